From an optimization exercise on the open Yosys and OpenROAD flow, aimed at small area, a short achievable clock period and few clock cycles; shortcuts taken in it are not production practice. The RTL was checked by simulation tests, not by an equivalence proof against the original design. Order is by start time. A run may have started before the one above it ended, and the first run may already hold edits. Some runs may be left out. An edit can pass the tests and still lose a function that they never use.

===== design/flow/config.mk =====
export PLATFORM = sky130hd
export DESIGN_NAME = par_core
export DESIGN_NICKNAME = par_core
export VERILOG_FILES = /design/flow/design.v
export SDC_FILE = /design/flow/constraint.sdc
export NUM_CORES = 4
export LEC_CHECK = 0
export CAP_MARGIN = 20
export CORE_MARGIN = 2
export CORE_UTILIZATION = 30
export PLACE_DENSITY = 0.5
export SLEW_MARGIN = 20

===== design/flow/design.v =====
module gf_mul (
    input  wire [7:0] a,
    input  wire [7:0] b,
    output wire [7:0] r
);
    wire [7:0] t [0:7];
    wire [7:0] s [0:8];
    assign t[0] = a;
    assign s[0] = 8'h00;
    genvar i;
    generate
        for (i = 0; i < 8; i = i + 1) begin : g_bit
            if (i < 7) begin : g_dbl
                assign t[i+1] = {t[i][6:0], 1'b0} ^ (t[i][7] ? 8'h1d : 8'h00);
            end
            assign s[i+1] = s[i] ^ (b[i] ? t[i] : 8'h00);
        end
    endgenerate
    assign r = s[8];
endmodule
module gf_exp (
    input  wire [7:0] i,
    output reg  [7:0] o
);
    always @(*) begin
        case (i)
            8'h00: o = 8'h01;
            8'h01: o = 8'h02;
            8'h02: o = 8'h04;
            8'h03: o = 8'h08;
            8'h04: o = 8'h10;
            8'h05: o = 8'h20;
            8'h06: o = 8'h40;
            8'h07: o = 8'h80;
            8'h08: o = 8'h1d;
            8'h09: o = 8'h3a;
            8'h0a: o = 8'h74;
            8'h0b: o = 8'he8;
            8'h0c: o = 8'hcd;
            8'h0d: o = 8'h87;
            8'h0e: o = 8'h13;
            8'h0f: o = 8'h26;
            8'h10: o = 8'h4c;
            8'h11: o = 8'h98;
            8'h12: o = 8'h2d;
            8'h13: o = 8'h5a;
            8'h14: o = 8'hb4;
            8'h15: o = 8'h75;
            8'h16: o = 8'hea;
            8'h17: o = 8'hc9;
            8'h18: o = 8'h8f;
            8'h19: o = 8'h03;
            8'h1a: o = 8'h06;
            8'h1b: o = 8'h0c;
            8'h1c: o = 8'h18;
            8'h1d: o = 8'h30;
            8'h1e: o = 8'h60;
            8'h1f: o = 8'hc0;
            8'h20: o = 8'h9d;
            8'h21: o = 8'h27;
            8'h22: o = 8'h4e;
            8'h23: o = 8'h9c;
            8'h24: o = 8'h25;
            8'h25: o = 8'h4a;
            8'h26: o = 8'h94;
            8'h27: o = 8'h35;
            8'h28: o = 8'h6a;
            8'h29: o = 8'hd4;
            8'h2a: o = 8'hb5;
            8'h2b: o = 8'h77;
            8'h2c: o = 8'hee;
            8'h2d: o = 8'hc1;
            8'h2e: o = 8'h9f;
            8'h2f: o = 8'h23;
            8'h30: o = 8'h46;
            8'h31: o = 8'h8c;
            8'h32: o = 8'h05;
            8'h33: o = 8'h0a;
            8'h34: o = 8'h14;
            8'h35: o = 8'h28;
            8'h36: o = 8'h50;
            8'h37: o = 8'ha0;
            8'h38: o = 8'h5d;
            8'h39: o = 8'hba;
            8'h3a: o = 8'h69;
            8'h3b: o = 8'hd2;
            8'h3c: o = 8'hb9;
            8'h3d: o = 8'h6f;
            8'h3e: o = 8'hde;
            8'h3f: o = 8'ha1;
            8'h40: o = 8'h5f;
            8'h41: o = 8'hbe;
            8'h42: o = 8'h61;
            8'h43: o = 8'hc2;
            8'h44: o = 8'h99;
            8'h45: o = 8'h2f;
            8'h46: o = 8'h5e;
            8'h47: o = 8'hbc;
            8'h48: o = 8'h65;
            8'h49: o = 8'hca;
            8'h4a: o = 8'h89;
            8'h4b: o = 8'h0f;
            8'h4c: o = 8'h1e;
            8'h4d: o = 8'h3c;
            8'h4e: o = 8'h78;
            8'h4f: o = 8'hf0;
            8'h50: o = 8'hfd;
            8'h51: o = 8'he7;
            8'h52: o = 8'hd3;
            8'h53: o = 8'hbb;
            8'h54: o = 8'h6b;
            8'h55: o = 8'hd6;
            8'h56: o = 8'hb1;
            8'h57: o = 8'h7f;
            8'h58: o = 8'hfe;
            8'h59: o = 8'he1;
            8'h5a: o = 8'hdf;
            8'h5b: o = 8'ha3;
            8'h5c: o = 8'h5b;
            8'h5d: o = 8'hb6;
            8'h5e: o = 8'h71;
            8'h5f: o = 8'he2;
            8'h60: o = 8'hd9;
            8'h61: o = 8'haf;
            8'h62: o = 8'h43;
            8'h63: o = 8'h86;
            8'h64: o = 8'h11;
            8'h65: o = 8'h22;
            8'h66: o = 8'h44;
            8'h67: o = 8'h88;
            8'h68: o = 8'h0d;
            8'h69: o = 8'h1a;
            8'h6a: o = 8'h34;
            8'h6b: o = 8'h68;
            8'h6c: o = 8'hd0;
            8'h6d: o = 8'hbd;
            8'h6e: o = 8'h67;
            8'h6f: o = 8'hce;
            8'h70: o = 8'h81;
            8'h71: o = 8'h1f;
            8'h72: o = 8'h3e;
            8'h73: o = 8'h7c;
            8'h74: o = 8'hf8;
            8'h75: o = 8'hed;
            8'h76: o = 8'hc7;
            8'h77: o = 8'h93;
            8'h78: o = 8'h3b;
            8'h79: o = 8'h76;
            8'h7a: o = 8'hec;
            8'h7b: o = 8'hc5;
            8'h7c: o = 8'h97;
            8'h7d: o = 8'h33;
            8'h7e: o = 8'h66;
            8'h7f: o = 8'hcc;
            8'h80: o = 8'h85;
            8'h81: o = 8'h17;
            8'h82: o = 8'h2e;
            8'h83: o = 8'h5c;
            8'h84: o = 8'hb8;
            8'h85: o = 8'h6d;
            8'h86: o = 8'hda;
            8'h87: o = 8'ha9;
            8'h88: o = 8'h4f;
            8'h89: o = 8'h9e;
            8'h8a: o = 8'h21;
            8'h8b: o = 8'h42;
            8'h8c: o = 8'h84;
            8'h8d: o = 8'h15;
            8'h8e: o = 8'h2a;
            8'h8f: o = 8'h54;
            8'h90: o = 8'ha8;
            8'h91: o = 8'h4d;
            8'h92: o = 8'h9a;
            8'h93: o = 8'h29;
            8'h94: o = 8'h52;
            8'h95: o = 8'ha4;
            8'h96: o = 8'h55;
            8'h97: o = 8'haa;
            8'h98: o = 8'h49;
            8'h99: o = 8'h92;
            8'h9a: o = 8'h39;
            8'h9b: o = 8'h72;
            8'h9c: o = 8'he4;
            8'h9d: o = 8'hd5;
            8'h9e: o = 8'hb7;
            8'h9f: o = 8'h73;
            8'ha0: o = 8'he6;
            8'ha1: o = 8'hd1;
            8'ha2: o = 8'hbf;
            8'ha3: o = 8'h63;
            8'ha4: o = 8'hc6;
            8'ha5: o = 8'h91;
            8'ha6: o = 8'h3f;
            8'ha7: o = 8'h7e;
            8'ha8: o = 8'hfc;
            8'ha9: o = 8'he5;
            8'haa: o = 8'hd7;
            8'hab: o = 8'hb3;
            8'hac: o = 8'h7b;
            8'had: o = 8'hf6;
            8'hae: o = 8'hf1;
            8'haf: o = 8'hff;
            8'hb0: o = 8'he3;
            8'hb1: o = 8'hdb;
            8'hb2: o = 8'hab;
            8'hb3: o = 8'h4b;
            8'hb4: o = 8'h96;
            8'hb5: o = 8'h31;
            8'hb6: o = 8'h62;
            8'hb7: o = 8'hc4;
            8'hb8: o = 8'h95;
            8'hb9: o = 8'h37;
            8'hba: o = 8'h6e;
            8'hbb: o = 8'hdc;
            8'hbc: o = 8'ha5;
            8'hbd: o = 8'h57;
            8'hbe: o = 8'hae;
            8'hbf: o = 8'h41;
            8'hc0: o = 8'h82;
            8'hc1: o = 8'h19;
            8'hc2: o = 8'h32;
            8'hc3: o = 8'h64;
            8'hc4: o = 8'hc8;
            8'hc5: o = 8'h8d;
            8'hc6: o = 8'h07;
            8'hc7: o = 8'h0e;
            8'hc8: o = 8'h1c;
            8'hc9: o = 8'h38;
            8'hca: o = 8'h70;
            8'hcb: o = 8'he0;
            8'hcc: o = 8'hdd;
            8'hcd: o = 8'ha7;
            8'hce: o = 8'h53;
            8'hcf: o = 8'ha6;
            8'hd0: o = 8'h51;
            8'hd1: o = 8'ha2;
            8'hd2: o = 8'h59;
            8'hd3: o = 8'hb2;
            8'hd4: o = 8'h79;
            8'hd5: o = 8'hf2;
            8'hd6: o = 8'hf9;
            8'hd7: o = 8'hef;
            8'hd8: o = 8'hc3;
            8'hd9: o = 8'h9b;
            8'hda: o = 8'h2b;
            8'hdb: o = 8'h56;
            8'hdc: o = 8'hac;
            8'hdd: o = 8'h45;
            8'hde: o = 8'h8a;
            8'hdf: o = 8'h09;
            8'he0: o = 8'h12;
            8'he1: o = 8'h24;
            8'he2: o = 8'h48;
            8'he3: o = 8'h90;
            8'he4: o = 8'h3d;
            8'he5: o = 8'h7a;
            8'he6: o = 8'hf4;
            8'he7: o = 8'hf5;
            8'he8: o = 8'hf7;
            8'he9: o = 8'hf3;
            8'hea: o = 8'hfb;
            8'heb: o = 8'heb;
            8'hec: o = 8'hcb;
            8'hed: o = 8'h8b;
            8'hee: o = 8'h0b;
            8'hef: o = 8'h16;
            8'hf0: o = 8'h2c;
            8'hf1: o = 8'h58;
            8'hf2: o = 8'hb0;
            8'hf3: o = 8'h7d;
            8'hf4: o = 8'hfa;
            8'hf5: o = 8'he9;
            8'hf6: o = 8'hcf;
            8'hf7: o = 8'h83;
            8'hf8: o = 8'h1b;
            8'hf9: o = 8'h36;
            8'hfa: o = 8'h6c;
            8'hfb: o = 8'hd8;
            8'hfc: o = 8'had;
            8'hfd: o = 8'h47;
            8'hfe: o = 8'h8e;
            8'hff: o = 8'h01;
            default: o = 8'h00;
        endcase
    end
endmodule
module gf_log (
    input  wire [7:0] i,
    output reg  [7:0] o
);
    always @(*) begin
        case (i)
            8'h00: o = 8'h00;
            8'h01: o = 8'h00;
            8'h02: o = 8'h01;
            8'h03: o = 8'h19;
            8'h04: o = 8'h02;
            8'h05: o = 8'h32;
            8'h06: o = 8'h1a;
            8'h07: o = 8'hc6;
            8'h08: o = 8'h03;
            8'h09: o = 8'hdf;
            8'h0a: o = 8'h33;
            8'h0b: o = 8'hee;
            8'h0c: o = 8'h1b;
            8'h0d: o = 8'h68;
            8'h0e: o = 8'hc7;
            8'h0f: o = 8'h4b;
            8'h10: o = 8'h04;
            8'h11: o = 8'h64;
            8'h12: o = 8'he0;
            8'h13: o = 8'h0e;
            8'h14: o = 8'h34;
            8'h15: o = 8'h8d;
            8'h16: o = 8'hef;
            8'h17: o = 8'h81;
            8'h18: o = 8'h1c;
            8'h19: o = 8'hc1;
            8'h1a: o = 8'h69;
            8'h1b: o = 8'hf8;
            8'h1c: o = 8'hc8;
            8'h1d: o = 8'h08;
            8'h1e: o = 8'h4c;
            8'h1f: o = 8'h71;
            8'h20: o = 8'h05;
            8'h21: o = 8'h8a;
            8'h22: o = 8'h65;
            8'h23: o = 8'h2f;
            8'h24: o = 8'he1;
            8'h25: o = 8'h24;
            8'h26: o = 8'h0f;
            8'h27: o = 8'h21;
            8'h28: o = 8'h35;
            8'h29: o = 8'h93;
            8'h2a: o = 8'h8e;
            8'h2b: o = 8'hda;
            8'h2c: o = 8'hf0;
            8'h2d: o = 8'h12;
            8'h2e: o = 8'h82;
            8'h2f: o = 8'h45;
            8'h30: o = 8'h1d;
            8'h31: o = 8'hb5;
            8'h32: o = 8'hc2;
            8'h33: o = 8'h7d;
            8'h34: o = 8'h6a;
            8'h35: o = 8'h27;
            8'h36: o = 8'hf9;
            8'h37: o = 8'hb9;
            8'h38: o = 8'hc9;
            8'h39: o = 8'h9a;
            8'h3a: o = 8'h09;
            8'h3b: o = 8'h78;
            8'h3c: o = 8'h4d;
            8'h3d: o = 8'he4;
            8'h3e: o = 8'h72;
            8'h3f: o = 8'ha6;
            8'h40: o = 8'h06;
            8'h41: o = 8'hbf;
            8'h42: o = 8'h8b;
            8'h43: o = 8'h62;
            8'h44: o = 8'h66;
            8'h45: o = 8'hdd;
            8'h46: o = 8'h30;
            8'h47: o = 8'hfd;
            8'h48: o = 8'he2;
            8'h49: o = 8'h98;
            8'h4a: o = 8'h25;
            8'h4b: o = 8'hb3;
            8'h4c: o = 8'h10;
            8'h4d: o = 8'h91;
            8'h4e: o = 8'h22;
            8'h4f: o = 8'h88;
            8'h50: o = 8'h36;
            8'h51: o = 8'hd0;
            8'h52: o = 8'h94;
            8'h53: o = 8'hce;
            8'h54: o = 8'h8f;
            8'h55: o = 8'h96;
            8'h56: o = 8'hdb;
            8'h57: o = 8'hbd;
            8'h58: o = 8'hf1;
            8'h59: o = 8'hd2;
            8'h5a: o = 8'h13;
            8'h5b: o = 8'h5c;
            8'h5c: o = 8'h83;
            8'h5d: o = 8'h38;
            8'h5e: o = 8'h46;
            8'h5f: o = 8'h40;
            8'h60: o = 8'h1e;
            8'h61: o = 8'h42;
            8'h62: o = 8'hb6;
            8'h63: o = 8'ha3;
            8'h64: o = 8'hc3;
            8'h65: o = 8'h48;
            8'h66: o = 8'h7e;
            8'h67: o = 8'h6e;
            8'h68: o = 8'h6b;
            8'h69: o = 8'h3a;
            8'h6a: o = 8'h28;
            8'h6b: o = 8'h54;
            8'h6c: o = 8'hfa;
            8'h6d: o = 8'h85;
            8'h6e: o = 8'hba;
            8'h6f: o = 8'h3d;
            8'h70: o = 8'hca;
            8'h71: o = 8'h5e;
            8'h72: o = 8'h9b;
            8'h73: o = 8'h9f;
            8'h74: o = 8'h0a;
            8'h75: o = 8'h15;
            8'h76: o = 8'h79;
            8'h77: o = 8'h2b;
            8'h78: o = 8'h4e;
            8'h79: o = 8'hd4;
            8'h7a: o = 8'he5;
            8'h7b: o = 8'hac;
            8'h7c: o = 8'h73;
            8'h7d: o = 8'hf3;
            8'h7e: o = 8'ha7;
            8'h7f: o = 8'h57;
            8'h80: o = 8'h07;
            8'h81: o = 8'h70;
            8'h82: o = 8'hc0;
            8'h83: o = 8'hf7;
            8'h84: o = 8'h8c;
            8'h85: o = 8'h80;
            8'h86: o = 8'h63;
            8'h87: o = 8'h0d;
            8'h88: o = 8'h67;
            8'h89: o = 8'h4a;
            8'h8a: o = 8'hde;
            8'h8b: o = 8'hed;
            8'h8c: o = 8'h31;
            8'h8d: o = 8'hc5;
            8'h8e: o = 8'hfe;
            8'h8f: o = 8'h18;
            8'h90: o = 8'he3;
            8'h91: o = 8'ha5;
            8'h92: o = 8'h99;
            8'h93: o = 8'h77;
            8'h94: o = 8'h26;
            8'h95: o = 8'hb8;
            8'h96: o = 8'hb4;
            8'h97: o = 8'h7c;
            8'h98: o = 8'h11;
            8'h99: o = 8'h44;
            8'h9a: o = 8'h92;
            8'h9b: o = 8'hd9;
            8'h9c: o = 8'h23;
            8'h9d: o = 8'h20;
            8'h9e: o = 8'h89;
            8'h9f: o = 8'h2e;
            8'ha0: o = 8'h37;
            8'ha1: o = 8'h3f;
            8'ha2: o = 8'hd1;
            8'ha3: o = 8'h5b;
            8'ha4: o = 8'h95;
            8'ha5: o = 8'hbc;
            8'ha6: o = 8'hcf;
            8'ha7: o = 8'hcd;
            8'ha8: o = 8'h90;
            8'ha9: o = 8'h87;
            8'haa: o = 8'h97;
            8'hab: o = 8'hb2;
            8'hac: o = 8'hdc;
            8'had: o = 8'hfc;
            8'hae: o = 8'hbe;
            8'haf: o = 8'h61;
            8'hb0: o = 8'hf2;
            8'hb1: o = 8'h56;
            8'hb2: o = 8'hd3;
            8'hb3: o = 8'hab;
            8'hb4: o = 8'h14;
            8'hb5: o = 8'h2a;
            8'hb6: o = 8'h5d;
            8'hb7: o = 8'h9e;
            8'hb8: o = 8'h84;
            8'hb9: o = 8'h3c;
            8'hba: o = 8'h39;
            8'hbb: o = 8'h53;
            8'hbc: o = 8'h47;
            8'hbd: o = 8'h6d;
            8'hbe: o = 8'h41;
            8'hbf: o = 8'ha2;
            8'hc0: o = 8'h1f;
            8'hc1: o = 8'h2d;
            8'hc2: o = 8'h43;
            8'hc3: o = 8'hd8;
            8'hc4: o = 8'hb7;
            8'hc5: o = 8'h7b;
            8'hc6: o = 8'ha4;
            8'hc7: o = 8'h76;
            8'hc8: o = 8'hc4;
            8'hc9: o = 8'h17;
            8'hca: o = 8'h49;
            8'hcb: o = 8'hec;
            8'hcc: o = 8'h7f;
            8'hcd: o = 8'h0c;
            8'hce: o = 8'h6f;
            8'hcf: o = 8'hf6;
            8'hd0: o = 8'h6c;
            8'hd1: o = 8'ha1;
            8'hd2: o = 8'h3b;
            8'hd3: o = 8'h52;
            8'hd4: o = 8'h29;
            8'hd5: o = 8'h9d;
            8'hd6: o = 8'h55;
            8'hd7: o = 8'haa;
            8'hd8: o = 8'hfb;
            8'hd9: o = 8'h60;
            8'hda: o = 8'h86;
            8'hdb: o = 8'hb1;
            8'hdc: o = 8'hbb;
            8'hdd: o = 8'hcc;
            8'hde: o = 8'h3e;
            8'hdf: o = 8'h5a;
            8'he0: o = 8'hcb;
            8'he1: o = 8'h59;
            8'he2: o = 8'h5f;
            8'he3: o = 8'hb0;
            8'he4: o = 8'h9c;
            8'he5: o = 8'ha9;
            8'he6: o = 8'ha0;
            8'he7: o = 8'h51;
            8'he8: o = 8'h0b;
            8'he9: o = 8'hf5;
            8'hea: o = 8'h16;
            8'heb: o = 8'heb;
            8'hec: o = 8'h7a;
            8'hed: o = 8'h75;
            8'hee: o = 8'h2c;
            8'hef: o = 8'hd7;
            8'hf0: o = 8'h4f;
            8'hf1: o = 8'hae;
            8'hf2: o = 8'hd5;
            8'hf3: o = 8'he9;
            8'hf4: o = 8'he6;
            8'hf5: o = 8'he7;
            8'hf6: o = 8'had;
            8'hf7: o = 8'he8;
            8'hf8: o = 8'h74;
            8'hf9: o = 8'hd6;
            8'hfa: o = 8'hf4;
            8'hfb: o = 8'hea;
            8'hfc: o = 8'ha8;
            8'hfd: o = 8'h50;
            8'hfe: o = 8'h58;
            8'hff: o = 8'haf;
            default: o = 8'h00;
        endcase
    end
endmodule
module par_core (
    input  wire         clk,
    input  wire         rst,
    input  wire         cmd_valid,
    output wire         cmd_ready,
    input  wire [7:0]   cmd_op,
    input  wire [7:0]   cmd_k,
    input  wire [7:0]   cmd_e1,
    input  wire [7:0]   cmd_e2,
    input  wire [15:0]  cmd_ncols,
    input  wire         in_valid,
    output wire         in_ready,
    input  wire [63:0] in_data,
    output wire         out_valid,
    input  wire         out_ready,
    output wire [63:0] out_data,
    output wire         done,
    output wire [1:0]   done_status,
    output wire [1:0]   done_result
);
    localparam OP_PQ  = 2'd0;
    localparam OP_P   = 2'd1;
    localparam OP_REC = 2'd2;
    localparam OP_CHK = 2'd3;
    localparam ST_OK       = 2'd0;
    localparam ST_MISMATCH = 2'd1;
    localparam ST_BAD      = 2'd2;
    localparam S_IDLE  = 3'd0;
    localparam S_SETUP = 3'd1;
    localparam S_IN    = 3'd2;
    localparam S_CALC  = 3'd3;
    localparam S_OUT   = 3'd4;
    localparam S_DONE  = 3'd5;
    reg [2:0]   state;
    reg [1:0]   op;
    reg [4:0]   k;
    reg [7:0]   e1, e2;
    reg [13:0]  cols_left;
    reg [1:0]   status;
    reg [1:0]   mism;
    reg [4:0]   first_m;      
    reg [5:0]   top_m;        
    reg         one_out;      
    reg [1:0]   nd;           
    reg         e_p;          
    reg [4:0]   x_m, y_m;     
    reg [7:0]   s_gx;         
    reg [7:0]   s_px;         
    reg [7:0]   s_inv;        
    reg [4:0]   m;            
    reg [63:0] p_acc;        
    reg [63:0] q_acc;        
    reg [63:0] pin, qin;     
    reg [63:0] r0, r1;       
    reg         oidx;
    wire [7:0] ck = cmd_k;
    wire cmd_e_none = (cmd_e1 == 8'hff) && (cmd_e2 == 8'hff);
    wire cmd_e_ok   = (cmd_e1 != 8'hff) && (cmd_e1 != cmd_e2) &&
                      ({1'b0, cmd_e1} <= {1'b0, ck} + 9'd1) &&
                      ((cmd_e2 == 8'hff) || ({1'b0, cmd_e2} <= {1'b0, ck} + 9'd1));
    wire cmd_bad = (cmd_op > 8'd3) || (ck < 8'd1) || (ck > 8'd30) ||
                   (cmd_ncols == 16'd0) || (cmd_ncols > 16'd8192) ||
                   ((cmd_op == 8'd2) ? !cmd_e_ok : !cmd_e_none);
    assign cmd_ready = (state == S_IDLE);
    wire cmd_fire = cmd_valid && cmd_ready;
    function is_read;
        input [5:0] mm;
        begin
            if (mm > top_m)
                is_read = 1'b0;
            else if (op == OP_REC)
                is_read = ({2'b00, mm} != e1) && ({2'b00, mm} != e2);
            else
                is_read = 1'b1;
        end
    endfunction
    wire [5:0] m1 = {1'b0, m} + 6'd1;
    wire [5:0] m2 = {1'b0, m} + 6'd2;
    wire [5:0] m3 = {1'b0, m} + 6'd3;
    wire [5:0] next_m = is_read(m1) ? m1 : is_read(m2) ? m2 : m3;
    wire       last_beat = next_m > top_m;
    wire d1 = (op == OP_REC) && (e1 < {3'b000, k});
    wire d2 = (op == OP_REC) && (e2 != 8'hff) && (e2 < {3'b000, k});
    wire [4:0] lo_m = (d1 && d2) ? ((e1 < e2) ? e1[4:0] : e2[4:0]) : d1 ? e1[4:0] : e2[4:0];
    wire [4:0] hi_m = (e1 < e2) ? e2[4:0] : e1[4:0];
    wire [7:0] gx_w, gy_w, px_w, log_w, inv_w;
    gf_exp u_exp_x   (.i({3'b000, lo_m}),        .o(gx_w));
    gf_exp u_exp_y   (.i({3'b000, hi_m}),        .o(gy_w));
    gf_exp u_exp_px  (.i(8'd255 - {3'b000, lo_m}), .o(px_w));
    gf_log u_log_xy  (.i(gx_w ^ gy_w),           .o(log_w));
    gf_exp u_exp_inv (.i(8'd255 - log_w),        .o(inv_w));
    wire [5:0] setup_top = (op == OP_PQ || op == OP_P) ? ({1'b0, k} - 6'd1) : ({1'b0, k} + 6'd1);
    wire       read0 = (op != OP_REC) || ((e1 != 8'd0) && (e2 != 8'd0));
    wire       read1 = (op != OP_REC) || ((e1 != 8'd1) && (e2 != 8'd1));
    wire [7:0] coef;
    gf_exp u_exp_m (.i({3'b000, m}), .o(coef));
    wire [63:0] q_term;
    wire [63:0] pxy = pin ^ p_acc;
    wire [63:0] qxy = qin ^ q_acc;
    wire [63:0] dx, dy, pw, qw;
    genvar j;
    generate
        for (j = 0; j < 8; j = j + 1) begin : g_lane
            wire [7:0] d_in = in_data[8*j +: 8];
            wire [7:0] px   = pxy[8*j +: 8];
            wire [7:0] qx   = qxy[8*j +: 8];
            wire [7:0] pa   = p_acc[8*j +: 8];
            wire [7:0] qa   = q_acc[8*j +: 8];
            wire [7:0] dx_p, gx_dx, gx_pxy, dy2;
            wire [7:0] dx1;
            gf_mul u_acc (.a(coef), .b(d_in), .r(q_term[8*j +: 8]));
            gf_mul u_dxp (.a(qx), .b(s_px), .r(dx_p));
            assign dx1 = (e_p) ? dx_p : px;
            gf_mul u_qre (.a(s_gx), .b(dx1), .r(gx_dx));
            gf_mul u_gxp (.a(s_gx), .b(px), .r(gx_pxy));
            gf_mul u_dy  (.a(gx_pxy ^ qx), .b(s_inv), .r(dy2));
            assign dx[8*j +: 8] = (nd == 2'd2) ? (px ^ dy2) : dx1;
            assign dy[8*j +: 8] = dy2;
            assign pw[8*j +: 8] = (nd == 2'd0) ? pa : (pa ^ dx1);
            assign qw[8*j +: 8] = (nd == 2'd0) ? qa : (qa ^ gx_dx);
        end
    endgenerate
    function [63:0] rec_word;
        input [7:0] e;
        begin
            if (e == {3'b000, x_m} && nd != 2'd0)
                rec_word = dx;
            else if (e == {3'b000, y_m} && nd == 2'd2)
                rec_word = dy;
            else if (e == {3'b000, k})
                rec_word = pw;
            else
                rec_word = qw;
        end
    endfunction
    wire in_fire  = (state == S_IN) && in_valid;
    wire out_fire = (state == S_OUT) && out_ready;
    always @(posedge clk) begin
        if (rst) begin
            state <= S_IDLE;
            oidx  <= 1'b0;
        end else begin
            case (state)
            S_IDLE: begin
                if (cmd_fire) begin
                    op        <= cmd_op[1:0];
                    k         <= cmd_k[4:0];
                    e1        <= cmd_e1;
                    e2        <= cmd_e2;
                    cols_left <= cmd_ncols[13:0];
                    mism      <= 2'b00;
                    if (cmd_bad) begin
                        status <= ST_BAD;
                        state  <= S_DONE;
                    end else begin
                        status <= ST_OK;
                        state  <= S_SETUP;
                    end
                end
            end
            S_SETUP: begin
                top_m   <= setup_top;
                first_m <= read0 ? 5'd0 : read1 ? 5'd1 : 5'd2;
                m       <= read0 ? 5'd0 : read1 ? 5'd1 : 5'd2;
                one_out <= (op == OP_P) || ((op == OP_REC) && (e2 == 8'hff));
                nd      <= {1'b0, d1} + {1'b0, d2};
                e_p     <= (op == OP_REC) && ((e1 == {3'b000, k}) || (e2 == {3'b000, k}));
                x_m     <= lo_m;
                y_m     <= hi_m;
                s_gx    <= gx_w;
                s_px    <= px_w;
                s_inv   <= inv_w;
                p_acc   <= 64'd0;
                q_acc   <= 64'd0;
                oidx    <= 1'b0;
                state   <= S_IN;
            end
            S_IN: begin
                if (in_fire) begin
                    if ({1'b0, m} < {1'b0, k}) begin
                        p_acc <= p_acc ^ in_data;
                        q_acc <= q_acc ^ q_term;
                    end else if (m == k) begin
                        pin <= in_data;
                    end else begin
                        qin <= in_data;
                    end
                    m <= next_m[4:0];
                    if (last_beat)
                        state <= S_CALC;
                end
            end
            S_CALC: begin
                case (op)
                OP_PQ: begin
                    r0 <= p_acc;
                    r1 <= q_acc;
                end
                OP_P: begin
                    r0 <= p_acc;
                end
                OP_REC: begin
                    r0 <= rec_word(e1);
                    r1 <= rec_word(e2);
                end
                default: begin
                    mism <= mism | {(q_acc != qin), (p_acc != pin)};
                end
                endcase
                p_acc <= 64'd0;
                q_acc <= 64'd0;
                m     <= first_m;
                oidx  <= 1'b0;
                if (op == OP_CHK) begin
                    cols_left <= cols_left - 14'd1;
                    state     <= (cols_left == 14'd1) ? S_DONE : S_IN;
                end else begin
                    state <= S_OUT;
                end
            end
            S_OUT: begin
                if (out_fire) begin
                    if (!one_out && !oidx) begin
                        oidx <= 1'b1;
                    end else begin
                        oidx      <= 1'b0;
                        cols_left <= cols_left - 14'd1;
                        state     <= (cols_left == 14'd1) ? S_DONE : S_IN;
                    end
                end
            end
            S_DONE: begin
                state <= S_IDLE;
            end
            default: state <= S_IDLE;
            endcase
        end
    end
    assign in_ready    = (state == S_IN);
    assign out_valid   = (state == S_OUT);
    assign out_data    = oidx ? r1 : r0;
    assign done        = (state == S_DONE);
    assign done_status = (status == ST_BAD) ? ST_BAD : (mism != 2'b00) ? ST_MISMATCH : ST_OK;
    assign done_result = (status == ST_BAD) ? 2'b00 : mism;
endmodule

===== design/flow/constraint.sdc =====
create_clock -name core_clock -period 10.0 [get_ports {clk}]
set_input_delay 2.0000 -clock core_clock [delete_from_list [all_inputs] [get_ports {clk}]]
set_output_delay 2.0000 -clock core_clock [all_outputs]
set_load 0.01 [all_outputs]

===== design/flow/run.sh =====
#!/bin/bash
# synth_recipe.tcl (not shown) runs the flow's synth.tcl, then flattens the netlist and writes it again
# the make line also repeats each setting of config.mk as NAME=value (left out here)
make -C /OpenROAD-flow-scripts/flow DESIGN_CONFIG=/design/flow/config.mk WORK_HOME=/design/flow/orfs CLKGATE_MAP_FILE= SYNTH_SCRIPT=/design/flow/synth_recipe.tcl finish

==> results of run 1 <==
## final cells by class
class | count | area share
multi-input cells | 9606 | 0.6926
flip-flops and latches | 487 | 0.1560
repair buffers | 831 | 0.07441
well taps | 3589 | 0.04826
clock buffers | 72 | 0.01845
clock inverters | 49 | 0.005647
inverters | 108 | 0.004383
diodes | 12 | 0.0003227
## worst max-delay path, delay by kind of cell (launching register included)
family / cells / cell delay, ps
AOI/OAI and AO/OA: 13 / 3600
buffers and inverters: 6 / 1540
and+or+nand+nor: 6 / 2120
muxes: 1 / 600
DFF: 1 / 360
adders and majority gates: 3 / 1050
## kinds of logic (layout without fill, tap and decap cells)
logic type,after synthesis,in the layout,synth area share
other,0,12,0
xor gates and xnor gates,2890,2890,0.3401
AOI/OAI and AO/OA,2194,2194,0.1729
adders and majority gates,127,127,0.01938
buffers and inverters,1071,1060,0.05154
muxes,253,253,0.03313
DFF,487,487,0.1760
and+or+nand+nor,4142,4142,0.2069
## synth_stat cells, types with 16 or more instances
cell type     n
a311oi_1     27
o21ai_1      23
inv_1        88
buf_2        80
a211oi_1    149
or3_1        21
and2_1       30
nor2_1     1239
xnor3_1     181
o31ai_1      27
o32ai_1      16
nand2_1    2206
clkbuf_1    765
nor2b_1      43
a21oi_1     487
a21o_1       53
o22ai_1      82
o211ai_1    126
buf_1        95
a32oi_1      24
mux2_2      127
nand2b_1     60
o21a_1       33
mux2i_1     122
ha_1        126
nor4_1       41
a22o_1       20
o311ai_0     26
xnor2_1    2118
nor3_1      208
o21ai_0     616
nand4_1      51
nand3_1     136
edfxtp_1    475
a22oi_1     131
a2bb2oi_1    20
a221oi_1     23
xor2_1      574
a211o_1      20
and3_1       20
o221ai_1     23
a31oi_1      54
a2111oi_0    20
## what timing repair did
action	CTS	global route
setup endpoints to repair	0	4
gates resized for setup	0	3
hold endpoints to repair	0	0
## flip-flops by register name, indices dropped and copies added (netlist names), 6 cells and up
register and count:
r1 64, e1 8, s_px 8, g_lane.u_acc.t 8, q_acc 64, pin 64
p_acc 64, e2 8, r0 64, cols_left 14, s_inv 8, top_m 6
s_gx 8, qin 64
## final timing paths
path | cells after the start | endpoint | start | slack [ps]
min | 3 | oidx$_SDFFE_PP0P_ | one_out$_DFFE_PP_ | 660
min reg2reg | 3 | oidx$_SDFFE_PP0P_ | one_out$_DFFE_PP_ | 660
max | 29 | s_inv[6]$_DFFE_PP_ | e2[2]$_DFFE_PP_ | 430
max reg2reg | 29 | s_inv[6]$_DFFE_PP_ | e2[2]$_DFFE_PP_ | 430
## per-layer routing
layer | GRT usage | wire length [um]
met4 | 0.1941 | 32840
met2 | 0.4591 | 187900
met5 | 0 | 307
met3 | 0.08017 | 54140
met1 | 0.4151 | 184200
## metrics by stage
stage          setup WS [ps]    util  std cells
3_5_place_dp           542.4  0.3318      14620
2_1_floorplan           1594       -      11160
5_1_grt                9.564  0.3403      14750
4_1_cts                497.3  0.3400      14740
6_report               431.6  0.3404      14750
3_3_place_gp           358.6  0.3316      14620
==> flow_metrics.py, run 1 <==
metrics = {
    "run_status": {
        "status": "finished clean",
    },
    "cells_and_area": {
        "layout_common_cells": "nand2_1 (2,205), xnor2_1 (2,079), nor2_1 (1,231)",
        "final_cell_area_um2": 93050,
        "final_common_cell": "nand2_1",
        "area_delta_synth_final_pct": 12.93,
        "multiInputGateArea_um2": 64450,
        "seqCellArea_um2": 14510,
        "layout.nets": 11350,
        "drive_above_1_share": 0.09818,
        "n_fill_cell": 28770,
    },
    "timing": {
        "fin_crit_ps": 9568,
        "min_period_over_period": 0.9568,
        "finalSetupViolCount": 0,
        "fin_worst_skew_ps": 59.94,
        "fmax_mhz": 104.5,
        "tightest_slew_ps": 1292,
        "maxSlewViolCount": 0,
        "whs_ps": 660.8,
        "rsz0062_at_grt": "false",
        "setup_tns_ps": 0,
        "hold_violations": 0,
        "maxSlewHeadroom": 0.1359,
    },
    "floorplanning": {
        "placementRows": 192,
        "initial_utilization": 0.3014,
        "die_x_um": 528.1,
        "ioPinCount": 189,
        "core_um2": 273400,
        "die_h_um": 528.1,
        "dieArea_um2": 278900,
    },
    "grt": {
        "globalRouteOverflowTotal": 0,
        "grt_antenna_before_repair": 40,
        "grt_pass1_wl_um": 635800,
        "grt_max_degree": 151,
        "track_usage": 0.3156,
        "grt_pass1_vias": 81270,
    },
    "logic_synthesis": {
        "ys_seq_area_frac": 0.1760,
        "synth_edf_count": 475,
        "synth_area_leader_cell": "xnor2_1",
        "ys_async_sr_fraction": 0,
        "syn_inst": 11160,
        "synth_area_leaders": "xnor2_1 (23%), edfxtp_1 (17%), nand2_1 (10%)",
        "synth_cell_type_count": 124,
        "ys.flop_type": "edfxtp_1",
        "synth_top_area_share": 0.2251,
        "syn-cell-area_um2": 82400,
        "syn_area_per_cell_um2": 7.381,
        "synth-seq-cells": 487,
        "syn_nets": 11410,
        "yosysWarnings": 4,
    },
    "clocking": {
        "clock_latency_ps": 740,
        "h-tree-depth": 3,
        "root_buffer": "clkbuf_16",
        "cts_sinks": 487,
        "cts_buffer_depth": 3,
        "cts_setup_buffers": 0,
        "cts_tree": "built",
        "numCtsBuffers": 68,
        "clkTransAtPathRegs_ps": 60,
        "cts_hold_repair.buffers": 0,
    },
    "setup_path": {
        "crit_path_frequent_cell": "buf_4",
        "slowest_stage": "mux2i_1",
        "critPathKind": "reg -> reg",
        "slowest_delay_ps": 600,
        "arrival_ps": 10010,
        "crit_required_ps": 10450,
        "path_max_fanout": 22,
        "critPathLaunchType": "flop",
        "end_kind": "flop",
    },
    "detailed_routing": {
        "vias": 87370,
        "ant_nets": 0,
        "route.detailed.drc": 0,
        "drtIter0Drc": 12380,
        "first_pass_iters": 7,
        "wl_per_cell_um": 31.13,
        "viasPerCell": 5.922,
        "drt-total-wl_um": 459300,
    },
    "job": {
        "maxCapViolations": 0,
    },
    "placement": {
        "place_area_um2": 90710,
        "port_buffers": 188,
        "place_congestion": 1.022,
        "dp_hpwl_um": 328000,
    },
    "worst_hold_path": {
        "min_path_type": "reg -> reg",
    },
}
Testbench counts, summed over its fixed seeds: cycles 134,617.
Power of run 1 is not shown: default switching activity piles up to over one toggle a cycle in this logic, so the estimate is an artifact.
==> inputs of run 2 (changes only) <==
==> design/flow/design.v (replaced) <==
module gf_mul (
    input  wire [7:0] a,
    input  wire [7:0] b,
    output wire [7:0] r
);
    reg [14:0] p;
    reg [7:0]  q;
    integer i, j;
    always @(*) begin
        p = 15'd0;
        for (i = 0; i < 8; i = i + 1)
            for (j = 0; j < 8; j = j + 1)
                p[i+j] = p[i+j] ^ (a[i] & b[j]);
        for (i = 14; i >= 8; i = i - 1) begin
            p[i-4] = p[i-4] ^ p[i];
            p[i-5] = p[i-5] ^ p[i];
            p[i-6] = p[i-6] ^ p[i];
            p[i-8] = p[i-8] ^ p[i];
        end
        q = p[7:0];
    end
    assign r = q;
endmodule
module gf_exp5 (input wire [4:0] i, output reg [7:0] o);
    always @(*) begin
        case (i)
            5'd0: o = 8'h01;
            5'd1: o = 8'h02;
            5'd2: o = 8'h04;
            5'd3: o = 8'h08;
            5'd4: o = 8'h10;
            5'd5: o = 8'h20;
            5'd6: o = 8'h40;
            5'd7: o = 8'h80;
            5'd8: o = 8'h1d;
            5'd9: o = 8'h3a;
            5'd10: o = 8'h74;
            5'd11: o = 8'he8;
            5'd12: o = 8'hcd;
            5'd13: o = 8'h87;
            5'd14: o = 8'h13;
            5'd15: o = 8'h26;
            5'd16: o = 8'h4c;
            5'd17: o = 8'h98;
            5'd18: o = 8'h2d;
            5'd19: o = 8'h5a;
            5'd20: o = 8'hb4;
            5'd21: o = 8'h75;
            5'd22: o = 8'hea;
            5'd23: o = 8'hc9;
            5'd24: o = 8'h8f;
            5'd25: o = 8'h03;
            5'd26: o = 8'h06;
            5'd27: o = 8'h0c;
            5'd28: o = 8'h18;
            5'd29: o = 8'h30;
            5'd30: o = 8'h60;
            5'd31: o = 8'hc0;
            default: o = 8'h00;
        endcase
    end
endmodule
module gf_nexp5 (input wire [4:0] i, output reg [7:0] o);
    always @(*) begin
        case (i)
            5'd0: o = 8'h01;
            5'd1: o = 8'h8e;
            5'd2: o = 8'h47;
            5'd3: o = 8'had;
            5'd4: o = 8'hd8;
            5'd5: o = 8'h6c;
            5'd6: o = 8'h36;
            5'd7: o = 8'h1b;
            5'd8: o = 8'h83;
            5'd9: o = 8'hcf;
            5'd10: o = 8'he9;
            5'd11: o = 8'hfa;
            5'd12: o = 8'h7d;
            5'd13: o = 8'hb0;
            5'd14: o = 8'h58;
            5'd15: o = 8'h2c;
            5'd16: o = 8'h16;
            5'd17: o = 8'h0b;
            5'd18: o = 8'h8b;
            5'd19: o = 8'hcb;
            5'd20: o = 8'heb;
            5'd21: o = 8'hfb;
            5'd22: o = 8'hf3;
            5'd23: o = 8'hf7;
            5'd24: o = 8'hf5;
            5'd25: o = 8'hf4;
            5'd26: o = 8'h7a;
            5'd27: o = 8'h3d;
            5'd28: o = 8'h90;
            5'd29: o = 8'h48;
            5'd30: o = 8'h24;
            5'd31: o = 8'h12;
            default: o = 8'h00;
        endcase
    end
endmodule
module gf_tinv5 (input wire [4:0] i, output reg [7:0] o);
    always @(*) begin
        case (i)
            5'd0: o = 8'h00;
            5'd1: o = 8'hf4;
            5'd2: o = 8'ha7;
            5'd3: o = 8'h9d;
            5'd4: o = 8'h72;
            5'd5: o = 8'hed;
            5'd6: o = 8'h5f;
            5'd7: o = 8'h54;
            5'd8: o = 8'ha0;
            5'd9: o = 8'ha9;
            5'd10: o = 8'hfb;
            5'd11: o = 8'h74;
            5'd12: o = 8'h85;
            5'd13: o = 8'he4;
            5'd14: o = 8'hc0;
            5'd15: o = 8'h8a;
            5'd16: o = 8'h67;
            5'd17: o = 8'hdc;
            5'd18: o = 8'h26;
            5'd19: o = 8'h63;
            5'd20: o = 8'hf2;
            5'd21: o = 8'he9;
            5'd22: o = 8'hb4;
            5'd23: o = 8'hd2;
            5'd24: o = 8'h02;
            5'd25: o = 8'h8e;
            5'd26: o = 8'hba;
            5'd27: o = 8'haa;
            5'd28: o = 8'hde;
            5'd29: o = 8'h89;
            5'd30: o = 8'h57;
            5'd31: o = 8'h59;
            default: o = 8'h00;
        endcase
    end
endmodule
module par_core (
    input  wire         clk,
    input  wire         rst,
    input  wire         cmd_valid,
    output wire         cmd_ready,
    input  wire [7:0]   cmd_op,
    input  wire [7:0]   cmd_k,
    input  wire [7:0]   cmd_e1,
    input  wire [7:0]   cmd_e2,
    input  wire [15:0]  cmd_ncols,
    input  wire         in_valid,
    output wire         in_ready,
    input  wire [63:0] in_data,
    output wire         out_valid,
    input  wire         out_ready,
    output wire [63:0] out_data,
    output wire         done,
    output wire [1:0]   done_status,
    output wire [1:0]   done_result
);
    localparam W_A = 2'd0;    
    localparam W_B = 2'd1;    
    localparam W_C = 2'd2;    
    reg         pv;
    reg         crdy;
    reg [7:0]   p_op, p_k, p_e1, p_e2;
    reg [15:0]  p_nc;
    assign cmd_ready = crdy;
    always @(posedge clk) begin
        if (!pv) begin
            p_op <= cmd_op;
            p_k  <= cmd_k;
            p_e1 <= cmd_e1;
            p_e2 <= cmd_e2;
            p_nc <= cmd_ncols;
        end
    end
    wire [8:0] p_kp1 = {1'b0, p_k} + 9'd1;
    wire p_e_none = (p_e1 == 8'hff) && (p_e2 == 8'hff);
    wire p_e_ok   = (p_e1 != 8'hff) && (p_e1 != p_e2) &&
                    ({1'b0, p_e1} <= p_kp1) &&
                    ((p_e2 == 8'hff) || ({1'b0, p_e2} <= p_kp1));
    wire p_bad = (p_op > 8'd3) || (p_k == 8'd0) || (p_k > 8'd30) ||
                 (p_nc == 16'd0) || (p_nc > 16'd8192) ||
                 ((p_op == 8'd2) ? !p_e_ok : !p_e_none);
    wire [1:0] q_op  = p_op[1:0];
    wire [4:0] q_k   = p_k[4:0];
    wire       q_rec = (q_op == 2'd2);
    wire [4:0] q_e1  = p_e1[4:0];
    wire [4:0] q_e2  = p_e2[4:0];
    wire       q_e2n = (p_e2 == 8'hff);
    wire [4:0] q_kp1 = q_k + 5'd1;
    wire       q_d1  = q_rec && (q_e1 < q_k);
    wire       q_d2  = q_rec && !q_e2n && (q_e2 < q_k);
    wire       q_pe  = q_rec && ((q_e1 == q_k) || (!q_e2n && q_e2 == q_k));
    wire       q_qe  = q_rec && ((q_e1 == q_kp1) || (!q_e2n && q_e2 == q_kp1));
    wire [4:0] q_x   = (q_d1 && q_d2) ? ((q_e1 < q_e2) ? q_e1 : q_e2) : (q_d1 ? q_e1 : q_e2);
    wire [4:0] q_y   = (q_e1 < q_e2) ? q_e2 : q_e1;
    wire       q_xy  = q_d1 && q_d2;
    wire       q_x1  = q_d1 ^ q_d2;
    wire       q_xp  = q_x1 && q_pe;
    wire       q_xq  = q_x1 && q_qe;
    wire [1:0] q_npost = q_xy ? 2'd2 : (q_xp || q_xq) ? 2'd1 : 2'd0;
    wire [4:0] q_top = (q_op == 2'd0 || q_op == 2'd1) ? (q_k - 5'd1) : q_kp1;
    function q_rd;
        input [4:0] mm;
        begin
            q_rd = !q_rec || ((mm != q_e1) && (q_e2n || mm != q_e2));
        end
    endfunction
    wire [4:0] q_fm = q_rd(5'd0) ? 5'd0 : q_rd(5'd1) ? 5'd1 : 5'd2;
    wire [4:0] q_lm = q_rd(q_top) ? q_top : q_rd(q_top - 5'd1) ? (q_top - 5'd1) : (q_top - 5'd2);
    function q_map1;
        input [4:0] e;
        begin
            if (e == q_kp1)      q_map1 = 1'b1;               
            else if (e == q_k)   q_map1 = 1'b0;               
            else if (q_xp)       q_map1 = 1'b1;               
            else if (q_xy)       q_map1 = (e == q_y);         
            else                 q_map1 = 1'b0;
        end
    endfunction
    wire [1:0] q_nout = (q_op == 2'd0) ? 2'd2 : (q_op == 2'd1) ? 2'd1 :
                        (q_op == 2'd3) ? 2'd0 : (q_e2n ? 2'd1 : 2'd2);
    wire       q_sel  = q_rec && q_map1(q_e1);
    reg         a_valid;
    reg [1:0]   a_op;
    reg [4:0]   a_k, a_e1, a_e2;
    reg         a_e2n;
    reg [4:0]   a_fm, a_lm;
    reg [4:0]   a_x, a_y;
    reg         a_xq;
    reg [1:0]   a_npost;
    reg [1:0]   a_nout;
    reg         a_sel;
    reg [12:0]  cols_left;
    reg [4:0]   m;
    reg [7:0]   cA, cB;
    reg [2:0]   pst;
    reg         in_rdy;
    reg         r_busy;
    assign in_ready = in_rdy;
    wire fire = in_valid && in_rdy;
    function a_rd;
        input [4:0] mm;
        begin
            a_rd = (a_op != 2'd2) || ((mm != a_e1) && (a_e2n || mm != a_e2));
        end
    endfunction
    wire [4:0] m1 = m + 5'd1;
    wire [4:0] m2 = m + 5'd2;
    wire [4:0] m3 = m + 5'd3;
    wire [4:0] next_m = a_rd(m1) ? m1 : a_rd(m2) ? m2 : m3;
    wire colend   = (m == a_lm);
    wire lastcol  = (cols_left == 13'd0);
    wire lastword = colend && lastcol;
    wire [7:0] gm, gx, gnx, tinv;
    gf_exp5  u_gm  (.i(m),         .o(gm));
    gf_exp5  u_gx  (.i(a_x),       .o(gx));
    gf_nexp5 u_gnx (.i(a_x),       .o(gnx));
    gf_tinv5 u_ti  (.i(a_y - a_x), .o(tinv));
    wire pslot = (pst == 3'd2) || (pst == 3'd4);
    reg [2:0] pst_n;
    always @(*) begin
        case (pst)
        3'd0: pst_n = (fire && colend && a_npost != 2'd0) ? 3'd1 : 3'd0;
        3'd1: pst_n = 3'd2;
        3'd2: pst_n = (a_npost == 2'd2) ? 3'd3 : 3'd0;
        3'd3: pst_n = 3'd4;
        default: pst_n = 3'd0;
        endcase
    end
    wire r_release;
    wire a_free_nf = !a_valid && (pst_n == 3'd0);
    wire a_free_f  = lastword && (a_npost == 2'd0);
    wire a_free    = a_free_nf || (fire && a_free_f);
    wire load      = pv && !p_bad && a_free;
    wire r_busy_n  = (r_busy && !r_release) || (fire && colend);
    wire bad_take  = pv && p_bad && !a_valid && (pst == 3'd0) && !r_busy;
    wire take      = load || bad_take;
    wire        av_n  = load ? 1'b1 : (fire && lastword) ? 1'b0 : a_valid;
    wire [4:0]  m_n   = load ? q_fm : (fire ? (colend ? a_fm : next_m) : m);
    wire [4:0]  lm_n  = load ? q_lm : a_lm;
    wire        ce_n  = (m_n == lm_n);
    wire        in_rdy_n = av_n && !((pst_n == 3'd2) || (pst_n == 3'd4)) &&
                           !(ce_n && r_busy_n);
    always @(posedge clk) begin
        if (rst) begin
            pv      <= 1'b0;
            crdy    <= 1'b1;
            a_valid <= 1'b0;
            pst     <= 3'd0;
            in_rdy  <= 1'b0;
            r_busy  <= 1'b0;
        end else begin
            pv      <= pv ? !take : cmd_valid;
            crdy    <= pv ? take : !cmd_valid;
            a_valid <= av_n;
            pst     <= pst_n;
            in_rdy  <= in_rdy_n;
            r_busy  <= r_busy_n;
        end
        m <= m_n;
        if (load) begin
            a_op    <= q_op;
            a_k     <= q_k;
            a_e1    <= q_e1;
            a_e2    <= q_e2;
            a_e2n   <= q_e2n;
            a_fm    <= q_fm;
            a_lm    <= q_lm;
            a_x     <= q_x;
            a_y     <= q_y;
            a_xq    <= q_xq;
            a_npost <= q_npost;
            a_nout  <= q_nout;
            a_sel   <= q_sel;
            cols_left <= p_nc[12:0] - 13'd1;
        end else if (fire && colend) begin
            cols_left <= cols_left - 13'd1;
        end
        cA <= a_xq ? gx : gnx;
        cB <= tinv;
    end
    reg [63:0]  D;
    reg         dv, d_post;
    reg [1:0]   d_pw;
    reg [7:0]   d_c;
    reg         d_s0, d_first, d_last, d_lastcol, d_chk, d_sel;
    reg [1:0]   d_npost, d_nout;
    reg [63:0]  S0, S1, R0, R1;
    wire is_data = (m < a_k);
    wire is_p    = (m == a_k);
    always @(posedge clk) begin
        if (rst) begin
            dv     <= 1'b0;
            d_post <= 1'b0;
        end else begin
            dv     <= fire;
            d_post <= pslot;
        end
        D <= pslot ? ((pst == 3'd2 && a_xq) ? R0 : R1) : in_data;
        d_pw    <= (pst == 3'd4) ? W_A : a_xq ? W_B : (a_npost == 2'd2) ? W_C : W_A;
        d_c     <= pslot ? ((pst == 3'd2) ? cA : cB) :
                   is_data ? gm : is_p ? 8'h00 : 8'h01;
        d_s0    <= is_data || is_p;
        d_first <= (m == a_fm);
        d_last  <= colend;
        d_lastcol <= lastcol;
        d_chk   <= (a_op == 2'd3);
        d_sel   <= a_sel;
        d_npost <= a_npost;
        d_nout  <= a_nout;
    end
    wire [63:0] M;
    genvar j;
    generate
        for (j = 0; j < 8; j = j + 1) begin : g_lane
            gf_mul u_mul (.a(d_c), .b(D[8*j +: 8]), .r(M[8*j +: 8]));
        end
    endgenerate
    wire [63:0] S0n = (d_first ? 64'd0 : S0) ^ (d_s0 ? D : 64'd0);
    wire [63:0] S1n = (d_first ? 64'd0 : S1) ^ M;
    always @(posedge clk) begin
        if (dv) begin
            S0 <= S0n;
            S1 <= S1n;
        end
        if (dv && d_last) begin
            R0 <= S0n;
            R1 <= S1n;
        end else if (d_post) begin
            case (d_pw)
            W_A: begin R1 <= M; R0 <= R0 ^ M; end
            W_B: R1 <= R1 ^ M;
            default: R1 <= R0 ^ M;
            endcase
        end
    end
    reg         r_loaded;
    reg [1:0]   r_npost, r_nout;
    reg         r_sel, r_chk, r_lastcol;
    reg         ov;
    reg [1:0]   mism;
    reg         done_r;
    reg [1:0]   dst_r, dres_r;
    wire ofire = ov && out_ready;
    wire chk_now = r_loaded && r_chk;
    assign r_release = (ofire && r_nout == 2'd1) || chk_now;
    wire [1:0] mism_n = mism | {(|R1), (|R0)};
    wire        rl_n = (dv && d_last) ? 1'b1 : r_release ? 1'b0 : r_loaded;
    wire [1:0]  rp_n = (dv && d_last) ? d_npost : d_post ? (r_npost - 2'd1) : r_npost;
    wire [1:0]  rn_n = (dv && d_last) ? d_nout : ofire ? (r_nout - 2'd1) : r_nout;
    wire        rc_n = (dv && d_last) ? d_chk : r_chk;
    always @(posedge clk) begin
        if (rst) begin
            r_loaded <= 1'b0;
            ov       <= 1'b0;
            mism     <= 2'b00;
            done_r   <= 1'b0;
        end else begin
            r_loaded <= rl_n;
            ov       <= rl_n && !rc_n && (rp_n == 2'd0) && (rn_n != 2'd0);
            done_r   <= (r_release && r_lastcol) || bad_take;
            if (chk_now)
                mism <= r_lastcol ? 2'b00 : mism_n;
        end
        r_npost <= rp_n;
        r_nout  <= rn_n;
        r_chk   <= rc_n;
        if (dv && d_last) begin
            r_sel     <= d_sel;
            r_lastcol <= d_lastcol;
        end else if (ofire) begin
            r_sel     <= !r_sel;
        end
        if (bad_take) begin
            dst_r  <= 2'd2;
            dres_r <= 2'b00;
        end else if (chk_now) begin
            dst_r  <= (mism_n != 2'b00) ? 2'd1 : 2'd0;
            dres_r <= mism_n;
        end else begin
            dst_r  <= 2'd0;
            dres_r <= 2'b00;
        end
    end
    assign out_valid   = ov;
    assign out_data    = r_sel ? R1 : R0;
    assign done        = done_r;
    assign done_status = dst_r;
    assign done_result = dres_r;
endmodule
==> run 2 against run 1 <==
Register-to-register slack better by 4000 ps. Core utilization up 0.80 points. Cell count down 63%. Cell area down 56%. Wire length down 75%. Clock-buffer cell count up 22. Synthesized cell count down 66%. Highest routed layer is now met4. Worst setup slack better by 4000 ps. Critical path depth down 13.
==> flow_metrics.py, run 2 <==
metrics = {
    "clocking": {
        "root_buffer": "clkbuf_16",
        "cts_tree": "built",
        "clock_latency_ps": 640,
        "h-tree-depth": 3,
        "cts_setup_buffers": 0,
        "clkTransAtPathRegs_ps": 60,
        "cts_resized": 0,
        "cts_buffer_depth": 3,
        "cts_sinks": 513,
        "cts_hold_repair.buffers": 0,
        "numCtsBuffers": 70,
    },
    "logic_synthesis": {
        "yosys.area_share.adder": 0.02473,
        "synth_area_leaders": "edfxtp_1 (30%), xnor2_1 (17%), dfxtp_1 (8.9%)",
        "syn-cell-area_um2": 35620,
        "synth_cell_type_count": 98,
        "syn_inst": 3828,
        "yosysMostFrequentCell": "nand2_1",
        "ys_top_cells_by_count": "nand2_1 (835), xnor2_1 (704), edfxtp_1 (355)",
        "synth_compound_area_frac": 0.08726,
        "synth_area_leader_cell": "edfxtp_1",
        "syn_area_per_cell_um2": 9.305,
        "ys_async_sr_fraction": 0,
        "ys_seq_area_frac": 0.3881,
        "synth_mux_area_frac": 0.06822,
        "synth_edf_count": 355,
        "synth_xor_area_frac": 0.2281,
        "yosysWarnings": 5,
        "ys.flop_type": "edfxtp_1",
        "synth_top_area_share": 0.2993,
        "synth_comb_area_leader": "XOR/XNOR gates",
        "synth-simple-area-share": 0.1681,
        "synth-seq-cells": 513,
        "syn_nets": 4014,
    },
    "floorplanning": {
        "placementRows": 126,
        "dieArea_um2": 121500,
        "die_h_um": 348.6,
        "die_x_um": 348.6,
        "core_um2": 117900,
        "initial_utilization": 0.3020,
        "ioPinCount": 189,
    },
    "timing": {
        "fmax_mhz": 178.5,
        "fin_worst_skew_ps": 39.40,
        "rsz0062_at_grt": "false",
        "setup_tns_ps": 0,
        "maxSlewHeadroom": 0.2271,
        "finalSetupViolCount": 0,
        "hold_violations": 0,
        "tightest_slew_ps": 1155,
        "min_period_over_period": 0.5601,
        "maxSlewViolCount": 0,
        "fin_crit_ps": 5601,
    },
    "worst_hold_path": {
        "min_path_type": "reg -> reg",
    },
    "detailed_routing": {
        "drt-total-wl_um": 113100,
        "wl_per_cell_um": 20.71,
        "route.detailed.drc": 0,
        "viasPerCell": 5.010,
        "first_pass_iters": 6,
        "ant_nets": 0,
        "vias": 27350,
        "drtIter0Drc": 1978,
    },
    "cells_and_area": {
        "area_delta_synth_final_pct": 15.33,
        "n_fill_cell": 12040,
        "n_antenna_cell": 0,
        "layout.nets": 4054,
        "layout_common_cells": "nand2_1 (834), xnor2_1 (704), edfxtp_1 (355)",
        "drive_above_1_share": 0.07673,
        "final_common_cell": "nand2_1",
    },
    "setup_path": {
        "crit_required_ps": 10510,
        "end_kind": "flop",
        "critPathKind": "reg -> reg",
        "critPathLaunchType": "flop",
        "arrival_ps": 6110,
        "path_max_fanout": 24,
    },
    "grt": {
        "grt_pass1_vias": 26890,
        "globalRouteOverflowTotal": 0,
        "track_usage": 0.1835,
        "grt_antenna_before_repair": 3,
        "grt_max_degree": 77,
        "grt_pass1_wl_um": 172700,
    },
    "job": {
        "maxCapViolations": 0,
    },
    "placement": {
        "port_buffers": 188,
        "place_congestion": 0.8485,
        "dp_hpwl_um": 73550,
    },
    "run_status": {
        "status": "finished clean",
    },
}
## run 2: through the flow
stage | hold slack, ps | setup WS (ps) | std cells | util | instance area (um^2)
floorplan | 323.3 | 2352 | 3828 | - | 35620
global placement | 323.7 | 4042 | 5332 | 0.3286 | 38740
detailed placement | 331.1 | 3890 | 5332 | 0.3286 | 38740
CTS | 344.7 | 4514 | 5459 | 0.3483 | 41080
global route | 346.0 | 4082 | 5459 | 0.3483 | 41080
finish | 341.5 | 4399 | 5459 | 0.3483 | 41080
## run 2: routing by layer
layer,routed length [um],vias up,track usage
met2,51030,784,0.2924
li1,-,13100,-
met5,0,-,0
met4,2747,0,0.05032
met3,6128,149,0.02297
met1,53140,13320,0.2600
## run 2: logic make-up (layout without fill, tap and decap cells)
family / Yosys count / in the layout
AND/OR/NAND/NOR: 1329 / 1329
XOR/XNOR: 917 / 917
flip-flops: 513 / 513
AO/OA/AOI/OAI: 456 / 456
buffers and inverters: 316 / 411
multiplexers: 227 / 227
adder cells (fa/ha/maj): 70 / 70
## run 2: worst max-delay path, cell delays in order (launching register included)
cell,delay [ps]
edfxtp_1,700
inv_1,230
ha_1,490
inv_1,170
ha_1,340
nand2_1,70
o21ai_0,120
a31oi_1,200
a211oi_1,90
o2111ai_1,600
o211a_1,250
buf_4,320
mux2i_1,760
inv_1,220
ha_1,370
o221a_2,300
o211a_1,210
## run 2: cell type report
class | count | area (um^2) | area share
Clock buffer | 94 | 1944 | 0.04733
Tap cell | 1536 | 1922 | 0.04679
Sequential cell | 513 | 13850 | 0.3371
Clock inverter | 33 | 389.1 | 0.009473
Timing Repair Buffer | 230 | 2197 | 0.05349
Inverter | 54 | 206.4 | 0.005026
Multi-Input combinational cell | 2999 | 20570 | 0.5008
## run 2: worst paths after layout
| check | startpoint | end | slack, ps | cells past startpoint |
|---|---|---|---|---|
| setup / recovery | p_k[0]$_DFFE_PN_ | gm[6]$_DFF_P_ | 4400 | 16 |
| hold reg to reg | a_sel$_DFFE_PN_ | d_sel$_DFF_P_ | 340 | 0 |
| setup reg to reg | p_k[0]$_DFFE_PN_ | gm[6]$_DFF_P_ | 4400 | 16 |
| hold / removal | a_sel$_DFFE_PN_ | d_sel$_DFF_P_ | 340 | 0 |
Testbench counts for the RTL of run 2, summed over its fixed seeds: cycles 116,977.
Power of run 2 is not shown: the default activity estimate is doubtful for this run.
==> inputs of run 3 (changes only) <==
==> design/flow/design.v (replaced) <==
module gf_pow8 (
    input  wire [7:0]  c,
    output wire [63:0] cg
);
    assign cg[7:0] = c;
    genvar i;
    generate
        for (i = 1; i < 8; i = i + 1) begin : g_cg
            assign cg[8*i +: 8] = {cg[8*i-2 -: 7], 1'b0} ^ (cg[8*i-1] ? 8'h1d : 8'h00);
        end
    endgenerate
endmodule
module gf_mul8 (
    input  wire [63:0] cg,
    input  wire [63:0] d,
    output wire [63:0] r
);
    genvar j, b;
    generate
        for (j = 0; j < 8; j = j + 1) begin : g_lane
            for (b = 0; b < 8; b = b + 1) begin : g_bit
                assign r[8*j+b] = ^{cg[56+b] & d[8*j+7], cg[48+b] & d[8*j+6],
                                    cg[40+b] & d[8*j+5], cg[32+b] & d[8*j+4],
                                    cg[24+b] & d[8*j+3], cg[16+b] & d[8*j+2],
                                    cg[8+b]  & d[8*j+1], cg[b]    & d[8*j+0]};
            end
        end
    endgenerate
endmodule
module gf_exp5 (input wire [4:0] i, output wire [7:0] o);
    localparam [31:0] T0 = 32'h03a47101;
    localparam [31:0] T1 = 32'h0748e202;
    localparam [31:0] T2 = 32'h0d35b504;
    localparam [31:0] T3 = 32'h19cf1b08;
    localparam [31:0] T4 = 32'h303a4710;
    localparam [31:0] T5 = 32'h60748e20;
    localparam [31:0] T6 = 32'hc0e91c40;
    localparam [31:0] T7 = 32'h81d23880;
    assign o[0] = T0[i];
    assign o[1] = T1[i];
    assign o[2] = T2[i];
    assign o[3] = T3[i];
    assign o[4] = T4[i];
    assign o[5] = T5[i];
    assign o[6] = T6[i];
    assign o[7] = T7[i];
endmodule
module gf_nexp5 (input wire [4:0] i, output wire [7:0] o);
    localparam [31:0] T0 = 32'h09fe178d;
    localparam [31:0] T1 = 32'h84ff0bc6;
    localparam [31:0] T2 = 32'h4b81926e;
    localparam [31:0] T3 = 32'h2c3edeba;
    localparam [31:0] T4 = 32'h9fe178d0;
    localparam [31:0] T5 = 32'h4ff0bc68;
    localparam [31:0] T6 = 32'h27f85e34;
    localparam [31:0] T7 = 32'h13fc2f1a;
    assign o[0] = T0[i];
    assign o[1] = T1[i];
    assign o[2] = T2[i];
    assign o[3] = T3[i];
    assign o[4] = T4[i];
    assign o[5] = T5[i];
    assign o[6] = T6[i];
    assign o[7] = T7[i];
endmodule
module gf_tinv5 (input wire [4:0] i, output wire [7:0] o);
    localparam [31:0] T0 = 32'he029166c;
    localparam [31:0] T1 = 32'h5f9d8454;
    localparam [31:0] T2 = 32'h524738ee;
    localparam [31:0] T3 = 32'hbe228668;
    localparam [31:0] T4 = 32'hd4d20cda;
    localparam [31:0] T5 = 32'h0c7d2f36;
    localparam [31:0] T6 = 32'hd0bb6cf2;
    localparam [31:0] T7 = 32'h3ef2f72e;
    assign o[0] = T0[i];
    assign o[1] = T1[i];
    assign o[2] = T2[i];
    assign o[3] = T3[i];
    assign o[4] = T4[i];
    assign o[5] = T5[i];
    assign o[6] = T6[i];
    assign o[7] = T7[i];
endmodule
module par_core (
    input  wire         clk,
    input  wire         rst,
    input  wire         cmd_valid,
    output wire         cmd_ready,
    input  wire [7:0]   cmd_op,
    input  wire [7:0]   cmd_k,
    input  wire [7:0]   cmd_e1,
    input  wire [7:0]   cmd_e2,
    input  wire [15:0]  cmd_ncols,
    input  wire         in_valid,
    output wire         in_ready,
    input  wire [63:0] in_data,
    output wire         out_valid,
    input  wire         out_ready,
    output wire [63:0] out_data,
    output wire         done,
    output wire [1:0]   done_status,
    output wire [1:0]   done_result
);
    localparam SRC_S0 = 2'd0;
    localparam SRC_S1 = 2'd1;
    localparam SRC_X  = 2'd2;    
    function [7:0] gf2;          
        input [7:0] x;
        begin
            gf2 = {x[6:0], 1'b0} ^ (x[7] ? 8'h1d : 8'h00);
        end
    endfunction
    reg         jv;           
    reg         jd;           
    reg         crdy;
    reg [1:0]   a_op;
    reg [4:0]   a_k, a_e1, a_e2;
    reg         j_opbad, j_kbad, j_ncbad, j_e1ff, j_e2ff, j_e1hi, j_e2hi;
    reg [12:0]  j_nc;         
    assign cmd_ready = crdy;
    always @(posedge clk) begin
        if (!jv) begin
            a_op    <= cmd_op[1:0];
            a_k     <= cmd_k[4:0];
            a_e1    <= cmd_e1[4:0];
            a_e2    <= cmd_e2[4:0];
            j_opbad <= (cmd_op > 8'd3);
            j_kbad  <= (cmd_k == 8'd0) || (cmd_k > 8'd30);
            j_ncbad <= (cmd_ncols == 16'd0) || (cmd_ncols > 16'd8192);
            j_e1ff  <= (cmd_e1 == 8'hff);
            j_e2ff  <= (cmd_e2 == 8'hff);
            j_e1hi  <= (cmd_e1[7:5] != 3'd0);
            j_e2hi  <= (cmd_e2[7:5] != 3'd0);
        end
    end
    wire       a_e2n = j_e2ff;
    wire       a_rec = (a_op == 2'd2);
    wire [4:0] kp1   = a_k + 5'd1;
    wire [4:0] km1   = a_k - 5'd1;
    wire       rec_ok = !j_e1ff && !j_e1hi && (a_e1 <= kp1) &&
                        (j_e2ff || (!j_e2hi && (a_e2 <= kp1) && (a_e1 != a_e2)));
    wire q_bad = j_opbad || j_kbad || j_ncbad ||
                 (a_rec ? !rec_ok : !(j_e1ff && j_e2ff));
    wire       q_d1  = a_rec && (a_e1 < a_k);
    wire       q_d2  = a_rec && !a_e2n && (a_e2 < a_k);
    wire       q_pe  = a_rec && ((a_e1 == a_k) || (!a_e2n && a_e2 == a_k));
    wire       q_qe  = a_rec && ((a_e1 == kp1) || (!a_e2n && a_e2 == kp1));
    wire       e1lt  = (a_e1 < a_e2);
    wire [4:0] q_x   = (q_d1 && (!q_d2 || e1lt)) ? a_e1 : a_e2;
    wire [4:0] q_dxy = e1lt ? (a_e2 - a_e1) : (a_e1 - a_e2);
    wire       q_xy  = q_d1 && q_d2;
    wire       q_x1  = q_d1 ^ q_d2;
    wire       q_xp  = q_x1 && q_pe;
    wire       q_xq  = q_x1 && q_qe;
    wire [4:0] q_lm = (a_op[1] == 1'b0) ? km1 :
                      !q_qe ? kp1 : q_pe ? km1 : a_k;
    wire       q_single = (a_k == 5'd1) && ((a_op[1] == 1'b0) || (a_rec && !a_e2n));
    wire       rd0 = !a_rec || ((a_e1 != 5'd0) && (a_e2n || a_e2 != 5'd0));
    wire       rd1 = !a_rec || ((a_e1 != 5'd1) && (a_e2n || a_e2 != 5'd1));
    wire [4:0] a_fm = rd0 ? 5'd0 : rd1 ? 5'd1 : 5'd2;
    wire       e1_d = (a_e1 < a_k);
    wire       e1_p = (a_e1 == a_k);
    wire [1:0] q_nout = (a_op == 2'd0) ? 2'd2 : (a_op == 2'd1) ? 2'd1 :
                        (a_op == 2'd3) ? 2'd0 : (a_e2n ? 2'd1 : 2'd2);
    reg         a_bad;
    reg [4:0]   a_lm;
    reg [1:0]   a_nout, a_w1, a_w2;
    reg [4:0]   a_x, a_dxy;
    reg         f_xy, f_xp, f_xq, f_x1, f_e1lt, f_e1d, f_e1p;
    reg [7:0]   b, k0;        
    reg [7:0]   sm_a;         
    reg [3:0]   sm_n;         
    wire [7:0] t_gx, t_gnx, t_inv;
    gf_exp5  u_gx  (.i(a_x),   .o(t_gx));
    gf_nexp5 u_gnx (.i(a_x),   .o(t_gnx));
    gf_tinv5 u_ti  (.i(a_dxy), .o(t_inv));
    reg  [1:0] s_w1, s_w2;
    always @(*) begin
        if (f_xy) begin
            s_w1 = f_e1lt ? SRC_X : SRC_S1;
            s_w2 = f_e1lt ? SRC_S1 : SRC_X;
        end else if (f_xp) begin
            s_w1 = f_e1d ? SRC_S1 : SRC_X;
            s_w2 = f_e1d ? SRC_X : SRC_S1;
        end else if (f_x1) begin
            s_w1 = f_e1d ? SRC_S0 : SRC_S1;
            s_w2 = f_e1d ? SRC_S1 : SRC_S0;
        end else begin
            s_w1 = f_e1p ? SRC_S0 : SRC_S1;
            s_w2 = f_e1p ? SRC_S1 : SRC_S0;
        end
    end
    reg         a_valid;      
    reg         a_setup;      
    reg         a_start;      
    reg [4:0]   m;            
    reg [7:0]   h;            
    reg         in_rdy;
    reg         r_busy;       
    assign in_ready = in_rdy;
    wire fire = in_valid && in_rdy;
    function a_rd;
        input [4:0] mm;
        begin
            a_rd = !a_rec || ((mm != a_e1) && (a_e2n || mm != a_e2));
        end
    endfunction
    wire       rdm1 = a_rd(m + 5'd1);
    wire       rdm2 = a_rd(m + 5'd2);
    wire [4:0] next_m = rdm1 ? (m + 5'd1) : rdm2 ? (m + 5'd2) : (m + 5'd3);
    wire [7:0] h1 = gf2(h);
    wire [7:0] h2 = gf2(h1);
    wire [7:0] next_h = rdm1 ? h1 : rdm2 ? h2 : gf2(h2);
    wire [7:0] b1 = gf2(b);
    wire [7:0] h_fm = rd0 ? b : rd1 ? b1 : gf2(b1);
    wire colend   = (m == a_lm);
    wire lastcol  = (j_nc == 13'd0);
    wire lastword = colend && lastcol;
    wire is_data = (m < a_k);
    wire is_p    = (m == a_k);
    wire [7:0] coef = is_data ? (h ^ k0) : is_p ? k0 : b;
    wire [63:0] coef_cg;
    gf_pow8 u_cg (.c(coef), .cg(coef_cg));
    reg  dv, t_v;             
    wire r_release;           
    wire r_keep = r_busy && !r_release;
    wire decode   = jv && !jd;
    wire bad_take = jd && a_bad && !r_busy && !dv && !t_v;
    wire free_f   = lastword;
    wire go_dec   = decode && !q_bad && !a_rec;         
    wire go_rec   = a_start;                             
    wire rdy_nf = (go_dec || go_rec) ? !(q_single && r_keep) :
                  (a_valid && !(colend && r_keep));
    wire ce_f   = colend ? (a_fm == a_lm) : (next_m == a_lm);
    wire rdy_f  = !lastword && !(ce_f && (r_keep || colend));
    always @(posedge clk) begin
        if (rst) begin
            jv      <= 1'b0;
            jd      <= 1'b0;
            crdy    <= 1'b1;
            a_valid <= 1'b0;
            a_setup <= 1'b0;
            a_start <= 1'b0;
            sm_n    <= 4'd0;
            in_rdy  <= 1'b0;
            r_busy  <= 1'b0;
        end else begin
            if (!jv) begin
                jv   <= cmd_valid;
                crdy <= !cmd_valid;
            end else if (bad_take || (fire && free_f)) begin
                jv   <= 1'b0;
                crdy <= 1'b1;
            end
            jd      <= jv && !(bad_take || (fire && free_f));
            if (go_dec || go_rec)
                a_valid <= 1'b1;
            else if (fire && lastword)
                a_valid <= 1'b0;
            a_setup <= decode && !q_bad && a_rec;
            a_start <= (a_setup && !f_xy) || (sm_n == 4'd1);
            if (a_setup)
                sm_n <= f_xy ? 4'd8 : 4'd0;
            else if (sm_n != 4'd0)
                sm_n <= sm_n - 4'd1;
            in_rdy  <= fire ? rdy_f : rdy_nf;
            r_busy  <= r_keep || (fire && colend && (a_nout != 2'd0));
        end
        if (!jv)
            j_nc <= cmd_ncols[12:0];
        else if (decode || (fire && colend))
            j_nc <= j_nc - 13'd1;
        if (decode) begin
            a_bad  <= q_bad;
            a_lm   <= q_lm;
            a_nout <= q_nout;
            a_w1   <= SRC_S0;
            a_w2   <= SRC_S1;
            a_x    <= q_x;
            a_dxy  <= q_dxy;
            f_xy   <= q_xy;
            f_xp   <= q_xp;
            f_xq   <= q_xq;
            f_x1   <= q_x1;
            f_e1lt <= e1lt;
            f_e1d  <= e1_d;
            f_e1p  <= e1_p;
            b      <= 8'h01;
            k0     <= 8'h00;
        end else if (a_setup) begin
            a_w1   <= s_w1;
            a_w2   <= s_w2;
            b      <= f_xp ? t_gnx : f_xy ? 8'h00 : 8'h01;
            k0     <= f_xq ? t_gx : f_xy ? t_inv : 8'h00;
            sm_a   <= t_gnx;
        end else if (sm_n != 4'd0) begin
            b      <= gf2(b) ^ (sm_a[7] ? k0 : 8'h00);
            sm_a   <= {sm_a[6:0], 1'b0};
        end
        if (decode)
            m <= a_fm;
        else if (fire)
            m <= colend ? a_fm : next_m;
        if (decode)
            h <= 8'h01;                  
        else if (go_rec || (fire && colend))
            h <= h_fm;
        else if (fire)
            h <= next_h;
    end
    reg [63:0]  D;
    reg [63:0]  d_cg;         
    reg         d_s0, d_first, d_last, d_chk, d_lastcol;
    reg [1:0]   d_nout, d_w1, d_w2;
    reg         s_first;      
    always @(posedge clk) begin
        if (rst)
            dv <= 1'b0;
        else
            dv <= fire;
        D         <= in_data;
        d_cg      <= coef_cg;
        d_s0      <= is_data || is_p;
        d_first   <= s_first;
        d_last    <= colend;
        d_chk     <= (a_op == 2'd3);
        d_lastcol <= lastcol;
        d_nout    <= a_nout;
        d_w1      <= a_w1;
        d_w2      <= a_w2;
        if (decode || go_rec || fire)
            s_first <= decode || go_rec || colend;
    end
    reg [63:0]  S0, S1;
    wire [63:0] M;
    gf_mul8 u_mul (.cg(d_cg), .d(D), .r(M));
    always @(posedge clk) begin
        if (dv) begin
            S0 <= (d_first ? 64'd0 : S0) ^ (d_s0 ? D : 64'd0);
            S1 <= (d_first ? 64'd0 : S1) ^ M;
        end
    end
    reg         t_chk, t_lastcol;
    reg [1:0]   t_nout, t_w1, t_w2;
    always @(posedge clk) begin
        if (rst)
            t_v <= 1'b0;
        else
            t_v <= dv && d_last;
        t_chk     <= d_chk;
        t_lastcol <= d_lastcol;
        t_nout    <= d_nout;
        t_w1      <= d_w1;
        t_w2      <= d_w2;
    end
    reg [63:0]  O, R1;
    reg [1:0]   r_nout;
    reg         r_lastcol;
    reg         ov;
    reg [1:0]   mism;
    reg         done_r;
    reg [1:0]   dst_r, dres_r;
    wire [63:0] SX = S0 ^ S1;
    function [63:0] src;
        input [1:0] s;
        begin
            src = (s == SRC_S0) ? S0 : (s == SRC_S1) ? S1 : SX;
        end
    endfunction
    wire ofire = ov && out_ready;
    wire load  = t_v && (t_nout != 2'd0);
    wire chk_now = t_v && t_chk;
    assign r_release = ofire && (r_nout == 2'd1);
    wire [1:0] mism_n = mism | {(|S1), (|S0)};
    wire [1:0] rn_n = load ? t_nout : ofire ? (r_nout - 2'd1) : r_nout;
    always @(posedge clk) begin
        if (rst) begin
            ov     <= 1'b0;
            r_nout <= 2'd0;
            mism   <= 2'b00;
            done_r <= 1'b0;
        end else begin
            r_nout <= rn_n;
            ov     <= (rn_n != 2'd0);
            done_r <= (r_release && r_lastcol) || (chk_now && t_lastcol) || bad_take;
            if (chk_now)
                mism <= t_lastcol ? 2'b00 : mism_n;
        end
        if (load) begin
            O         <= src(t_w1);
            R1        <= src(t_w2);
            r_lastcol <= t_lastcol;
        end else if (ofire) begin
            O         <= R1;
        end
        if (bad_take) begin
            dst_r  <= 2'd2;
            dres_r <= 2'b00;
        end else if (chk_now) begin
            dst_r  <= (mism_n != 2'b00) ? 2'd1 : 2'd0;
            dres_r <= mism_n;
        end else begin
            dst_r  <= 2'd0;
            dres_r <= 2'b00;
        end
    end
    assign out_valid   = ov;
    assign out_data    = O;
    assign done        = done_r;
    assign done_status = dst_r;
    assign done_result = dres_r;
endmodule
==> run 3 against run 2 <==
Area after synthesis down 9.4%. Hold slack got worse by 23 ps. Largest cell class unchanged. Critical path depth shrank 15. Maximum frequency rose by 52%. Clock-buffer cell count decreased by 1. First-iteration DRC count shrank 0.30%. Still clean on timing, DRC and antenna. Clock skew shrank 14 ps. Core utilization up 0.24 points. Synthesized cell count is 5.3% lower. Sequential cell count is 16 lower. Critical path type is now reg -> out. Die area fell by 9.3%. Wire length fell by 10%.
==> flow_metrics.py, run 3 <==
metrics = {
    "run_status": {
        "status": "finished clean",
    },
    "clocking": {
        "cts_sinks": 497,
        "clock_latency_ps": 620,
        "cts_tree": "built",
        "cts_resized": 0,
        "cts_setup_buffers": 0,
        "clkTransAtPathRegs_ps": 50,
        "cts_hold_repair.buffers": 0,
        "root_buffer": "clkbuf_16",
        "h-tree-depth": 3,
        "cts_buffer_depth": 3,
        "numCtsBuffers": 67,
    },
    "logic_synthesis": {
        "syn-cell-area_um2": 32260,
        "syn_area_per_cell_um2": 8.896,
        "syn_inst": 3626,
        "synth_area_leader_cell": "edfxtp_1",
        "ys_top_cells_by_count": "nand2_1 (760), xnor2_1 (577), edfxtp_1 (333)",
        "yosysMostFrequentCell": "nand2_1",
        "synth_edf_count": 333,
        "synth_top_area_share": 0.3100,
        "synth_area_leaders": "edfxtp_1 (31%), xnor2_1 (16%), dfxtp_1 (10%)",
        "ys_async_sr_fraction": 0,
        "synth_cell_type_count": 74,
        "ys_seq_area_frac": 0.4118,
        "yosysWarnings": 1,
        "ys.flop_type": "edfxtp_1",
        "synth-seq-cells": 497,
        "syn_nets": 3809,
    },
    "timing": {
        "rsz0062_at_grt": "false",
        "min_period_over_period": 0.3694,
        "maxSlewViolCount": 0,
        "fmax_mhz": 270.7,
        "maxSlewHeadroom": 0.2416,
        "finalSetupViolCount": 0,
        "hold_violations": 0,
        "fin_worst_skew_ps": 25.51,
        "fin_crit_ps": 3694,
        "tightest_slew_ps": 1136,
        "setup_tns_ps": 0,
    },
    "setup_path": {
        "path_max_fanout": 5,
        "critical_path.cell_chain": "clkdlybuf4s50_1",
        "critPathKind": "reg -> out",
        "end_kind": "output pin",
        "r2r_cells": 11,
        "slowest_stage": "clkdlybuf4s50_1",
        "cp_num_buf_inv": 1,
        "slowest_delay_ps": 630,
        "cp.depth": 1,
        "crit_required_ps": 8000,
        "arrival_ps": 1690,
        "critPathLaunchType": "flop",
        "path_delay_family": "buffers and inverters",
    },
    "grt": {
        "grt_antenna_before_repair": 3,
        "grt_pass1_vias": 24110,
        "globalRouteOverflowTotal": 0,
        "track_usage": 0.1811,
        "grt_pass1_wl_um": 154500,
        "grt_max_degree": 122,
    },
    "cells_and_area": {
        "layout.nets": 3826,
        "n_antenna_cell": 0,
        "final_common_cell": "nand2_1",
        "drive_above_1_share": 0.05141,
        "layout_common_cells": "nand2_1 (759), xnor2_1 (577), edfxtp_1 (333)",
        "seqCellArea_um2": 13310,
        "n_fill_cell": 10910,
        "area_delta_synth_final_pct": 16.25,
        "multiInputGateArea_um2": 17720,
    },
    "job": {
        "maxCapViolations": 0,
    },
    "floorplanning": {
        "dieArea_um2": 110200,
        "ioPinCount": 189,
        "die_h_um": 331.9,
        "core_um2": 106900,
        "initial_utilization": 0.3017,
        "die_x_um": 331.9,
        "placementRows": 120,
    },
    "detailed_routing": {
        "ant_nets": 0,
        "drt-total-wl_um": 101600,
        "first_pass_iters": 5,
        "drtIter0Drc": 1972,
        "wl_per_cell_um": 19.93,
        "viasPerCell": 4.998,
        "vias": 25480,
        "route.detailed.drc": 0,
    },
    "placement": {
        "place_congestion": 0.8289,
        "port_buffers": 188,
        "dp_hpwl_um": 64970,
    },
    "worst_hold_path": {
        "holdPathStages": 0,
        "min_path_type": "reg -> reg",
    },
}
==> run 3: cell count changes after synthesis, moves of 64 or more <==
cell,before,now
a22oi_1,85,9
mux2i_1,123,22
nand2_1,835,760
o21ai_0,72,163
clkbuf_1,154,218
xor2_1,206,98
mux2_2,98,9
a211oi_1,10,84
xnor2_1,704,577
a311oi_1,3,69
nor2_1,109,179
==> run 3: cells by family (layout without fill, tap and decap cells) <==
group | Yosys count | in the layout | synth area share
and+or+nand+nor | 1369 | 1369 | 0.1892
xor gates and xnor gates | 688 | 688 | 0.1913
AOI/OAI and AO/OA | 634 | 634 | 0.1298
DFF | 497 | 497 | 0.4118
buffers and inverters | 336 | 406 | 0.03957
adders and majority gates | 69 | 69 | 0.02700
muxes | 33 | 33 | 0.01137
==> run 3: cell type report <==
class,instances,area share
Multi-Input combinational cell,2793,0.4727
Sequential cell,497,0.3549
Timing Repair Buffer,221,0.05733
Clock buffer,93,0.05306
Tap cell,1403,0.04682
Clock inverter,29,0.008876
Inverter,63,0.006307
==> run 3: final timing paths <==
| check | start | endpoint | slack [ps] |
|---|---|---|---|
| setup reg to reg | m[1]$_DFFE_PP_ | in_rdy$_SDFF_PP0_ | 6370 |
| setup / recovery | ov$_SDFF_PP0_ | out_valid | 6310 |
| hold / removal | d_w2[0]$_DFF_P_ | t_w2[0]$_DFF_P_ | 320 |
| hold reg to reg | d_w2[0]$_DFF_P_ | t_w2[0]$_DFF_P_ | 320 |
==> run 3: routing by layer <==
layer | track usage | up-vias | wire, um
li1 | - | 12440 | -
met1 | 0.2408 | 12200 | 45320
met2 | 0.2972 | 687 | 47570
met3 | 0.02919 | 158 | 5419
met4 | 0.06412 | 2 | 3322
met5 | 0 | - | 12
==> run 3: worst register-to-register path, cell delays in order, from the launching register on <==
cell,delay (ps)
edfxtp_1,580
inv_1,150
ha_1,400
xnor2_1,160
nor4b_1,400
a32oi_2,350
nand2b_1,370
o31a_1,310
a31oi_1,220
xor2_1,110
nor4_1,350
a31oi_1,120
==> run 3: through the flow <==
stage / area, um^2 / utilization / hold WS, ps / setup WS, ps / instances
floorplan: 32260 / - / 309.6 / 6124 / 3626
global placement: 35160 / 0.3289 / 310.7 / 5884 / 4976
detailed placement: 35160 / 0.3289 / 312.1 / 5852 / 4976
CTS: 37480 / 0.3506 / 320.6 / 6255 / 5098
global route: 37500 / 0.3507 / 329.1 / 6106 / 5099
finish: 37500 / 0.3507 / 318.5 / 6306 / 5099
Testbench counts for the RTL of run 3, summed over its fixed seeds: cycles 116,849.
Power of run 3 is not shown: the default activity estimate is doubtful for this run.
==> inputs of run 4 (changes only) <==
--- a/design/flow/config.mk
+++ b/design/flow/config.mk
@@ -7,6 +7,6 @@
 export LEC_CHECK = 0
 export CAP_MARGIN = 20
 export CORE_MARGIN = 2
-export CORE_UTILIZATION = 30
-export PLACE_DENSITY = 0.5
+export CORE_UTILIZATION = 50
+export PLACE_DENSITY = 0.7
 export SLEW_MARGIN = 20
==> run 4 against run 3 <==
Still clean on timing, DRC and antenna. Maximum frequency rose by 2.1%. Area after synthesis did not move. Clock-buffer cell count fell by 6. Non-clock buffer count fell by 7. Register-to-register slack improved by 40 ps. Core utilization rose by 22 points. Cell count fell by 11%. Die area fell by 40%. Sequential cell count did not move. Wire length fell by 13%. Critical path type unchanged. Largest cell class unchanged. Highest routed layer unchanged.
==> flow_metrics.py, run 4 <==
metrics = {
    "cells_and_area": {
        "final_cell_area_um2": 36450,
        "n_antenna_cell": 0,
        "area_delta_synth_final_pct": 13.01,
        "n_fill_cell": 5563,
        "final_common_cell": "nand2_1",
        "layout.nets": 3808,
        "layout_common_cells": "nand2_1 (759), xnor2_1 (577), edfxtp_1 (333)",
        "fin_cells": 4528,
        "multiInputGateArea_um2": 17720,
        "seqCellArea_um2": 13310,
        "drive_above_1_share": 0.04656,
    },
    "logic_synthesis": {
        "synth-simple-area-share": 0.1892,
        "synth-seq-cells": 497,
        "synth_mux_area_frac": 0.01137,
        "ys.flop_type": "edfxtp_1",
        "synth_compound_area_frac": 0.1298,
        "syn-cell-area_um2": 32260,
        "yosys.area_share.adder": 0.02700,
        "yosysMostFrequentCell": "nand2_1",
        "yosysWarnings": 1,
        "synth_xor_area_frac": 0.1913,
        "synth_comb_area_leader": "XOR/XNOR gates",
        "synth_cell_type_count": 74,
        "ys_top_cells_by_count": "nand2_1 (760), xnor2_1 (577), edfxtp_1 (333)",
        "synth_area_leaders": "edfxtp_1 (31%), xnor2_1 (16%), dfxtp_1 (10%)",
        "synth_edf_count": 333,
        "syn_nets": 3809,
        "syn_area_per_cell_um2": 8.896,
        "ys_async_sr_fraction": 0,
        "synth_top_area_share": 0.3100,
        "syn_inst": 3626,
        "ys_seq_area_frac": 0.4118,
        "synth_area_leader_cell": "edfxtp_1",
    },
    "grt": {
        "grt_pass1_wl_um": 139000,
        "grt_antenna_before_repair": 1,
        "track_usage": 0.2622,
        "grt_pass1_vias": 24580,
        "grt_max_degree": 77,
        "globalRouteOverflowTotal": 0,
    },
    "worst_hold_path": {
        "holdPathStages": 0,
        "min_path_type": "reg -> reg",
        "hold_path_startpoint": "d_w2[1]$_DFF_P_",
        "whs_endpoint": "t_w2[1]$_DFF_P_",
    },
    "timing": {
        "finalSetupViolCount": 0,
        "maxSlewViolCount": 0,
        "fmax_mhz": 276.3,
        "fin_crit_ps": 3619,
        "maxSlewHeadroom": 0.2810,
        "min_period_over_period": 0.3619,
        "whs_ps": 323.8,
        "fin_worst_skew_ps": 40.16,
        "tightest_slew_ps": 1079,
        "rsz0062_at_grt": "false",
        "setup_tns_ps": 0,
        "hold_violations": 0,
    },
    "setup_path": {
        "r2r_cells": 11,
        "slowest_stage": "clkdlybuf4s50_1",
        "path_max_fanout": 5,
        "arrival_ps": 1620,
        "r2r_end": "in_rdy$_SDFF_PP0_",
        "cp_num_buf_inv": 1,
        "crit_required_ps": 8000,
        "critical_path.cell_chain": "clkdlybuf4s50_1",
        "rr_startpoint": "m[1]$_DFFE_PP_",
        "critPathKind": "reg -> out",
        "critPathLaunchType": "flop",
        "cp.depth": 1,
        "r2r_setup_slack_ps": 6410,
        "crit_path_start": "ov$_SDFF_PP0_",
        "slowest_delay_ps": 580,
        "end_kind": "output pin",
        "path_delay_family": "buffers and inverters",
    },
    "clocking": {
        "h-tree-depth": 2,
        "root_buffer": "clkbuf_16",
        "cts_tree": "built",
        "clkTransAtPathRegs_ps": 60,
        "cts_hold_repair.buffers": 0,
        "cts_resized": 0,
        "cts_buffer_depth": 3,
        "cts_sinks": 497,
        "cts_setup_buffers": 0,
        "clock_latency_ps": 640,
        "numCtsBuffers": 56,
    },
    "floorplanning": {
        "core_um2": 64120,
        "dieArea_um2": 66560,
        "die_h_um": 258.0,
        "ioPinCount": 189,
        "placementRows": 93,
        "die_x_um": 258.0,
        "initial_utilization": 0.5031,
    },
    "run_status": {
        "status": "finished clean",
    },
    "detailed_routing": {
        "ant_nets": 0,
        "drtIter0Drc": 2263,
        "viasPerCell": 5.708,
        "wl_per_cell_um": 19.58,
        "route.detailed.drc": 0,
        "drt-total-wl_um": 88650,
        "vias": 25840,
        "first_pass_iters": 6,
    },
    "job": {
        "maxCapViolations": 0,
    },
    "placement": {
        "place_congestion": 0.8876,
        "place_inst": 4422,
        "dp_hpwl_um": 57000,
        "place_area_um2": 34410,
        "port_buffers": 188,
    },
}
==> run 4: layout make-up <==
type / count / area share
Inverter: 63 / 0.006487
Clock inverter: 19 / 0.004565
Tap cell: 855 / 0.02935
Sequential cell: 497 / 0.3650
Timing Repair Buffer: 214 / 0.05698
Clock buffer: 87 / 0.05145
Multi-Input combinational cell: 2793 / 0.4861
==> run 4: through the flow <==
stage / util / worst slack [ps]
floorplan: - / 6124
global placement: 0.5367 / 5995
detailed placement: 0.5367 / 5948
CTS: 0.5685 / 6344
global route: 0.5685 / 6135
finish: 0.5685 / 6381
==> run 4: how the worst max path moves through the flow <==
stage,endpoint,slack (ps)
floorplan,O[0]$_DFFE_PP_,6120
global placement,h[2]$_SDFFE_PP0P_,6000
detailed placement,h[2]$_SDFFE_PP0P_,5950
CTS,out_valid,6340
global route,in_rdy$_SDFF_PP0_,6140
finish,out_valid,6380
==> run 4: routing by layer <==
layer	global-route usage	part of all wire	wire length [um]	vias up
met5	0	0.00017	15	-
met4	0.1069	0.038	3329	2
met3	0.03504	0.076	6734	206
met2	0.4513	0.49	43380	1049
met1	0.3326	0.40	35190	12210
li1	-	-	-	12380
==> run 4: cells by family (layout without fill, tap and decap cells) <==
logic type               count (synthesis)  after routing
buffers and inverters                  336            383
AND/OR/NAND/NOR                       1369           1369
multiplexers                            33             33
adder cells (fa/ha/maj)                 69             69
AO/OA/AOI/OAI                          634            634
flip-flops                             497            497
XOR/XNOR                               688            688
Power of run 4 is not shown: the default activity estimate is doubtful for this run.
==> inputs of run 5 (changes only) <==
--- a/design/flow/design.v
+++ b/design/flow/design.v
@@ -110,6 +110,29 @@
             gf2 = {x[6:0], 1'b0} ^ (x[7] ? 8'h1d : 8'h00);
         end
     endfunction
+    function [4:0] inc5;
+        input [4:0] x;
+        begin
+            inc5 = x ^ {&x[3:0], &x[2:0], &x[1:0], x[0], 1'b1};
+        end
+    endfunction
+    function [4:0] dec5;
+        input [4:0] x;
+        begin
+            dec5 = x ^ {~|x[3:0], ~|x[2:0], ~|x[1:0], ~x[0], 1'b1};
+        end
+    endfunction
+    function lt5;                
+        input [4:0] a, b;
+        integer i;
+        reg r;
+        begin
+            r = 1'b0;
+            for (i = 0; i < 5; i = i + 1)
+                r = (!a[i] && b[i]) || ((a[i] == b[i]) && r);
+            lt5 = r;
+        end
+    endfunction
     reg         jv;           
     reg         jd;           
     reg         crdy;
@@ -124,9 +147,10 @@
             a_k     <= cmd_k[4:0];
             a_e1    <= cmd_e1[4:0];
             a_e2    <= cmd_e2[4:0];
-            j_opbad <= (cmd_op > 8'd3);
-            j_kbad  <= (cmd_k == 8'd0) || (cmd_k > 8'd30);
-            j_ncbad <= (cmd_ncols == 16'd0) || (cmd_ncols > 16'd8192);
+            j_opbad <= (cmd_op[7:2] != 6'd0);
+            j_kbad  <= (cmd_k == 8'd0) || (cmd_k[7:5] != 3'd0) || (cmd_k[4:0] == 5'd31);
+            j_ncbad <= (cmd_ncols == 16'd0) || (cmd_ncols[15:14] != 2'd0) ||
+                       (cmd_ncols[13] && (cmd_ncols[12:0] != 13'd0));
             j_e1ff  <= (cmd_e1 == 8'hff);
             j_e2ff  <= (cmd_e2 == 8'hff);
             j_e1hi  <= (cmd_e1[7:5] != 3'd0);
@@ -135,42 +159,55 @@
     end
     wire       a_e2n = j_e2ff;
     wire       a_rec = (a_op == 2'd2);
-    wire [4:0] kp1   = a_k + 5'd1;
-    wire [4:0] km1   = a_k - 5'd1;
-    wire       rec_ok = !j_e1ff && !j_e1hi && (a_e1 <= kp1) &&
-                        (j_e2ff || (!j_e2hi && (a_e2 <= kp1) && (a_e1 != a_e2)));
-    wire q_bad = j_opbad || j_kbad || j_ncbad ||
-                 (a_rec ? !rec_ok : !(j_e1ff && j_e2ff));
-    wire       q_d1  = a_rec && (a_e1 < a_k);
-    wire       q_d2  = a_rec && !a_e2n && (a_e2 < a_k);
-    wire       q_pe  = a_rec && ((a_e1 == a_k) || (!a_e2n && a_e2 == a_k));
+    wire [4:0] kp1   = inc5(a_k);
+    wire [4:0] km1   = dec5(a_k);
+    wire       bad_any = j_opbad || j_kbad || j_ncbad;
+    wire       q_bad_std = bad_any || !(j_e1ff && j_e2ff);
+    wire       rec_ok = !j_e1ff && !j_e1hi && !lt5(kp1, a_e1) &&
+                        (j_e2ff || (!j_e2hi && !lt5(kp1, a_e2) && (a_e1 != a_e2)));
+    wire       q_bad = a_rec ? (bad_any || !rec_ok) : q_bad_std;
+    wire       e1_d  = lt5(a_e1, a_k);
+    wire       e1_p  = (a_e1 == a_k);
+    wire       e1lt  = lt5(a_e1, a_e2);
+    wire       q_d1  = a_rec && e1_d;
+    wire       q_d2  = a_rec && !a_e2n && lt5(a_e2, a_k);
+    wire       q_pe  = a_rec && (e1_p || (!a_e2n && a_e2 == a_k));
     wire       q_qe  = a_rec && ((a_e1 == kp1) || (!a_e2n && a_e2 == kp1));
-    wire       e1lt  = (a_e1 < a_e2);
-    wire [4:0] q_x   = (q_d1 && (!q_d2 || e1lt)) ? a_e1 : a_e2;
     wire [4:0] q_dxy = e1lt ? (a_e2 - a_e1) : (a_e1 - a_e2);
     wire       q_xy  = q_d1 && q_d2;
     wire       q_x1  = q_d1 ^ q_d2;
     wire       q_xp  = q_x1 && q_pe;
     wire       q_xq  = q_x1 && q_qe;
-    wire [4:0] q_lm = (a_op[1] == 1'b0) ? km1 :
-                      !q_qe ? kp1 : q_pe ? km1 : a_k;
     wire       q_single = (a_k == 5'd1) && ((a_op[1] == 1'b0) || (a_rec && !a_e2n));
-    wire       rd0 = !a_rec || ((a_e1 != 5'd0) && (a_e2n || a_e2 != 5'd0));
-    wire       rd1 = !a_rec || ((a_e1 != 5'd1) && (a_e2n || a_e2 != 5'd1));
+    function a_rd;
+        input [4:0] mm;
+        begin
+            a_rd = !a_rec || ((mm != a_e1) && (a_e2n || mm != a_e2));
+        end
+    endfunction
+    wire       rd0 = a_rd(5'd0);
+    wire       rd1 = a_rd(5'd1);
     wire [4:0] a_fm = rd0 ? 5'd0 : rd1 ? 5'd1 : 5'd2;
-    wire       e1_d = (a_e1 < a_k);
-    wire       e1_p = (a_e1 == a_k);
     wire [1:0] q_nout = (a_op == 2'd0) ? 2'd2 : (a_op == 2'd1) ? 2'd1 :
                         (a_op == 2'd3) ? 2'd0 : (a_e2n ? 2'd1 : 2'd2);
     reg         a_bad;
-    reg [4:0]   a_lm;
+    reg [4:0]   a_lm, a_lm2;  
+    reg         a_single;
     reg [1:0]   a_nout, a_w1, a_w2;
-    reg [4:0]   a_x, a_dxy;
-    reg         f_xy, f_xp, f_xq, f_x1, f_e1lt, f_e1d, f_e1p;
+    reg         a_chk;
+    reg [4:0]   a_dxy;
+    reg [4:0]   a_mp, a_mq;       
+    reg         f_fmp, f_fmq;     
+    reg         f_xy, f_xp, f_xq, f_x1, f_e1lt, f_e1d, f_e1p, f_pe, f_qe, f_km1e, f_km2e;
+    reg         f_d2;
+    reg [4:0]   a_lom1, a_him1;   
+    reg         a_adj;            
     reg [7:0]   b, k0;        
     reg [7:0]   sm_a;         
     reg [3:0]   sm_n;         
     wire [7:0] t_gx, t_gnx, t_inv;
+    wire [4:0] s_x = (f_e1d && (!f_d2 || f_e1lt)) ? a_e1 : a_e2;
+    reg  [4:0] a_x;
     gf_exp5  u_gx  (.i(a_x),   .o(t_gx));
     gf_nexp5 u_gnx (.i(a_x),   .o(t_gnx));
     gf_tinv5 u_ti  (.i(a_dxy), .o(t_inv));
@@ -190,35 +227,43 @@
             s_w2 = f_e1p ? SRC_S1 : SRC_S0;
         end
     end
+    wire [4:0] km2   = dec5(km1);
+    wire [4:0] km3   = dec5(km2);
+    wire [4:0] s_ld  = !f_km1e ? km1 : !f_km2e ? km2 : km3;
+    wire [4:0] s_lm  = !f_qe ? kp1 : f_pe ? km1 : a_k;
+    wire [4:0] s_lm2 = (!f_qe && !f_pe) ? a_k :
+                       (f_qe && f_pe) ? km2 : (f_km1e ? km2 : km1);
+    wire [4:0] s_lo  = (a_e2n || f_e1lt) ? a_e1 : a_e2;
+    wire [4:0] s_hi  = (a_e2n || !f_e1lt) ? a_e1 : a_e2;
     reg         a_valid;      
     reg         a_setup;      
+    reg         a_setup2;
     reg         a_start;      
     reg [4:0]   m;            
     reg [7:0]   h;            
-    reg         in_rdy;
+    reg         in_rdy;       
+    reg         in_nrdy;      
     reg         r_busy;       
     assign in_ready = in_rdy;
-    wire fire = in_valid && in_rdy;
-    function a_rd;
-        input [4:0] mm;
-        begin
-            a_rd = !a_rec || ((mm != a_e1) && (a_e2n || mm != a_e2));
-        end
-    endfunction
-    wire       rdm1 = a_rd(m + 5'd1);
-    wire       rdm2 = a_rd(m + 5'd2);
-    wire [4:0] next_m = rdm1 ? (m + 5'd1) : rdm2 ? (m + 5'd2) : (m + 5'd3);
+    wire fire = in_valid && !in_nrdy;
+    wire [4:0] m1 = inc5(m);
+    wire [4:0] m2 = {inc5({1'b0, m[4:1]}) , m[0]};
+    wire [4:0] m3 = inc5(m2);
+    wire       at_lo = a_rec && (m == a_lom1);
+    wire       skip1 = at_lo || (a_rec && (m == a_him1));    
+    wire       skip2 = at_lo && a_adj;                        
+    wire [4:0] next_m = skip2 ? m3 : skip1 ? m2 : m1;
     wire [7:0] h1 = gf2(h);
     wire [7:0] h2 = gf2(h1);
-    wire [7:0] next_h = rdm1 ? h1 : rdm2 ? h2 : gf2(h2);
+    wire [7:0] next_h = skip2 ? gf2(h2) : skip1 ? h2 : h1;
     wire [7:0] b1 = gf2(b);
     wire [7:0] h_fm = rd0 ? b : rd1 ? b1 : gf2(b1);
     wire colend   = (m == a_lm);
+    wire colend2  = (m == a_lm2);           
     wire lastcol  = (j_nc == 13'd0);
     wire lastword = colend && lastcol;
-    wire is_data = (m < a_k);
-    wire is_p    = (m == a_k);
-    wire [7:0] coef = is_data ? (h ^ k0) : is_p ? k0 : b;
+    reg  c_isp, c_isq;        
+    wire [7:0] coef = c_isp ? k0 : c_isq ? b : (h ^ k0);
     wire [63:0] coef_cg;
     gf_pow8 u_cg (.c(coef), .cg(coef_cg));
     reg  dv, t_v;             
@@ -227,11 +272,12 @@
     wire decode   = jv && !jd;
     wire bad_take = jd && a_bad && !r_busy && !dv && !t_v;
     wire free_f   = lastword;
-    wire go_dec   = decode && !q_bad && !a_rec;         
-    wire go_rec   = a_start;                             
-    wire rdy_nf = (go_dec || go_rec) ? !(q_single && r_keep) :
+    wire go_dec   = decode && !a_rec && !q_bad_std;      
+    wire go_rec   = a_start;                              
+    wire rdy_nf = go_dec ? !(q_single && r_keep) :
+                  go_rec ? !(a_single && r_keep) :
                   (a_valid && !(colend && r_keep));
-    wire ce_f   = colend ? (a_fm == a_lm) : (next_m == a_lm);
+    wire ce_f   = colend ? a_single : colend2;
     wire rdy_f  = !lastword && !(ce_f && (r_keep || colend));
     always @(posedge clk) begin
         if (rst) begin
@@ -240,9 +286,11 @@
             crdy    <= 1'b1;
             a_valid <= 1'b0;
             a_setup <= 1'b0;
+            a_setup2 <= 1'b0;
             a_start <= 1'b0;
             sm_n    <= 4'd0;
             in_rdy  <= 1'b0;
+            in_nrdy <= 1'b1;
             r_busy  <= 1'b0;
         end else begin
             if (!jv) begin
@@ -257,50 +305,83 @@
                 a_valid <= 1'b1;
             else if (fire && lastword)
                 a_valid <= 1'b0;
-            a_setup <= decode && !q_bad && a_rec;
-            a_start <= (a_setup && !f_xy) || (sm_n == 4'd1);
-            if (a_setup)
+            a_setup <= decode && a_rec && !q_bad;
+            a_setup2 <= a_setup;
+            a_start <= (a_setup2 && !f_xy) || (sm_n == 4'd1);
+            if (a_setup2)
                 sm_n <= f_xy ? 4'd8 : 4'd0;
             else if (sm_n != 4'd0)
                 sm_n <= sm_n - 4'd1;
             in_rdy  <= fire ? rdy_f : rdy_nf;
+            in_nrdy <= fire ? !rdy_f : !rdy_nf;
             r_busy  <= r_keep || (fire && colend && (a_nout != 2'd0));
         end
         if (!jv)
             j_nc <= cmd_ncols[12:0];
         else if (decode || (fire && colend))
-            j_nc <= j_nc - 13'd1;
+            j_nc <= j_nc ^ {~|j_nc[11:0], ~|j_nc[10:0], ~|j_nc[9:0], ~|j_nc[8:0],
+                            ~|j_nc[7:0], ~|j_nc[6:0], ~|j_nc[5:0], ~|j_nc[4:0],
+                            ~|j_nc[3:0], ~|j_nc[2:0], ~|j_nc[1:0], ~j_nc[0], 1'b1};
         if (decode) begin
-            a_bad  <= q_bad;
-            a_lm   <= q_lm;
-            a_nout <= q_nout;
-            a_w1   <= SRC_S0;
-            a_w2   <= SRC_S1;
-            a_x    <= q_x;
-            a_dxy  <= q_dxy;
-            f_xy   <= q_xy;
-            f_xp   <= q_xp;
-            f_xq   <= q_xq;
-            f_x1   <= q_x1;
-            f_e1lt <= e1lt;
-            f_e1d  <= e1_d;
-            f_e1p  <= e1_p;
-            b      <= 8'h01;
-            k0     <= 8'h00;
+            a_bad    <= q_bad;
+            a_lm     <= a_op[1] ? kp1 : km1;             
+            a_lm2    <= a_op[1] ? a_k : dec5(km1);
+            a_single <= q_single;
+            a_nout   <= q_nout;
+            a_chk    <= (a_op == 2'd3);
+            a_w1     <= SRC_S0;
+            a_w2     <= SRC_S1;
+            a_dxy    <= q_dxy;
+            f_xy     <= q_xy;
+            f_xp     <= q_xp;
+            f_xq     <= q_xq;
+            f_x1     <= q_x1;
+            f_e1lt   <= e1lt;
+            f_e1d    <= e1_d;
+            f_e1p    <= e1_p;
+            f_pe     <= q_pe;
+            f_qe     <= q_qe;
+            f_km1e   <= (a_e1 == km1) || (!a_e2n && a_e2 == km1);
+            f_km2e   <= (a_e1 == dec5(km1)) || (!a_e2n && a_e2 == dec5(km1));
+            f_d2     <= q_d2;
+            a_mp     <= a_op[1] ? km1 : 5'd31;      
+            a_mq     <= a_op[1] ? a_k : 5'd31;      
+            f_fmp    <= 1'b0;
+            f_fmq    <= 1'b0;
+            b        <= 8'h01;
+            k0       <= 8'h00;
         end else if (a_setup) begin
-            a_w1   <= s_w1;
-            a_w2   <= s_w2;
-            b      <= f_xp ? t_gnx : f_xy ? 8'h00 : 8'h01;
-            k0     <= f_xq ? t_gx : f_xy ? t_inv : 8'h00;
-            sm_a   <= t_gnx;
+            a_lm     <= s_lm;
+            a_lm2    <= s_lm2;
+            a_mp     <= f_pe ? 5'd31 : s_ld;
+            a_mq     <= f_qe ? 5'd31 : f_pe ? s_ld : a_k;
+            f_fmp    <= (a_fm == a_k);
+            f_fmq    <= (a_fm == kp1);
+            a_lom1   <= dec5(s_lo);
+            a_him1   <= dec5(s_hi);
+            a_adj    <= !a_e2n && (s_hi == inc5(s_lo));
+            a_w1     <= s_w1;
+            a_w2     <= s_w2;
+            a_x      <= s_x;
+        end else if (a_setup2) begin
+            b        <= f_xp ? t_gnx : f_xy ? 8'h00 : 8'h01;
+            k0       <= f_xq ? t_gx : f_xy ? t_inv : 8'h00;
+            sm_a     <= t_gnx;
         end else if (sm_n != 4'd0) begin
-            b      <= gf2(b) ^ (sm_a[7] ? k0 : 8'h00);
-            sm_a   <= {sm_a[6:0], 1'b0};
+            b        <= gf2(b) ^ (sm_a[7] ? k0 : 8'h00);
+            sm_a     <= {sm_a[6:0], 1'b0};
         end
         if (decode)
             m <= a_fm;
         else if (fire)
             m <= colend ? a_fm : next_m;
+        if (decode || go_rec) begin
+            c_isp <= go_rec && f_fmp;
+            c_isq <= go_rec && f_fmq;
+        end else if (fire) begin
+            c_isp <= colend ? f_fmp : (m == a_mp);
+            c_isq <= colend ? f_fmq : (m == a_mq);
+        end
         if (decode)
             h <= 8'h01;                  
         else if (go_rec || (fire && colend))
@@ -310,8 +391,7 @@
     end
     reg [63:0]  D;
     reg [63:0]  d_cg;         
-    reg         d_s0, d_first, d_last, d_chk, d_lastcol;
-    reg [1:0]   d_nout, d_w1, d_w2;
+    reg         d_s0, d_first, d_last, d_lastcol;
     reg         s_first;      
     always @(posedge clk) begin
         if (rst)
@@ -320,14 +400,10 @@
             dv <= fire;
         D         <= in_data;
         d_cg      <= coef_cg;
-        d_s0      <= is_data || is_p;
+        d_s0      <= !c_isq;
         d_first   <= s_first;
         d_last    <= colend;
-        d_chk     <= (a_op == 2'd3);
         d_lastcol <= lastcol;
-        d_nout    <= a_nout;
-        d_w1      <= a_w1;
-        d_w2      <= a_w2;
         if (decode || go_rec || fire)
             s_first <= decode || go_rec || colend;
     end
@@ -340,23 +416,24 @@
             S1 <= (d_first ? 64'd0 : S1) ^ M;
         end
     end
-    reg         t_chk, t_lastcol;
-    reg [1:0]   t_nout, t_w1, t_w2;
+    reg         t_lastcol;
+    wire        t_chk  = a_chk;
+    wire [1:0]  t_nout = a_nout;
+    wire [1:0]  t_w1   = a_w1;
+    wire [1:0]  t_w2   = a_w2;
     always @(posedge clk) begin
         if (rst)
             t_v <= 1'b0;
         else
             t_v <= dv && d_last;
-        t_chk     <= d_chk;
         t_lastcol <= d_lastcol;
-        t_nout    <= d_nout;
-        t_w1      <= d_w1;
-        t_w2      <= d_w2;
     end
     reg [63:0]  O, R1;
-    reg [1:0]   r_nout;
+    reg [1:0]   r_nout;       
     reg         r_lastcol;
-    reg         ov;
+    reg         ov;           
+    reg         nov;          
+    reg         xr;           
     reg [1:0]   mism;
     reg         done_r;
     reg [1:0]   dst_r, dres_r;
@@ -367,21 +444,26 @@
             src = (s == SRC_S0) ? S0 : (s == SRC_S1) ? S1 : SX;
         end
     endfunction
-    wire ofire = ov && out_ready;
+    wire xfer  = !nov && out_ready;
     wire load  = t_v && (t_nout != 2'd0);
     wire chk_now = t_v && t_chk;
-    assign r_release = ofire && (r_nout == 2'd1);
+    assign r_release = xfer && (r_nout == 2'd1);
     wire [1:0] mism_n = mism | {(|S1), (|S0)};
-    wire [1:0] rn_n = load ? t_nout : ofire ? (r_nout - 2'd1) : r_nout;
+    wire [1:0] rn_n = load ? t_nout : xfer ? (r_nout - 2'd1) : r_nout;
+    wire       ov_n = (rn_n != 2'd0) && !xfer;
     always @(posedge clk) begin
         if (rst) begin
             ov     <= 1'b0;
+            nov    <= 1'b1;
+            xr     <= 1'b0;
             r_nout <= 2'd0;
             mism   <= 2'b00;
             done_r <= 1'b0;
         end else begin
             r_nout <= rn_n;
-            ov     <= (rn_n != 2'd0);
+            ov     <= ov_n;
+            nov    <= !ov_n;
+            xr     <= xfer;
             done_r <= (r_release && r_lastcol) || (chk_now && t_lastcol) || bad_take;
             if (chk_now)
                 mism <= t_lastcol ? 2'b00 : mism_n;
@@ -390,7 +472,7 @@
             O         <= src(t_w1);
             R1        <= src(t_w2);
             r_lastcol <= t_lastcol;
-        end else if (ofire) begin
+        end else if (xr) begin
             O         <= R1;
         end
         if (bad_take) begin
==> design/flow/flow/run.sh (new file) <==
#!/bin/bash
# The standard layout (standard.sh, unchanged synthesis and steps),
# with plain buffers instead of the default delay cells on the ports.
export BUFFER_PORTS_ARGS="-buffer_cell sky130_fd_sc_hd__buf_1"
bash standard.sh > standard.log 2>&1
==> design/flow/standard.sh (new file) <==
#!/bin/bash
# synth_recipe.tcl (not shown) runs the flow's synth.tcl, then flattens the netlist and writes it again
# the make line also repeats each setting of config.mk as NAME=value (left out here)
make -C /OpenROAD-flow-scripts/flow DESIGN_CONFIG=/design/flow/config.mk WORK_HOME=/design/flow/orfs CLKGATE_MAP_FILE= SYNTH_SCRIPT=/design/flow/synth_recipe.tcl "${@:-finish}"
--- a/design/flow/config.mk
+++ b/design/flow/config.mk
@@ -7,6 +7,6 @@
 export LEC_CHECK = 0
 export CAP_MARGIN = 20
 export CORE_MARGIN = 2
-export CORE_UTILIZATION = 50
-export PLACE_DENSITY = 0.7
+export CORE_UTILIZATION = 60
+export PLACE_DENSITY = 0.75
 export SLEW_MARGIN = 20
removed: design/flow/run.sh
==> run 5 against run 4 <==
Critical path depth grew 8. Wire length grew 6.2%. Sequential cell count grew 27. Clock-buffer cell count shrank 15. Worst setup slack lost 110 ps. Non-clock buffer count shrank 1. Area after synthesis grew 7.5%. Die area shrank 10%. Core utilization grew 8.4 points.
==> flow_metrics.py, run 5 <==
metrics = {
    "logic_synthesis": {
        "synth_mux_area_frac": 0.04511,
        "synth_xor_area_frac": 0.1821,
        "ys_seq_area_frac": 0.4088,
        "syn_nets": 4136,
        "yosys.area_share.adder": 0.03096,
        "synth-simple-area-share": 0.1909,
        "synth_comb_area_leader": "simple AND/OR/NAND/NOR gates",
        "ys_top_cells_by_count": "nand2_1 (800), xnor2_1 (599), nor2_1 (388)",
        "ys.flop_type": "edfxtp_1",
        "syn_inst": 3936,
        "ys_async_sr_fraction": 0,
        "synth_top_area_share": 0.3187,
        "synth_area_leaders": "edfxtp_1 (32%), xnor2_1 (15%), dfxtp_1 (9.0%)",
        "syn_area_per_cell_um2": 8.808,
        "yosysMostFrequentCell": "nand2_1",
        "synth-seq-cells": 524,
        "synth_edf_count": 368,
        "syn-cell-area_um2": 34670,
        "synth_compound_area_frac": 0.1016,
        "synth_cell_type_count": 84,
        "synth_area_leader_cell": "edfxtp_1",
        "yosysWarnings": 1,
    },
    "setup_path": {
        "critPathLaunchType": "flop",
        "end_kind": "flop",
        "slowest_stage": "edfxtp_1",
        "cp_num_buf_inv": 1,
        "critPathKind": "reg -> reg",
        "crit_path_frequent_cell": "ha_1",
        "critical_path.cell_chain": "clkinv_1 -> ha_1 -> ha_1 -> ha_1 -> xor2_1 -> nand4_1 -> xnor2_1 -> o21ai_0 -> a22oi_1",
        "slowest_delay_ps": 770,
        "path_max_fanout": 16,
        "path_delay_family": "adder cells",
        "arrival_ps": 4080,
        "crit_required_ps": 10350,
    },
    "clocking": {
        "numCtsBuffers": 56,
        "cts_setup_buffers": 0,
        "cts_buffer_depth": 3,
        "cts_hold_repair.buffers": 0,
        "cts_resized": 0,
        "clkTransAtPathRegs_ps": 70,
        "h-tree-depth": 2,
        "cts_sinks": 524,
        "cts_tree": "built",
        "clock_latency_ps": 630,
        "root_buffer": "clkbuf_16",
    },
    "grt": {
        "grt_max_degree": 88,
        "track_usage": 0.3102,
        "grt_antenna_before_repair": 8,
        "grt_util_met3": 0.04895,
        "grt_pass1_vias": 25920,
        "grt_pass1_wl_um": 146200,
        "gr-usage-met1": 0.4085,
        "grt-busiest-layer": "met2",
        "globalRouteOverflowTotal": 0,
        "met2_usage": 0.5058,
    },
    "cells_and_area": {
        "drive_above_1_share": 0.04186,
        "n_fill_cell": 4655,
        "layout.nets": 4118,
        "layout_common_cells": "nand2_1 (800), xnor2_1 (599), nor2_1 (388)",
        "area_delta_synth_final_pct": 7.925,
        "fin_cells": 4732,
        "final_common_cell": "nand2_1",
    },
    "timing": {
        "hold_violations": 0,
        "rsz0062_at_grt": "false",
        "min_period_over_period": 0.3734,
        "fin_worst_skew_ps": 31.18,
        "maxSlewHeadroom": 0.2797,
        "fmax_mhz": 267.8,
        "maxSlewViolCount": 0,
        "whs_ps": 339.6,
        "setup_tns_ps": 0,
        "finalSetupViolCount": 0,
        "fin_crit_ps": 3734,
        "setup_ws_ps": 6266,
        "tightest_slew_ps": 1079,
    },
    "run_status": {
        "status": "finished clean",
    },
    "placement": {
        "place_congestion": 0.9441,
        "dp_hpwl_um": 63370,
        "port_buffers": 188,
        "dpl_worst_slack_ps": 6073,
        "place_inst": 4625,
    },
    "floorplanning": {
        "placementRows": 88,
        "initial_utilization": 0.6044,
        "core_um2": 57370,
        "dieArea_um2": 59720,
        "ioPinCount": 189,
        "die_x_um": 244.4,
        "die_h_um": 244.4,
    },
    "detailed_routing": {
        "drtIter0Drc": 2612,
        "route.detailed.drc": 0,
        "first_pass_iters": 6,
        "ant_nets": 0,
        "drt-total-wl_um": 94150,
        "wl_per_cell_um": 19.90,
        "viasPerCell": 5.898,
        "vias": 27910,
    },
    "job": {
        "maxCapViolations": 0,
    },
    "worst_hold_path": {
        "min_path_type": "reg -> reg",
    },
}
## run 5: cell count changes after synthesis, sizes merged, moves of 35 or more
cell    before  now
nor2       182  388
mux2i       22  145
a21oi      143  220
o21ai      168   91
a211oi      84   19
nand3       88   24
a311oi      72   10
nor2b      139   80
nand2      760  801
edfxtp     333  368
## run 5: area by class of cell
type	instances	area (um^2)	area share
Antenna cell	1	2.502	0.00006688
Clock buffer	72	1610	0.04304
Clock inverter	34	349.1	0.009330
Inverter	77	289.0	0.007724
Multi-Input combinational cell	3046	19110	0.5108
Sequential cell	524	14200	0.3796
Tap cell	765	957.2	0.02558
Timing Repair Buffer	213	893.4	0.02388
## run 5: worst register-to-register path, cell delays in order, from the launching register on
cell	delay, ps
edfxtp_1	770
clkinv_1	430
ha_1	330
ha_1	530
ha_1	340
xor2_1	420
nand4_1	180
xnor2_1	190
o21ai_0	190
a22oi_1	80
## run 5: routing by layer
metal  routed length, um  vias up
met3                8531      274
met1               37460    13120
met4                4323       10
met5                  68        -
met2               43780     1274
li1                    -    13230
## run 5: path summary, 6_finish.rpt
path | startpoint | to | slack, ps | cells past startpoint
max | a_k[0]$_DFFE_PN_ | a_mp[4]$_DFFE_PP_ | 6270 | 9
min | s_first$_DFFE_PP_ | d_first$_DFF_P_ | 340 | 0
max reg2reg | a_k[0]$_DFFE_PN_ | a_mp[4]$_DFFE_PP_ | 6270 | 9
min reg2reg | s_first$_DFFE_PP_ | d_first$_DFF_P_ | 340 | 0
## run 5: stage by stage
step                instance area, um^2    util
floorplan                         34670       -
global placement                  35450  0.6180
detailed placement                35450  0.6180
CTS                               37410  0.6521
global route                      37420  0.6523
finish                            37420  0.6523
## run 5: kinds of logic after synthesis
family                     after synthesis
AOI/OAI and AO/OA                      557
muxes                                  153
buffers and inverters                  366
adders and majority gates               85
and+or+nand+nor                       1532
xor gates and xnor gates               719
DFF                                    524
Testbench counts for the RTL of run 5, summed over its fixed seeds: cycles 116,933.
Power of run 5 is not shown: the default activity estimate is doubtful for this run.
==> inputs of run 6 (changes only) <==
--- a/design/flow/config.mk
+++ b/design/flow/config.mk
@@ -8,5 +8,8 @@
 export CAP_MARGIN = 20
 export CORE_MARGIN = 2
 export CORE_UTILIZATION = 60
+export CTS_BUF_LIST = sky130_fd_sc_hd__clkbuf_8
+export CTS_CLUSTER_DIAMETER = 40
+export CTS_CLUSTER_SIZE = 16
 export PLACE_DENSITY = 0.75
 export SLEW_MARGIN = 20
==> run 6 against run 5 <==
First-iteration DRC count decreased by 2.0%. Wire length increased by 0.11%. Via count increased by 0.73%. Core utilization increased by 0.15 points. Cell area increased by 0.23%. Critical path depth unchanged. Clock-buffer cell count increased by 20. Sequential share of layout area decreased by 0.086 points.
==> flow_metrics.py, run 6 <==
metrics = {
    "placement": {
        "port_buffers": 188,
        "dp_hpwl_um": 63370,
        "place_congestion": 0.9441,
    },
    "timing": {
        "rsz0062_at_grt": "false",
        "tightest_slew_ps": 1062,
        "maxSlewHeadroom": 0.2918,
        "fin_crit_ps": 3682,
        "setup_tns_ps": 0,
        "hold_violations": 0,
        "fin_worst_skew_ps": 53.86,
        "finalSetupViolCount": 0,
        "fmax_mhz": 271.6,
        "min_period_over_period": 0.3682,
        "maxSlewViolCount": 0,
    },
    "setup_path": {
        "slowest_stage": "edfxtp_1",
        "crit_path_frequent_cell": "ha_1",
        "path_delay_family": "adder cells",
        "r2r_setup_slack_ps": 6320,
        "end_kind": "flop",
        "critPathKind": "reg -> reg",
        "slowest_delay_ps": 780,
        "critPathLaunchType": "flop",
        "cp_num_buf_inv": 1,
        "crit_required_ps": 10460,
        "arrival_ps": 4140,
        "critical_path.cell_chain": "clkinv_1 -> ha_1 -> ha_1 -> ha_1 -> xor2_1 -> nand4_1 -> xnor2_1 -> o21ai_0 -> a22oi_1",
        "path_max_fanout": 16,
    },
    "grt": {
        "grt_pass1_wl_um": 146300,
        "track_usage": 0.3112,
        "grt_max_degree": 88,
        "grt_antenna_before_repair": 9,
        "grt_pass1_vias": 26060,
        "globalRouteOverflowTotal": 0,
    },
    "floorplanning": {
        "die_x_um": 244.4,
        "die_h_um": 244.4,
        "ioPinCount": 189,
        "initial_utilization": 0.6044,
        "placementRows": 88,
        "core_um2": 57370,
        "dieArea_um2": 59720,
    },
    "logic_synthesis": {
        "syn_area_per_cell_um2": 8.808,
        "synth_cell_type_count": 84,
        "ys_seq_area_frac": 0.4088,
        "syn_inst": 3936,
        "synth-seq-cells": 524,
        "syn_nets": 4136,
        "yosysMostFrequentCell": "nand2_1",
        "ys.flop_type": "edfxtp_1",
        "ys_top_cells_by_count": "nand2_1 (800), xnor2_1 (599), nor2_1 (388)",
        "synth_top_area_share": 0.3187,
        "syn-cell-area_um2": 34670,
        "ys_async_sr_fraction": 0,
        "synth_edf_count": 368,
        "yosysWarnings": 1,
        "synth_area_leaders": "edfxtp_1 (32%), xnor2_1 (15%), dfxtp_1 (9.0%)",
        "synth_area_leader_cell": "edfxtp_1",
    },
    "cells_and_area": {
        "drive_above_1_share": 0.05814,
        "n_fill_cell": 4646,
        "layout.nets": 4151,
        "layout_common_cells": "nand2_1 (800), xnor2_1 (599), nor2_1 (388)",
        "area_delta_synth_final_pct": 8.171,
        "final_common_cell": "nand2_1",
    },
    "run_status": {
        "status": "finished clean",
    },
    "detailed_routing": {
        "vias": 28110,
        "ant_nets": 0,
        "drt-total-wl_um": 94260,
        "route.detailed.drc": 0,
        "wl_per_cell_um": 19.67,
        "drtIter0Drc": 2561,
        "first_pass_iters": 6,
        "viasPerCell": 5.865,
    },
    "clocking": {
        "root_buffer": "clkbuf_8",
        "cts_buffer_depth": 3,
        "cts_setup_buffers": 0,
        "clock_latency_ps": 720,
        "numCtsBuffers": 89,
        "cts_resized": 0,
        "clkTransAtPathRegs_ps": 90,
        "h-tree-depth": 3,
        "cts_hold_repair.buffers": 0,
        "cts_sinks": 524,
        "cts_tree": "built",
    },
    "job": {
        "maxCapViolations": 0,
    },
    "worst_hold_path": {
        "min_path_type": "reg -> reg",
    },
}
## run 6: cell count changes in the layout (fill, tap and decap cells not counted), sizes merged
cell | before | now
diode | 1 | 3
inv | 78 | 109
clkinvlp | 5 | 6
clkinv | 22 | 29
clkbuf | 72 | 92
## run 6: stage by stage
| step | util | hold slack (ps) | cells | worst slack (ps) | cell area (um^2) |
|---|---|---|---|---|---|
| after floorplan | - | 309.6 | 3936 | 5773 | 34670 |
| after global placement | 0.6180 | 312.7 | 4625 | 6130 | 35450 |
| after detailed placement | 0.6180 | 326.1 | 4625 | 6073 | 35450 |
| after CTS | 0.6535 | 343.4 | 4790 | 6362 | 37490 |
| after global routing | 0.6537 | 344.2 | 4791 | 6096 | 37500 |
| final | 0.6537 | 340.8 | 4793 | 6318 | 37500 |
## run 6: routing by layer
metal / GRT usage / up-vias / part of all wire
met3: 0.04587 / 313 / 0.089
met5: 0 / - / 0.00060
met1: 0.4075 / 13110 / 0.40
met2: 0.5037 / 1352 / 0.46
met4: 0.1578 / 10 / 0.048
li1: - / 13330 / -
## run 6: area by class of cell
| cell class | instances | area [um^2] | area share |
|---|---|---|---|
| Antenna cell | 3 | 7.507 | 0.0002002 |
| Clock buffer | 92 | 1266 | 0.03376 |
| Clock inverter | 73 | 773.2 | 0.02062 |
| Inverter | 77 | 289.0 | 0.007707 |
| Multi-Input combinational cell | 3046 | 19110 | 0.5097 |
| Sequential cell | 524 | 14200 | 0.3787 |
| Tap cell | 765 | 957.2 | 0.02552 |
| Timing Repair Buffer | 213 | 893.4 | 0.02382 |
## run 6: logic make-up after synthesis
family | count (synthesis) | share of synthesized area
flops | 524 | 0.4088
compound gates | 557 | 0.1016
xor+xnor | 719 | 0.1821
mux | 153 | 0.04511
simple gates | 1532 | 0.1909
buf+inv | 366 | 0.04056
fa+ha+maj | 85 | 0.03096
## run 6: path summary, 6_finish.rpt
check	start	end	depth (start not counted)
min reg2reg	d_lastcol$_DFF_P_	t_lastcol$_DFF_P_	0
max	a_k[0]$_DFFE_PN_	a_mp[4]$_DFFE_PP_	9
max reg2reg	a_k[0]$_DFFE_PN_	a_mp[4]$_DFFE_PP_	9
min	d_lastcol$_DFF_P_	t_lastcol$_DFF_P_	0
Power of run 6 is not shown: the default activity estimate is doubtful for this run.
==> inputs of run 7 (changes only) <==
--- a/design/flow/design.v
+++ b/design/flow/design.v
@@ -27,42 +27,6 @@
         end
     endgenerate
 endmodule
-module gf_exp5 (input wire [4:0] i, output wire [7:0] o);
-    localparam [31:0] T0 = 32'h03a47101;
-    localparam [31:0] T1 = 32'h0748e202;
-    localparam [31:0] T2 = 32'h0d35b504;
-    localparam [31:0] T3 = 32'h19cf1b08;
-    localparam [31:0] T4 = 32'h303a4710;
-    localparam [31:0] T5 = 32'h60748e20;
-    localparam [31:0] T6 = 32'hc0e91c40;
-    localparam [31:0] T7 = 32'h81d23880;
-    assign o[0] = T0[i];
-    assign o[1] = T1[i];
-    assign o[2] = T2[i];
-    assign o[3] = T3[i];
-    assign o[4] = T4[i];
-    assign o[5] = T5[i];
-    assign o[6] = T6[i];
-    assign o[7] = T7[i];
-endmodule
-module gf_nexp5 (input wire [4:0] i, output wire [7:0] o);
-    localparam [31:0] T0 = 32'h09fe178d;
-    localparam [31:0] T1 = 32'h84ff0bc6;
-    localparam [31:0] T2 = 32'h4b81926e;
-    localparam [31:0] T3 = 32'h2c3edeba;
-    localparam [31:0] T4 = 32'h9fe178d0;
-    localparam [31:0] T5 = 32'h4ff0bc68;
-    localparam [31:0] T6 = 32'h27f85e34;
-    localparam [31:0] T7 = 32'h13fc2f1a;
-    assign o[0] = T0[i];
-    assign o[1] = T1[i];
-    assign o[2] = T2[i];
-    assign o[3] = T3[i];
-    assign o[4] = T4[i];
-    assign o[5] = T5[i];
-    assign o[6] = T6[i];
-    assign o[7] = T7[i];
-endmodule
 module gf_tinv5 (input wire [4:0] i, output wire [7:0] o);
     localparam [31:0] T0 = 32'he029166c;
     localparam [31:0] T1 = 32'h5f9d8454;
@@ -110,6 +74,12 @@
             gf2 = {x[6:0], 1'b0} ^ (x[7] ? 8'h1d : 8'h00);
         end
     endfunction
+    function [7:0] gfi;          
+        input [7:0] x;
+        begin
+            gfi = {1'b0, x[7:1]} ^ (x[0] ? 8'h8e : 8'h00);
+        end
+    endfunction
     function [4:0] inc5;
         input [4:0] x;
         begin
@@ -163,9 +133,10 @@
     wire [4:0] km1   = dec5(a_k);
     wire       bad_any = j_opbad || j_kbad || j_ncbad;
     wire       q_bad_std = bad_any || !(j_e1ff && j_e2ff);
-    wire       rec_ok = !j_e1ff && !j_e1hi && !lt5(kp1, a_e1) &&
-                        (j_e2ff || (!j_e2hi && !lt5(kp1, a_e2) && (a_e1 != a_e2)));
-    wire       q_bad = a_rec ? (bad_any || !rec_ok) : q_bad_std;
+    reg        f_le1, f_le2, f_e12;
+    wire       rec_ok = !j_e1ff && !j_e1hi && f_le1 &&
+                        (j_e2ff || (!j_e2hi && f_le2 && !f_e12));
+    wire       q_bad = a_rec ? bad_any : q_bad_std;
     wire       e1_d  = lt5(a_e1, a_k);
     wire       e1_p  = (a_e1 == a_k);
     wire       e1lt  = lt5(a_e1, a_e2);
@@ -198,18 +169,15 @@
     reg [4:0]   a_dxy;
     reg [4:0]   a_mp, a_mq;       
     reg         f_fmp, f_fmq;     
-    reg         f_xy, f_xp, f_xq, f_x1, f_e1lt, f_e1d, f_e1p, f_pe, f_qe, f_km1e, f_km2e;
+    reg         f_xy, f_xp, f_xq, f_x1, f_e1lt, f_e1d, f_e1p, f_pe, f_qe;
     reg         f_d2;
     reg [4:0]   a_lom1, a_him1;   
     reg         a_adj;            
     reg [7:0]   b, k0;        
-    reg [7:0]   sm_a;         
-    reg [3:0]   sm_n;         
-    wire [7:0] t_gx, t_gnx, t_inv;
+    reg [4:0]   sm_n;         
+    wire [7:0] t_inv;
     wire [4:0] s_x = (f_e1d && (!f_d2 || f_e1lt)) ? a_e1 : a_e2;
-    reg  [4:0] a_x;
-    gf_exp5  u_gx  (.i(a_x),   .o(t_gx));
-    gf_nexp5 u_gnx (.i(a_x),   .o(t_gnx));
+    wire       w_x = f_xp || f_xq || f_xy;    
     gf_tinv5 u_ti  (.i(a_dxy), .o(t_inv));
     reg  [1:0] s_w1, s_w2;
     always @(*) begin
@@ -227,12 +195,13 @@
             s_w2 = f_e1p ? SRC_S1 : SRC_S0;
         end
     end
-    wire [4:0] km2   = dec5(km1);
-    wire [4:0] km3   = dec5(km2);
-    wire [4:0] s_ld  = !f_km1e ? km1 : !f_km2e ? km2 : km3;
+    wire [4:0] km2   = {a_k[4:1] ^ {~|a_k[3:1], ~|a_k[2:1], ~a_k[1], 1'b1}, a_k[0]};
+    wire       s_km1e = (a_e1 == a_mp) || (!a_e2n && a_e2 == a_mp);
+    wire       s_km2e = (a_e1 == a_mq) || (!a_e2n && a_e2 == a_mq);
+    wire [4:0] s_ld  = !s_km1e ? a_mp : !s_km2e ? a_mq : dec5(a_mq);
     wire [4:0] s_lm  = !f_qe ? kp1 : f_pe ? km1 : a_k;
     wire [4:0] s_lm2 = (!f_qe && !f_pe) ? a_k :
-                       (f_qe && f_pe) ? km2 : (f_km1e ? km2 : km1);
+                       (f_qe && f_pe) ? a_mq : (s_km1e ? a_mq : a_mp);
     wire [4:0] s_lo  = (a_e2n || f_e1lt) ? a_e1 : a_e2;
     wire [4:0] s_hi  = (a_e2n || !f_e1lt) ? a_e1 : a_e2;
     reg         a_valid;      
@@ -288,7 +257,7 @@
             a_setup <= 1'b0;
             a_setup2 <= 1'b0;
             a_start <= 1'b0;
-            sm_n    <= 4'd0;
+            sm_n    <= 5'd0;
             in_rdy  <= 1'b0;
             in_nrdy <= 1'b1;
             r_busy  <= 1'b0;
@@ -306,12 +275,13 @@
             else if (fire && lastword)
                 a_valid <= 1'b0;
             a_setup <= decode && a_rec && !q_bad;
-            a_setup2 <= a_setup;
-            a_start <= (a_setup2 && !f_xy) || (sm_n == 4'd1);
-            if (a_setup2)
-                sm_n <= f_xy ? 4'd8 : 4'd0;
-            else if (sm_n != 4'd0)
-                sm_n <= sm_n - 4'd1;
+            a_setup2 <= a_setup && rec_ok;
+            a_start <= (a_setup2 && sm_n == 5'd0) ||
+                       (!a_setup2 && (sm_n != 5'd0) && (sm_n[4:1] == 4'd0 || sm_n == 5'd2));
+            if (a_setup)
+                sm_n <= (w_x && rec_ok) ? s_x : 5'd0;
+            else if (!a_setup2 && sm_n != 5'd0)
+                sm_n <= sm_n[4:1] != 4'd0 ? sm_n - 5'd2 : 5'd0;
             in_rdy  <= fire ? rdy_f : rdy_nf;
             in_nrdy <= fire ? !rdy_f : !rdy_nf;
             r_busy  <= r_keep || (fire && colend && (a_nout != 2'd0));
@@ -325,7 +295,7 @@
         if (decode) begin
             a_bad    <= q_bad;
             a_lm     <= a_op[1] ? kp1 : km1;             
-            a_lm2    <= a_op[1] ? a_k : dec5(km1);
+            a_lm2    <= a_op[1] ? a_k : km2;
             a_single <= q_single;
             a_nout   <= q_nout;
             a_chk    <= (a_op == 2'd3);
@@ -341,8 +311,9 @@
             f_e1p    <= e1_p;
             f_pe     <= q_pe;
             f_qe     <= q_qe;
-            f_km1e   <= (a_e1 == km1) || (!a_e2n && a_e2 == km1);
-            f_km2e   <= (a_e1 == dec5(km1)) || (!a_e2n && a_e2 == dec5(km1));
+            f_le1    <= !lt5(kp1, a_e1);
+            f_le2    <= !lt5(kp1, a_e2);
+            f_e12    <= (a_e1 == a_e2);
             f_d2     <= q_d2;
             a_mp     <= a_op[1] ? km1 : 5'd31;      
             a_mq     <= a_op[1] ? a_k : 5'd31;      
@@ -351,10 +322,10 @@
             b        <= 8'h01;
             k0       <= 8'h00;
         end else if (a_setup) begin
+            a_bad    <= !rec_ok;
             a_lm     <= s_lm;
-            a_lm2    <= s_lm2;
-            a_mp     <= f_pe ? 5'd31 : s_ld;
-            a_mq     <= f_qe ? 5'd31 : f_pe ? s_ld : a_k;
+            a_mp     <= km1;
+            a_mq     <= km2;
             f_fmp    <= (a_fm == a_k);
             f_fmq    <= (a_fm == kp1);
             a_lom1   <= dec5(s_lo);
@@ -362,14 +333,17 @@
             a_adj    <= !a_e2n && (s_hi == inc5(s_lo));
             a_w1     <= s_w1;
             a_w2     <= s_w2;
-            a_x      <= s_x;
         end else if (a_setup2) begin
-            b        <= f_xp ? t_gnx : f_xy ? 8'h00 : 8'h01;
-            k0       <= f_xq ? t_gx : f_xy ? t_inv : 8'h00;
-            sm_a     <= t_gnx;
-        end else if (sm_n != 4'd0) begin
-            b        <= gf2(b) ^ (sm_a[7] ? k0 : 8'h00);
-            sm_a     <= {sm_a[6:0], 1'b0};
+            b        <= f_xy ? t_inv : 8'h01;
+            k0       <= f_xy ? t_inv : f_xq ? 8'h01 : 8'h00;
+            a_lm2    <= s_lm2;
+            a_mp     <= f_pe ? 5'd31 : s_ld;
+            a_mq     <= f_qe ? 5'd31 : f_pe ? s_ld : a_k;
+        end else if (sm_n != 5'd0) begin    
+            if (f_xq)
+                k0   <= (sm_n[4:1] != 4'd0) ? gf2(gf2(k0)) : gf2(k0);
+            else
+                b    <= (sm_n[4:1] != 4'd0) ? gfi(gfi(b)) : gfi(b);
         end
         if (decode)
             m <= a_fm;
--- a/design/flow/config.mk
+++ b/design/flow/config.mk
@@ -8,8 +8,5 @@
 export CAP_MARGIN = 20
 export CORE_MARGIN = 2
 export CORE_UTILIZATION = 60
-export CTS_BUF_LIST = sky130_fd_sc_hd__clkbuf_8
-export CTS_CLUSTER_DIAMETER = 40
-export CTS_CLUSTER_SIZE = 16
 export PLACE_DENSITY = 0.75
 export SLEW_MARGIN = 20
==> run 7 against run 6 <==
Area after synthesis fell by 2.3%. Maximum frequency increased by 8.7%. Worst setup slack gained 290 ps. Non-clock buffer count is 2 lower. First-iteration DRC count increased by 3.5%. Critical path depth decreased by 1. Largest cell class unchanged.
==> flow_metrics.py, run 7 <==
metrics = {
    "clocking": {
        "cts_setup_buffers": 0,
        "clock_latency_ps": 640,
        "cts_resized": 0,
        "cts_hold_repair.buffers": 0,
        "cts_sinks": 513,
        "numCtsBuffers": 56,
        "h-tree-depth": 2,
        "root_buffer": "clkbuf_16",
        "cts_tree": "built",
        "clkTransAtPathRegs_ps": 70,
        "cts_buffer_depth": 3,
    },
    "setup_path": {
        "crit_path_frequent_cell": "nor2_1",
        "cp_num_buf_inv": 3,
        "slowest_stage": "dfxtp_1",
        "r2r_end": "a_mp[1]$_DFFE_PP_",
        "path_max_fanout": 47,
        "arrival_ps": 3770,
        "cp.depth": 8,
        "rr_startpoint": "jv$_SDFF_PP0_",
        "critical_path.cell_chain": "nand2b_1 -> buf_4 -> inv_2 -> nor2_1 -> inv_1 -> nor2_1 -> o211ai_1 -> a21boi_1",
        "end_kind": "flop",
        "path_delay_family": "buffers and inverters",
        "r2r_setup_slack_ps": 6610,
        "slowest_delay_ps": 580,
        "r2r_cells": 8,
        "critPathLaunchType": "flop",
        "crit_required_ps": 10380,
        "critPathKind": "reg -> reg",
    },
    "logic_synthesis": {
        "yosysWarnings": 1,
        "synth_xor_area_frac": 0.1876,
        "ys_seq_area_frac": 0.4085,
        "syn_inst": 3838,
        "syn_area_per_cell_um2": 8.824,
        "synth-simple-area-share": 0.1923,
        "ys_top_cells_by_count": "nand2_1 (801), xnor2_1 (611), nor2_1 (376)",
        "synth_area_leaders": "edfxtp_1 (32%), xnor2_1 (16%), dfxtp_1 (9.3%)",
        "synth-seq-cells": 513,
        "synth_mux_area_frac": 0.04784,
        "yosysMostFrequentCell": "nand2_1",
        "yosys.area_share.adder": 0.02630,
        "synth_compound_area_frac": 0.09447,
        "synth_comb_area_leader": "simple AND/OR/NAND/NOR gates",
        "synth_area_leader_cell": "edfxtp_1",
        "ys.flop_type": "edfxtp_1",
        "synth_edf_count": 356,
        "ys_async_sr_fraction": 0,
        "syn-cell-area_um2": 33870,
        "synth_top_area_share": 0.3156,
        "syn_nets": 4025,
        "synth_cell_type_count": 97,
    },
    "detailed_routing": {
        "route.detailed.drc": 0,
        "wl_per_cell_um": 19.80,
        "ant_nets": 0,
        "viasPerCell": 5.839,
        "drtIter0Drc": 2651,
        "vias": 27040,
        "first_pass_iters": 6,
        "drt-total-wl_um": 91690,
    },
    "timing": {
        "hold_violations": 0,
        "fmax_mhz": 295.1,
        "finalSetupViolCount": 0,
        "setup_tns_ps": 0,
        "maxSlewViolCount": 0,
        "rsz0062_at_grt": "false",
        "min_period_over_period": 0.3389,
        "tightest_slew_ps": 1229,
        "fin_crit_ps": 3389,
        "maxSlewHeadroom": 0.1794,
        "fin_worst_skew_ps": 26.03,
    },
    "placement": {
        "port_buffers": 188,
        "dp_hpwl_um": 62300,
        "place_congestion": 0.9620,
    },
    "grt": {
        "gr-usage-met1": 0.4077,
        "met2_usage": 0.5025,
        "grt_antenna_before_repair": 0,
        "grt_pass1_vias": 25740,
        "grt_util_met3": 0.05017,
        "grt_max_degree": 92,
        "track_usage": 0.3101,
        "grt_pass1_wl_um": 144500,
        "grt-busiest-layer": "met2",
        "globalRouteOverflowTotal": 0,
    },
    "cells_and_area": {
        "seqCellArea_um2": 13870,
        "area_delta_synth_final_pct": 7.721,
        "layout_common_cells": "nand2_1 (801), xnor2_1 (611), nor2_1 (376)",
        "layout.nets": 4015,
        "n_fill_cell": 4677,
        "drive_above_1_share": 0.04361,
        "n_antenna_cell": 0,
        "final_common_cell": "nand2_1",
        "multiInputGateArea_um2": 18590,
    },
    "floorplanning": {
        "placementRows": 87,
        "ioPinCount": 189,
        "dieArea_um2": 58360,
        "die_h_um": 241.6,
        "die_x_um": 241.6,
        "initial_utilization": 0.6041,
        "core_um2": 56060,
    },
    "worst_hold_path": {
        "min_path_type": "reg -> reg",
        "whs_endpoint": "d_first$_DFF_P_",
        "hold_path_startpoint": "s_first$_DFFE_PP_",
        "holdPathStages": 0,
    },
    "run_status": {
        "status": "finished clean",
    },
    "job": {
        "maxCapViolations": 0,
    },
}
==> run 7: changes by cell type after synthesis, sizes merged, moves of 10 or more <==
cell,before,now
o21ai,91,77
nor3,39,26
nand2b,86,76
xor2,118,106
clkbuf,222,188
edfxtp,368,356
a211oi,19,8
ha,81,68
a21o,19,9
xnor2,601,615
a21oi,220,235
buf,67,91
nor2,388,378
==> run 7: final cells by class <==
| type | count | area share |
|---|---|---|
| Sequential cell | 513 | 0.3801 |
| Clock buffer | 76 | 0.04500 |
| Clock inverter | 29 | 0.006962 |
| Timing Repair Buffer | 211 | 0.02408 |
| Inverter | 81 | 0.008334 |
| Tap cell | 756 | 0.02593 |
| Multi-Input combinational cell | 2965 | 0.5096 |
==> run 7: logic make-up after synthesis <==
family | Yosys count
buffers and inverters | 360
muxes | 160
and+or+nand+nor | 1502
DFF | 513
AOI/OAI and AO/OA | 512
xor gates and xnor gates | 721
adders and majority gates | 70
==> run 7: layer usage <==
| layer | vias up | wire length (um) |
|---|---|---|
| met5 | - | 0 |
| met4 | 0 | 4377 |
| met3 | 244 | 7275 |
| met2 | 1150 | 42670 |
| met1 | 12820 | 37370 |
| li1 | 12830 | - |
==> run 7: worst reg2reg max path, cell delays in order, from the launching register on <==
cell,delay (ps)
dfxtp_1,580
nand2b_1,190
buf_4,370
inv_2,480
nor2_1,590
inv_1,320
nor2_1,330
o211ai_1,130
a21boi_1,140
==> run 7: worst max-delay path by stage <==
stage | from | end | slack (ps)
2_1_floorplan | dv$_SDFF_PP0_ | crdy$_SDFFE_PP1N_ | 5770
3_3_place_gp | out_ready | in_rdy$_SDFF_PP0_ | 6160
3_5_place_dp | out_ready | in_rdy$_SDFF_PP0_ | 6140
4_1_cts | jv$_SDFF_PP0_ | a_mp[1]$_DFFE_PP_ | 6610
5_1_grt | jv$_SDFF_PP0_ | a_mp[1]$_DFFE_PP_ | 6280
6_report | jv$_SDFF_PP0_ | a_mp[1]$_DFFE_PP_ | 6610
==> run 7: through the flow <==
stage / cell area (um^2) / instances / setup slack (ps) / hold slack [ps] / util
3_5_place_dp: 34580 / 4526 / 6145 / 335.9 / 0.6169
4_1_cts: 36480 / 4631 / 6613 / 345.9 / 0.6507
5_1_grt: 36480 / 4631 / 6282 / 354.3 / 0.6508
2_1_floorplan: 33870 / 3838 / 5773 / 309.6 / -
3_3_place_gp: 34580 / 4526 / 6156 / 337.0 / 0.6169
6_report: 36480 / 4631 / 6611 / 349.4 / 0.6508
Testbench counts for the RTL of run 7, summed over its fixed seeds: cycles 116,731.
Power of run 7 is not shown: the default activity estimate is doubtful for this run.
==> inputs of run 8 (changes only) <==
--- a/design/flow/config.mk
+++ b/design/flow/config.mk
@@ -7,6 +7,6 @@
 export LEC_CHECK = 0
 export CAP_MARGIN = 20
 export CORE_MARGIN = 2
-export CORE_UTILIZATION = 60
-export PLACE_DENSITY = 0.75
+export CORE_UTILIZATION = 70
+export PLACE_DENSITY = 0.85
 export SLEW_MARGIN = 20
==> run 8 against run 7 <==
Register-to-register slack improved by 110 ps. Synthesized cell count stayed put. Worst setup slack better by 56 ps. Area after synthesis unchanged. Wire length is 1.4% higher.
==> flow_metrics.py, run 8 <==
metrics = {
    "logic_synthesis": {
        "yosysMostFrequentCell": "nand2_1",
        "ys_async_sr_fraction": 0,
        "syn_inst": 3838,
        "ys_seq_area_frac": 0.4085,
        "syn_area_per_cell_um2": 8.824,
        "synth_area_leaders": "edfxtp_1 (32%), xnor2_1 (16%), dfxtp_1 (9.3%)",
        "ys.flop_type": "edfxtp_1",
        "syn_nets": 4025,
        "ys_top_cells_by_count": "nand2_1 (801), xnor2_1 (611), nor2_1 (376)",
        "synth_top_area_share": 0.3156,
        "syn-cell-area_um2": 33870,
        "synth-seq-cells": 513,
        "synth_cell_type_count": 97,
        "synth_area_leader_cell": "edfxtp_1",
        "yosysWarnings": 1,
        "synth_edf_count": 356,
    },
    "setup_path": {
        "cp_num_buf_inv": 1,
        "critical_path.cell_chain": "buf_1 -> nor2b_1 -> nand2_1 -> nand2_1 -> or4_1 -> or4_1 -> a31o_2",
        "crit_required_ps": 10510,
        "critPathKind": "in -> reg",
        "path_delay_family": "simple AND/OR/NAND/NOR gates",
        "end_kind": "flop",
        "r2r_cells": 9,
        "r2r_setup_slack_ps": 6720,
        "critPathLaunchType": "primary input",
        "r2r_end": "a_mp[1]$_DFFE_PP_",
        "slowest_stage": "or4_1",
        "slowest_delay_ps": 550,
        "arrival_ps": 3850,
        "path_max_fanout": 4,
        "rr_startpoint": "jv$_SDFF_PP0_",
    },
    "job": {
        "maxCapViolations": 0,
    },
    "floorplanning": {
        "dieArea_um2": 50160,
        "placementRows": 80,
        "core_um2": 47750,
        "die_h_um": 224.0,
        "initial_utilization": 0.7093,
        "die_x_um": 224.0,
        "ioPinCount": 189,
    },
    "clocking": {
        "cts_buffer_depth": 3,
        "cts_tree": "built",
        "root_buffer": "clkbuf_16",
        "cts_setup_buffers": 0,
        "clock_latency_ps": 630,
        "numCtsBuffers": 55,
        "cts_resized": 0,
        "clkTransAtPathRegs_ps": 60,
        "h-tree-depth": 2,
        "cts_sinks": 513,
        "cts_hold_repair.buffers": 0,
    },
    "run_status": {
        "status": "finished clean",
    },
    "timing": {
        "tightest_slew_ps": 1089,
        "min_period_over_period": 0.3333,
        "fmax_mhz": 300.0,
        "finalSetupViolCount": 0,
        "maxSlewHeadroom": 0.2739,
        "rsz0062_at_grt": "false",
        "maxSlewViolCount": 0,
        "fin_crit_ps": 3333,
        "setup_tns_ps": 0,
        "hold_violations": 0,
        "fin_worst_skew_ps": 23.35,
    },
    "detailed_routing": {
        "drt-total-wl_um": 93020,
        "vias": 27870,
        "route.detailed.drc": 0,
        "first_pass_iters": 6,
        "viasPerCell": 6.204,
        "drtIter0Drc": 2975,
        "ant_nets": 0,
        "wl_per_cell_um": 20.71,
    },
    "cells_and_area": {
        "seqCellArea_um2": 13860,
        "multiInputGateArea_um2": 18590,
        "layout_common_cells": "nand2_1 (801), xnor2_1 (611), nor2_1 (376)",
        "layout.nets": 4018,
        "drive_above_1_share": 0.04282,
        "n_fill_cell": 3323,
        "area_delta_synth_final_pct": 7.326,
        "final_common_cell": "nand2_1",
        "n_antenna_cell": 0,
    },
    "placement": {
        "dp_hpwl_um": 61960,
        "port_buffers": 188,
        "place_congestion": 0.9285,
    },
    "grt": {
        "globalRouteOverflowTotal": 0,
        "track_usage": 0.3671,
        "grt_pass1_vias": 26380,
        "grt_max_degree": 105,
        "grt_pass1_wl_um": 144700,
        "grt_antenna_before_repair": 0,
    },
    "worst_hold_path": {
        "whs_endpoint": "t_lastcol$_DFF_P_",
        "min_path_type": "reg -> reg",
        "holdPathStages": 0,
        "hold_path_startpoint": "d_lastcol$_DFF_P_",
    },
}
## run 8: changes by cell type in the layout (fill, tap and decap cells not counted), moves of 2 or more
cell	change
buf_4	+4
clkbuf_1	+5
clkbuf_4	+2
clkinv_1	-2
clkinv_2	-3
clkinv_4	-3
clkinvlp_4	-2
dfxtp_1	+2
dfxtp_4	-2
inv_4	-4
inv_6	+2
## run 8: worst max path at each step
| stage | cells after the start | slack [ps] | start | to |
|---|---|---|---|---|
| 6_report | 7 | 6670 | out_ready | in_rdy$_SDFF_PP0_ |
| 5_1_grt | 9 | 6470 | jv$_SDFF_PP0_ | a_mp[1]$_DFFE_PP_ |
| 4_1_cts | 7 | 6690 | out_ready | in_rdy$_SDFF_PP0_ |
| 3_5_place_dp | 7 | 6100 | out_ready | in_rdy$_SDFF_PP0_ |
| 3_3_place_gp | 7 | 6120 | out_ready | in_rdy$_SDFF_PP0_ |
| 2_1_floorplan | 6 | 5770 | dv$_SDFF_PP0_ | crdy$_SDFFE_PP1N_ |
## run 8: area by class of cell
type                            instances  share of cell area
Multi-Input combinational cell       2965              0.5115
Sequential cell                       513              0.3813
Clock buffer                           86             0.04730
Timing Repair Buffer                  215             0.02499
Tap cell                              615             0.02117
Inverter                               81            0.008365
Clock inverter                         17            0.005404
## run 8: stage by stage
stage	std cells	hold slack (ps)	cell area [um^2]	util	setup slack [ps]
after CTS	4492	332.7	36350	0.7613	6692
after detailed placement	4389	318.4	34430	0.7212	6098
after global routing	4492	337.9	36350	0.7613	6472
after global placement	4389	312.3	34430	0.7212	6124
after floorplan	3838	309.6	33870	-	5773
final	4492	331.8	36350	0.7613	6667
## run 8: cell families after synthesis
group	synth area share
AOI/OAI and AO/OA	0.09447
xor gates and xnor gates	0.1876
adders and majority gates	0.02630
buffers and inverters	0.04311
DFF	0.4085
muxes	0.04784
and+or+nand+nor	0.1923
## run 8: routing by layer
layer / track usage / up-vias / wire [um]
met5: 0 / - / 0
met4: 0.2363 / 0 / 6579
met3: 0.05679 / 394 / 9122
met2: 0.5907 / 1687 / 42720
met1: 0.4639 / 12960 / 34590
li1: - / 12830 / -
## run 8: worst register-to-register path, delay by kind of cell, from the launching register on
| kind | cells | cell delay (ps) |
|---|---|---|
| AOI/OAI and AO/OA | 2 | 280 |
| buffers and inverters | 4 | 1220 |
| DFF | 1 | 590 |
| and+or+nand+nor | 3 | 950 |
Power of run 8 is not shown: the default activity estimate is doubtful for this run.
==> inputs of run 9 (changes only) <==
--- a/design/flow/design.v
+++ b/design/flow/design.v
@@ -216,7 +216,8 @@
     assign in_ready = in_rdy;
     wire fire = in_valid && !in_nrdy;
     wire [4:0] m1 = inc5(m);
-    wire [4:0] m2 = {inc5({1'b0, m[4:1]}) , m[0]};
+    wire [4:0] mh = inc5({1'b0, m[4:1]});
+    wire [4:0] m2 = {mh[3:0], m[0]};
     wire [4:0] m3 = inc5(m2);
     wire       at_lo = a_rec && (m == a_lom1);
     wire       skip1 = at_lo || (a_rec && (m == a_him1));    
@@ -229,16 +230,20 @@
     wire [7:0] h_fm = rd0 ? b : rd1 ? b1 : gf2(b1);
     wire colend   = (m == a_lm);
     wire colend2  = (m == a_lm2);           
-    wire lastcol  = (j_nc == 13'd0);
+    reg  dv, t_v;             
+    reg  d_last;              
+    wire nc_pend  = dv && d_last;
+    wire lastcol  = nc_pend ? (j_nc == 13'd1) : (j_nc == 13'd0);
     wire lastword = colend && lastcol;
     reg  c_isp, c_isq;        
     wire [7:0] coef = c_isp ? k0 : c_isq ? b : (h ^ k0);
     wire [63:0] coef_cg;
     gf_pow8 u_cg (.c(coef), .cg(coef_cg));
-    reg  dv, t_v;             
     wire r_release;           
-    wire r_keep = r_busy && !r_release;
-    wire decode   = jv && !jd;
+    reg  rel_d;               
+    wire r_keep = r_busy && !rel_d;
+    reg  dec_r;               
+    wire decode   = dec_r;
     wire bad_take = jd && a_bad && !r_busy && !dv && !t_v;
     wire free_f   = lastword;
     wire go_dec   = decode && !a_rec && !q_bad_std;      
@@ -252,6 +257,8 @@
         if (rst) begin
             jv      <= 1'b0;
             jd      <= 1'b0;
+            dec_r   <= 1'b0;
+            rel_d   <= 1'b0;
             crdy    <= 1'b1;
             a_valid <= 1'b0;
             a_setup <= 1'b0;
@@ -270,6 +277,8 @@
                 crdy <= 1'b1;
             end
             jd      <= jv && !(bad_take || (fire && free_f));
+            dec_r   <= !jv && cmd_valid;
+            rel_d   <= r_release;
             if (go_dec || go_rec)
                 a_valid <= 1'b1;
             else if (fire && lastword)
@@ -288,7 +297,7 @@
         end
         if (!jv)
             j_nc <= cmd_ncols[12:0];
-        else if (decode || (fire && colend))
+        else if (decode || nc_pend)
             j_nc <= j_nc ^ {~|j_nc[11:0], ~|j_nc[10:0], ~|j_nc[9:0], ~|j_nc[8:0],
                             ~|j_nc[7:0], ~|j_nc[6:0], ~|j_nc[5:0], ~|j_nc[4:0],
                             ~|j_nc[3:0], ~|j_nc[2:0], ~|j_nc[1:0], ~j_nc[0], 1'b1};
@@ -365,7 +374,7 @@
     end
     reg [63:0]  D;
     reg [63:0]  d_cg;         
-    reg         d_s0, d_first, d_last, d_lastcol;
+    reg         d_s0, d_first, d_lastcol;
     reg         s_first;      
     always @(posedge clk) begin
         if (rst)
@@ -382,12 +391,12 @@
             s_first <= decode || go_rec || colend;
     end
     reg [63:0]  S0, S1;
-    wire [63:0] M;
-    gf_mul8 u_mul (.cg(d_cg), .d(D), .r(M));
+    wire [63:0] prod;
+    gf_mul8 u_mul (.cg(d_cg), .d(D), .r(prod));
     always @(posedge clk) begin
         if (dv) begin
             S0 <= (d_first ? 64'd0 : S0) ^ (d_s0 ? D : 64'd0);
-            S1 <= (d_first ? 64'd0 : S1) ^ M;
+            S1 <= (d_first ? 64'd0 : S1) ^ prod;
         end
     end
     reg         t_lastcol;
==> run 9 against run 8 <==
Critical path depth shrank 6. Hold slack gained 6.6 ps. Sequential share of layout area grew 0.32 points. Worst setup slack gained 150 ps. Wire length grew 0.52%. Still clean on timing, DRC and antenna. Cell count shrank 0.40%. Via count shrank 0.24%.
==> flow_metrics.py, run 9 <==
metrics = {
    "floorplanning": {
        "die_x_um": 223.6,
        "die_h_um": 223.6,
        "dieArea_um2": 50010,
        "initial_utilization": 0.7086,
        "ioPinCount": 189,
        "placementRows": 80,
        "core_um2": 47650,
    },
    "detailed_routing": {
        "route.detailed.drc": 0,
        "first_pass_iters": 8,
        "drtIter0Drc": 2971,
        "vias": 27800,
        "ant_nets": 0,
        "wl_per_cell_um": 20.90,
        "drt-total-wl_um": 93510,
        "viasPerCell": 6.214,
    },
    "grt": {
        "track_usage": 0.3684,
        "grt_pass1_vias": 26370,
        "grt_pass1_wl_um": 144600,
        "grt_antenna_before_repair": 1,
        "globalRouteOverflowTotal": 0,
        "grt_max_degree": 98,
    },
    "job": {
        "maxCapViolations": 0,
    },
    "cells_and_area": {
        "n_antenna_cell": 0,
        "layout.nets": 3999,
        "drive_above_1_share": 0.04017,
        "layout_common_cells": "nand2_1 (798), xnor2_1 (602), nor2_1 (376)",
        "post-route-util": 0.7590,
        "final_common_cell": "nand2_1",
        "area_delta_synth_final_pct": 7.100,
    },
    "timing": {
        "fin_crit_ps": 3185,
        "rsz0062_at_grt": "false",
        "finalSetupViolCount": 0,
        "whs_ps": 338.5,
        "maxSlewViolCount": 0,
        "fin_worst_skew_ps": 20.07,
        "maxSlewHeadroom": 0.2430,
        "tightest_slew_ps": 1135,
        "setup_tns_ps": 0,
        "min_period_over_period": 0.3185,
        "fmax_mhz": 314.0,
        "hold_violations": 0,
    },
    "logic_synthesis": {
        "syn_nets": 4015,
        "synth_cell_type_count": 89,
        "synth_area_leader_cell": "edfxtp_1",
        "syn_area_per_cell_um2": 8.816,
        "ys_seq_area_frac": 0.4109,
        "yosysMostFrequentCell": "nand2_1",
        "syn_inst": 3830,
        "synth_edf_count": 356,
        "ys.flop_type": "edfxtp_1",
        "synth_area_leaders": "edfxtp_1 (32%), xnor2_1 (16%), dfxtp_1 (9.4%)",
        "synth-seq-cells": 515,
        "ys_async_sr_fraction": 0,
        "synth_top_area_share": 0.3166,
        "yosysWarnings": 1,
        "ys_top_cells_by_count": "nand2_1 (798), xnor2_1 (602), nor2_1 (376)",
        "syn-cell-area_um2": 33760,
    },
    "setup_path": {
        "critPathLaunchType": "flop",
        "cp_num_buf_inv": 1,
        "slowest_stage": "edfxtp_1",
        "crit_required_ps": 8000,
        "critical_path.cell_chain": "buf_1",
        "end_kind": "output pin",
        "path_delay_family": "flip-flops",
        "path_max_fanout": 1,
        "slowest_delay_ps": 400,
        "critPathKind": "reg -> out",
        "arrival_ps": 1180,
    },
    "clocking": {
        "numCtsBuffers": 54,
        "root_buffer": "clkbuf_16",
        "h-tree-depth": 2,
        "cts_sinks": 515,
        "cts_tree": "built",
        "clkTransAtPathRegs_ps": 70,
        "clock_latency_ps": 640,
        "cts_buffer_depth": 3,
        "cts_setup_buffers": 0,
        "cts_resized": 0,
        "cts_hold_repair.buffers": 0,
    },
    "placement": {
        "dp_hpwl_um": 61900,
        "place_congestion": 0.9111,
        "port_buffers": 188,
    },
    "run_status": {
        "status": "finished clean",
    },
    "worst_hold_path": {
        "min_path_type": "reg -> reg",
    },
}
==> run 9: worst paths after layout <==
kind / start / end / slack, ps / cells after the start
worst max register to register: j_e2ff$_DFFE_PN_ / a_adj$_DFFE_PP_ / 7050 / 8
worst max-delay path: O[25]$_DFFE_PP_ / out_data[25] / 6820 / 1
worst min-delay path: d_lastcol$_DFF_P_ / t_lastcol$_DFF_P_ / 340 / 0
worst min register to register: d_lastcol$_DFF_P_ / t_lastcol$_DFF_P_ / 340 / 0
==> run 9: kinds of logic (layout without fill, tap and decap cells) <==
group	Yosys count	in the layout	synth area share
adder cells (fa/ha/maj)	68	68	0.02564
flip-flops	515	515	0.4109
multiplexers	160	160	0.04795
buffers and inverters	359	388	0.04180
AND/OR/NAND/NOR	1490	1490	0.1906
AO/OA/AOI/OAI	516	516	0.09583
XOR/XNOR	722	722	0.1873
==> run 9: metrics by stage <==
stage	instance area, um^2	setup slack [ps]	instances
finish	36160	6815	4474
global route	36160	6780	4474
CTS	36140	6805	4473
detailed placement	34340	6560	4372
global placement	34340	6526	4372
floorplan	33760	5649	3830
==> run 9: routing by layer <==
layer,up-vias,global-route usage,routed length [um]
met4,0,0.2123,5848
met3,408,0.07896,10180
li1,12790,-,-
met2,1650,0.5888,42600
met5,-,0,0
met1,12950,0.4652,34870
==> run 9: cell type report <==
cell class	count	area, um^2
clock buffers	78	1608
repair buffers	211	885.9
inverters	76	285.3
multi-input cells	2956	18510
fillers	3326	11480
flip-flops and latches	515	13900
clock inverters	23	198.9
well taps	615	769.5
Testbench counts for the RTL of run 9, summed over its fixed seeds: cycles 116,826.
Power of run 9 is not shown: the default activity estimate is doubtful for this run.
==> inputs of run 10 (changes only) <==
--- a/design/flow/config.mk
+++ b/design/flow/config.mk
@@ -7,6 +7,6 @@
 export LEC_CHECK = 0
 export CAP_MARGIN = 20
 export CORE_MARGIN = 2
-export CORE_UTILIZATION = 70
-export PLACE_DENSITY = 0.85
+export CORE_UTILIZATION = 80
+export PLACE_DENSITY = 0.9
 export SLEW_MARGIN = 20
==> run 10 against run 9 <==
Still clean. Die area fell by 12%. Cell area fell by 0.65%. Worst setup slack got worse by 76 ps. Largest cell class unchanged.
==> flow_metrics.py, run 10 <==
metrics = {
    "logic_synthesis": {
        "syn_inst": 3830,
        "syn_nets": 4015,
        "ys_async_sr_fraction": 0,
        "yosysWarnings": 1,
        "synth-seq-cells": 515,
        "synth_edf_count": 356,
        "ys_seq_area_frac": 0.4109,
        "synth_cell_type_count": 89,
        "yosysMostFrequentCell": "nand2_1",
        "ys_top_cells_by_count": "nand2_1 (798), xnor2_1 (602), nor2_1 (376)",
        "synth_area_leader_cell": "edfxtp_1",
        "syn-cell-area_um2": 33760,
        "syn_area_per_cell_um2": 8.816,
        "ys.flop_type": "edfxtp_1",
        "synth_area_leaders": "edfxtp_1 (32%), xnor2_1 (16%), dfxtp_1 (9.4%)",
        "synth_top_area_share": 0.3166,
    },
    "setup_path": {
        "critical_path.cell_chain": "buf_4 -> mux2i_1 -> nor2_1 -> a21oi_1 -> o31ai_1",
        "r2r_end": "O[5]$_DFFE_PP_",
        "r2r_cells": 5,
        "r2r_setup_slack_ps": 6740,
        "path_max_fanout": 42,
        "slowest_delay_ps": 1000,
        "slowest_stage": "o31ai_1",
        "end_kind": "flop",
        "rr_startpoint": "a_w1[0]$_SDFFE_PP0P_",
        "arrival_ps": 3530,
        "crit_required_ps": 10270,
        "critPathKind": "reg -> reg",
        "critPathLaunchType": "flop",
    },
    "timing": {
        "setup_tns_ps": 0,
        "hold_violations": 0,
        "maxSlewHeadroom": 0.1870,
        "tightest_slew_ps": 1209,
        "maxSlewViolCount": 0,
        "fin_worst_skew_ps": 27.17,
        "finalSetupViolCount": 0,
        "rsz0062_at_grt": "false",
        "fmax_mhz": 306.7,
        "fin_crit_ps": 3261,
        "min_period_over_period": 0.3261,
    },
    "clocking": {
        "clkTransAtPathRegs_ps": 60,
        "cts_buffer_depth": 3,
        "cts_resized": 0,
        "cts_tree": "built",
        "cts_hold_repair.buffers": 0,
        "cts_setup_buffers": 0,
        "root_buffer": "clkbuf_16",
        "h-tree-depth": 2,
        "clock_latency_ps": 650,
        "cts_sinks": 515,
        "numCtsBuffers": 54,
    },
    "placement": {
        "place_area_um2": 34240,
        "dp_hpwl_um": 69740,
        "place_inst": 4297,
        "place_congestion": 0.9939,
        "port_buffers": 188,
    },
    "detailed_routing": {
        "ant_nets": 0,
        "drt-total-wl_um": 111800,
        "route.detailed.drc": 0,
        "wl_per_cell_um": 25.42,
        "drtIter0Drc": 5415,
        "first_pass_iters": 8,
        "viasPerCell": 7.058,
        "vias": 31050,
    },
    "grt": {
        "grt_max_degree": 90,
        "grt_pass1_vias": 31670,
        "grt_antenna_before_repair": 3,
        "globalRouteOverflowTotal": 0,
        "grt_pass1_wl_um": 171900,
        "track_usage": 0.5058,
    },
    "cells_and_area": {
        "final_cell_area_um2": 35930,
        "area_delta_synth_final_pct": 6.407,
        "layout.nets": 3999,
        "drive_above_1_share": 0.03964,
        "fin_cells": 4400,
        "post-route-util": 0.8603,
        "layout_common_cells": "nand2_1 (798), xnor2_1 (602), nor2_1 (376)",
        "n_fill_cell": 2085,
        "final_common_cell": "nand2_1",
    },
    "floorplanning": {
        "die_h_um": 209.4,
        "core_um2": 41760,
        "initial_utilization": 0.8085,
        "ioPinCount": 189,
        "die_x_um": 209.4,
        "placementRows": 75,
        "dieArea_um2": 43860,
    },
    "worst_hold_path": {
        "whs_endpoint": "d_first$_DFF_P_",
        "min_path_type": "reg -> reg",
        "holdPathStages": 0,
        "hold_path_startpoint": "s_first$_DFFE_PP_",
    },
    "run_status": {
        "status": "finished clean",
    },
    "job": {
        "maxCapViolations": 0,
    },
}
[run 10: how the worst max path moves through the flow]
| stage | from | endpoint | slack [ps] | cells past startpoint |
|---|---|---|---|---|
| 2_1_floorplan | dv$_SDFF_PP0_ | j_nc[0]$_DFFE_PP_ | 5650 | 2 |
| 3_3_place_gp | in_valid | h[3]$_SDFFE_PP0P_ | 6490 | 5 |
| 3_5_place_dp | in_valid | h[3]$_SDFFE_PP0P_ | 6460 | 5 |
| 4_1_cts | O[5]$_DFFE_PP_ | out_data[5] | 6780 | 1 |
| 5_1_grt | a_op[1]$_DFFE_PN_ | h[2]$_SDFFE_PP0P_ | 6620 | 6 |
| 6_report | a_w1[0]$_SDFFE_PP0P_ | O[5]$_DFFE_PP_ | 6740 | 5 |
[run 10: cells by family after synthesis]
logic type | Yosys count | share of synthesized area
flops | 515 | 0.4109
mux | 160 | 0.04795
xor+xnor | 722 | 0.1873
buf+inv | 359 | 0.04180
compound gates | 516 | 0.09583
fa+ha+maj | 68 | 0.02564
simple gates | 1490 | 0.1906
[run 10: per-layer routing]
| metal | routed length, um | GRT usage | up-vias | part of all wire |
|---|---|---|---|---|
| met5 | 65 | 0.008899 | - | 0.00058 |
| met4 | 10880 | 0.4030 | 4 | 0.097 |
| met3 | 16970 | 0.1739 | 1057 | 0.15 |
| met2 | 48820 | 0.7793 | 3102 | 0.44 |
| met1 | 35100 | 0.5763 | 14110 | 0.31 |
| li1 | - | - | 12780 | - |
[run 10: critical path: cells and delay by family, from the launching register on]
family / cells / cell delay (ps)
AO/OA/AOI/OAI: 2 / 1050
buffers and inverters: 1 / 840
flip-flops: 1 / 670
multiplexers: 1 / 180
AND/OR/NAND/NOR: 1 / 130
[run 10: final cells by class]
cell class / count / area (um^2) / area share
repair buffers: 211 / 878.3 / 0.02445
multi-input cells: 2956 / 18510 / 0.5151
clock inverters: 24 / 157.7 / 0.004388
diodes: 1 / 2.502 / 0.00006965
well taps: 539 / 674.4 / 0.01877
flip-flops and latches: 515 / 13900 / 0.3869
inverters: 76 / 285.3 / 0.007940
clock buffers: 78 / 1523 / 0.04238
[run 10: through the flow]
stage	hold slack, ps	setup WS, ps
6_report	347.2	6739
5_1_grt	375.9	6615
4_1_cts	348.9	6780
3_5_place_dp	335.3	6464
3_3_place_gp	325.6	6487
2_1_floorplan	309.6	5649
Power of run 10 is not shown: the default activity estimate is doubtful for this run.
==> inputs of run 11 (changes only) <==
--- a/design/flow/config.mk
+++ b/design/flow/config.mk
@@ -7,6 +7,9 @@
 export LEC_CHECK = 0
 export CAP_MARGIN = 20
 export CORE_MARGIN = 2
-export CORE_UTILIZATION = 80
-export PLACE_DENSITY = 0.9
+export CORE_UTILIZATION = 70
+export CTS_BUF_LIST = sky130_fd_sc_hd__clkbuf_8
+export CTS_CLUSTER_DIAMETER = 66
+export CTS_CLUSTER_SIZE = 13
+export PLACE_DENSITY = 0.85
 export SLEW_MARGIN = 20
==> run 11 against run 10 <==
Worst setup slack improved by 15 ps. Sequential cell count unchanged. Clock skew increased by 8.4 ps. First-iteration DRC count decreased by 47%. Register-to-register slack improved by 290 ps. Core utilization decreased by 12 points. Hold slack about the same. Maximum frequency increased by 0.46%. Area after synthesis unchanged. Cell count increased by 1.4%. Sequential share of layout area increased by 0.68 points. Global-route usage decreased by 15 points.
==> flow_metrics.py, run 11 <==
metrics = {
    "grt": {
        "grt_max_degree": 98,
        "globalRouteOverflowTotal": 0,
        "grt_pass1_vias": 25770,
        "grt_pass1_wl_um": 141200,
        "track_usage": 0.3586,
        "grt_antenna_before_repair": 1,
    },
    "cells_and_area": {
        "layout.nets": 3993,
        "n_fill_cell": 3468,
        "multiInputGateArea_um2": 18510,
        "area_delta_synth_final_pct": 4.580,
        "layout_common_cells": "nand2_1 (798), xnor2_1 (602), nor2_1 (376)",
        "drive_above_1_share": 0.03431,
        "final_cell_area_um2": 35310,
        "final_common_cell": "nand2_1",
        "n_antenna_cell": 0,
        "seqCellArea_um2": 13900,
    },
    "timing": {
        "hold_violations": 0,
        "finalSetupViolCount": 0,
        "fin_crit_ps": 3246,
        "min_period_over_period": 0.3246,
        "maxSlewHeadroom": 0.1904,
        "tightest_slew_ps": 1213,
        "fin_worst_skew_ps": 35.53,
        "maxSlewViolCount": 0,
        "setup_tns_ps": 0,
        "fmax_mhz": 308.1,
        "rsz0062_at_grt": "false",
    },
    "setup_path": {
        "end_kind": "output pin",
        "slowest_delay_ps": 390,
        "path_delay_family": "flip-flops",
        "slowest_stage": "dfxtp_1",
        "crit_required_ps": 8000,
        "arrival_ps": 1250,
        "path_max_fanout": 1,
        "critPathLaunchType": "flop",
        "critical_path.cell_chain": "buf_1",
        "cp_num_buf_inv": 1,
        "critPathKind": "reg -> out",
    },
    "logic_synthesis": {
        "synth-seq-cells": 515,
        "ys_top_cells_by_count": "nand2_1 (798), xnor2_1 (602), nor2_1 (376)",
        "synth_top_area_share": 0.3166,
        "syn-cell-area_um2": 33760,
        "ys.flop_type": "edfxtp_1",
        "syn_nets": 4015,
        "yosysWarnings": 1,
        "synth_cell_type_count": 89,
        "syn_inst": 3830,
        "synth_edf_count": 356,
        "syn_area_per_cell_um2": 8.816,
        "ys_seq_area_frac": 0.4109,
        "ys_async_sr_fraction": 0,
        "synth_area_leader_cell": "edfxtp_1",
        "synth_area_leaders": "edfxtp_1 (32%), xnor2_1 (16%), dfxtp_1 (9.4%)",
        "yosysMostFrequentCell": "nand2_1",
    },
    "floorplanning": {
        "dieArea_um2": 50010,
        "die_h_um": 223.6,
        "core_um2": 47650,
        "initial_utilization": 0.7086,
        "ioPinCount": 189,
        "placementRows": 80,
        "die_x_um": 223.6,
    },
    "detailed_routing": {
        "drt-total-wl_um": 91180,
        "wl_per_cell_um": 20.43,
        "first_pass_iters": 6,
        "route.detailed.drc": 0,
        "viasPerCell": 6.142,
        "ant_nets": 0,
        "vias": 27410,
        "drtIter0Drc": 2890,
    },
    "clocking": {
        "numCtsBuffers": 48,
        "cts_buffer_depth": 3,
        "cts_tree": "built",
        "cts_sinks": 515,
        "cts_resized": 0,
        "cts_setup_buffers": 0,
        "root_buffer": "clkbuf_8",
        "clock_latency_ps": 710,
        "h-tree-depth": 2,
        "clkTransAtPathRegs_ps": 90,
        "cts_hold_repair.buffers": 0,
    },
    "placement": {
        "place_congestion": 0.9111,
        "place_area_um2": 34340,
        "port_buffers": 188,
        "dp_hpwl_um": 61900,
    },
    "run_status": {
        "status": "finished clean",
    },
    "worst_hold_path": {
        "min_path_type": "reg -> reg",
    },
    "job": {
        "maxCapViolations": 0,
    },
}
-- run 11: worst paths after layout --
kind	start	endpoint	slack, ps	cells past startpoint
hold / removal	d_lastcol$_DFF_P_	t_lastcol$_DFF_P_	350	0
hold reg to reg	d_lastcol$_DFF_P_	t_lastcol$_DFF_P_	350	0
setup / recovery	dres_r[0]$_SDFF_PP0_	done_result[0]	6750	1
setup reg to reg	j_e2ff$_DFFE_PN_	a_adj$_DFFE_PP_	7030	8
-- run 11: area by class of cell --
cell class | count | area share
clock buffers | 52 | 0.02027
clock inverters | 37 | 0.006839
inverters | 76 | 0.008079
multi-input cells | 2956 | 0.5242
flip-flops and latches | 515 | 0.3937
well taps | 615 | 0.02179
repair buffers | 211 | 0.02509
-- run 11: stage by stage --
stage               hold WS, ps  instances    util  worst slack [ps]
floorplan                 309.6       3830       -              5649
global placement          313.4       4372  0.7207              6526
detailed placement        325.3       4372  0.7207              6560
CTS                       346.0       4461  0.7408              6706
global route              349.9       4462  0.7411              6712
finish                    347.3       4462  0.7411              6754
-- run 11: metal layers --
metal,vias up,global-route usage,share of wire
met4,0,0.1970,0.060
met2,1565,0.5776,0.46
li1,12750,-,-
met1,12730,0.4577,0.38
met5,-,0,0
met3,365,0.06965,0.11
-- run 11: kinds of logic (layout without fill, tap and decap cells) --
| logic type | after synthesis | count (layout) | synth area share |
|---|---|---|---|
| compound gates | 516 | 516 | 0.09583 |
| xor+xnor | 722 | 722 | 0.1873 |
| fa+ha+maj | 68 | 68 | 0.02564 |
| buf+inv | 359 | 376 | 0.04180 |
| flops | 515 | 515 | 0.4109 |
| mux | 160 | 160 | 0.04795 |
| simple gates | 1490 | 1490 | 0.1906 |
Power of run 11 is not shown: the default activity estimate is doubtful for this run.
==> inputs of run 12 (changes only) <==
--- a/design/flow/config.mk
+++ b/design/flow/config.mk
@@ -5,6 +5,7 @@
 export SDC_FILE = /design/flow/constraint.sdc
 export NUM_CORES = 4
 export LEC_CHECK = 0
+export ABC_AREA = 1
 export CAP_MARGIN = 20
 export CORE_MARGIN = 2
 export CORE_UTILIZATION = 70
==> run 12 against run 11 <==
Register-to-register slack improved by 160 ps. Still clean on timing, DRC and antenna. Area after synthesis shrank 1.6%. First-iteration DRC count is 9.2% higher. Highest routed layer unchanged.
==> flow_metrics.py, run 12 <==
metrics = {
    "placement": {
        "place_congestion": 0.9602,
        "dpl_worst_slack_ps": 6745,
        "port_buffers": 188,
        "dp_hpwl_um": 60980,
        "place_inst": 4699,
    },
    "grt": {
        "grt_pass1_wl_um": 139300,
        "globalRouteOverflowTotal": 0,
        "grt_max_degree": 71,
        "grt_antenna_before_repair": 1,
        "track_usage": 0.3566,
        "grt_pass1_vias": 26470,
    },
    "timing": {
        "maxSlewHeadroom": 0.2249,
        "setup_ws_ps": 6717,
        "tightest_slew_ps": 1163,
        "fmax_mhz": 304.6,
        "finalSetupViolCount": 0,
        "fin_worst_skew_ps": 40.71,
        "maxSlewViolCount": 0,
        "rsz0062_at_grt": "false",
        "min_period_over_period": 0.3283,
        "setup_tns_ps": 0,
        "hold_violations": 0,
        "fin_crit_ps": 3283,
    },
    "logic_synthesis": {
        "synth_area_leader_cell": "edfxtp_1",
        "synth_comb_area_leader": "simple AND/OR/NAND/NOR gates",
        "synth_edf_count": 356,
        "synth-simple-area-share": 0.2285,
        "syn-cell-area_um2": 33240,
        "synth_area_leaders": "edfxtp_1 (32%), nand2_1 (14%), xnor2_1 (10%)",
        "ys_top_cells_by_count": "nand2_1 (1,265), xnor2_1 (394), xor2_1 (378)",
        "ys_seq_area_frac": 0.4174,
        "ys_async_sr_fraction": 0,
        "synth_compound_area_frac": 0.05710,
        "ys.flop_type": "edfxtp_1",
        "synth-seq-cells": 515,
        "synth_cell_type_count": 65,
        "syn_inst": 4107,
        "syn_nets": 4292,
        "yosys.area_share.adder": 0.02605,
        "synth_top_area_share": 0.3216,
        "synth_mux_area_frac": 0.0006399,
        "yosysMostFrequentCell": "nand2_1",
        "syn_area_per_cell_um2": 8.093,
        "synth_xor_area_frac": 0.2049,
        "yosysWarnings": 1,
    },
    "floorplanning": {
        "core_um2": 46750,
        "dieArea_um2": 49240,
        "die_h_um": 221.9,
        "placementRows": 79,
        "ioPinCount": 189,
        "die_x_um": 221.9,
        "initial_utilization": 0.7109,
    },
    "cells_and_area": {
        "layout_common_cells": "nand2_1 (1,263), xnor2_1 (394), xor2_1 (378)",
        "layout.nets": 4327,
        "post-route-util": 0.7462,
        "drive_above_1_share": 0.04448,
        "fin_cells": 4790,
        "area_delta_synth_final_pct": 4.954,
        "final_common_cell": "nand2_1",
    },
    "setup_path": {
        "critPathLaunchType": "flop",
        "slowest_stage": "dfxtp_1",
        "path_max_fanout": 2,
        "path_delay_family": "flip-flops",
        "arrival_ps": 1280,
        "cp_num_buf_inv": 1,
        "critPathKind": "reg -> out",
        "r2r_setup_slack_ps": 7190,
        "crit_required_ps": 8000,
        "critical_path.cell_chain": "buf_1",
        "slowest_delay_ps": 400,
        "end_kind": "output pin",
    },
    "clocking": {
        "cts_setup_buffers": 0,
        "clkTransAtPathRegs_ps": 90,
        "root_buffer": "clkbuf_8",
        "cts_resized": 0,
        "cts_buffer_depth": 3,
        "h-tree-depth": 2,
        "numCtsBuffers": 48,
        "cts_sinks": 515,
        "clock_latency_ps": 700,
        "cts_hold_repair.buffers": 0,
        "cts_tree": "built",
    },
    "run_status": {
        "status": "finished clean",
    },
    "detailed_routing": {
        "route.detailed.drc": 0,
        "drtIter0Drc": 3155,
        "viasPerCell": 5.788,
        "drt-total-wl_um": 88420,
        "ant_nets": 0,
        "vias": 27720,
        "wl_per_cell_um": 18.46,
        "first_pass_iters": 8,
    },
    "worst_hold_path": {
        "min_path_type": "reg -> reg",
    },
    "job": {
        "maxCapViolations": 0,
    },
}
## run 12: final timing paths
check	startpoint	endpoint	depth (start not counted)
setup / recovery	crdy$_SDFFE_PP1N_	cmd_ready	1
hold / removal	d_lastcol$_DFF_P_	t_lastcol$_DFF_P_	0
setup reg to reg	a_w1[1]$_SDFFE_PP0P_	O[23]$_DFFE_PP_	6
hold reg to reg	d_lastcol$_DFF_P_	t_lastcol$_DFF_P_	0
## run 12: final cells by class
cell class                      instances  area, um^2
Tap cell                              607       759.5
Fill cell                            3479       11870
Clock inverter                         39       221.5
Antenna cell                            1       2.502
Timing Repair Buffer                  216       915.9
Sequential cell                       515       13880
Multi-Input combinational cell       3047       17220
Clock buffer                           51       701.9
Inverter                              314        1181
## run 12: logic make-up (layout without fill, tap and decap cells)
logic type / count (synthesis) / after routing
and+or+nand+nor: 1865 / 1865
AOI/OAI and AO/OA: 337 / 337
DFF: 515 / 515
adders and majority gates: 68 / 68
xor gates and xnor gates: 775 / 775
muxes: 2 / 2
other: 0 / 1
buffers and inverters: 545 / 620
## run 12: routing by layer
| layer | vias up | track usage | wire, um |
|---|---|---|---|
| li1 | 13050 | - | - |
| met3 | 359 | 0.06083 | 8646 |
| met4 | 0 | 0.1975 | 5193 |
| met5 | - | 0 | 0 |
| met1 | 12810 | 0.4371 | 32590 |
| met2 | 1505 | 0.6011 | 42000 |
## run 12: through the flow
| step | cell area, um^2 | hold slack [ps] |
|---|---|---|
| floorplan | 33240 | 309.6 |
| global placement | 33960 | 335.9 |
| detailed placement | 33960 | 334.7 |
| CTS | 34880 | 355.8 |
| global route | 34890 | 351.5 |
| finish | 34890 | 354.3 |
Power of run 12 is not shown: the default activity estimate is doubtful for this run.
==> inputs of run 13 (changes only) <==
--- a/design/flow/config.mk
+++ b/design/flow/config.mk
@@ -9,8 +9,5 @@
 export CAP_MARGIN = 20
 export CORE_MARGIN = 2
 export CORE_UTILIZATION = 70
-export CTS_BUF_LIST = sky130_fd_sc_hd__clkbuf_8
-export CTS_CLUSTER_DIAMETER = 66
-export CTS_CLUSTER_SIZE = 13
 export PLACE_DENSITY = 0.85
 export SLEW_MARGIN = 20
==> run 13 against run 12 <==
Largest cell class unchanged. Critical path depth unchanged. Critical endpoint unchanged. Clock-buffer cell count increased by 23. Highest routed layer unchanged. Via count is 1.2% higher. Sequential share of layout area shrank 1.2 points. Cell count rose by 0.21%. Register-to-register slack worse by 70 ps. Non-clock buffer count stayed put. Sequential cell count did not move.
==> flow_metrics.py, run 13 <==
metrics = {
    "run_status": {
        "status": "finished clean",
    },
    "timing": {
        "maxSlewViolCount": 0,
        "fin_worst_skew_ps": 15.61,
        "min_period_over_period": 0.3174,
        "whs_ps": 349.4,
        "fmax_mhz": 315.1,
        "maxSlewHeadroom": 0.2411,
        "finalSetupViolCount": 0,
        "hold_violations": 0,
        "tightest_slew_ps": 1138,
        "rsz0062_at_grt": "false",
        "fin_crit_ps": 3174,
        "setup_tns_ps": 0,
    },
    "clocking": {
        "h-tree-depth": 2,
        "cts_tree": "built",
        "numCtsBuffers": 54,
        "cts_hold_repair.buffers": 0,
        "root_buffer": "clkbuf_16",
        "clkTransAtPathRegs_ps": 60,
        "cts_setup_buffers": 0,
        "cts_buffer_depth": 3,
        "cts_sinks": 515,
        "clock_latency_ps": 630,
        "cts_resized": 0,
    },
    "logic_synthesis": {
        "syn_nets": 4292,
        "ys_async_sr_fraction": 0,
        "ys_seq_area_frac": 0.4174,
        "syn_inst": 4107,
        "ys.flop_type": "edfxtp_1",
        "syn-cell-area_um2": 33240,
        "ys_top_cells_by_count": "nand2_1 (1,265), xnor2_1 (394), xor2_1 (378)",
        "yosysMostFrequentCell": "nand2_1",
        "yosysWarnings": 1,
        "synth_top_area_share": 0.3216,
        "synth-seq-cells": 515,
        "synth_edf_count": 356,
        "synth_area_leader_cell": "edfxtp_1",
        "synth_cell_type_count": 65,
        "syn_area_per_cell_um2": 8.093,
        "synth_area_leaders": "edfxtp_1 (32%), nand2_1 (14%), xnor2_1 (10%)",
    },
    "setup_path": {
        "path_delay_family": "flip-flops",
        "path_max_fanout": 2,
        "critical_path.cell_chain": "buf_1",
        "slowest_delay_ps": 380,
        "r2r_end": "O[23]$_DFFE_PP_",
        "rr_startpoint": "a_w1[1]$_SDFFE_PP0P_",
        "end_kind": "output pin",
        "r2r_cells": 6,
        "crit_path_start": "crdy$_SDFFE_PP1N_",
        "critPathLaunchType": "flop",
        "r2r_setup_slack_ps": 7120,
        "cp.depth": 1,
        "critPathKind": "reg -> out",
        "crit_end": "cmd_ready",
        "cp_num_buf_inv": 1,
        "slowest_stage": "dfxtp_1",
        "crit_required_ps": 8000,
        "arrival_ps": 1170,
    },
    "detailed_routing": {
        "vias": 28040,
        "first_pass_iters": 9,
        "route.detailed.drc": 0,
        "drt-total-wl_um": 90670,
        "wl_per_cell_um": 18.89,
        "drtIter0Drc": 3410,
        "viasPerCell": 5.843,
        "ant_nets": 0,
    },
    "grt": {
        "globalRouteOverflowTotal": 0,
        "grt_antenna_before_repair": 0,
        "grt_pass1_vias": 27140,
        "track_usage": 0.3641,
        "grt_max_degree": 71,
        "grt_pass1_wl_um": 142200,
    },
    "worst_hold_path": {
        "holdPathStages": 0,
        "min_path_type": "reg -> reg",
    },
    "cells_and_area": {
        "post-route-util": 0.7686,
        "layout_common_cells": "nand2_1 (1,263), xnor2_1 (394), xor2_1 (378)",
        "area_delta_synth_final_pct": 8.108,
        "drive_above_1_share": 0.05175,
        "final_cell_area_um2": 35930,
        "n_antenna_cell": 0,
        "n_fill_cell": 3254,
        "multiInputGateArea_um2": 17220,
        "seqCellArea_um2": 13880,
        "final_common_cell": "nand2_1",
        "layout.nets": 4333,
    },
    "floorplanning": {
        "placementRows": 79,
        "ioPinCount": 189,
        "core_um2": 46750,
        "initial_utilization": 0.7109,
        "die_x_um": 221.9,
        "die_h_um": 221.9,
        "dieArea_um2": 49240,
    },
    "placement": {
        "dp_hpwl_um": 60980,
        "place_area_um2": 33960,
        "port_buffers": 188,
        "place_congestion": 0.9602,
    },
    "job": {
        "maxCapViolations": 0,
    },
}
## run 13: layout make-up
class / count / area share
sequential: 515 / 0.3862
multi-input combinational: 3047 / 0.4793
tap: 607 / 0.02114
clock inverter: 27 / 0.008914
timing repair buffer: 216 / 0.02549
clock buffer: 74 / 0.04603
inverter: 314 / 0.03287
## run 13: how the worst min path moves through the flow
stage	start	end	slack, ps
after floorplan	d_lastcol$_DFF_P_	t_lastcol$_DFF_P_	310
after global routing	d_lastcol$_DFF_P_	t_lastcol$_DFF_P_	350
final	d_lastcol$_DFF_P_	t_lastcol$_DFF_P_	350
after detailed placement	d_lastcol$_DFF_P_	t_lastcol$_DFF_P_	330
after global placement	d_lastcol$_DFF_P_	t_lastcol$_DFF_P_	340
after CTS	d_lastcol$_DFF_P_	t_lastcol$_DFF_P_	350
## run 13: kinds of logic (layout without fill, tap and decap cells)
family	count (synthesis)	count (layout)	share of synthesized area
mux	2	2	0.0006399
buf+inv	545	631	0.06546
compound gates	337	337	0.05710
flops	515	515	0.4174
xor+xnor	775	775	0.2049
simple gates	1865	1865	0.2285
fa+ha+maj	68	68	0.02605
## run 13: metrics by stage
step,worst slack (ps),cells
5_1_grt,6797,4800
2_1_floorplan,5537,4107
4_1_cts,6813,4800
6_report,6826,4800
3_5_place_dp,6745,4699
3_3_place_gp,6785,4699
## run 13: layer usage
metal,track usage,part of all wire,up-vias
li1,-,-,13070
met1,0.4427,0.36,12960
met2,0.6103,0.48,1648
met3,0.06414,0.10,374
met4,0.2147,0.062,0
met5,0,0,-
Power of run 13 is not shown: the default activity estimate is doubtful for this run.
==> inputs of run 14 (changes only) <==
--- a/design/flow/config.mk
+++ b/design/flow/config.mk
@@ -8,6 +8,6 @@
 export ABC_AREA = 1
 export CAP_MARGIN = 20
 export CORE_MARGIN = 2
-export CORE_UTILIZATION = 70
+export CORE_UTILIZATION = 75
 export PLACE_DENSITY = 0.85
 export SLEW_MARGIN = 20
==> run 14 against run 13 <==
Still clean. Clock skew is 12 ps higher. First-iteration DRC count is 6.8% lower. Clock-buffer cell count stayed put. Cell count is 0.46% lower. Global-route usage is 3.0 points higher. Synthesized cell count stayed put. Register-to-register slack worse by 60 ps. Critical path depth stayed put. Hold slack worse by 24 ps. Critical path type unchanged. Largest cell class unchanged.
==> flow_metrics.py, run 14 <==
metrics = {
    "run_status": {
        "status": "finished clean",
    },
    "logic_synthesis": {
        "yosysMostFrequentCell": "nand2_1",
        "syn_area_per_cell_um2": 8.093,
        "syn_nets": 4292,
        "ys_seq_area_frac": 0.4174,
        "synth_cell_type_count": 65,
        "synth-seq-cells": 515,
        "synth_area_leaders": "edfxtp_1 (32%), nand2_1 (14%), xnor2_1 (10%)",
        "ys_top_cells_by_count": "nand2_1 (1,265), xnor2_1 (394), xor2_1 (378)",
        "yosysWarnings": 1,
        "syn-cell-area_um2": 33240,
        "synth_top_area_share": 0.3216,
        "ys_async_sr_fraction": 0,
        "syn_inst": 4107,
        "ys.flop_type": "edfxtp_1",
        "synth_edf_count": 356,
        "synth_area_leader_cell": "edfxtp_1",
    },
    "grt": {
        "grt_max_degree": 79,
        "track_usage": 0.3944,
        "grt_antenna_before_repair": 0,
        "globalRouteOverflowTotal": 0,
        "grt_pass1_vias": 27310,
        "grt_pass1_wl_um": 144400,
    },
    "clocking": {
        "cts_resized": 0,
        "cts_buffer_depth": 3,
        "h-tree-depth": 2,
        "cts_hold_repair.buffers": 0,
        "numCtsBuffers": 53,
        "clkTransAtPathRegs_ps": 60,
        "cts_sinks": 515,
        "cts_setup_buffers": 0,
        "root_buffer": "clkbuf_16",
        "cts_tree": "built",
        "clock_latency_ps": 640,
    },
    "setup_path": {
        "arrival_ps": 1300,
        "slowest_stage": "dfxtp_1",
        "path_max_fanout": 1,
        "crit_required_ps": 8000,
        "path_delay_family": "flip-flops",
        "critPathLaunchType": "flop",
        "end_kind": "output pin",
        "r2r_setup_slack_ps": 7060,
        "cp_num_buf_inv": 1,
        "critPathKind": "reg -> out",
        "critical_path.cell_chain": "buf_1",
        "slowest_delay_ps": 490,
    },
    "detailed_routing": {
        "ant_nets": 0,
        "route.detailed.drc": 0,
        "vias": 28150,
        "drtIter0Drc": 3179,
        "viasPerCell": 5.891,
        "drt-total-wl_um": 91600,
        "first_pass_iters": 8,
        "wl_per_cell_um": 19.17,
    },
    "placement": {
        "place_inst": 4678,
        "dpl_worst_slack_ps": 6569,
        "dp_hpwl_um": 61340,
        "place_area_um2": 33900,
        "place_congestion": 0.9779,
        "port_buffers": 188,
    },
    "timing": {
        "maxSlewHeadroom": 0.2974,
        "fin_worst_skew_ps": 27.81,
        "min_period_over_period": 0.3303,
        "tightest_slew_ps": 1052,
        "rsz0062_at_grt": "false",
        "fmax_mhz": 302.8,
        "maxSlewViolCount": 0,
        "fin_crit_ps": 3303,
        "setup_ws_ps": 6697,
        "setup_tns_ps": 0,
        "hold_violations": 0,
        "finalSetupViolCount": 0,
    },
    "cells_and_area": {
        "drive_above_1_share": 0.04969,
        "n_fill_cell": 2952,
        "fin_cells": 4778,
        "area_delta_synth_final_pct": 7.246,
        "final_cell_area_um2": 35650,
        "layout_common_cells": "nand2_1 (1,263), xnor2_1 (394), xor2_1 (378)",
        "n_antenna_cell": 0,
        "layout.nets": 4326,
        "final_common_cell": "nand2_1",
    },
    "floorplanning": {
        "die_h_um": 214.5,
        "core_um2": 44030,
        "die_x_um": 214.5,
        "dieArea_um2": 46020,
        "ioPinCount": 189,
        "initial_utilization": 0.7550,
        "placementRows": 77,
    },
    "job": {
        "maxCapViolations": 0,
    },
    "worst_hold_path": {
        "min_path_type": "reg -> reg",
    },
}
## run 14: cell count changes in the layout (fill, tap and decap cells not counted), sizes merged
cell	previous run	this run
bufinv	7	2
clkinvlp	1	2
clkinv	18	21
buf	216	210
## run 14: worst paths after layout
| kind | to | start | cells after the start |
|---|---|---|---|
| min | t_lastcol$_DFF_P_ | d_lastcol$_DFF_P_ | 0 |
| max | done | done_r$_SDFF_PP0_ | 1 |
| min reg2reg | t_lastcol$_DFF_P_ | d_lastcol$_DFF_P_ | 0 |
| max reg2reg | S1[29]$_DFFE_PP_ | d_first$_DFF_P_ | 7 |
## run 14: cell families (layout without fill, tap and decap cells)
| logic type | count (synthesis) | count (layout) | synth area share |
|---|---|---|---|
| fa+ha+maj | 68 | 68 | 0.02605 |
| mux | 2 | 2 | 0.0006399 |
| xor+xnor | 775 | 775 | 0.2049 |
| buf+inv | 545 | 624 | 0.06546 |
| simple gates | 1865 | 1865 | 0.2285 |
| flops | 515 | 515 | 0.4174 |
| compound gates | 337 | 337 | 0.05710 |
## run 14: cell type report
class	instances	area, um^2	area share
Timing Repair Buffer	210	870.8	0.02443
Clock inverter	26	211.5	0.005932
Tap cell	592	740.7	0.02078
Inverter	314	1181	0.03313
Multi-Input combinational cell	3047	17230	0.4834
Clock buffer	74	1530	0.04293
Sequential cell	515	13880	0.3894
## run 14: per-stage QoR
stage | util | hold WS, ps
finish | 0.8097 | 325.4
global placement | 0.7700 | 311.0
floorplan | - | 309.6
detailed placement | 0.7700 | 313.2
global route | 0.8097 | 337.1
CTS | 0.8096 | 327.4
## run 14: worst register-to-register path: stages, from the launching register on
cell	delay [ps]
dfxtp_1	300
buf_4	310
inv_2	670
buf_4	580
nand2_1	250
xor2_1	310
xor2_1	210
xor2_1	80
## run 14: layer usage
layer  up-vias  track usage  wire [um]
li1      13050            -          -
met1     13050       0.4783      33230
met2      1651       0.6623      43400
met3       403      0.06525       8711
met4         0       0.2407       6268
met5         -            0          0
Power of run 14 is not shown: the default activity estimate is doubtful for this run.

[static timing again, ports no longer ideal]
How much do the figures lean on ideal ports? The routed layouts below were timed once more, with nothing changed but the port constraints.
Step 1 (the two cells are an assumption about what drives the block):
set clk [get_ports {clk}]
set_driving_cell -lib_cell sky130_fd_sc_hd__clkbuf_16 $clk
set_driving_cell -lib_cell sky130_fd_sc_hd__buf_2 [delete_from_list [all_inputs] $clk]
Step 2 also shifts input and output timing later by t, the mid clock arrival at the registers, as if the neighbouring blocks saw the same clock.
a / b / c = ideal ports / drivers / drivers and shift; a / b = the first two.
run	t (ns)	setup slack, ns	hold WS [ns]	clock arrival spread, ns	pins driven straight from the clock port
run 1	0.800	0.432 / 0.432 / 0.432	0.661 / 0.661 / 0.661	0.062 / 0.063	1
run 2	0.699	4.399 / 4.399 / 3.823	0.342 / 0.342 / 0.342	0.040 / 0.040	1
run 3	0.679	6.306 / 6.237 / 5.854	0.319 / 0.319 / 0.319	0.027 / 0.026	1
run 4	0.688	6.381 / 6.314 / 5.879	0.324 / 0.324 / 0.324	0.041 / 0.042	1
run 5	0.679	6.266 / 6.266 / 5.995	0.340 / 0.340 / 0.340	0.033 / 0.033	1
run 6	0.755	6.318 / 6.318 / 6.021	0.341 / 0.341 / 0.341	0.054 / 0.054	1
run 7	0.689	6.611 / 6.611 / 6.119	0.349 / 0.349 / 0.349	0.026 / 0.026	1
run 8	0.680	6.667 / 6.705 / 6.025	0.332 / 0.332 / 0.332	0.024 / 0.024	1
run 9	0.688	6.815 / 6.759 / 6.463	0.338 / 0.338 / 0.338	0.024 / 0.023	1
run 10	0.701	6.739 / 6.690 / 6.380	0.347 / 0.347 / 0.347	0.028 / 0.028	1
run 11	0.742	6.754 / 6.698 / 6.487	0.347 / 0.347 / 0.347	0.040 / 0.040	1
run 12	0.734	6.717 / 6.662 / 6.715	0.354 / 0.354 / 0.354	0.041 / 0.041	1
run 13	0.679	6.826 / 6.767 / 6.744	0.349 / 0.349 / 0.349	0.017 / 0.017	1
run 14	0.690	6.697 / 6.635 / 6.499	0.325 / 0.325 / 0.325	0.033 / 0.033	1
After both steps setup and hold are still met in every run listed. For run 8, which loses most, drivers alone change the setup slack by +0.038 ns; drivers and shift together by -0.642 ns.
